This is an optimization exercise on Yosys and OpenROAD, whose aim is small area and a short achievable clock period, not a production implementation.
Where RTL was checked, it was by simulation tests only, not by an equivalence proof against the original.
The runs stand in the order in which they began. Some may have run side by side, so a run need not build on the results above it, and the first need not be the original design.
The series may have gaps, and a smaller design here may also do less where the tests do not look.
The RTL of runs 3, 4 and 17 was laid out without a check of its function.

File: flow/config.mk
export PLATFORM = sky130hd
export DESIGN_NAME = qe_arb
export DESIGN_NICKNAME = qe_arb
export VERILOG_FILES = /design/flow/design.v
export SDC_FILE = /design/flow/constraint.sdc
export NUM_CORES = 4
export LEC_CHECK = 0
export CAP_MARGIN = 20
export CORE_MARGIN = 2
export CORE_UTILIZATION = 40
export SLEW_MARGIN = 20
File: flow/constraint.sdc
create_clock -name core_clock -period 20.0 [get_ports {clk}]
set_input_delay 4.0000 -clock core_clock [delete_from_list [all_inputs] [get_ports {clk}]]
set_output_delay 4.0000 -clock core_clock [all_outputs]
set_load 0.01 [all_outputs]
File: flow/design.v
module qe_arb (
    input  wire        clk,
    input  wire        rst,
    input  wire [7:0]  req,          
    input  wire [31:0] req_len,      
    input  wire        deadline,     
    input  wire        prio_we,      
    input  wire [23:0] prio_wdata,
    output wire [23:0] prio,         
    output wire [7:0]  gnt,          
    output wire [7:0]  aged,         
    output reg         beat_valid,   
    output reg  [2:0]  beat_id,      
    output reg         beat_first    
);
    localparam [23:0] PRIO_RESET = {3'd6, 3'd3, 3'd4, 3'd2, 3'd2, 3'd1, 3'd1, 3'd1};
    localparam [12:0] AGE_LIMIT  = 13'd4096;
    reg [23:0] prio_r;
    reg [12:0] wait_cnt [0:7];
    reg [2:0]  rr_ptr   [0:7];       
    reg [4:0]  rem;                  
    assign prio = prio_r;
    wire decide = (rem <= 5'd1);
    genvar g;
    generate
        for (g = 0; g < 8; g = g + 1) begin : g_aged
            assign aged[g] = (wait_cnt[g] == AGE_LIMIT);
        end
    endgenerate
    reg  [7:0] cand;
    reg  [2:0] best_prio;
    reg  [7:0] level_set;
    reg  [2:0] ptr;
    reg  [2:0] winner;
    reg        found;
    reg  [2:0] idx;
    integer    i;
    always @(*) begin
        if (|(aged & req))
            cand = aged & req;
        else
            cand = req;
        best_prio = 3'd7;
        for (i = 0; i < 8; i = i + 1)
            if (cand[i] && prio_r[3*i +: 3] < best_prio)
                best_prio = prio_r[3*i +: 3];
        for (i = 0; i < 8; i = i + 1)
            level_set[i] = cand[i] && (prio_r[3*i +: 3] == best_prio);
        ptr    = rr_ptr[best_prio];
        winner = 3'd0;
        found  = 1'b0;
        for (i = 0; i < 8; i = i + 1) begin
            idx = ptr + i[2:0];
            if (!found && level_set[idx]) begin
                winner = idx;
                found  = 1'b1;
            end
        end
        if (deadline && req[4])
            winner = 3'd4;
    end
    wire       grant = decide && (|req);
    assign gnt = grant ? (8'd1 << winner) : 8'd0;
    wire [2:0] win_prio = prio_r[3*winner +: 3];
    wire [4:0] win_len  = {1'b0, req_len[4*winner +: 4]} + 5'd1;
    integer k;
    always @(posedge clk) begin
        if (rst) begin
            prio_r     <= PRIO_RESET;
            rem        <= 5'd0;
            beat_valid <= 1'b0;
            beat_id    <= 3'd0;
            beat_first <= 1'b0;
            for (k = 0; k < 8; k = k + 1) begin
                wait_cnt[k] <= 13'd0;
                rr_ptr[k]   <= 3'd0;
            end
        end else begin
            if (prio_we)
                prio_r <= prio_wdata;
            for (k = 0; k < 8; k = k + 1) begin
                if (!req[k] || gnt[k])
                    wait_cnt[k] <= 13'd0;
                else if (wait_cnt[k] != AGE_LIMIT)
                    wait_cnt[k] <= wait_cnt[k] + 13'd1;
            end
            if (grant) begin
                rr_ptr[win_prio] <= winner + 3'd1;
                rem        <= win_len;
                beat_valid <= 1'b1;
                beat_id    <= winner;
                beat_first <= 1'b1;
            end else begin
                if (rem != 5'd0)
                    rem <= rem - 5'd1;
                beat_valid <= (rem > 5'd1);
                beat_first <= 1'b0;
            end
        end
    end
endmodule
File: flow/run.sh
#!/bin/bash
# synth_recipe.tcl (not shown) runs the flow's synth.tcl, then flattens the netlist and writes it again
# the make line also repeats each setting of config.mk as NAME=value (left out here)
make -C /OpenROAD-flow-scripts/flow DESIGN_CONFIG=/design/flow/config.mk WORK_HOME=/design/flow/orfs CLKGATE_MAP_FILE= SYNTH_SCRIPT=/design/flow/synth_recipe.tcl finish
==> results of run 1 <==
## flip-flops by register name, summed over array words and instances (netlist names)
| name | cells |
|---|---|
| beat_id | 3 |
| rr_ptr | 24 |
| wait_cnt | 104 |
| beat_first | 1 |
| rem | 5 |
| beat_valid | 1 |
| prio_r | 24 |
## area by class of cell
class,count,area (sq um)
Fill cell,2417,13000
Clock buffer,18,429
Inverter,59,224
Sequential cell,162,3480
Multi-Input combinational cell,892,6270
Tap cell,330,413
Clock inverter,13,121
Timing Repair Buffer,119,1170
## worst min path at each step
stage | cells after the start | slack [ns] | end | startpoint
floorplan | 2 | 0.45 | wait_cnt[1][1]$_SDFFE_PP0P_ | wait_cnt[1][1]$_SDFFE_PP0P_
global placement | 2 | 0.45 | beat_id[0]$_SDFFE_PP0P_ | beat_id[0]$_SDFFE_PP0P_
detailed placement | 2 | 0.46 | beat_id[0]$_SDFFE_PP0P_ | beat_id[0]$_SDFFE_PP0P_
CTS | 2 | 0.47 | beat_id[0]$_SDFFE_PP0P_ | beat_id[0]$_SDFFE_PP0P_
global route | 2 | 0.50 | beat_id[0]$_SDFFE_PP0P_ | beat_id[0]$_SDFFE_PP0P_
finish | 2 | 0.46 | beat_id[0]$_SDFFE_PP0P_ | beat_id[0]$_SDFFE_PP0P_
## tightest hold or removal path, cell delays in order, from the launching register on
cell and delay, ns:
dfxtp_1 0.31, nand2_1 0.05, a21oi_1 0.05
## cells by family after synthesis
logic type	share of synthesized area
simple gates	0.237
flops	0.341
compound gates	0.107
xor+xnor	0.101
mux	0.128
buf+inv	0.0468
fa+ha+maj	0.0380
## Yosys cell counts (all sizes together), types with 4 or more instances
cell and count:
a211oi 8, a21o 8, a21oi 30, a221o 4, a22oi 4, a31oi 7, and2 21, and3 41
buf 21, clkbuf 28, dfxtp 138, edfxtp 24, ha 31, inv 59, mux2 14, mux2i 95
mux4 7, nand2 82, nand2b 7, nand3 52, nand3b 9, nand4 12, nor2 169, nor2b 7
nor3 15, nor3b 5, nor4 14, nor4b 9, o211ai 8, o21ai 32, o31ai 4, or2 10
or3 7, or3b 4, or4 5, or4b 6, xnor2 49, xor2 69
## metrics by stage
stage	hold slack (ns)	setup slack (ns)	util
after floorplan	0.453	3.46	-
after global placement	0.451	1.26	0.460
after detailed placement	0.460	0.931	0.460
after CTS	0.470	0.927	0.482
after global routing	0.504	0.175	0.482
final	0.462	0.932	0.482
## what timing repair did
action	4_1_cts	5_1_grt
setup buffers	0	0
resized for setup	0	1
setup endpoints to repair	0	1
## routing by layer
layer  part of all wire  up-vias
li1                   -     4254
met4             0.0080        0
met5                  0        -
met2               0.46      248
met1               0.47     4029
met3              0.065       14
==> run_results.csv, run 1 <==
group,metric,value,unit
worst_setup_path,r2r_cells,40,
finish,layout_commonest_cell,"nor2_1",
placement,dpl_cell_area,11500,sq um
route,routed_wl,27.2,mm
finish,drive_gt1_frac,0.0808,
clocking,htree_levels,4,
clocking,cts_root_buf,"clkbuf_16",
timing,period_minus_slack,19.07,ns
timing,finalHoldViolations,0,
worst_setup_path,r2r_setup_slack,7.96,ns
finish,final_cell_mix,"168 x nor2_1, 138 x dfxtp_1, 111 x clkdlybuf4s50_1",
timing,worst_pin_slew,0.981,ns
placement,numPortBuffers,112,
synthesis,ys_ff_latch,162,
global_routing,grt_max_degree,36,
worst_setup_path,r2r-start,"wait_cnt[2][0]$_SDFFE_PP0P_",
floorplanning,coreArea,25100,sq um
worst_setup_path,critPathRequiredTime,16.00,ns
worst_setup_path,r2r_end,"rr_ptr[0][2]$_SDFFCE_PN0P_",
finish,diodes,0,
worst_hold_path,hold_path_class,"flip-flop to flip-flop",
global_routing,first_global_vias,7916,
global_routing,grtUsageMet1,0.281,
global_routing,overflow,0,
worst_setup_path,worst_ep_arrival_time,15.07,ns
worst_setup_path,worstPathMaxFanout,15,
synthesis,async_flop_share,0,
timing,maxSlewViolCount,0,
finish,final_area,12100,sq um
floorplanning,ios,113,
clocking,clkTransAtPathRegs,0.06,ns
route,first_iter_violations,449,
floorplanning,die_y,164,um
clocking,clk_latency,0.44,ns
floorplanning,die_w,164,um
run_status,status,"finished clean",
timing,rsz0062_at_grt,"false",
global_routing,busiest_layer,"met2",
placement,globalplace.congestion,0.929,
timing,fmax,52.4,MHz
route,vias,8545,
route,first_pass_iters,5,
clocking,cts.sinks,162,
worst_setup_path,cp-end-kind,"output pin",
worst_setup_path,cpLargestDelayFamily,"compound AO/OA/AOI/OAI gates",
synthesis,synth_cells,1162,
global_routing,antenna_found_initial,0,
synthesis,ys.flop_type,"dfxtp_1",
clocking,cts_buffers,17,
route,vias_per_cell,5.36,
timing,tns,0,ns
worst_setup_path,timing.setup.critical_path_class,"input pin to output pin",
worst_setup_path,cp_slowest_stage_delay,0.66,ns
synthesis,yosysTopAreaCellShare,0.271,
global_routing,grt_pass1_wl,42.4,mm
global_routing,track_usage,0.204,
finish,layoutNonFillerInstCount,1593,
synthesis,netlist_area,10200,sq um
timing,slew_headroom,0.345,
synthesis,ys_warn_count,2,
route,postRouteAntennaNets,0,
synthesis,synth_area_leaders,"dfxtp_1 27%, mux2i_1 8.8%, edfxtp_1 7.1%, nor2_1 6.2%, xor2_1 5.9%",
floorplanning,initial_core_util,0.407,
timing,min_period_over_period,0.953,
clocking,hold_buffers,0,
clocking,tritoncts,"done",
worst_setup_path,crit_cells,39,
finish,syn_to_final_growth,18.5,%
worst_setup_path,cp-start-kind,"input pin",
floorplanning,rows,58,
clocking,cts_buffer_depth,2,
worst_setup_path,slowest_stage,"clkdlybuf4s50_1",
worst_setup_path,startpoint,"req[4]",
timing,setup_viol,0,
timing,skew,0.0137,ns
route,remaining_drc_errors,0,
synthesis,synth.distinct_cells,87,
synthesis,syn_area_per_cell,8.79,sq um
synthesis,ys_seq_area_frac,0.341,
floorplanning,dieArea,26800,sq um
synthesis,synth-edff-count,24,
job,drv_cap,0,
global_routing,use_met2,0.323,
route,routedWlPerCell,17.1,um
finish,nets,1350,
global_routing,grt.met3_usage,0.0470,
synthesis,yosysTopAreaCell,"dfxtp_1",
worst_setup_path,critPathCapture,"gnt[7]",
placement,dp_cells,1562,
worst_setup_path,cp.buffers_inverters,4,
worst_setup_path,cpMostUsedCell,"ha_1",
placement,hpwl,20.3,mm
Power of run 1 is not shown: the default activity estimate is doubtful for this run.
==> run 2: changes to the inputs <==
==> flow/design.v (replaced) <==
module qe_arb (
    input  wire        clk,
    input  wire        rst,
    input  wire [7:0]  req,          
    input  wire [31:0] req_len,      
    input  wire        deadline,     
    input  wire        prio_we,      
    input  wire [23:0] prio_wdata,
    output wire [23:0] prio,         
    output wire [7:0]  gnt,          
    output wire [7:0]  aged,         
    output wire        beat_valid,   
    output wire [2:0]  beat_id,      
    output wire        beat_first    
);
    localparam [23:0] PRIO_RESET = {3'd6, 3'd3, 3'd4, 3'd2, 3'd2, 3'd1, 3'd1, 3'd1};
    reg [23:0] prio_r;
    reg [11:0] seq   [0:7];          
    reg [7:0]  aged_r;
    reg [2:0]  last  [0:7];          
    reg [3:0]  bcnt;                 
    reg        bvalid;
    reg        bfirst;
    reg [2:0]  bid;
    assign prio       = prio_r;
    assign aged       = aged_r;
    assign beat_valid = bvalid;
    assign beat_first = bfirst;
    assign beat_id    = bid;
    wire decide = !bvalid || (bcnt == 4'd0);
    reg  [7:0] after;
    reg  [3:0] key [0:7];
    reg  [7:0] beats [0:7];          
    integer i, j;
    always @(*) begin
        for (i = 0; i < 8; i = i + 1) begin
            after[i] = (i[2:0] > last[prio_r[3*i +: 3]]);
            key[i]   = {prio_r[3*i +: 3], !after[i]};
        end
        for (i = 0; i < 8; i = i + 1)
            for (j = 0; j < 8; j = j + 1)
                if (j < i)
                    beats[i][j] = (key[j] <= key[i]);
                else if (j > i)
                    beats[i][j] = (key[j] < key[i]);
                else
                    beats[i][j] = 1'b0;
    end
    wire [7:0] areq = req & aged_r;
    wire [7:0] cand = (|areq) ? areq : req;
    wire       dl   = deadline && req[4];
    reg  [7:0] win;
    always @(*) begin
        for (i = 0; i < 8; i = i + 1)
            win[i] = cand[i] && !(|(cand & beats[i]));
        if (dl)
            win = 8'b0001_0000;
    end
    assign gnt = decide ? win : 8'd0;
    wire grant = decide && (|req);
    wire [2:0] winner = {|win[7:4], win[7] | win[6] | win[3] | win[2],
                         win[7] | win[5] | win[3] | win[1]};
    reg  [3:0] win_len;
    reg  [7:0] lvl_en;
    always @(*) begin
        win_len = 4'd0;
        lvl_en  = 8'd0;
        for (i = 0; i < 8; i = i + 1)
            if (win[i]) begin
                win_len = win_len | req_len[4*i +: 4];
                lvl_en  = lvl_en | (8'd1 << prio_r[3*i +: 3]);
            end
    end
    integer k;
    always @(posedge clk) begin
        if (rst) begin
            prio_r <= PRIO_RESET;
            bvalid <= 1'b0;
            aged_r <= 8'd0;
            for (k = 0; k < 8; k = k + 1) begin
                seq[k]  <= 12'd0;
                last[k] <= 3'd7;
            end
        end else begin
            if (prio_we)
                prio_r <= prio_wdata;
            for (k = 0; k < 8; k = k + 1) begin
                if (!req[k] || gnt[k]) begin
                    seq[k]    <= 12'd0;
                    aged_r[k] <= 1'b0;
                end else begin
                    seq[k]    <= {seq[k][10:0],
                                  seq[k][11] ^ seq[k][5] ^ seq[k][3] ^ seq[k][0] ^
                                  (seq[k][10:0] == 11'd0)};
                    if (seq[k] == 12'h800)
                        aged_r[k] <= 1'b1;
                end
            end
            if (grant) begin
                for (k = 0; k < 8; k = k + 1)
                    if (lvl_en[k])
                        last[k] <= winner;
                bvalid <= 1'b1;
            end else if (bcnt == 4'd0) begin
                bvalid <= 1'b0;
            end
        end
        if (grant) begin
            bcnt   <= win_len;
            bid    <= winner;
            bfirst <= 1'b1;
        end else begin
            bcnt   <= bcnt - 4'd1;
            bfirst <= 1'b0;
        end
    end
endmodule
==> run_results.csv, run 2 <==
group,metric,value,unit
finish,diodes,0,
worst_setup_path,cp_slowest_stage_delay,0.91,ns
timing,worst_pin_slew,1.11,ns
global_routing,grt_pass1_wl,54.6,mm
synthesis,synth_cells,1173,
worst_setup_path,cp-end-kind,"output pin",
floorplanning,coreArea,25800,sq um
worst_setup_path,critPathRequiredTime,16.00,ns
global_routing,antenna_found_initial,0,
clocking,cts_buffers,17,
worst_setup_path,startpoint,"req[3]",
timing,setup_viol,0,
worst_hold_path,hold_path_class,"flip-flop to flip-flop",
global_routing,grt_max_degree,52,
synthesis,netlist_area,10400,sq um
floorplanning,rows,59,
worst_setup_path,cpLargestDelayFamily,"simple AND/OR/NAND/NOR gates",
synthesis,syn_area_per_cell,8.87,sq um
route,remaining_drc_errors,0,
timing,fmax,84.4,MHz
worst_setup_path,cp.buffers_inverters,2,
finish,largest_register_ffs,96,
route,routed_wl,35.6,mm
worst_setup_path,cpMostUsedCell,"clkdlybuf4s50_1",
finish,regMostFlops,"seq",
synthesis,yosysTopAreaCell,"dfxtp_1",
floorplanning,dieArea,27300,sq um
floorplanning,die_w,165,um
timing,finalHoldViolations,0,
synthesis,synth.cells.most_frequent,"158 x dfxtp_1, 113 x ha_1, 94 x and2_1",
synthesis,ys_warn_count,5,
clocking,htree_levels,4,
route,first_pass_iters,7,
clocking,cts_resized,0,
timing,layout_setup_ws,8.15,ns
finish,layout_commonest_cell,"dfxtp_1",
timing,maxSlewViolCount,0,
placement,preCtsSetupSlack,8.18,ns
global_routing,overflow,0,
route,postRouteAntennaNets,0,
worst_setup_path,worst_ep_arrival_time,7.85,ns
clocking,post-cts-setup-buffers,0,
route,routedWlPerCell,22.1,um
synthesis,synth_area_leaders,"dfxtp_1 30%, ha_1 14%, and2_1 5.7%, mux2i_1 3.7%, nor2_1 3.0%",
finish,nets,1447,
timing,skew,0.0130,ns
synthesis,synth-edff-count,3,
finish,final_cell_mix,"158 x dfxtp_1, 113 x ha_1, 111 x clkdlybuf4s50_1",
clocking,tritoncts,"done",
finish,syn_to_final_growth,19.5,%
timing,tns,0,ns
global_routing,first_global_vias,9258,
clocking,hold_buffers,0,
synthesis,yosysTopAreaCellShare,0.304,
floorplanning,die_y,165,um
worst_setup_path,cp-start-kind,"input pin",
run_status,status,"finished clean",
clocking,cts_root_buf,"clkbuf_16",
placement,hpwl,25.9,mm
timing,period_minus_slack,11.85,ns
placement,numPortBuffers,112,
synthesis,yosysMostFrequentCell,"dfxtp_1",
synthesis,ys_seq_area_frac,0.313,
clocking,cts_buffer_depth,2,
clocking,cts.sinks,161,
route,vias,9891,
timing,rsz0062_at_grt,"false",
floorplanning,ios,113,
finish,drive_gt1_frac,0.0625,
worst_setup_path,cp_cell_sequence,"clkdlybuf4s50_1, a22oi_4, and4_4, o21ai_1, or3_1, nor4b_4, and2_1, clkdlybuf4s50_1",
timing,min_period_over_period,0.593,
route,first_iter_violations,1127,
synthesis,async_flop_share,0,
floorplanning,initial_core_util,0.404,
global_routing,track_usage,0.263,
synthesis,synth.distinct_cells,88,
worst_hold_path,holdCritStartpoint,"seq[6][1]$_SDFF_PP0_",
worst_setup_path,slowest_stage,"nor4b_4",
finish,nFillCells,2447,
timing,slew_headroom,0.243,
placement,globalplace.congestion,0.975,
clocking,clk_latency,0.44,ns
clocking,clkTransAtPathRegs,0.07,ns
job,drv_cap,0,
worst_setup_path,worstPathMaxFanout,16,
synthesis,ys_ff_latch,161,
worst_setup_path,r2r-start,"prio_r[16]$_SDFFE_PP0P_",
route,vias_per_cell,6.13,
worst_setup_path,timing.setup.critical_path_class,"input pin to output pin",
finish,top_regs,"seq: 96 flops, last: 24 flops, prio_r: 24 flops",
synthesis,ys.flop_type,"dfxtp_1",
[run 2: changes by cell type after synthesis, sizes merged, moves of 20 or more]
cell    previous run  this run
nor2             169        85
ha                31       113
and2              21        94
xor2              69         5
mux2i             95        38
nand2             82        37
and3              41         5
nand4             12        43
nor4              14        42
nor3              15        38
edfxtp            24         3
dfxtp            138       158
xnor2             49        29
[run 2: through the flow]
step / cell area, sq um / hold slack [ns] / utilization / std cells
floorplan: 10400 / 0.430 / - / 1179
global placement: 11800 / 0.432 / 0.458 / 1582
detailed placement: 11800 / 0.442 / 0.459 / 1582
CTS: 12400 / 0.459 / 0.482 / 1614
global route: 12400 / 0.475 / 0.483 / 1614
finish: 12400 / 0.453 / 0.483 / 1614
[run 2: path summary, 6_finish.rpt]
kind	end	slack, ns	cells after the start
worst max-delay path	gnt[6]	8.15	8
worst min-delay path	seq[6][2]$_SDFF_PP0_	0.45	1
worst max register to register	last[6][1]$_SDFFE_PP1P_	13.55	16
worst min register to register	seq[6][2]$_SDFF_PP0_	0.45	1
[run 2: final cells by class]
cell class / instances / area (sq um) / area share
clock buffer: 17 / 425 / 0.0342
clock inverter: 15 / 191 / 0.0154
tap: 335 / 419 / 0.0337
sequential: 161 / 3250 / 0.262
timing repair buffer: 124 / 1210 / 0.0970
inverter: 44 / 165 / 0.0133
multi-input combinational: 918 / 6770 / 0.545
[run 2: routing by layer]
metal  vias to the layer above  part of all wire  wire (um)  GRT usage
met5                         -                 0          0          0
met4                         0             0.030       1070     0.0929
met3                        88             0.091       3220     0.0502
met2                       486              0.44      15600      0.411
met1                      4647              0.44      15800      0.361
li1                       4670                 -          -          -
[run 2: cells by family after synthesis]
logic type | Yosys count | synth area share
AND/OR/NAND/NOR | 467 | 0.255
AO/OA/AOI/OAI | 254 | 0.181
flip-flops | 161 | 0.313
adder cells (fa/ha/maj) | 113 | 0.136
buffers and inverters | 100 | 0.0402
multiplexers | 43 | 0.0463
XOR/XNOR | 34 | 0.0286
other | 1 | 0.000360
Power of run 2 is not shown: the default activity estimate is doubtful for this run.
==> run 3: changes to the inputs <==
--- a/flow/design.v
+++ b/flow/design.v
@@ -30,2 +30,3 @@
     wire decide = !bvalid || (bcnt == 4'd0);
+    reg  [7:0] gt [0:7];             
     reg  [7:0] after;
@@ -35,4 +36,7 @@
     always @(*) begin
+        for (i = 0; i < 8; i = i + 1)
+            for (j = 0; j < 8; j = j + 1)
+                gt[i][j] = (j[2:0] > last[i]);
         for (i = 0; i < 8; i = i + 1) begin
-            after[i] = (i[2:0] > last[prio_r[3*i +: 3]]);
+            after[i] = gt[prio_r[3*i +: 3]][i];
             key[i]   = {prio_r[3*i +: 3], !after[i]};
@@ -40,9 +44,8 @@
         for (i = 0; i < 8; i = i + 1)
-            for (j = 0; j < 8; j = j + 1)
-                if (j < i)
-                    beats[i][j] = (key[j] <= key[i]);
-                else if (j > i)
-                    beats[i][j] = (key[j] < key[i]);
-                else
-                    beats[i][j] = 1'b0;
+            beats[i][i] = 1'b0;
+        for (i = 0; i < 8; i = i + 1)
+            for (j = i + 1; j < 8; j = j + 1) begin
+                beats[j][i] = (key[i] <= key[j]);
+                beats[i][j] = !beats[j][i];
+            end
     end
==> flow/flow/run.sh (new file) <==
#!/bin/bash
# Standard layout, with plain buffers on the ports instead of the delay buffers buffer_ports picks.
set -euo pipefail
bash standard.sh "BUFFER_PORTS_ARGS=-buffer_cell sky130_fd_sc_hd__buf_2" finish > orfs_make.log 2>&1
==> flow/standard.sh (new file) <==
#!/bin/bash
# synth_recipe.tcl (not shown) runs the flow's synth.tcl, then flattens the netlist and writes it again
# the make line also repeats each setting of config.mk as NAME=value (left out here)
make -C /OpenROAD-flow-scripts/flow DESIGN_CONFIG=/design/flow/config.mk WORK_HOME=/design/flow/orfs CLKGATE_MAP_FILE= SYNTH_SCRIPT=/design/flow/synth_recipe.tcl "${@:-finish}"
removed: flow/run.sh
==> run_results.csv, run 3 <==
group,metric,value,unit
timing,layout_setup_ws,9.01,ns
worst_setup_path,cp_cell_sequence,"buf_2, a22oi_1, a41oi_2, or3_1, or4b_1, nor4_2, buf_2",
floorplanning,rows,58,
clocking,cts_buffer_depth,2,
synthesis,syn_area_per_cell,8.79,sq um
route,vias_per_cell,6.20,
synthesis,ys_warn_count,6,
timing,maxSlewViolCount,0,
route,postRouteAntennaNets,0,
timing,finalHoldViolations,0,
worst_hold_path,hold_path_class,"flip-flop to flip-flop",
worst_setup_path,r2r_end,"last[5][0]$_SDFFE_PP1P_",
finish,final_cell_mix,"158 x dfxtp_1, 113 x ha_1, 112 x buf_2",
worst_setup_path,startpoint,"req[2]",
route,vias,9936,
synthesis,ys_seq_area_frac,0.319,
finish,drive_gt1_frac,0.143,
worst_hold_path,holdCritStartpoint,"seq[2][6]$_SDFF_PP0_",
clocking,clkTransAtPathRegs,0.08,ns
synthesis,synth.cells.most_frequent,"158 x dfxtp_1, 113 x ha_1, 100 x and2_1",
worst_setup_path,critPathRequiredTime,16.00,ns
timing,setup_viol,0,
worst_setup_path,cpMostUsedCell,"buf_2",
synthesis,ys_ff_latch,161,
route,first_pass_iters,7,
route,drt-met1-wl,15.8,mm
synthesis,yosysMostFrequentCell,"dfxtp_1",
finish,diodes,0,
global_routing,overflow,0,
worst_setup_path,cp.buffers_inverters,2,
route,met3_length,3.32,mm
clocking,htree_levels,4,
finish,top_regs,"seq: 96 flops, last: 24 flops, prio_r: 24 flops",
synthesis,synth-edff-count,3,
run_status,status,"finished clean",
worst_setup_path,cp_slowest_stage_delay,0.72,ns
worst_setup_path,cp-start-kind,"input pin",
worst_setup_path,r2r_cells,13,
global_routing,track_usage,0.273,
timing,worst_pin_slew,1.12,ns
timing,tns,0,ns
timing,fmax,91.0,MHz
floorplanning,coreArea,25100,sq um
timing,min_period_over_period,0.549,
floorplanning,dieArea,26800,sq um
worst_setup_path,timing.setup.critical_path_class,"input pin to output pin",
floorplanning,die_y,164,um
worst_setup_path,r2r-start,"prio_r[10]$_SDFFE_PP1P_",
worst_setup_path,cpLargestDelayFamily,"simple AND/OR/NAND/NOR gates",
synthesis,yosysTopAreaCell,"dfxtp_1",
clocking,hold_buffers,0,
finish,nFillCells,2500,
route,remaining_drc_errors,0,
placement,hpwl,27.1,mm
route,routedWlPerCell,22.8,um
global_routing,antenna_found_initial,0,
route,highest_layer,"met4",
global_routing,grt_pass1_wl,55.3,mm
floorplanning,die_w,164,um
worst_setup_path,worst_ep_arrival_time,6.99,ns
synthesis,netlist_area,10200,sq um
clocking,clk_latency,0.44,ns
timing,rsz0062_at_grt,"false",
worst_setup_path,critPathCapture,"gnt[2]",
clocking,cts_buffers,17,
synthesis,synth_cells,1159,
finish,syn_to_final_growth,15.1,%
finish,final_area,11700,sq um
worst_setup_path,r2r_setup_slack,14.30,ns
global_routing,grt_max_degree,59,
worst_setup_path,worstPathMaxFanout,12,
placement,globalplace.congestion,0.973,
timing,slew_headroom,0.253,
worst_setup_path,slowest_stage,"a22oi_1",
route,met2_length,16.0,mm
job,drv_cap,0,
global_routing,first_global_vias,9183,
finish,largest_register_ffs,96,
clocking,cts.sinks,161,
synthesis,yosysTopAreaCellShare,0.310,
clocking,cts_resized,0,
route,first_iter_violations,1052,
worst_setup_path,crit_cells,7,
placement,numPortBuffers,112,
clocking,tritoncts,"done",
route,routed_wl,36.5,mm
timing,skew,0.0178,ns
clocking,post-cts-setup-buffers,0,
finish,regMostFlops,"seq",
clocking,cts_root_buf,"clkbuf_16",
timing,timing.hold.ws,0.450,ns
finish,nets,1440,
timing,period_minus_slack,10.99,ns
finish,layout_commonest_cell,"dfxtp_1",
floorplanning,initial_core_util,0.406,
synthesis,ys.flop_type,"dfxtp_1",
placement,preCtsSetupSlack,9.14,ns
synthesis,synth_area_leaders,"dfxtp_1 31%, ha_1 14%, and2_1 6.1%, mux2i_1 3.2%, nor4_1 2.8%",
synthesis,async_flop_share,0,
floorplanning,ios,113,
worst_setup_path,cp-end-kind,"output pin",
placement,dpl_cell_area,11100,sq um
synthesis,synth.distinct_cells,80,
[run 3: cell types whose count changed after synthesis, moves of 6 or more]
cell,delta
and2_1,+6
o21ai_1,-11
a221o_1,+7
nand4_1,-9
a21oi_1,+6
nor2_1,-26
a211oi_1,+7
nand2_1,+9
o21ai_0,-13
inv_1,+14
nor3_1,+10
[run 3: final cells by class]
cell class | count | area, sq um | share of cell area
clock buffers | 17 | 425 | 0.0363
flip-flops and latches | 161 | 3250 | 0.277
well taps | 330 | 413 | 0.0352
inverters | 56 | 210 | 0.0179
multi-input cells | 893 | 6530 | 0.557
repair buffers | 130 | 696 | 0.0593
clock inverters | 15 | 204 | 0.0174
[run 3: metal layers]
layer | vias to the layer above | track usage
li1 | 4610 | -
met1 | 4701 | 0.366
met2 | 530 | 0.425
met3 | 95 | 0.0630
met4 | 0 | 0.103
met5 | - | 0
[run 3: metrics by stage]
step,std cells,utilization
after CTS,1602,0.467
after detailed placement,1570,0.442
after floorplan,1165,-
after global routing,1602,0.467
after global placement,1570,0.442
final,1602,0.467
[run 3: logic make-up after synthesis]
| kind of cell | after synthesis | share of synthesized area |
|---|---|---|
| mux | 34 | 0.0346 |
| other cells | 1 | 0.000368 |
| simple gates | 460 | 0.256 |
| fa+ha+maj | 113 | 0.139 |
| buf+inv | 111 | 0.0428 |
| flops | 161 | 0.319 |
| compound gates | 246 | 0.180 |
| xor+xnor | 33 | 0.0284 |
[run 3: worst register-to-register path, stage by stage, from the launching register on]
cell      delay (ns)
dfxtp_1         0.73
clkinv_1        0.57
mux4_2          0.72
inv_1           0.24
ha_1            0.27
and4_1          0.18
a31oi_1         0.46
nor3_1          0.11
or4_1           0.62
o21ai_1         0.79
nand4_1         0.21
nand4_1         0.22
o21ai_2         0.11
a221o_1         0.36
[run 3: how the worst min path moves through the flow]
stage / to / slack [ns] / depth (start not counted)
2_1_floorplan: seq[0][2]$_SDFF_PP0_ / 0.43 / 1
3_3_place_gp: seq[5][10]$_SDFF_PP0_ / 0.43 / 1
3_5_place_dp: seq[3][2]$_SDFF_PP0_ / 0.44 / 1
4_1_cts: seq[2][7]$_SDFF_PP0_ / 0.45 / 1
5_1_grt: seq[2][5]$_SDFF_PP0_ / 0.47 / 1
6_report: seq[2][7]$_SDFF_PP0_ / 0.45 / 1
Power of run 3 is not shown: the default activity estimate is doubtful for this run.
==> run 4: changes to the inputs <==
==> flow/flow/run.sh (replaced) <==
#!/bin/bash
# Standard layout, with plain buffers on the ports and timing repair aimed below the clock period.
set -euo pipefail
bash standard.sh "BUFFER_PORTS_ARGS=-buffer_cell sky130_fd_sc_hd__buf_2" "SETUP_SLACK_MARGIN=10.5" finish > orfs_make.log 2>&1
==> run_results.csv, run 4 <==
group,metric,value,unit
run_status,status,"finished clean",
worst_setup_path,timing.setup.critical_path_class,"input pin to output pin",
timing,slew_headroom,0.319,
worst_setup_path,cp_cell_sequence,"buf_8, a22oi_2, buf_4, buf_6, buf_4, a41o_4, and3_1, a2111o_1, nor3_4, buf_2",
synthesis,syn_area_per_cell,8.79,sq um
worst_setup_path,r2r_cells,15,
synthesis,synth.distinct_cells,80,
synthesis,ys_warn_count,6,
finish,layout_commonest_cell,"dfxtp_1",
worst_setup_path,r2r-start,"prio_r[14]$_SDFFE_PP0P_",
global_routing,grt.met3_usage,0.0726,
finish,utilization,0.494,
synthesis,ys_ff_latch,161,
finish,syn_to_final_growth,21.7,%
worst_setup_path,r2r_end,"last[5][0]$_SDFFE_PP1P_",
clocking,cts_buffer_depth,2,
route,routedWlPerCell,22.3,um
finish,top_regs,"seq: 96 flops, last: 24 flops, prio_r: 24 flops",
floorplanning,die_w,164,um
placement,hpwl,26.8,mm
synthesis,async_flop_share,0,
timing,min_period_over_period,0.495,
global_routing,use_met2,0.417,
worst_hold_path,holdCritStartpoint,"seq[2][4]$_SDFF_PP0_",
finish,regMostFlops,"seq",
synthesis,ys_seq_area_frac,0.319,
global_routing,first_global_vias,9363,
route,first_iter_violations,1070,
clocking,clk_latency,0.45,ns
worst_setup_path,cp_slowest_stage_delay,0.44,ns
floorplanning,die_y,164,um
worst_setup_path,worst_ep_arrival_time,5.90,ns
floorplanning,ios,113,
clocking,htree_levels,4,
route,remaining_drc_errors,0,
global_routing,grt_pass1_wl,55.3,mm
route,vias_per_cell,6.06,
synthesis,synth_cells,1159,
worst_hold_path,min_path_cells,1,
route,postRouteAntennaNets,0,
worst_hold_path,hold_path_class,"flip-flop to flip-flop",
global_routing,overflow,0,
timing,worst_pin_slew,1.02,ns
placement,globalplace.congestion,0.939,
worst_hold_path,hold_end,"seq[2][5]$_SDFF_PP0_",
timing,finalHoldViolations,0,
synthesis,yosysTopAreaCell,"dfxtp_1",
floorplanning,initial_core_util,0.406,
synthesis,synth.cells.most_frequent,"158 x dfxtp_1, 113 x ha_1, 100 x and2_1",
finish,largest_register_ffs,96,
clocking,hold_buffers,0,
global_routing,busiest_layer,"met2",
placement,numPortBuffers,112,
floorplanning,rows,58,
finish,diodes,0,
finish,nets,1481,
global_routing,grtUsageMet1,0.372,
timing,tns,0,ns
job,drv_cap,0,
worst_setup_path,worstPathMaxFanout,5,
route,first_pass_iters,7,
route,vias,9955,
global_routing,grt_max_degree,59,
route,routed_wl,36.6,mm
timing,fmax,101,MHz
floorplanning,coreArea,25100,sq um
global_routing,antenna_found_initial,0,
floorplanning,dieArea,26800,sq um
worst_setup_path,cpMostUsedCell,"buf_4",
global_routing,track_usage,0.274,
worst_setup_path,cp-start-kind,"input pin",
timing,setup_viol,0,
timing,maxSlewViolCount,0,
clocking,cts.sinks,161,
finish,drive_gt1_frac,0.195,
worst_setup_path,slowest_stage,"a2111o_1",
finish,final_cell_mix,"158 x dfxtp_1, 113 x ha_1, 102 x buf_2",
clocking,cts_root_buf,"clkbuf_16",
synthesis,netlist_area,10200,sq um
worst_setup_path,cp-end-kind,"output pin",
synthesis,yosysTopAreaCellShare,0.310,
timing,skew,0.0180,ns
clocking,tritoncts,"done",
timing,timing.hold.ws,0.458,ns
clocking,clkTransAtPathRegs,0.07,ns
synthesis,yosysMostFrequentCell,"dfxtp_1",
worst_setup_path,critPathRequiredTime,16.00,ns
synthesis,synth-edff-count,3,
synthesis,ys.flop_type,"dfxtp_1",
clocking,cts_buffers,17,
timing,period_minus_slack,9.90,ns
worst_setup_path,r2r_setup_slack,14.51,ns
timing,rsz0062_at_grt,"true",
synthesis,synth_area_leaders,"dfxtp_1 31%, ha_1 14%, and2_1 6.1%, mux2i_1 3.2%, nor4_1 2.8%",
[run 4: changes by cell type in the layout (fill, tap and decap cells not counted), moves of 3 or more]
cell	before	now
buf_2	112	102
and2_4	0	3
nor4_1	46	42
a41oi_1	13	9
o21ai_1	4	1
and2_1	100	97
buf_4	18	57
nor4_4	0	5
buf_6	0	9
[run 4: repair_timing]
action | CTS | global route
gates resized for setup | 52 | 3
pin swaps | 25 | 11
hold endpoints to repair | 0 | 0
endpoints found under the setup margin | 8 | 8
setup buffers | 33 | 7
[run 4: logic make-up after synthesis]
| family | Yosys count | synth area share |
|---|---|---|
| mux | 34 | 0.0346 |
| simple gates | 460 | 0.256 |
| other cells | 1 | 0.000368 |
| compound gates | 246 | 0.180 |
| fa+ha+maj | 113 | 0.139 |
| buf+inv | 111 | 0.0428 |
| flops | 161 | 0.319 |
| xor+xnor | 33 | 0.0284 |
[run 4: worst max-delay path by stage]
stage | start | end | slack (ns)
2_1_floorplan | req[3] | gnt[7] | 10.32
3_3_place_gp | req[4] | gnt[7] | 9.39
3_5_place_dp | req[4] | gnt[4] | 9.38
4_1_cts | req[4] | gnt[1] | 10.09
5_1_grt | req[1] | gnt[5] | 10.03
6_report | req[1] | gnt[1] | 10.10
[run 4: layout make-up]
class                   instances  area, sq um
fillers                      2480        12700
multi-input cells             893         6800
flip-flops and latches        161         3250
repair buffers                171         1090
clock buffers                  17          425
well taps                     330          413
inverters                      56          210
clock inverters                15          199
[run 4: metal layers]
metal	part of all wire	routed length (um)
met3	0.096	3520
met1	0.44	16000
met2	0.43	15700
met5	0	0
met4	0.036	1320
[run 4: worst max-delay path: cells and delay by family]
kind                   cells  cell delay (ns)
AOI/OAI and AO/OA          3             0.78
buffers and inverters      5             0.67
and+or+nand+nor            2             0.43
[run 4: metrics by stage]
stage / worst slack, ns / cell area [sq um] / std cells
2_1_floorplan: 10.32 / 10400 / 1165
3_5_place_dp: 9.38 / 11200 / 1571
3_3_place_gp: 9.39 / 11200 / 1571
4_1_cts: 10.09 / 12300 / 1636
5_1_grt: 10.03 / 12400 / 1643
6_report: 10.10 / 12400 / 1643
Power of run 4 is not shown: the default activity estimate is doubtful for this run.
==> run 5: changes to the inputs <==
==> flow/design.v (replaced) <==
module qe_arb_wait (
    input  wire clk,
    input  wire clr,                 
    output reg  aged
);
    localparam [11:0] SEQ_INV = 12'b1010_1010_1010;
    reg  [11:0] seq_q;
    wire [11:0] s    = seq_q ^ SEQ_INV;
    wire        zero = (s[10:0] == 11'd0);
    wire [11:0] nxt  = {s[10:0], s[11] ^ s[5] ^ s[3] ^ s[0] ^ zero};
    always @(posedge clk) begin
        seq_q <= (clr ? 12'd0 : nxt) ^ SEQ_INV;
        aged  <= !clr && (aged || (s[11] && zero));
    end
endmodule
module qe_arb_order (
    input  wire [23:0] prio,
    input  wire [23:0] last,         
    output reg  [63:0] prec
);
    reg  [7:0] after;                
    reg  [3:0] key [0:7];
    reg  [7:0] gt;
    integer i, l;
    function automatic key_le(input [3:0] a, input [3:0] b);
        reg c;
        integer n;
        begin
            c = !a[0] | b[0];
            for (n = 1; n < 4; n = n + 1)
                c = b[n] ? (!a[n] | c) : (!a[n] & c);
            key_le = c;
        end
    endfunction
    always @(*) begin
        for (i = 0; i < 8; i = i + 1) begin
            for (l = 0; l < 8; l = l + 1)
                gt[l] = (i[2:0] > last[3*l +: 3]);
            after[i] = gt[prio[3*i +: 3]];
            key[i]   = {prio[3*i +: 3], !after[i]};
        end
        for (i = 0; i < 8; i = i + 1)
            prec[8*i + i] = 1'b0;
        for (i = 0; i < 8; i = i + 1)
            for (l = i + 1; l < 8; l = l + 1) begin
                prec[8*l + i] = key_le(key[i], key[l]);
                prec[8*i + l] = !prec[8*l + i];
            end
    end
endmodule
module qe_arb_pick (
    input  wire [7:0]  req,
    input  wire [7:0]  aged,
    input  wire        deadline,
    input  wire [63:0] prec,
    output reg  [7:0]  win
);
    wire [7:0] areq = req & aged;
    wire [7:0] cand = (|areq) ? areq : req;
    integer i;
    always @(*) begin
        for (i = 0; i < 8; i = i + 1)
            win[i] = cand[i] && !(|(cand & prec[8*i +: 8]));
        if (deadline && req[4])
            win = 8'b0001_0000;
    end
endmodule
module qe_arb (
    input  wire        clk,
    input  wire        rst,
    input  wire [7:0]  req,          
    input  wire [31:0] req_len,      
    input  wire        deadline,     
    input  wire        prio_we,      
    input  wire [23:0] prio_wdata,
    output wire [23:0] prio,         
    output wire [7:0]  gnt,          
    output wire [7:0]  aged,         
    output wire        beat_valid,   
    output wire [2:0]  beat_id,      
    output wire        beat_first    
);
    localparam [23:0] PRIO_RESET = {3'd6, 3'd3, 3'd4, 3'd2, 3'd2, 3'd1, 3'd1, 3'd1};
    reg [23:0] prio_r;
    reg [23:0] last;                 
    reg [3:0]  bcnt;                 
    reg        bvalid;
    reg        bfirst;
    reg [2:0]  bid;
    assign prio       = prio_r;
    assign beat_valid = bvalid;
    assign beat_first = bfirst;
    assign beat_id    = bid;
    wire decide = !bvalid || (bcnt == 4'd0);
    wire [63:0] prec;
    wire [7:0]  win;
    qe_arb_order u_order (.prio(prio_r), .last(last), .prec(prec));
    qe_arb_pick  u_pick  (.req(req), .aged(aged), .deadline(deadline), .prec(prec), .win(win));
    assign gnt = decide ? win : 8'd0;
    wire grant = decide && (|req);
    genvar g;
    generate
        for (g = 0; g < 8; g = g + 1) begin : g_wait
            qe_arb_wait u_wait (.clk(clk), .clr(rst || !req[g] || gnt[g]), .aged(aged[g]));
        end
    endgenerate
    wire [2:0] winner = {|win[7:4], win[7] | win[6] | win[3] | win[2],
                         win[7] | win[5] | win[3] | win[1]};
    reg  [3:0] win_len;
    reg  [2:0] win_prio;
    integer i;
    always @(*) begin
        win_len  = 4'd0;
        win_prio = 3'd0;
        for (i = 0; i < 8; i = i + 1)
            if (win[i]) begin
                win_len  = win_len | req_len[4*i +: 4];
                win_prio = win_prio | prio_r[3*i +: 3];
            end
    end
    always @(posedge clk) begin
        if (rst) begin
            prio_r <= PRIO_RESET;
            last   <= {8{3'd7}};
            bvalid <= 1'b0;
        end else begin
            if (prio_we)
                prio_r <= prio_wdata;
            if (grant) begin
                last[3*win_prio +: 3] <= winner;
                bvalid <= 1'b1;
            end else if (bcnt == 4'd0) begin
                bvalid <= 1'b0;
            end
        end
        if (grant) begin
            bcnt   <= win_len;
            bid    <= winner;
            bfirst <= 1'b1;
        end else begin
            bcnt   <= bcnt - 4'd1;
            bfirst <= 1'b0;
        end
    end
endmodule
==> flow/flow/run.sh (replaced) <==
#!/bin/bash
# Layout flow: the standard ORFS flow (standard.sh), with three changes:
#  - synthesis maps the logic with an area-oriented ABC script (flow/abc_area.script);
#    flip-flops are mapped before ABC runs, so the registers are the standard synthesis's;
#  - the ports get plain buffers (buf_1) instead of the delay buffers buffer_ports picks;
#  - timing repair aims for a setup slack of SETUP_SLACK_MARGIN below the clock period.
# Each tool's output goes to the ORFS logs under orfs/logs; make's output to orfs_make.log.
set -euo pipefail
here=$(pwd)
rm -rf "$here/orfs_scripts"
cp -r "$FLOW_HOME/scripts" "$here/orfs_scripts"
pre="$here/orfs_scripts/synth_preamble.tcl"
sed -i 's|^if { \$::env(ABC_AREA) } {|if { [info exists ::env(FLOW_ABC_SCRIPT)] } {\n  set abc_script $::env(FLOW_ABC_SCRIPT)\n} elseif { $::env(ABC_AREA) } {|' "$pre"
grep -q FLOW_ABC_SCRIPT "$pre"
export FLOW_ABC_SCRIPT="$here/flow/abc_area.script"
bash standard.sh "SCRIPTS_DIR=$here/orfs_scripts" \
    "BUFFER_PORTS_ARGS=-buffer_cell sky130_fd_sc_hd__buf_1" \
    "SETUP_SLACK_MARGIN=11" finish > orfs_make.log 2>&1
==> flow/flow/abc_area.script (new file) <==
strash
dch
map -a
strash
dch
map -a
topo
--- a/flow/config.mk
+++ b/flow/config.mk
@@ -9,3 +9,5 @@
 export CORE_MARGIN = 2
-export CORE_UTILIZATION = 40
+export CORE_UTILIZATION = 50
+export CTS_BUF_LIST = sky130_fd_sc_hd__clkbuf_4 sky130_fd_sc_hd__clkbuf_8
+export CTS_CLUSTER_SIZE = 30
 export SLEW_MARGIN = 20
==> run_results.csv, run 5 <==
group,metric,value,unit
worst_setup_path,timing.setup.critical_path_class,"input pin to output pin",
job,drv_cap,0,
timing,slew_headroom,0.275,
clocking,clkTransAtPathRegs,0.08,ns
finish,nFillCells,1312,
synthesis,syn_area_per_cell,7.65,sq um
finish,multi_input_area,4120,sq um
clocking,tritoncts,"done",
worst_setup_path,cp-start-kind,"input pin",
timing,skew,0.0125,ns
finish,final_cell_mix,"158 x dfxtp_1, 142 x nor2_1, 115 x nand2_1",
route,vias,8332,
clocking,cts_buffers,17,
worst_setup_path,worstPathMaxFanout,6,
global_routing,antenna_found_initial,0,
timing,tns,0,ns
worst_setup_path,worst_ep_arrival_time,5.91,ns
route,first_pass_iters,6,
timing,setup_viol,0,
finish,drive_gt1_frac,0.136,
synthesis,synth.cells.most_frequent,"158 x dfxtp_1, 158 x nor2_1, 117 x nand2_1",
route,postRouteAntennaNets,0,
synthesis,synth-edff-count,3,
route,vias_per_cell,6.17,
global_routing,track_usage,0.329,
global_routing,grt_max_degree,52,
global_routing,grt_pass1_wl,41.4,mm
finish,largest_register_ffs,96,
synthesis,synth_cells,987,
finish,diodes,0,
placement,numPortBuffers,112,
finish,layout_commonest_cell,"dfxtp_1",
floorplanning,die_y,127,um
timing,fmax,101,MHz
floorplanning,die_w,127,um
placement,hpwl,18.7,mm
synthesis,yosysTopAreaCellShare,0.419,
timing,worst_pin_slew,1.08,ns
timing,rsz0062_at_grt,"true",
synthesis,ys_seq_area_frac,0.431,
timing,maxSlewViolCount,0,
finish,nets,1225,
synthesis,synth_area_leaders,"dfxtp_1 42%, nor2_1 7.9%, nand2_1 5.8%, clkinv_1 5.6%, a21oi_1 4.8%",
timing,finalHoldViolations,0,
synthesis,async_flop_share,0,
synthesis,yosysTopAreaCell,"dfxtp_1",
finish,syn_to_final_growth,24.3,%
global_routing,overflow,0,
route,routedWlPerCell,19.8,um
synthesis,ys_warn_count,5,
route,routed_wl,26.8,mm
synthesis,ys.flop_type,"dfxtp_1",
floorplanning,rows,44,
global_routing,first_global_vias,7656,
placement,globalplace.congestion,0.991,
clocking,cts.sinks,161,
floorplanning,ios,113,
worst_setup_path,critPathRequiredTime,16.00,ns
route,first_iter_violations,985,
finish,regMostFlops,"g_wait.u_wait.seq_q",
floorplanning,initial_core_util,0.515,
clocking,cts_root_buf,"clkbuf_8",
synthesis,synth.distinct_cells,31,
clocking,cts_buffer_depth,2,
route,remaining_drc_errors,0,
synthesis,netlist_area,7550,sq um
run_status,status,"finished clean",
worst_setup_path,cp-end-kind,"output pin",
synthesis,ys_ff_latch,161,
worst_hold_path,hold_path_class,"flip-flop to flip-flop",
finish,top_regs,"g_wait.u_wait.seq_q: 96 flops, last: 24 flops, prio_r: 24 flops",
finish,regArea,3250,sq um
timing,period_minus_slack,9.91,ns
timing,min_period_over_period,0.495,
floorplanning,dieArea,16100,sq um
floorplanning,coreArea,14600,sq um
clocking,htree_levels,4,
clocking,clk_latency,0.46,ns
-- run 5: cell types whose count changed after synthesis, sizes merged, moves of 33 or more --
cell,previous run,this run
and2,100,0
inv,55,0
clkbuf,39,0
ha,113,4
nand2,46,117
nor4,48,10
nor2,59,158
o21ai,25,63
o22ai,12,46
mux2i,33,0
clkinv,1,113
-- run 5: per-stage QoR --
stage | setup WS [ns] | area [sq um] | instances | utilization | hold WS, ns
6_report | 10.09 | 9380 | 1350 | 0.641 | 0.392
4_1_cts | 10.09 | 9270 | 1342 | 0.633 | 0.389
3_5_place_dp | 9.53 | 8240 | 1277 | 0.562 | 0.371
2_1_floorplan | 10.27 | 7630 | 987 | - | 0.366
3_3_place_gp | 9.59 | 8240 | 1277 | 0.562 | 0.368
5_1_grt | 9.97 | 9380 | 1350 | 0.641 | 0.403
-- run 5: timing repair --
| action | in CTS | in global routing |
|---|---|---|
| hold buffers | 0 | 0 |
| setup endpoints to repair | 8 | 8 |
| setup buffers | 33 | 8 |
| endpoints found under the hold margin | 0 | 0 |
| gates resized for setup | 99 | 14 |
| pin swaps | 34 | 18 |
-- run 5: metal layers --
| metal | vias to the layer above | global-route usage | wire length (um) |
|---|---|---|---|
| met5 | - | 0 | 0 |
| met3 | 121 | 0.103 | 2700 |
| li1 | 3904 | - | - |
| met4 | 0 | 0.118 | 1100 |
| met1 | 3843 | 0.431 | 11400 |
| met2 | 464 | 0.514 | 11600 |
-- run 5: final cells by class --
cell class | instances | area share
multi-input cells | 705 | 0.439
flip-flops and latches | 161 | 0.347
repair buffers | 155 | 0.0935
inverters | 113 | 0.0489
clock buffers | 18 | 0.0257
well taps | 184 | 0.0245
clock inverters | 14 | 0.0212
-- run 5: logic make-up (layout without fill, tap and decap cells) --
| kind of cell | count (synthesis) | in the layout | share of synthesized area |
|---|---|---|---|
| flops | 161 | 161 | 0.431 |
| fa+ha+maj | 4 | 4 | 0.00663 |
| xor+xnor | 28 | 28 | 0.0325 |
| buf+inv | 121 | 300 | 0.0642 |
| compound gates | 313 | 313 | 0.268 |
| simple gates | 360 | 360 | 0.197 |
-- run 5: final timing paths --
kind                                                      endpoint  cells past startpoint  slack [ns]                                  start
worst min-delay path            g_wait[1].u_wait.seq_q[11]$_DFF_P_                      1        0.39  g_wait[1].u_wait.seq_q[10]$_SDFF_PP0_
worst min register to register  g_wait[1].u_wait.seq_q[11]$_DFF_P_                      1        0.39  g_wait[1].u_wait.seq_q[10]$_SDFF_PP0_
worst max-delay path                                        gnt[7]                     14       10.09                                 req[2]
worst max register to register               last[20]$_SDFFE_PP1P_                     25       13.93                prio_r[15]$_SDFFE_PP0P_
-- run 5: worst max-delay path, stage by stage --
cell and delay [ns]:
buf_8 0.09, clkinv_4 0.05, o21ai_4 0.14, a211oi_4 0.06, buf_6 0.15, buf_4 0.13
o21ai_4 0.23, nor2_1 0.10, nor4_2 0.27, o211ai_1 0.18, nor2_4 0.16, clkinv_4 0.08
nor2_4 0.13, buf_6 0.13
Power of run 5 is not shown: the default activity estimate is doubtful for this run.
==> run 6: changes to the inputs <==
--- a/flow/flow/run.sh
+++ b/flow/flow/run.sh
@@ -4,3 +4,3 @@
 #    flip-flops are mapped before ABC runs, so the registers are the standard synthesis's;
-#  - the ports get plain buffers (buf_1) instead of the delay buffers buffer_ports picks;
+#  - the ports get plain buffers (buf_2) instead of the delay buffers buffer_ports picks;
 #  - timing repair aims for a setup slack of SETUP_SLACK_MARGIN below the clock period.
@@ -16,3 +16,3 @@
 bash standard.sh "SCRIPTS_DIR=$here/orfs_scripts" \
-    "BUFFER_PORTS_ARGS=-buffer_cell sky130_fd_sc_hd__buf_1" \
-    "SETUP_SLACK_MARGIN=11" finish > orfs_make.log 2>&1
+    "BUFFER_PORTS_ARGS=-buffer_cell sky130_fd_sc_hd__buf_2" \
+    "SETUP_SLACK_MARGIN=10.5" finish > orfs_make.log 2>&1
--- a/flow/config.mk
+++ b/flow/config.mk
@@ -9,5 +9,3 @@
 export CORE_MARGIN = 2
-export CORE_UTILIZATION = 50
-export CTS_BUF_LIST = sky130_fd_sc_hd__clkbuf_4 sky130_fd_sc_hd__clkbuf_8
-export CTS_CLUSTER_SIZE = 30
+export CORE_UTILIZATION = 40
 export SLEW_MARGIN = 20
==> run_results.csv, run 6 <==
group,metric,value,unit
synthesis,synth-edff-count,3,
clocking,cts_root_buf,"clkbuf_16",
timing,tns,0,ns
synthesis,ys_ff_latch,161,
floorplanning,ios,113,
worst_hold_path,hold_path_class,"flip-flop to flip-flop",
floorplanning,initial_core_util,0.406,
worst_setup_path,cp_cell_sequence,"buf_8, a22oi_2, nand2_2, a211oi_4, buf_12, buf_4, o21ai_4, buf_6, a211oi_2, o211ai_1, nor2_4, inv_2, nor2_4, buf_6",
timing,period_minus_slack,9.93,ns
run_status,status,"finished clean",
finish,nFillCells,1869,
worst_setup_path,cpLargestDelayFamily,"compound AO/OA/AOI/OAI gates",
synthesis,yosysTopAreaCellShare,0.419,
finish,regMostFlops,"g_wait.u_wait.seq_q",
route,first_iter_violations,1054,
finish,syn_to_final_growth,27.0,%
global_routing,first_global_vias,7512,
synthesis,syn_area_per_cell,7.65,sq um
timing,worst_pin_slew,1.10,ns
worst_setup_path,timing.setup.critical_path_class,"input pin to output pin",
global_routing,track_usage,0.271,
floorplanning,rows,50,
worst_setup_path,worstPathMaxFanout,8,
job,drv_cap,0,
timing,setup_viol,0,
synthesis,ys_seq_area_frac,0.431,
synthesis,ys_warn_count,5,
clocking,clkTransAtPathRegs,0.07,ns
finish,final_cell_mix,"158 x dfxtp_1, 142 x nor2_1, 115 x nand2_1",
finish,multi_input_area,4110,sq um
synthesis,synth.cells.most_frequent,"158 x dfxtp_1, 158 x nor2_1, 117 x nand2_1",
synthesis,ys.flop_type,"dfxtp_1",
placement,numPortBuffers,112,
worst_setup_path,cp-start-kind,"input pin",
timing,rsz0062_at_grt,"true",
finish,layout_commonest_cell,"dfxtp_1",
clocking,cts.sinks,161,
route,remaining_drc_errors,0,
route,first_pass_iters,7,
clocking,tritoncts,"done",
route,routedWlPerCell,19.8,um
worst_setup_path,cp.buffers_inverters,6,
route,postRouteAntennaNets,0,
finish,nets,1213,
timing,min_period_over_period,0.497,
synthesis,synth.distinct_cells,31,
global_routing,grt_pass1_wl,42.2,mm
floorplanning,die_y,141,um
clocking,cts_buffers,17,
global_routing,antenna_found_initial,0,
synthesis,synth_area_leaders,"dfxtp_1 42%, nor2_1 7.9%, nand2_1 5.8%, clkinv_1 5.6%, a21oi_1 4.8%",
timing,finalHoldViolations,0,
global_routing,overflow,0,
worst_setup_path,cp_slowest_stage_delay,0.25,ns
clocking,clk_latency,0.43,ns
global_routing,grt_max_degree,52,
finish,regArea,3250,sq um
synthesis,async_flop_share,0,
route,vias_per_cell,5.91,
timing,skew,0.0140,ns
floorplanning,die_w,141,um
clocking,htree_levels,4,
worst_setup_path,slowest_stage,"a211oi_4",
worst_setup_path,worst_ep_arrival_time,5.93,ns
timing,maxSlewViolCount,0,
finish,diodes,0,
clocking,cts_buffer_depth,2,
timing,slew_headroom,0.262,
synthesis,synth_cells,987,
synthesis,yosysTopAreaCell,"dfxtp_1",
placement,hpwl,19.8,mm
timing,fmax,101,MHz
floorplanning,coreArea,18600,sq um
clocking,hold_buffers,0,
placement,globalplace.congestion,0.976,
synthesis,netlist_area,7550,sq um
finish,drive_gt1_frac,0.207,
route,routed_wl,27.5,mm
floorplanning,dieArea,20000,sq um
worst_setup_path,critPathRequiredTime,16.00,ns
route,vias,8208,
worst_setup_path,cp-end-kind,"output pin",
finish,top_regs,"g_wait.u_wait.seq_q: 96 flops, last: 24 flops, prio_r: 24 flops",
finish,largest_register_ffs,96,
run 6: cell count changes in the layout (fill, tap and decap cells not counted), moves of 3 or more:
| cell | before | now |
|---|---|---|
| buf_1 | 94 | 0 |
| buf_2 | 3 | 100 |
| buf_4 | 38 | 29 |
| buf_6 | 15 | 10 |
| bufinv_16 | 3 | 0 |
| clkbuf_16 | 0 | 17 |
| clkbuf_8 | 17 | 1 |
| clkinv_4 | 5 | 2 |
| inv_2 | 1 | 4 |
| inv_6 | 2 | 5 |
run 6: worst register-to-register path, delay by kind of cell, from the launching register on:
kind / cells / cell delay [ns]
AO/OA/AOI/OAI: 8 / 2.08
buffers and inverters: 7 / 1.52
adder cells (fa/ha/maj): 1 / 0.23
flip-flops: 1 / 0.59
AND/OR/NAND/NOR: 8 / 1.71
run 6: what timing repair did:
action                                  CTS  global route
gates cloned                              0             0
hold endpoints to repair                  0             0
gates resized for setup                  40            51
endpoints found under the setup margin    8             8
setup buffers                            19            11
pin swaps                                23            31
run 6: path summary, 6_finish.rpt:
check	from	to	slack, ns	depth (start not counted)
min reg2reg	g_wait[3].u_wait.seq_q[4]$_SDFF_PP0_	g_wait[3].u_wait.seq_q[5]$_DFF_P_	0.39	1
min	g_wait[3].u_wait.seq_q[4]$_SDFF_PP0_	g_wait[3].u_wait.seq_q[5]$_DFF_P_	0.39	1
max	req[0]	gnt[6]	10.07	14
max reg2reg	prio_r[15]$_SDFFE_PP0P_	last[20]$_SDFFE_PP1P_	13.78	24
run 6: layout make-up:
type | count | share of cell area
flip-flops and latches | 161 | 0.339
repair buffers | 143 | 0.0934
inverters | 113 | 0.0467
clock inverters | 13 | 0.0149
clock buffers | 19 | 0.0462
multi-input cells | 705 | 0.429
well taps | 234 | 0.0305
run 6: cells by family (layout without fill, tap and decap cells):
family | count (synthesis) | in the layout | synth area share
XOR/XNOR | 28 | 28 | 0.0325
adder cells (fa/ha/maj) | 4 | 4 | 0.00663
AO/OA/AOI/OAI | 313 | 313 | 0.268
AND/OR/NAND/NOR | 360 | 360 | 0.197
buffers and inverters | 121 | 288 | 0.0642
flip-flops | 161 | 161 | 0.431
run 6: metrics by stage:
stage | utilization | area (sq um) | cells | hold WS (ns) | setup slack (ns)
floorplan | - | 7630 | 987 | 0.366 | 10.27
global placement | 0.454 | 8430 | 1326 | 0.371 | 9.60
detailed placement | 0.454 | 8430 | 1326 | 0.375 | 9.51
CTS | 0.502 | 9330 | 1377 | 0.389 | 10.04
global route | 0.516 | 9590 | 1388 | 0.391 | 10.01
finish | 0.516 | 9590 | 1388 | 0.385 | 10.07
run 6: per-layer routing:
layer,global-route usage,wire length (um),vias to the layer above
met5,0,0,-
met2,0.417,12300,461
met3,0.0645,2340,71
met4,0.0963,736,0
li1,-,-,3879
met1,0.373,12200,3797
Power of run 6 is not shown: the default activity estimate is doubtful for this run.
==> run 7: changes to the inputs <==
--- a/flow/flow/run.sh
+++ b/flow/flow/run.sh
@@ -4,3 +4,3 @@
 #    flip-flops are mapped before ABC runs, so the registers are the standard synthesis's;
-#  - the ports get plain buffers (buf_2) instead of the delay buffers buffer_ports picks;
+#  - the ports get plain buffers (buf_1) instead of the delay buffers buffer_ports picks;
 #  - timing repair aims for a setup slack of SETUP_SLACK_MARGIN below the clock period.
@@ -16,3 +16,3 @@
 bash standard.sh "SCRIPTS_DIR=$here/orfs_scripts" \
-    "BUFFER_PORTS_ARGS=-buffer_cell sky130_fd_sc_hd__buf_2" \
-    "SETUP_SLACK_MARGIN=10.5" finish > orfs_make.log 2>&1
+    "BUFFER_PORTS_ARGS=-buffer_cell sky130_fd_sc_hd__buf_1" \
+    "SETUP_SLACK_MARGIN=0" finish > orfs_make.log 2>&1
--- a/flow/config.mk
+++ b/flow/config.mk
@@ -9,3 +9,5 @@
 export CORE_MARGIN = 2
-export CORE_UTILIZATION = 40
+export CORE_UTILIZATION = 50
+export CTS_BUF_LIST = sky130_fd_sc_hd__clkbuf_4 sky130_fd_sc_hd__clkbuf_8
+export CTS_CLUSTER_SIZE = 30
 export SLEW_MARGIN = 20
==> run_results.csv, run 7 <==
group,metric,value,unit
run_status,status,"finished clean",
worst_setup_path,r2r-start,"prio_r[9]$_SDFFE_PP0P_",
route,routed_wl,25.3,mm
finish,regArea,3250,sq um
synthesis,ys_ff_latch,161,
synthesis,synth_area_leaders,"dfxtp_1 42%, nor2_1 7.9%, nand2_1 5.8%, clkinv_1 5.6%, a21oi_1 4.8%",
worst_setup_path,cp_slowest_stage_delay,0.83,ns
route,highest_layer,"met4",
route,postRouteAntennaNets,0,
placement,globalplace.congestion,1.01,
global_routing,overflow,0,
global_routing,antenna_found_initial,0,
synthesis,ys.flop_type,"dfxtp_1",
timing,layout_setup_ws,8.83,ns
clocking,clk_latency,0.46,ns
job,drv_cap,0,
route,vias_per_cell,6.12,
global_routing,track_usage,0.315,
finish,layoutNonFillerInstCount,1309,
synthesis,ys_seq_area_frac,0.431,
worst_setup_path,r2r_end,"last[18]$_SDFFE_PP1P_",
placement,dp_cells,1277,
worst_setup_path,cp.buffers_inverters,4,
synthesis,yosysTopAreaCellShare,0.419,
timing,tns,0,ns
global_routing,first_global_vias,7423,
floorplanning,initial_core_util,0.515,
global_routing,grt_max_degree,52,
floorplanning,ios,113,
worst_setup_path,slowest_stage,"o21ai_0",
timing,worst_pin_slew,1.03,ns
synthesis,yosysTopAreaCell,"dfxtp_1",
clocking,cts.sinks,161,
clocking,cts_buffers,17,
worst_setup_path,worst_ep_arrival_time,7.17,ns
global_routing,grt_pass1_wl,39.8,mm
synthesis,async_flop_share,0,
clocking,clkTransAtPathRegs,0.09,ns
floorplanning,rows,44,
floorplanning,dieArea,16100,sq um
finish,final_cell_mix,"158 x nor2_1, 158 x dfxtp_1, 117 x nand2_1",
synthesis,ys_warn_count,5,
finish,regMostFlops,"g_wait.u_wait.seq_q",
worst_setup_path,crit_cells,12,
finish,diodes,0,
worst_setup_path,cp_cell_sequence,"buf_1, clkinv_1, o21ai_0, a211oi_1, o21ai_0, o21ai_0, a211oi_1, o221ai_1, nor2_1, clkinv_1, nor2_1, buf_1",
clocking,cts_root_buf,"clkbuf_8",
worst_setup_path,cp-end-kind,"output pin",
synthesis,synth_cells,987,
clocking,tritoncts,"done",
finish,syn_to_final_growth,13.0,%
route,routedWlPerCell,19.3,um
route,first_pass_iters,7,
timing,finalHoldViolations,0,
synthesis,syn_area_per_cell,7.65,sq um
route,met2_length,11.3,mm
floorplanning,die_y,127,um
worst_setup_path,cp-start-kind,"input pin",
placement,dpl_cell_area,8160,sq um
worst_setup_path,critPathCapture,"gnt[3]",
floorplanning,coreArea,14600,sq um
worst_setup_path,r2r_setup_slack,13.68,ns
clocking,hold_buffers,0,
route,remaining_drc_errors,0,
synthesis,synth-edff-count,3,
finish,largest_register_ffs,96,
clocking,post-cts-setup-buffers,0,
finish,multi_input_area,3810,sq um
finish,drive_gt1_frac,0.0364,
timing,slew_headroom,0.311,
worst_setup_path,cpMostUsedCell,"o21ai_0",
clocking,cts_resized,0,
finish,final_area,8530,sq um
route,first_iter_violations,1089,
worst_hold_path,hold_path_class,"flip-flop to flip-flop",
synthesis,synth.cells.most_frequent,"158 x dfxtp_1, 158 x nor2_1, 117 x nand2_1",
clocking,cts_buffer_depth,2,
placement,numPortBuffers,112,
timing,rsz0062_at_grt,"false",
timing,skew,0.0124,ns
route,vias,8016,
timing,min_period_over_period,0.559,
timing,fmax,89.5,MHz
finish,nFillCells,1427,
worst_setup_path,r2r_cells,24,
placement,preCtsSetupSlack,8.98,ns
worst_setup_path,timing.setup.critical_path_class,"input pin to output pin",
worst_setup_path,worstPathMaxFanout,9,
timing,setup_viol,0,
floorplanning,die_w,127,um
synthesis,netlist_area,7550,sq um
worst_setup_path,startpoint,"req[2]",
placement,hpwl,18.5,mm
route,met3_length,2.37,mm
timing,maxSlewViolCount,0,
timing,period_minus_slack,11.17,ns
worst_setup_path,cpLargestDelayFamily,"compound AO/OA/AOI/OAI gates",
finish,top_regs,"g_wait.u_wait.seq_q: 96 flops, last: 24 flops, prio_r: 24 flops",
clocking,htree_levels,4,
route,drt-met1-wl,10.7,mm
finish,nets,1184,
worst_setup_path,critPathRequiredTime,16.00,ns
synthesis,synth.distinct_cells,31,
[run 7: cell types whose count changed in the layout (fill, tap and decap cells not counted), sizes merged]
cell	before	now
clkbuf	19	21
clkinv	109	117
inv	16	8
buf	143	112
[run 7: worst min-delay path by stage]
stage | from | depth (start not counted) | endpoint | slack (ns)
floorplan | g_wait[0].u_wait.seq_q[10]$_SDFF_PP0_ | 1 | g_wait[0].u_wait.seq_q[11]$_DFF_P_ | 0.37
global placement | g_wait[6].u_wait.seq_q[4]$_SDFF_PP0_ | 1 | g_wait[6].u_wait.seq_q[5]$_DFF_P_ | 0.37
detailed placement | g_wait[4].u_wait.seq_q[6]$_SDFF_PP0_ | 1 | g_wait[4].u_wait.seq_q[7]$_DFF_P_ | 0.37
CTS | g_wait[4].u_wait.seq_q[2]$_SDFF_PP0_ | 1 | g_wait[4].u_wait.seq_q[3]$_DFF_P_ | 0.39
global route | g_wait[4].u_wait.seq_q[2]$_SDFF_PP0_ | 1 | g_wait[4].u_wait.seq_q[3]$_DFF_P_ | 0.40
finish | g_wait[4].u_wait.seq_q[2]$_SDFF_PP0_ | 1 | g_wait[4].u_wait.seq_q[3]$_DFF_P_ | 0.39
[run 7: cell type report]
class,instances,share of cell area
flip-flops and latches,161,0.382
repair buffers,114,0.0514
inverters,113,0.0498
clock buffers,19,0.0292
multi-input cells,705,0.447
well taps,184,0.0270
clock inverters,13,0.0142
[run 7: routing by layer]
metal	GRT usage	up-vias
li1	-	3815
met1	0.412	3602
met2	0.495	494
met3	0.0759	105
met4	0.141	0
met5	0	-
[run 7: kinds of logic (layout without fill, tap and decap cells)]
group,count (synthesis),count (layout),synth area share
AND/OR/NAND/NOR,360,360,0.197
AO/OA/AOI/OAI,313,313,0.268
flip-flops,161,161,0.431
buffers and inverters,121,259,0.0642
XOR/XNOR,28,28,0.0325
adder cells (fa/ha/maj),4,4,0.00663
[run 7: metrics by stage]
step,hold slack (ns),util
final,0.390,0.582
after global routing,0.404,0.582
after CTS,0.393,0.582
after detailed placement,0.372,0.557
after global placement,0.373,0.557
after floorplan,0.366,-
Power of run 7 is not shown: the default activity estimate is doubtful for this run.
==> run 8: changes to the inputs <==
--- a/flow/flow/run.sh
+++ b/flow/flow/run.sh
@@ -17,2 +17,2 @@
     "BUFFER_PORTS_ARGS=-buffer_cell sky130_fd_sc_hd__buf_1" \
-    "SETUP_SLACK_MARGIN=0" finish > orfs_make.log 2>&1
+    "SETUP_SLACK_MARGIN=10" finish > orfs_make.log 2>&1
==> run_results.csv, run 8 <==
group,metric,value,unit
clocking,cts_buffers,17,
worst_setup_path,critPathRequiredTime,16.00,ns
synthesis,synth.cells.most_frequent,"158 x dfxtp_1, 158 x nor2_1, 117 x nand2_1",
placement,dpl_cell_area,8170,sq um
clocking,htree_levels,4,
synthesis,syn_area_per_cell,7.65,sq um
clocking,hold_buffers,0,
floorplanning,coreArea,14600,sq um
placement,numPortBuffers,112,
floorplanning,initial_core_util,0.515,
worst_hold_path,hold_path_class,"flip-flop to flip-flop",
synthesis,synth_cells,987,
timing,skew,0.0208,ns
timing,min_period_over_period,0.501,
synthesis,ys_ff_latch,161,
synthesis,synth-adder-area-share,0.00663,
finish,largest_register_ffs,96,
clocking,cts.sinks,161,
route,met2_length,11.5,mm
timing,slew_headroom,0.304,
route,vias,8280,
finish,diodes,0,
global_routing,overflow,0,
clocking,cts_buffer_depth,2,
global_routing,track_usage,0.326,
worst_setup_path,worst_ep_arrival_time,6.03,ns
worst_setup_path,worstPathMaxFanout,8,
route,remaining_drc_errors,0,
worst_setup_path,timing.setup.critical_path_class,"input pin to output pin",
worst_setup_path,cp-start-kind,"input pin",
finish,nets,1213,
route,first_pass_iters,9,
synthesis,ys_seq_area_frac,0.431,
placement,hpwl,18.6,mm
global_routing,grt_pass1_wl,41.2,mm
clocking,clk_latency,0.48,ns
floorplanning,die_y,127,um
placement,dp_cells,1278,
worst_setup_path,cp_cell_sequence,"buf_2, inv_2, o21ai_2, a211oi_4, buf_12, o21ai_4, clkinv_2, a221oi_1, nand4_1, nand2_4, clkinvlp_4, nor2_4, buf_6",
finish,layout_commonest_cell,"dfxtp_1",
route,vias_per_cell,6.19,
synthesis,synth-edff-count,3,
synthesis,yosys.area_share.simple,0.197,
floorplanning,die_w,127,um
timing,worst_pin_slew,1.04,ns
synthesis,synth_comb_area_leader,"compound AO/OA/AOI/OAI gates",
synthesis,synth-compound-area-share,0.268,
floorplanning,ios,113,
global_routing,first_global_vias,7576,
finish,nFillCells,1350,
floorplanning,dieArea,16100,sq um
timing,maxSlewViolCount,0,
finish,top_regs,"g_wait.u_wait.seq_q: 96 flops, last: 24 flops, prio_r: 24 flops",
worst_setup_path,cp_slowest_stage_delay,0.31,ns
timing,fmax,99.7,MHz
synthesis,ys.flop_type,"dfxtp_1",
timing,timing.hold.ws,0.380,ns
global_routing,antenna_found_initial,0,
synthesis,synth.distinct_cells,31,
finish,drive_gt1_frac,0.121,
run_status,status,"finished clean",
synthesis,yosysTopAreaCellShare,0.419,
global_routing,grt_max_degree,52,
synthesis,netlist_area,7550,sq um
clocking,tritoncts,"done",
clocking,cts_root_buf,"clkbuf_8",
job,drv_cap,0,
clocking,clkTransAtPathRegs,0.10,ns
route,met3_length,2.70,mm
finish,final_cell_mix,"158 x dfxtp_1, 142 x nor2_1, 115 x nand2_1",
synthesis,ys_warn_count,5,
synthesis,async_flop_share,0,
synthesis,synth_mux_area_frac,0,
placement,globalplace.congestion,1.03,
timing,tns,0,ns
worst_setup_path,cp.buffers_inverters,6,
timing,period_minus_slack,10.03,ns
route,first_iter_violations,1229,
worst_setup_path,cpLargestDelayFamily,"compound AO/OA/AOI/OAI gates",
timing,finalHoldViolations,0,
worst_setup_path,cp-end-kind,"output pin",
finish,regMostFlops,"g_wait.u_wait.seq_q",
route,routedWlPerCell,19.8,um
route,drt-met1-wl,11.5,mm
synthesis,synth_area_leaders,"dfxtp_1 42%, nor2_1 7.9%, nand2_1 5.8%, clkinv_1 5.6%, a21oi_1 4.8%",
route,routed_wl,26.4,mm
finish,syn_to_final_growth,21.1,%
route,highest_layer,"met4",
timing,setup_viol,0,
finish,final_area,9140,sq um
floorplanning,rows,44,
finish,layoutNonFillerInstCount,1338,
route,postRouteAntennaNets,0,
synthesis,synth_xor_area_frac,0.0325,
worst_setup_path,slowest_stage,"a221oi_1",
synthesis,yosysTopAreaCell,"dfxtp_1",
timing,rsz0062_at_grt,"true",
run 8: area by class of cell:
cell class	instances	area (sq um)	area share
multi-input combinational	705	4080	0.446
sequential	161	3250	0.356
timing repair buffer	143	711	0.0778
inverter	113	438	0.0479
clock buffer	19	255	0.0279
tap	184	230	0.0252
clock inverter	13	173	0.0189
run 8: what timing repair did:
action	4_1_cts	5_1_grt
endpoints found under the hold margin	0	0
endpoints found under the setup margin	8	8
setup buffers	15	13
gates resized for setup	68	37
pin swaps	20	25
run 8: kinds of logic after synthesis:
| group | Yosys count |
|---|---|
| and+or+nand+nor | 360 |
| AOI/OAI and AO/OA | 313 |
| DFF | 161 |
| buffers and inverters | 121 |
| xor gates and xnor gates | 28 |
| adders and majority gates | 4 |
run 8: metrics by stage:
stage          utilization  setup slack [ns]
2_1_floorplan            -             10.02
4_1_cts              0.609              9.99
5_1_grt              0.624              9.93
3_5_place_dp         0.558              9.03
6_report             0.624              9.97
3_3_place_gp         0.558              9.09
run 8: final timing paths:
kind / slack [ns] / start / cells past startpoint / to
worst max-delay path: 9.97 / req[2] / 13 / gnt[4]
worst max register to register: 13.69 / prio_r[15]$_SDFFE_PP0P_ / 26 / last[18]$_SDFFE_PP1P_
worst min-delay path: 0.38 / g_wait[3].u_wait.seq_q[2]$_SDFF_PP0_ / 1 / g_wait[3].u_wait.seq_q[3]$_DFF_P_
worst min register to register: 0.38 / g_wait[3].u_wait.seq_q[2]$_SDFF_PP0_ / 1 / g_wait[3].u_wait.seq_q[3]$_DFF_P_
run 8: routing by layer:
layer / vias to the layer above / GRT usage
met5: - / 0
met4: 0 / 0.124
met3: 99 / 0.0692
met2: 522 / 0.490
met1: 3775 / 0.460
li1: 3884 / -
Power of run 8 is not shown: the default activity estimate is doubtful for this run.
==> run 9: changes to the inputs <==
--- a/flow/flow/run.sh
+++ b/flow/flow/run.sh
@@ -17,2 +17,2 @@
     "BUFFER_PORTS_ARGS=-buffer_cell sky130_fd_sc_hd__buf_1" \
-    "SETUP_SLACK_MARGIN=10" finish > orfs_make.log 2>&1
+    "SETUP_SLACK_MARGIN=9.3" finish > orfs_make.log 2>&1
==> run_results.csv, run 9 <==
group,metric,value,unit
run_status,status,"finished clean",
timing,maxSlewViolCount,0,
route,vias_per_cell,6.12,
placement,numPortBuffers,112,
worst_setup_path,worst_ep_arrival_time,6.66,ns
global_routing,busiest_layer,"met2",
worst_setup_path,r2r_cells,24,
worst_setup_path,critPathRequiredTime,16.00,ns
synthesis,yosysTopAreaCellShare,0.419,
finish,nFillCells,1419,
worst_setup_path,worstPathMaxFanout,9,
synthesis,netlist_area,7550,sq um
finish,regMostFlops,"g_wait.u_wait.seq_q",
synthesis,syn_area_per_cell,7.65,sq um
synthesis,ys_seq_area_frac,0.431,
synthesis,async_flop_share,0,
global_routing,track_usage,0.315,
synthesis,ys.flop_type,"dfxtp_1",
floorplanning,coreArea,14600,sq um
finish,final_cell_mix,"158 x dfxtp_1, 152 x nor2_1, 117 x nand2_1",
timing,finalHoldViolations,0,
route,routedWlPerCell,19.3,um
timing,skew,0.0143,ns
finish,syn_to_final_growth,13.5,%
worst_hold_path,min_path_cells,1,
timing,period_minus_slack,10.66,ns
placement,globalplace.congestion,1.01,
worst_setup_path,cp-end-kind,"output pin",
route,vias,8013,
clocking,cts_root_buf,"clkbuf_8",
worst_setup_path,r2r-start,"prio_r[15]$_SDFFE_PP0P_",
floorplanning,die_w,127,um
global_routing,grt_pass1_wl,39.8,mm
placement,hpwl,18.5,mm
timing,fmax,93.9,MHz
clocking,clkTransAtPathRegs,0.09,ns
clocking,cts.sinks,161,
synthesis,synth-edff-count,3,
clocking,hold_buffers,0,
route,first_pass_iters,8,
timing,min_period_over_period,0.533,
route,routed_wl,25.3,mm
route,first_iter_violations,1031,
floorplanning,dieArea,16100,sq um
finish,diodes,0,
route,postRouteAntennaNets,0,
timing,setup_viol,0,
finish,multi_input_area,3840,sq um
timing,tns,0,ns
route,remaining_drc_errors,0,
finish,top_regs,"g_wait.u_wait.seq_q: 96 flops, last: 24 flops, prio_r: 24 flops",
global_routing,use_met2,0.496,
timing,slew_headroom,0.309,
synthesis,synth.cells.most_frequent,"158 x dfxtp_1, 158 x nor2_1, 117 x nand2_1",
finish,drive_gt1_frac,0.0444,
worst_hold_path,holdCritStartpoint,"g_wait[4].u_wait.seq_q[4]$_SDFF_PP0_",
worst_hold_path,hold_path_class,"flip-flop to flip-flop",
placement,dpl_cell_area,8160,sq um
timing,rsz0062_at_grt,"true",
clocking,cts_buffers,17,
clocking,clk_latency,0.46,ns
floorplanning,die_y,127,um
finish,layout_commonest_cell,"dfxtp_1",
worst_setup_path,r2r_setup_slack,13.92,ns
timing,worst_pin_slew,1.03,ns
global_routing,grt.met3_usage,0.0755,
floorplanning,ios,113,
floorplanning,rows,44,
global_routing,overflow,0,
global_routing,antenna_found_initial,0,
worst_setup_path,timing.setup.critical_path_class,"input pin to output pin",
synthesis,ys_ff_latch,161,
global_routing,grtUsageMet1,0.412,
clocking,tritoncts,"done",
synthesis,yosysTopAreaCell,"dfxtp_1",
floorplanning,initial_core_util,0.515,
synthesis,ys_warn_count,5,
finish,regArea,3250,sq um
synthesis,synth_area_leaders,"dfxtp_1 42%, nor2_1 7.9%, nand2_1 5.8%, clkinv_1 5.6%, a21oi_1 4.8%",
finish,largest_register_ffs,96,
finish,final_area,8570,sq um
worst_setup_path,startpoint,"req[2]",
clocking,htree_levels,4,
worst_setup_path,cp-start-kind,"input pin",
global_routing,grt_max_degree,52,
synthesis,synth_cells,987,
global_routing,first_global_vias,7433,
synthesis,synth.distinct_cells,31,
job,drv_cap,0,
clocking,cts_buffer_depth,2,
finish,nets,1185,
==> run 9: logic make-up after synthesis <==
group / synth area share
flops: 0.431
buf+inv: 0.0642
xor+xnor: 0.0325
fa+ha+maj: 0.00663
simple gates: 0.197
compound gates: 0.268
==> run 9: worst max-delay path, cell delays in order <==
cell      delay (ns)
buf_1           0.14
clkinv_1        0.10
o21ai_0         0.23
a211oi_2        0.13
o21ai_1         0.43
clkinv_1        0.24
a211oi_1        0.26
o211ai_1        0.14
nor2_2          0.37
clkinv_1        0.19
nor2_1          0.24
buf_1           0.18
==> run 9: metal layers <==
layer | vias to the layer above | wire (um)
met5 | - | 0
met4 | 0 | 902
met3 | 96 | 2480
met2 | 472 | 11300
met1 | 3625 | 10600
li1 | 3820 | -
==> run 9: cell type report <==
class,instances,share of cell area
Multi-Input combinational cell,705,0.449
Clock buffer,19,0.0291
Sequential cell,161,0.380
Clock inverter,13,0.0142
Tap cell,184,0.0269
Timing Repair Buffer,115,0.0520
Inverter,113,0.0495
==> run 9: worst paths after layout <==
kind                                                          end
worst max-delay path                                       gnt[6]
worst max register to register              last[18]$_SDFFE_PP1P_
worst min register to register  g_wait[4].u_wait.seq_q[5]$_DFF_P_
worst min-delay path            g_wait[4].u_wait.seq_q[5]$_DFF_P_
==> run 9: timing repair <==
action,CTS,global route
resized for setup,8,9
pin swaps,0,1
setup buffers,0,1
setup endpoints to repair,7,8
==> run 9: through the flow <==
step | util | cells | hold slack [ns] | worst slack [ns]
floorplan | - | 987 | 0.366 | 9.86
global placement | 0.557 | 1277 | 0.373 | 9.09
detailed placement | 0.557 | 1277 | 0.372 | 8.98
CTS | 0.583 | 1309 | 0.393 | 9.30
global route | 0.585 | 1310 | 0.404 | 9.13
finish | 0.585 | 1310 | 0.390 | 9.34
Power of run 9 is not shown: the default activity estimate is doubtful for this run.
==> run 10: changes to the inputs <==
--- a/flow/design.v
+++ b/flow/design.v
@@ -51,2 +51,3 @@
 module qe_arb_pick (
+    input  wire        decide,
     input  wire [7:0]  req,
@@ -55,6 +56,7 @@
     input  wire [63:0] prec,
-    output reg  [7:0]  win
+    output reg  [7:0]  gnt
 );
+    wire       dl   = deadline && req[4];
     wire [7:0] areq = req & aged;
-    wire [7:0] cand = (|areq) ? areq : req;
+    wire [7:0] cand = ((|areq) ? areq : req) & {8{decide && !dl}};
     integer i;
@@ -62,5 +64,4 @@
         for (i = 0; i < 8; i = i + 1)
-            win[i] = cand[i] && !(|(cand & prec[8*i +: 8]));
-        if (deadline && req[4])
-            win = 8'b0001_0000;
+            gnt[i] = cand[i] && !(|(cand & prec[8*i +: 8]));
+        gnt[4] = gnt[4] || (decide && dl);
     end
@@ -95,6 +96,5 @@
     wire [63:0] prec;
-    wire [7:0]  win;
     qe_arb_order u_order (.prio(prio_r), .last(last), .prec(prec));
-    qe_arb_pick  u_pick  (.req(req), .aged(aged), .deadline(deadline), .prec(prec), .win(win));
-    assign gnt = decide ? win : 8'd0;
+    qe_arb_pick  u_pick  (.decide(decide), .req(req), .aged(aged), .deadline(deadline),
+                          .prec(prec), .gnt(gnt));
     wire grant = decide && (|req);
@@ -106,4 +106,4 @@
     endgenerate
-    wire [2:0] winner = {|win[7:4], win[7] | win[6] | win[3] | win[2],
-                         win[7] | win[5] | win[3] | win[1]};
+    wire [2:0] winner = {|gnt[7:4], gnt[7] | gnt[6] | gnt[3] | gnt[2],
+                         gnt[7] | gnt[5] | gnt[3] | gnt[1]};
     reg  [3:0] win_len;
@@ -115,3 +115,3 @@
         for (i = 0; i < 8; i = i + 1)
-            if (win[i]) begin
+            if (gnt[i]) begin
                 win_len  = win_len | req_len[4*i +: 4];
--- a/flow/flow/run.sh
+++ b/flow/flow/run.sh
@@ -17,2 +17,2 @@
     "BUFFER_PORTS_ARGS=-buffer_cell sky130_fd_sc_hd__buf_1" \
-    "SETUP_SLACK_MARGIN=9.3" finish > orfs_make.log 2>&1
+    "SETUP_SLACK_MARGIN=9.6" finish > orfs_make.log 2>&1
==> run_results.csv, run 10 <==
group,metric,value,unit
run_status,status,"finished clean",
global_routing,track_usage,0.314,
finish,syn_to_final_growth,15.3,%
worst_setup_path,worstPathMaxFanout,10,
timing,worst_pin_slew,0.951,ns
worst_setup_path,r2r_cells,24,
synthesis,netlist_area,7590,sq um
worst_setup_path,worst_ep_arrival_time,6.29,ns
global_routing,grt_pass1_wl,39.8,mm
worst_hold_path,hold_path_class,"flip-flop to flip-flop",
worst_setup_path,cp_slowest_stage_delay,0.31,ns
synthesis,yosysTopAreaCell,"dfxtp_1",
synthesis,yosysTopAreaCellShare,0.417,
synthesis,synth.cells.most_frequent,"158 x dfxtp_1, 155 x nor2_1, 116 x clkinv_1",
timing,min_period_over_period,0.514,
synthesis,syn_area_per_cell,7.62,sq um
synthesis,ys_seq_area_frac,0.429,
route,first_pass_iters,8,
global_routing,first_global_vias,7249,
clocking,clk_latency,0.47,ns
clocking,cts_buffers,17,
global_routing,overflow,0,
finish,final_cell_mix,"158 x dfxtp_1, 152 x nor2_1, 116 x clkinv_1",
route,postRouteAntennaNets,0,
timing,tns,0,ns
route,first_iter_violations,940,
synthesis,synth_cells,996,
worst_setup_path,cp-start-kind,"input pin",
timing,skew,0.0166,ns
floorplanning,dieArea,16200,sq um
clocking,htree_levels,4,
route,vias,8032,
clocking,clkTransAtPathRegs,0.10,ns
route,routedWlPerCell,19.0,um
route,routed_wl,25.2,mm
synthesis,synth.distinct_cells,34,
timing,fmax,97.2,MHz
clocking,hold_buffers,0,
worst_hold_path,min_path_cells,1,
worst_setup_path,critPathRequiredTime,16.00,ns
floorplanning,die_w,127,um
timing,rsz0062_at_grt,"true",
worst_setup_path,cp_cell_sequence,"buf_1, a22oi_1, nand2_1, nor2_4, nor2_1, nor3_4, clkinv_1, a211oi_2, a21oi_1, nor2_1, o211ai_1, nor2_4, buf_1",
timing,setup_viol,0,
synthesis,async_flop_share,0,
synthesis,ys_warn_count,5,
floorplanning,die_y,127,um
finish,final_area,8750,sq um
worst_setup_path,slowest_stage,"nor2_4",
synthesis,ys_ff_latch,161,
finish,layout_commonest_cell,"dfxtp_1",
synthesis,synth-edff-count,3,
floorplanning,initial_core_util,0.505,
finish,nets,1202,
finish,nFillCells,1475,
floorplanning,rows,45,
placement,numPortBuffers,112,
finish,largest_register_ffs,96,
clocking,post-cts-setup-buffers,0,
placement,globalplace.congestion,0.941,
finish,diodes,0,
synthesis,synth_area_leaders,"dfxtp_1 42%, nor2_1 7.7%, clkinv_1 5.7%, nand2_1 5.7%, a21oi_1 5.1%",
synthesis,ys.flop_type,"dfxtp_1",
timing,maxSlewViolCount,0,
floorplanning,ios,113,
route,vias_per_cell,6.03,
worst_setup_path,timing.setup.critical_path_class,"input pin to output pin",
job,drv_cap,0,
timing,period_minus_slack,10.29,ns
clocking,tritoncts,"done",
global_routing,antenna_found_initial,0,
finish,regMostFlops,"g_wait.u_wait.seq_q",
global_routing,grt_max_degree,49,
timing,slew_headroom,0.361,
floorplanning,coreArea,15000,sq um
clocking,cts.sinks,161,
synthesis,yosysMostFrequentCell,"dfxtp_1",
route,remaining_drc_errors,0,
placement,dpl_cell_area,8270,sq um
worst_setup_path,cp-end-kind,"output pin",
placement,hpwl,18.0,mm
timing,finalHoldViolations,0,
finish,top_regs,"g_wait.u_wait.seq_q: 96 flops, last: 24 flops, prio_r: 24 flops",
finish,drive_gt1_frac,0.0534,
clocking,cts_buffer_depth,2,
clocking,cts_root_buf,"clkbuf_8",
-- run 10: cell count changes after synthesis, moves of 5 or more --
cell	change
nor3_1	+5
nand3_1	+11
a21oi_1	+5
o21ai_0	-10
a211oi_1	-6
-- run 10: worst max-delay path, delay by kind of cell --
family / cells / cell delay (ns)
buf+inv: 3 / 0.50
simple gates: 6 / 1.13
compound gates: 4 / 0.65
-- run 10: worst paths after layout --
check | end | slack [ns] | from
max | gnt[3] | 9.71 | req[4]
min | g_wait[4].u_wait.seq_q[3]$_DFF_P_ | 0.39 | g_wait[4].u_wait.seq_q[2]$_SDFF_PP0_
max reg2reg | last[19]$_SDFFE_PP1P_ | 13.84 | prio_r[18]$_SDFFE_PP1P_
min reg2reg | g_wait[4].u_wait.seq_q[3]$_DFF_P_ | 0.39 | g_wait[4].u_wait.seq_q[2]$_SDFF_PP0_
-- run 10: metal layers --
layer	GRT usage	part of all wire
met1	0.451	0.45
met5	0	0
met4	0.100	0.027
met2	0.465	0.42
met3	0.0750	0.10
-- run 10: layout make-up --
cell class	count	area (sq um)	share of cell area
Clock buffer	18	241	0.0276
Clock inverter	14	186	0.0213
Inverter	116	435	0.0498
Multi-Input combinational cell	711	3890	0.445
Sequential cell	161	3250	0.372
Tap cell	188	235	0.0269
Timing Repair Buffer	123	505	0.0578
-- run 10: metrics by stage --
step | cells | hold WS (ns) | setup slack [ns] | utilization
3_5_place_dp | 1299 | 0.371 | 8.74 | 0.550
5_1_grt | 1331 | 0.401 | 9.46 | 0.582
2_1_floorplan | 996 | 0.361 | 9.84 | -
4_1_cts | 1331 | 0.388 | 9.62 | 0.580
3_3_place_gp | 1299 | 0.371 | 8.79 | 0.550
6_report | 1331 | 0.386 | 9.71 | 0.582
-- run 10: kinds of logic (layout without fill, tap and decap cells) --
group	Yosys count	in the layout	synth area share
adder cells (fa/ha/maj)	4	4	0.00660
buffers and inverters	124	271	0.0653
flip-flops	161	161	0.429
AO/OA/AOI/OAI	304	304	0.259
AND/OR/NAND/NOR	378	378	0.212
XOR/XNOR	25	25	0.0289
-- run 10: repair_timing --
item                       in CTS  in global routing
setup endpoints to repair       6                  6
pin swaps                       0                  1
gates resized for setup         7                  5
hold endpoints to repair        0                  0
Power of run 10 is not shown: the default activity estimate is doubtful for this run.
==> run 11: changes to the inputs <==
==> flow/flow/abc_area.script (replaced) <==
&get -n
&st
&dc2
&syn2
&dch -f
&nf -R 1000 -p
&put
--- a/flow/config.mk
+++ b/flow/config.mk
@@ -9,3 +9,3 @@
 export CORE_MARGIN = 2
-export CORE_UTILIZATION = 50
+export CORE_UTILIZATION = 55
 export CTS_BUF_LIST = sky130_fd_sc_hd__clkbuf_4 sky130_fd_sc_hd__clkbuf_8
==> run_results.csv, run 11 <==
group,metric,value,unit
run_status,status,"finished clean",
synthesis,async_flop_share,0,
finish,syn_to_final_growth,15.5,%
timing,rsz0062_at_grt,"true",
finish,final_cell_mix,"158 x dfxtp_1, 110 x buf_1, 100 x nor2_1",
timing,worst_pin_slew,1.01,ns
clocking,cts_buffers,17,
synthesis,syn_area_per_cell,8.70,sq um
worst_setup_path,slowest_stage,"a222oi_1",
synthesis,synth_area_leaders,"dfxtp_1 43%, nor2_1 5.2%, nand2_1 4.8%, o22ai_1 3.4%, a21oi_1 3.3%",
timing,setup_viol,0,
synthesis,ys_warn_count,5,
synthesis,synth_cells,853,
synthesis,synth.cells.most_frequent,"158 x dfxtp_1, 102 x nor2_1, 94 x nand2_1",
finish,top_regs,"g_wait.u_wait.seq_q: 96 flops, last: 24 flops, prio_r: 24 flops",
timing,skew,0.0138,ns
timing,fmax,97.2,MHz
clocking,cts_root_buf,"clkbuf_8",
floorplanning,die_y,120,um
route,routed_wl,24.1,mm
timing,maxSlewViolCount,0,
worst_setup_path,startpoint,"req[0]",
synthesis,synth.distinct_cells,52,
finish,layoutNonFillerInstCount,1179,
worst_setup_path,r2r-start,"prio_r[9]$_SDFFE_PP0P_",
synthesis,synth_comb_area_leader,"compound AO/OA/AOI/OAI gates",
worst_setup_path,critPathRequiredTime,16.00,ns
worst_setup_path,cp-start-kind,"input pin",
worst_setup_path,cp_cell_sequence,"buf_1, a222oi_1, and3_2, o21ai_0, nor2_2, clkinv_1, a221oi_1, o21ai_0, nor3_2, buf_4, buf_1",
route,vias,7756,
placement,numPortBuffers,112,
global_routing,grt_max_degree,52,
route,vias_per_cell,6.58,
global_routing,track_usage,0.330,
finish,nets,1062,
floorplanning,ios,113,
synthesis,synth-edff-count,3,
floorplanning,die_w,120,um
timing,min_period_over_period,0.514,
worst_setup_path,worstPathMaxFanout,12,
floorplanning,dieArea,14400,sq um
synthesis,synth-adder-area-share,0.00810,
timing,tns,0,ns
timing,slew_headroom,0.324,
worst_setup_path,r2r_cells,20,
floorplanning,initial_core_util,0.562,
synthesis,netlist_area,7420,sq um
finish,layout_commonest_cell,"dfxtp_1",
worst_setup_path,cp_slowest_stage_delay,0.34,ns
synthesis,ys.flop_type,"dfxtp_1",
placement,globalplace.congestion,0.980,
worst_setup_path,r2r_end,"last[6]$_SDFFE_PP1P_",
global_routing,antenna_found_initial,0,
clocking,cts_buffer_depth,2,
worst_setup_path,worst_ep_arrival_time,6.29,ns
worst_setup_path,critPathCapture,"gnt[6]",
global_routing,grt_pass1_wl,37.4,mm
route,first_iter_violations,1030,
synthesis,yosys.area_share.simple,0.201,
clocking,htree_levels,4,
synthesis,ys_seq_area_frac,0.439,
synthesis,yosysTopAreaCell,"dfxtp_1",
synthesis,synth_xor_area_frac,0.0378,
synthesis,yosysMostFrequentCell,"dfxtp_1",
floorplanning,rows,42,
route,postRouteAntennaNets,0,
worst_setup_path,cp-end-kind,"output pin",
route,first_pass_iters,10,
job,drv_cap,0,
timing,finalHoldViolations,0,
synthesis,synth-compound-area-share,0.249,
finish,regMostFlops,"g_wait.u_wait.seq_q",
finish,diodes,0,
synthesis,yosysTopAreaCellShare,0.426,
finish,drive_gt1_frac,0.0618,
clocking,clkTransAtPathRegs,0.09,ns
synthesis,ys_ff_latch,161,
placement,hpwl,17.1,mm
finish,nFillCells,1146,
clocking,cts.sinks,161,
floorplanning,coreArea,13200,sq um
placement,dp_cells,1142,
timing,period_minus_slack,10.29,ns
route,routedWlPerCell,20.4,um
finish,largest_register_ffs,96,
global_routing,overflow,0,
global_routing,first_global_vias,7076,
clocking,clk_latency,0.47,ns
route,remaining_drc_errors,0,
synthesis,synth_mux_area_frac,0.0361,
worst_setup_path,timing.setup.critical_path_class,"input pin to output pin",
worst_setup_path,r2r_setup_slack,13.82,ns
clocking,tritoncts,"done",
worst_hold_path,hold_path_class,"flip-flop to flip-flop",
## run 11: worst min path at each step
stage | slack [ns] | cells past startpoint | endpoint | from
after detailed placement | 0.36 | 1 | g_wait[6].u_wait.seq_q[11]$_DFF_P_ | g_wait[6].u_wait.seq_q[10]$_SDFF_PP0_
after floorplan | 0.35 | 1 | g_wait[3].u_wait.seq_q[11]$_DFF_P_ | g_wait[3].u_wait.seq_q[10]$_SDFF_PP0_
after global routing | 0.39 | 1 | g_wait[3].u_wait.seq_q[5]$_DFF_P_ | g_wait[3].u_wait.seq_q[4]$_SDFF_PP0_
final | 0.38 | 1 | g_wait[6].u_wait.seq_q[11]$_DFF_P_ | g_wait[6].u_wait.seq_q[10]$_SDFF_PP0_
after global placement | 0.36 | 1 | g_wait[7].u_wait.seq_q[11]$_DFF_P_ | g_wait[7].u_wait.seq_q[10]$_SDFF_PP0_
after CTS | 0.38 | 1 | g_wait[6].u_wait.seq_q[11]$_DFF_P_ | g_wait[6].u_wait.seq_q[10]$_SDFF_PP0_
## run 11: critical path: cells and delay by family
kind	cells	cell delay [ns]
AO/OA/AOI/OAI	4	0.85
buffers and inverters	4	0.74
AND/OR/NAND/NOR	3	0.69
## run 11: logic make-up after synthesis
group	Yosys count
simple gates	314
buf+inv	50
fa+ha+maj	5
flops	161
compound gates	268
mux	23
xor+xnor	32
## run 11: metrics by stage
step	worst slack, ns	area, sq um	util	hold slack, ns
6_report	9.71	8570	0.650	0.382
5_1_grt	9.41	8570	0.650	0.388
4_1_cts	9.63	8510	0.645	0.383
3_5_place_dp	9.52	8100	0.614	0.360
3_3_place_gp	9.63	8100	0.614	0.359
2_1_floorplan	9.76	7420	-	0.352
## run 11: what timing repair did
item | CTS | global route
pin swaps | 0 | 3
setup buffers | 0 | 5
gates resized for setup | 1 | 7
gates cloned | 0 | 0
setup endpoints to repair | 1 | 6
hold buffers | 0 | 0
## run 11: area by class of cell
| class | count | area [sq um] | area share |
|---|---|---|---|
| multi-input cells | 642 | 4000 | 0.467 |
| flip-flops and latches | 161 | 3250 | 0.380 |
| inverters | 42 | 158 | 0.0184 |
| well taps | 176 | 220 | 0.0257 |
| clock buffers | 18 | 248 | 0.0289 |
| repair buffers | 126 | 528 | 0.0616 |
| clock inverters | 14 | 159 | 0.0185 |
## run 11: routing by layer
| metal | vias up | track usage | wire length, um |
|---|---|---|---|
| li1 | 3535 | - | - |
| met1 | 3659 | 0.428 | 9630 |
| met2 | 479 | 0.525 | 11200 |
| met3 | 83 | 0.0917 | 2520 |
| met4 | 0 | 0.121 | 747 |
| met5 | - | 0.0184 | 0 |
Power of run 11 is not shown: the default activity estimate is doubtful for this run.
==> run 12: changes to the inputs <==
--- a/flow/config.mk
+++ b/flow/config.mk
@@ -9,3 +9,3 @@
 export CORE_MARGIN = 2
-export CORE_UTILIZATION = 55
+export CORE_UTILIZATION = 50
 export CTS_BUF_LIST = sky130_fd_sc_hd__clkbuf_4 sky130_fd_sc_hd__clkbuf_8
==> run_results.csv, run 12 <==
group,metric,value,unit
run_status,status,"finished clean",
worst_setup_path,cpMostUsedCell,"buf_1",
synthesis,synth_area_leaders,"dfxtp_1 43%, nor2_1 5.2%, nand2_1 4.8%, o22ai_1 3.4%, a21oi_1 3.3%",
finish,drive_gt1_frac,0.0589,
synthesis,netlist_area,7420,sq um
placement,hpwl,16.8,mm
clocking,hold_buffers,0,
finish,regMostFlops,"g_wait.u_wait.seq_q",
synthesis,yosysMostFrequentCell,"dfxtp_1",
worst_hold_path,holdCritStartpoint,"g_wait[5].u_wait.seq_q[2]$_SDFF_PP0_",
worst_hold_path,min_path_cells,1,
worst_setup_path,r2r_cells,20,
clocking,clkTransAtPathRegs,0.09,ns
floorplanning,die_w,126,um
route,routedWlPerCell,20.1,um
worst_setup_path,r2r_end,"last[6]$_SDFFE_PP1P_",
finish,final_area,8520,sq um
finish,final_cell_mix,"158 x dfxtp_1, 110 x buf_1, 101 x nor2_1",
global_routing,overflow,0,
synthesis,yosysTopAreaCellShare,0.426,
worst_setup_path,worstPathMaxFanout,10,
worst_setup_path,cp_cell_sequence,"buf_1, a222oi_1, and3_2, o21ai_0, nand2b_1, a211oi_2, a21o_1, nand4b_1, nor4_2, buf_4, buf_1",
finish,diodes,0,
finish,layoutNonFillerInstCount,1186,
route,remaining_drc_errors,0,
placement,dpl_cell_area,8120,sq um
timing,period_minus_slack,10.28,ns
worst_setup_path,startpoint,"req[2]",
synthesis,synth-compound-area-share,0.249,
synthesis,syn_area_per_cell,8.70,sq um
synthesis,ys.flop_type,"dfxtp_1",
synthesis,ys_warn_count,5,
worst_setup_path,worst_ep_arrival_time,6.28,ns
timing,setup_viol,0,
finish,layout_commonest_cell,"dfxtp_1",
clocking,tritoncts,"done",
worst_setup_path,cp_slowest_stage_delay,0.32,ns
synthesis,synth_xor_area_frac,0.0378,
timing,maxSlewViolCount,0,
synthesis,synth_comb_area_leader,"compound AO/OA/AOI/OAI gates",
synthesis,ys_ff_latch,161,
synthesis,synth_cells,853,
timing,finalHoldViolations,0,
route,first_pass_iters,7,
synthesis,synth-edff-count,3,
timing,skew,0.0254,ns
floorplanning,initial_core_util,0.510,
clocking,htree_levels,4,
worst_setup_path,cp-start-kind,"input pin",
floorplanning,rows,44,
route,routed_wl,23.8,mm
finish,largest_register_ffs,96,
timing,min_period_over_period,0.514,
timing,fmax,97.3,MHz
synthesis,synth-adder-area-share,0.00810,
worst_setup_path,r2r-start,"prio_r[9]$_SDFFE_PP0P_",
finish,syn_to_final_growth,14.9,%
floorplanning,die_y,126,um
synthesis,synth.distinct_cells,52,
global_routing,first_global_vias,7107,
synthesis,yosys.area_share.simple,0.201,
timing,rsz0062_at_grt,"true",
global_routing,track_usage,0.294,
worst_setup_path,cpLargestDelayFamily,"compound AO/OA/AOI/OAI gates",
synthesis,async_flop_share,0,
floorplanning,dieArea,15800,sq um
finish,top_regs,"g_wait.u_wait.seq_q: 96 flops, last: 24 flops, prio_r: 24 flops",
worst_hold_path,hold_path_class,"flip-flop to flip-flop",
synthesis,yosysTopAreaCell,"dfxtp_1",
route,vias,7652,
synthesis,synth.cells.most_frequent,"158 x dfxtp_1, 102 x nor2_1, 94 x nand2_1",
timing,worst_pin_slew,1.01,ns
placement,globalplace.congestion,0.941,
synthesis,ys_seq_area_frac,0.439,
global_routing,antenna_found_initial,0,
timing,slew_headroom,0.321,
worst_setup_path,cp.buffers_inverters,3,
clocking,cts_root_buf,"clkbuf_8",
timing,tns,0,ns
route,first_iter_violations,980,
worst_setup_path,critPathRequiredTime,16.00,ns
finish,nFillCells,1351,
worst_setup_path,slowest_stage,"a222oi_1",
clocking,cts.sinks,161,
floorplanning,coreArea,14500,sq um
finish,nets,1062,
route,vias_per_cell,6.45,
synthesis,synth_mux_area_frac,0.0361,
clocking,cts_buffers,17,
worst_hold_path,hold_end,"g_wait[5].u_wait.seq_q[3]$_DFF_P_",
clocking,cts_buffer_depth,2,
placement,dp_cells,1152,
worst_setup_path,cp-end-kind,"output pin",
route,postRouteAntennaNets,0,
worst_setup_path,r2r_setup_slack,13.77,ns
job,drv_cap,0,
clocking,clk_latency,0.46,ns
placement,numPortBuffers,112,
floorplanning,ios,113,
global_routing,grt_max_degree,52,
worst_setup_path,timing.setup.critical_path_class,"input pin to output pin",
global_routing,grt_pass1_wl,37.5,mm
## run 12: changes by cell type in the layout (fill, tap and decap cells not counted), sizes merged
cell,previous run,this run
clkinvlp,1,3
clkinv,46,45
inv,9,7
## run 12: worst max-delay path by stage
stage / end / slack (ns) / cells after the start
global route: gnt[5] / 9.59 / 10
CTS: gnt[7] / 9.67 / 10
floorplan: gnt[0] / 9.76 / 8
finish: gnt[0] / 9.72 / 11
global placement: gnt[7] / 9.55 / 10
detailed placement: gnt[7] / 9.50 / 10
## run 12: stage by stage
step / worst slack [ns] / hold WS [ns] / utilization
floorplan: 9.76 / 0.352 / -
global placement: 9.55 / 0.361 / 0.559
detailed placement: 9.50 / 0.366 / 0.559
CTS: 9.67 / 0.382 / 0.584
global route: 9.59 / 0.395 / 0.586
finish: 9.72 / 0.381 / 0.586
## run 12: timing repair
item | CTS | global route
setup buffers | 0 | 3
endpoints found under the setup margin | 2 | 6
pin swaps | 0 | 2
resized for setup | 2 | 4
## run 12: layout make-up
| type | count | area, sq um | share of cell area |
|---|---|---|---|
| tap | 184 | 230 | 0.0270 |
| inverter | 42 | 158 | 0.0185 |
| timing repair buffer | 126 | 528 | 0.0619 |
| clock inverter | 13 | 119 | 0.0139 |
| clock buffer | 18 | 248 | 0.0291 |
| multi-input combinational | 642 | 3990 | 0.468 |
| sequential | 161 | 3250 | 0.382 |
## run 12: worst reg2reg max path: stages (launching register included)
cell	delay, ns
dfxtp_1	0.71
clkinv_1	0.55
a211oi_1	0.32
nor3_1	0.10
o31ai_1	0.88
clkinv_1	0.27
o22ai_1	0.18
o221ai_1	0.14
o221ai_1	0.10
o21ai_0	0.20
a22o_1	0.30
nor3_2	0.23
buf_4	0.27
a221oi_1	0.11
and3_1	0.29
ha_1	0.24
xnor2_1	0.53
nor2b_1	0.15
nand3_1	0.22
nor2b_1	0.07
a211o_1	0.27
## run 12: per-layer routing
layer | global-route usage | part of all wire | up-vias | wire length (um)
met3 | 0.0701 | 0.086 | 87 | 2030
met1 | 0.380 | 0.42 | 3591 | 9980
li1 | - | - | 3527 | -
met5 | 0 | 0 | - | 0
met2 | 0.477 | 0.46 | 447 | 10900
met4 | 0.116 | 0.035 | 0 | 827
## run 12: kinds of logic (layout without fill, tap and decap cells)
kind of cell,after synthesis,count (layout)
DFF,161,161
adders and majority gates,5,5
muxes,23,23
and+or+nand+nor,314,314
xor gates and xnor gates,32,32
AOI/OAI and AO/OA,268,268
buffers and inverters,50,199
Power of run 12 is not shown: the default activity estimate is doubtful for this run.
==> run 13: changes to the inputs <==
--- a/flow/config.mk
+++ b/flow/config.mk
@@ -10,4 +10,5 @@
 export CORE_UTILIZATION = 50
-export CTS_BUF_LIST = sky130_fd_sc_hd__clkbuf_4 sky130_fd_sc_hd__clkbuf_8
-export CTS_CLUSTER_SIZE = 30
+export CTS_BUF_LIST = sky130_fd_sc_hd__clkbuf_8 sky130_fd_sc_hd__clkbuf_16
+export CTS_CLUSTER_DIAMETER = 150
+export CTS_CLUSTER_SIZE = 40
 export SLEW_MARGIN = 20
==> run_results.csv, run 13 <==
group,metric,value,unit
route,postRouteAntennaNets,0,
synthesis,ys_warn_count,5,
timing,fmax,97.4,MHz
finish,diodes,0,
synthesis,synth_cells,853,
worst_setup_path,cpLargestDelayFamily,"compound AO/OA/AOI/OAI gates",
run_status,status,"finished clean",
worst_setup_path,slowest_stage,"a222oi_1",
clocking,clkTransAtPathRegs,0.07,ns
floorplanning,initial_core_util,0.510,
worst_setup_path,cp_cell_sequence,"buf_1, a222oi_1, and3_2, o21ai_0, nand2b_1, a211oi_2, a21o_1, nand4b_1, nor4_2, buf_4, buf_1",
timing,finalHoldViolations,0,
worst_setup_path,worst_ep_arrival_time,6.27,ns
finish,regMostFlops,"g_wait.u_wait.seq_q",
finish,nets,1062,
synthesis,synth.distinct_cells,52,
synthesis,ys_ff_latch,161,
worst_setup_path,cpMostUsedCell,"buf_1",
timing,maxSlewViolCount,0,
timing,min_period_over_period,0.514,
synthesis,ys.flop_type,"dfxtp_1",
placement,hpwl,16.8,mm
timing,setup_viol,0,
clocking,cts_buffer_depth,2,
clocking,cts_buffers,17,
floorplanning,die_w,126,um
synthesis,yosysMostFrequentCell,"dfxtp_1",
synthesis,synth_area_leaders,"dfxtp_1 43%, nor2_1 5.2%, nand2_1 4.8%, o22ai_1 3.4%, a21oi_1 3.3%",
finish,top_regs,"g_wait.u_wait.seq_q: 96 flops, last: 24 flops, prio_r: 24 flops",
global_routing,antenna_found_initial,0,
clocking,tritoncts,"done",
worst_hold_path,hold_path_class,"flip-flop to flip-flop",
worst_setup_path,cp.buffers_inverters,3,
clocking,htree_levels,4,
floorplanning,rows,44,
worst_setup_path,cp_slowest_stage_delay,0.33,ns
finish,drive_gt1_frac,0.0589,
worst_setup_path,critPathRequiredTime,16.00,ns
timing,rsz0062_at_grt,"true",
global_routing,first_global_vias,7093,
global_routing,track_usage,0.296,
timing,period_minus_slack,10.27,ns
floorplanning,dieArea,15800,sq um
synthesis,synth-edff-count,3,
global_routing,grt_pass1_wl,37.6,mm
timing,skew,0.0145,ns
worst_setup_path,timing.setup.critical_path_class,"input pin to output pin",
synthesis,netlist_area,7420,sq um
route,vias_per_cell,6.49,
clocking,cts_root_buf,"clkbuf_16",
worst_setup_path,worstPathMaxFanout,10,
route,routed_wl,23.9,mm
route,remaining_drc_errors,0,
route,first_pass_iters,8,
finish,layout_commonest_cell,"dfxtp_1",
finish,nFillCells,1322,
floorplanning,ios,113,
synthesis,synth.cells.most_frequent,"158 x dfxtp_1, 102 x nor2_1, 94 x nand2_1",
synthesis,ys_seq_area_frac,0.439,
worst_setup_path,cp-start-kind,"input pin",
global_routing,grt_max_degree,52,
finish,final_cell_mix,"158 x dfxtp_1, 110 x buf_1, 101 x nor2_1",
clocking,clk_latency,0.43,ns
clocking,hold_buffers,0,
job,drv_cap,0,
route,routedWlPerCell,20.1,um
synthesis,async_flop_share,0,
worst_setup_path,cp-end-kind,"output pin",
global_routing,overflow,0,
synthesis,syn_area_per_cell,8.70,sq um
clocking,cts.sinks,161,
timing,tns,0,ns
floorplanning,die_y,126,um
finish,syn_to_final_growth,17.5,%
floorplanning,coreArea,14500,sq um
synthesis,yosysTopAreaCellShare,0.426,
finish,largest_register_ffs,96,
worst_setup_path,r2r_setup_slack,13.73,ns
placement,numPortBuffers,112,
route,first_iter_violations,1049,
timing,slew_headroom,0.302,
synthesis,yosysTopAreaCell,"dfxtp_1",
route,vias,7701,
timing,worst_pin_slew,1.04,ns
placement,globalplace.congestion,0.941,
==> run 13: cell counts after synthesis <==
Identical to the previous run, type by type.
==> run 13: path summary, 6_finish.rpt <==
path	from	end	depth (start not counted)
max	req[2]	gnt[0]	11
min	g_wait[5].u_wait.seq_q[2]$_SDFF_PP0_	g_wait[5].u_wait.seq_q[3]$_DFF_P_	1
max reg2reg	prio_r[9]$_SDFFE_PP0P_	last[6]$_SDFFE_PP1P_	20
min reg2reg	g_wait[5].u_wait.seq_q[2]$_SDFF_PP0_	g_wait[5].u_wait.seq_q[3]$_DFF_P_	1
==> run 13: per-layer routing <==
metal | global-route usage | vias up | part of all wire
met5 | 0 | - | 0
met4 | 0.120 | 0 | 0.035
met3 | 0.0709 | 86 | 0.091
met2 | 0.479 | 445 | 0.46
met1 | 0.382 | 3637 | 0.41
li1 | - | 3533 | -
==> run 13: cells by family after synthesis <==
| group | Yosys count | share of synthesized area |
|---|---|---|
| mux | 23 | 0.0361 |
| fa+ha+maj | 5 | 0.00810 |
| compound gates | 268 | 0.249 |
| xor+xnor | 32 | 0.0378 |
| flops | 161 | 0.439 |
| simple gates | 314 | 0.201 |
| buf+inv | 50 | 0.0293 |
==> run 13: cell type report <==
cell class | instances | area, sq um | area share
multi-input cells | 642 | 3990 | 0.458
flip-flops and latches | 161 | 3250 | 0.373
repair buffers | 126 | 528 | 0.0606
clock buffers | 18 | 439 | 0.0504
well taps | 184 | 230 | 0.0264
inverters | 42 | 158 | 0.0181
clock inverters | 13 | 119 | 0.0136
==> run 13: worst reg2reg max path, cell delays in order, from the launching register on <==
cell	delay (ns)
dfxtp_1	0.72
clkinv_1	0.55
a211oi_1	0.32
nor3_1	0.10
o31ai_1	0.89
clkinv_1	0.28
o22ai_1	0.19
o221ai_1	0.14
o221ai_1	0.10
o21ai_0	0.19
a22o_1	0.30
nor3_2	0.25
buf_4	0.27
a221oi_1	0.11
and3_1	0.29
ha_1	0.24
xnor2_1	0.53
nor2b_1	0.15
nand3_1	0.22
nor2b_1	0.07
a211o_1	0.27
==> run 13: what timing repair did <==
item | CTS | global route
setup buffers | 0 | 3
pin swaps | 0 | 2
endpoints found under the hold margin | 0 | 0
cloned | 0 | 0
setup endpoints to repair | 2 | 6
resized for setup | 2 | 4
==> run 13: metrics by stage <==
| step | std cells | hold WS [ns] | util | instance area, sq um | setup slack (ns) |
|---|---|---|---|---|---|
| 4_1_cts | 1183 | 0.383 | 0.597 | 8680 | 9.67 |
| 3_5_place_dp | 1152 | 0.366 | 0.559 | 8120 | 9.50 |
| 6_report | 1186 | 0.379 | 0.600 | 8710 | 9.73 |
| 5_1_grt | 1186 | 0.390 | 0.600 | 8710 | 9.59 |
| 3_3_place_gp | 1152 | 0.361 | 0.559 | 8120 | 9.55 |
| 2_1_floorplan | 853 | 0.352 | - | 7420 | 9.76 |
Power of run 13 is not shown: the default activity estimate is doubtful for this run.
==> run 14: changes to the inputs <==
--- a/flow/flow/run.sh
+++ b/flow/flow/run.sh
@@ -5,3 +5,4 @@
 #  - the ports get plain buffers (buf_1) instead of the delay buffers buffer_ports picks;
-#  - timing repair aims for a setup slack of SETUP_SLACK_MARGIN below the clock period.
+#  - timing repair aims for a setup slack of SETUP_SLACK_MARGIN below the clock period,
+#    by resizing and pin swapping only.
 # Each tool's output goes to the ORFS logs under orfs/logs; make's output to orfs_make.log.
@@ -17,2 +18,2 @@
     "BUFFER_PORTS_ARGS=-buffer_cell sky130_fd_sc_hd__buf_1" \
-    "SETUP_SLACK_MARGIN=9.6" finish > orfs_make.log 2>&1
+    "SETUP_SLACK_MARGIN=10.5" "SETUP_MOVE_SEQUENCE=unbuffer,sizeup,swap" finish > orfs_make.log 2>&1
--- a/flow/config.mk
+++ b/flow/config.mk
@@ -10,5 +10,4 @@
 export CORE_UTILIZATION = 50
-export CTS_BUF_LIST = sky130_fd_sc_hd__clkbuf_8 sky130_fd_sc_hd__clkbuf_16
-export CTS_CLUSTER_DIAMETER = 150
-export CTS_CLUSTER_SIZE = 40
+export CTS_BUF_LIST = sky130_fd_sc_hd__clkbuf_4 sky130_fd_sc_hd__clkbuf_8
+export CTS_CLUSTER_SIZE = 30
 export SLEW_MARGIN = 20
==> run_results.csv, run 14 <==
group,metric,value,unit
route,first_iter_violations,1160,
timing,skew,0.0151,ns
finish,layout_commonest_cell,"dfxtp_1",
synthesis,ys.flop_type,"dfxtp_1",
placement,globalplace.congestion,0.983,
clocking,htree_levels,4,
finish,largest_register_ffs,96,
global_routing,overflow,0,
clocking,cts_root_buf,"clkbuf_8",
synthesis,synth-edff-count,3,
clocking,tritoncts,"done",
timing,fmax,97.3,MHz
floorplanning,initial_core_util,0.510,
finish,utilization,0.598,
finish,regArea,3250,sq um
finish,nFillCells,1322,
synthesis,ys_warn_count,5,
global_routing,antenna_found_initial,0,
clocking,cts.sinks,161,
floorplanning,coreArea,14500,sq um
clocking,cts_buffer_depth,2,
worst_setup_path,critPathCapture,"gnt[2]",
finish,final_cell_mix,"158 x dfxtp_1, 99 x nor2_1, 96 x buf_1",
synthesis,async_flop_share,0,
synthesis,ys_seq_area_frac,0.439,
timing,finalHoldViolations,0,
finish,syn_to_final_growth,17.2,%
worst_setup_path,critPathRequiredTime,16.00,ns
route,postRouteAntennaNets,0,
synthesis,yosysMostFrequentCell,"dfxtp_1",
global_routing,track_usage,0.318,
synthesis,synth.distinct_cells,52,
synthesis,yosysTopAreaCell,"dfxtp_1",
synthesis,ys_ff_latch,161,
synthesis,netlist_area,7420,sq um
finish,drive_gt1_frac,0.0775,
global_routing,grt_pass1_wl,39.8,mm
finish,diodes,0,
route,routed_wl,25.1,mm
worst_setup_path,worstPathMaxFanout,11,
route,first_pass_iters,9,
clocking,clk_latency,0.49,ns
floorplanning,rows,44,
worst_setup_path,r2r_end,"last[6]$_SDFFE_PP1P_",
finish,top_regs,"g_wait.u_wait.seq_q: 96 flops, last: 24 flops, prio_r: 24 flops",
global_routing,grt_max_degree,52,
worst_setup_path,timing.setup.critical_path_class,"input pin to output pin",
worst_hold_path,hold_path_class,"flip-flop to flip-flop",
worst_setup_path,worst_ep_arrival_time,6.27,ns
job,drv_cap,0,
worst_setup_path,r2r_cells,19,
placement,hpwl,17.8,mm
placement,numPortBuffers,112,
timing,tns,0,ns
clocking,clkTransAtPathRegs,0.10,ns
finish,multi_input_area,4130,sq um
timing,worst_pin_slew,1.01,ns
synthesis,synth.cells.most_frequent,"158 x dfxtp_1, 102 x nor2_1, 94 x nand2_1",
placement,dpl_cell_area,8160,sq um
timing,slew_headroom,0.318,
worst_setup_path,r2r-start,"prio_r[9]$_SDFFE_PP0P_",
floorplanning,dieArea,15800,sq um
timing,timing.hold.ws,0.378,ns
synthesis,syn_area_per_cell,8.70,sq um
clocking,hold_buffers,0,
timing,maxSlewViolCount,0,
route,routedWlPerCell,21.3,um
timing,rsz0062_at_grt,"true",
worst_setup_path,cp-end-kind,"output pin",
global_routing,first_global_vias,7369,
route,vias_per_cell,6.60,
timing,period_minus_slack,10.27,ns
finish,final_area,8690,sq um
synthesis,yosysTopAreaCellShare,0.426,
floorplanning,ios,113,
route,vias,7766,
clocking,cts_buffers,17,
timing,min_period_over_period,0.514,
finish,nets,1053,
floorplanning,die_w,126,um
synthesis,synth_cells,853,
route,remaining_drc_errors,0,
floorplanning,die_y,126,um
worst_setup_path,startpoint,"req[0]",
finish,regMostFlops,"g_wait.u_wait.seq_q",
worst_setup_path,cp-start-kind,"input pin",
clocking,post-cts-setup-buffers,0,
timing,setup_viol,0,
synthesis,synth_area_leaders,"dfxtp_1 43%, nor2_1 5.2%, nand2_1 4.8%, o22ai_1 3.4%, a21oi_1 3.3%",
worst_setup_path,r2r_setup_slack,13.66,ns
run_status,status,"finished clean",
## run 14: changes by cell type in the layout (fill, tap and decap cells not counted), sizes merged
cell and change:
clkinv +4, clkinvlp -3, clkbuf -1, buf -9
## run 14: layout make-up
cell class / count / share of cell area
Multi-Input combinational cell: 642 / 0.475
Sequential cell: 161 / 0.374
Timing Repair Buffer: 117 / 0.0607
Clock buffer: 17 / 0.0269
Tap cell: 184 / 0.0265
Clock inverter: 14 / 0.0187
Inverter: 42 / 0.0183
## run 14: critical path, cell delays in order
cell and delay [ns]:
buf_8 0.11, a222oi_1 0.32, and3_4 0.30, o211ai_1 0.31, a21oi_1 0.23, o21ai_1 0.11
nand2_1 0.11, o2111ai_2 0.15, a21oi_4 0.41, buf_2 0.22
## run 14: logic make-up (layout without fill, tap and decap cells)
| logic type | after synthesis | after routing | synth area share |
|---|---|---|---|
| and+or+nand+nor | 314 | 314 | 0.201 |
| xor gates and xnor gates | 32 | 32 | 0.0378 |
| buffers and inverters | 50 | 190 | 0.0293 |
| adders and majority gates | 5 | 5 | 0.00810 |
| DFF | 161 | 161 | 0.439 |
| muxes | 23 | 23 | 0.0361 |
| AOI/OAI and AO/OA | 268 | 268 | 0.249 |
## run 14: metal layers
layer	GRT usage	routed length [um]	part of all wire	up-vias
li1	-	-	-	3520
met1	0.397	9920	0.40	3634
met2	0.515	11700	0.47	503
met3	0.0871	2470	0.098	109
met4	0.148	1020	0.040	0
met5	0	0	0	-
## run 14: how the worst min path moves through the flow
stage                                                from                            endpoint  slack, ns  cells after the start
finish               g_wait[1].u_wait.seq_q[6]$_SDFF_PP0_   g_wait[1].u_wait.seq_q[7]$_DFF_P_       0.38                      1
global route         g_wait[2].u_wait.seq_q[4]$_SDFF_PP0_   g_wait[2].u_wait.seq_q[5]$_DFF_P_       0.40                      1
floorplan           g_wait[3].u_wait.seq_q[10]$_SDFF_PP0_  g_wait[3].u_wait.seq_q[11]$_DFF_P_       0.35                      1
detailed placement   g_wait[1].u_wait.seq_q[6]$_SDFF_PP0_   g_wait[1].u_wait.seq_q[7]$_DFF_P_       0.36                      1
CTS                  g_wait[1].u_wait.seq_q[6]$_SDFF_PP0_   g_wait[1].u_wait.seq_q[7]$_DFF_P_       0.38                      1
global placement     g_wait[2].u_wait.seq_q[8]$_SDFF_PP0_   g_wait[2].u_wait.seq_q[9]$_DFF_P_       0.36                      1
## run 14: timing repair
action | in CTS | in global routing
endpoints found under the setup margin | 8 | 8
pin swaps | 15 | 7
resized for setup | 40 | 9
endpoints found under the hold margin | 0 | 0
gates cloned | 0 | 0
## run 14: stage by stage
step                worst slack, ns  instances
detailed placement             9.59       1146
floorplan                     10.33        853
CTS                            9.74       1177
global route                   9.62       1177
finish                         9.73       1177
global placement               9.63       1146
Power of run 14 is not shown: the default activity estimate is doubtful for this run.
==> run 15: changes to the inputs <==
--- a/flow/flow/run.sh
+++ b/flow/flow/run.sh
@@ -5,4 +5,3 @@
 #  - the ports get plain buffers (buf_1) instead of the delay buffers buffer_ports picks;
-#  - timing repair aims for a setup slack of SETUP_SLACK_MARGIN below the clock period,
-#    by resizing and pin swapping only.
+#  - timing repair aims for a setup slack of SETUP_SLACK_MARGIN below the clock period.
 # Each tool's output goes to the ORFS logs under orfs/logs; make's output to orfs_make.log.
@@ -18,2 +17,2 @@
     "BUFFER_PORTS_ARGS=-buffer_cell sky130_fd_sc_hd__buf_1" \
-    "SETUP_SLACK_MARGIN=10.5" "SETUP_MOVE_SEQUENCE=unbuffer,sizeup,swap" finish > orfs_make.log 2>&1
+    "SETUP_SLACK_MARGIN=9.6" finish > orfs_make.log 2>&1
==> flow/flow/abc_area.script (replaced) <==
&get -n
&st
&syn2
&dch
&nf -R 1000 -p
&st
&syn2
&dch
&nf -R 1000 -p
&put
==> run_results.csv, run 15 <==
group,metric,value,unit
timing,setup_viol,0,
finish,nets,1087,
finish,top_regs,"g_wait.u_wait.seq_q: 96 flops, last: 24 flops, prio_r: 24 flops",
route,first_iter_violations,1014,
floorplanning,initial_core_util,0.513,
clocking,tritoncts,"done",
placement,hpwl,17.8,mm
synthesis,synth-edff-count,3,
synthesis,ys.flop_type,"dfxtp_1",
timing,period_minus_slack,10.26,ns
floorplanning,die_y,126,um
finish,final_cell_mix,"158 x dfxtp_1, 111 x nor2_1, 110 x buf_1",
floorplanning,rows,44,
synthesis,async_flop_share,0,
floorplanning,dieArea,15900,sq um
placement,numPortBuffers,112,
finish,layout_commonest_cell,"dfxtp_1",
clocking,cts.sinks,161,
synthesis,ys_seq_area_frac,0.436,
timing,maxSlewViolCount,0,
timing,fmax,97.4,MHz
synthesis,synth.distinct_cells,54,
global_routing,first_global_vias,7483,
worst_hold_path,hold_path_class,"flip-flop to flip-flop",
synthesis,netlist_area,7460,sq um
clocking,htree_levels,4,
timing,rsz0062_at_grt,"false",
floorplanning,ios,113,
global_routing,grt_pass1_wl,39.9,mm
finish,regMostFlops,"g_wait.u_wait.seq_q",
job,drv_cap,0,
clocking,cts_buffers,17,
global_routing,track_usage,0.314,
synthesis,synth.cells.most_frequent,"158 x dfxtp_1, 113 x nor2_1, 83 x nand2_1",
worst_setup_path,timing.setup.critical_path_class,"input pin to output pin",
worst_setup_path,worstPathMaxFanout,13,
worst_setup_path,cp-start-kind,"input pin",
timing,skew,0.0116,ns
synthesis,syn_area_per_cell,8.51,sq um
route,vias_per_cell,6.49,
route,vias,7864,
run_status,status,"finished clean",
worst_setup_path,critPathRequiredTime,16.00,ns
floorplanning,die_w,126,um
route,remaining_drc_errors,0,
synthesis,synth_cells,877,
timing,min_period_over_period,0.513,
global_routing,grt_max_degree,66,
global_routing,antenna_found_initial,0,
timing,worst_pin_slew,1.12,ns
synthesis,yosysTopAreaCellShare,0.424,
timing,finalHoldViolations,0,
finish,drive_gt1_frac,0.0535,
synthesis,yosysMostFrequentCell,"dfxtp_1",
worst_setup_path,worst_ep_arrival_time,6.26,ns
floorplanning,coreArea,14500,sq um
clocking,clkTransAtPathRegs,0.10,ns
finish,syn_to_final_growth,15.1,%
synthesis,synth_area_leaders,"dfxtp_1 42%, nor2_1 5.7%, a21oi_1 5.2%, nand2_1 4.2%, o21ai_0 3.5%",
route,routedWlPerCell,20.8,um
timing,tns,0,ns
timing,slew_headroom,0.250,
worst_setup_path,cp-end-kind,"output pin",
global_routing,overflow,0,
route,routed_wl,25.2,mm
clocking,clk_latency,0.47,ns
clocking,cts_root_buf,"clkbuf_8",
route,first_pass_iters,10,
synthesis,ys_warn_count,5,
synthesis,ys_ff_latch,161,
synthesis,yosysTopAreaCell,"dfxtp_1",
placement,globalplace.congestion,1.01,
timing,timing.hold.ws,0.382,ns
finish,largest_register_ffs,96,
clocking,cts_buffer_depth,2,
finish,nFillCells,1343,
route,postRouteAntennaNets,0,
finish,diodes,0,
[run 15: layer usage]
metal / global-route usage / up-vias / share of wire
met3: 0.0837 / 88 / 0.10
li1: - / 3625 / -
met5: 0 / - / 0
met4: 0.108 / 0 / 0.031
met1: 0.410 / 3678 / 0.41
met2: 0.505 / 473 / 0.45
[run 15: through the flow]
stage	util	area, sq um	std cells	setup WS, ns
global placement	0.560	8140	1176	9.68
detailed placement	0.560	8140	1176	9.58
global route	0.591	8590	1212	9.62
CTS	0.588	8550	1208	9.68
finish	0.591	8590	1212	9.74
floorplan	-	7460	877	9.66
[run 15: what timing repair did]
action                                 4_1_cts  5_1_grt
pin swaps                                    0        1
gates resized for setup                      1        6
setup buffers                                0        4
hold buffers                                 0        0
setup endpoints to repair                    1        7
endpoints found under the hold margin        0        0
[run 15: worst max-delay path, stage by stage]
cell      delay [ns]
buf_1           0.29
a222oi_1        0.12
and3_4          0.23
o21ai_0         0.43
nor2_2          0.13
a221oi_1        0.46
nand2_1         0.09
a21oi_1         0.13
buf_4           0.21
buf_1           0.17
[run 15: cells by family after synthesis]
logic type	share of synthesized area
xor gates and xnor gates	0.0399
muxes	0.0215
buffers and inverters	0.0302
adders and majority gates	0.00805
DFF	0.436
and+or+nand+nor	0.193
AOI/OAI and AO/OA	0.272
[run 15: cell type report]
cell class              instances  area, sq um  share of cell area
multi-input cells             664         4000               0.466
clock buffers                  18          241              0.0281
well taps                     184          230              0.0268
inverters                      44          165              0.0192
repair buffers                127          536              0.0623
clock inverters                14          163              0.0189
flip-flops and latches        161         3250               0.379
[run 15: final timing paths]
path | startpoint | to | slack, ns | cells after the start
setup / recovery | req[6] | gnt[7] | 9.74 | 10
setup reg to reg | prio_r[4]$_SDFFE_PP0P_ | last[6]$_SDFFE_PP1P_ | 13.20 | 19
hold / removal | g_wait[6].u_wait.seq_q[10]$_SDFF_PP0_ | g_wait[6].u_wait.seq_q[11]$_DFF_P_ | 0.38 | 1
hold reg to reg | g_wait[6].u_wait.seq_q[10]$_SDFF_PP0_ | g_wait[6].u_wait.seq_q[11]$_DFF_P_ | 0.38 | 1
Power of run 15 is not shown: the default activity estimate is doubtful for this run.
==> run 16: changes to the inputs <==
--- a/flow/flow/run.sh
+++ b/flow/flow/run.sh
@@ -17,2 +17,2 @@
     "BUFFER_PORTS_ARGS=-buffer_cell sky130_fd_sc_hd__buf_1" \
-    "SETUP_SLACK_MARGIN=9.6" finish > orfs_make.log 2>&1
+    "SETUP_SLACK_MARGIN=10.2" finish > orfs_make.log 2>&1
==> flow/flow/abc_area.script (replaced) <==
&get -n
&st
&dc2
&syn2
&dch -f
&nf -R 1000 -p
&put
==> run_results.csv, run 16 <==
group,metric,value,unit
timing,period_minus_slack,9.87,ns
route,first_iter_violations,1009,
floorplanning,coreArea,14500,sq um
placement,hpwl,17.2,mm
synthesis,ys_seq_area_frac,0.439,
timing,finalHoldViolations,0,
floorplanning,ios,113,
global_routing,grt.met3_usage,0.0722,
synthesis,synth-edff-count,3,
route,postRouteAntennaNets,0,
route,vias,7703,
timing,tns,0,ns
global_routing,first_global_vias,7299,
route,routed_wl,24.6,mm
timing,min_period_over_period,0.493,
route,remaining_drc_errors,0,
worst_setup_path,r2r_cells,21,
floorplanning,die_y,126,um
route,vias_per_cell,6.38,
worst_setup_path,slowest_stage,"a222oi_1",
worst_hold_path,hold_path_class,"flip-flop to flip-flop",
finish,nets,1083,
global_routing,grtUsageMet1,0.383,
finish,diodes,0,
global_routing,overflow,0,
worst_setup_path,cp_slowest_stage_delay,0.35,ns
worst_setup_path,cp-end-kind,"output pin",
timing,slew_headroom,0.321,
synthesis,yosysTopAreaCellShare,0.426,
job,drv_cap,0,
worst_setup_path,cp.buffers_inverters,2,
synthesis,syn_area_per_cell,8.70,sq um
synthesis,yosysTopAreaCell,"dfxtp_1",
run_status,status,"finished clean",
worst_hold_path,hold_end,"g_wait[5].u_wait.seq_q[11]$_DFF_P_",
worst_hold_path,min_path_cells,1,
clocking,cts_buffer_depth,2,
finish,drive_gt1_frac,0.109,
synthesis,synth_cells,853,
clocking,htree_levels,4,
finish,regMostFlops,"g_wait.u_wait.seq_q",
synthesis,synth_area_leaders,"dfxtp_1 43%, nor2_1 5.2%, nand2_1 4.8%, o22ai_1 3.4%, a21oi_1 3.3%",
finish,final_cell_mix,"158 x dfxtp_1, 98 x buf_1, 96 x nor2_1",
synthesis,yosysMostFrequentCell,"dfxtp_1",
timing,setup_viol,0,
timing,maxSlewViolCount,0,
floorplanning,initial_core_util,0.510,
worst_setup_path,r2r_end,"last[6]$_SDFFE_PP1P_",
clocking,cts_root_buf,"clkbuf_8",
global_routing,use_met2,0.516,
clocking,cts.sinks,161,
clocking,cts_buffers,17,
worst_setup_path,cpLargestDelayFamily,"compound AO/OA/AOI/OAI gates",
worst_setup_path,cp_cell_sequence,"buf_8, a222oi_1, and3_4, o211ai_1, nand2b_1, o21ai_1, o21ai_1, a221oi_1, and3_4, buf_6",
finish,largest_register_ffs,96,
finish,syn_to_final_growth,19.9,%
worst_setup_path,r2r_setup_slack,13.73,ns
floorplanning,die_w,126,um
clocking,tritoncts,"done",
timing,fmax,101,MHz
timing,skew,0.0217,ns
finish,top_regs,"g_wait.u_wait.seq_q: 96 flops, last: 24 flops, prio_r: 24 flops",
route,routedWlPerCell,20.4,um
finish,layout_commonest_cell,"dfxtp_1",
worst_setup_path,r2r-start,"prio_r[9]$_SDFFE_PP0P_",
timing,worst_pin_slew,1.01,ns
global_routing,grt_pass1_wl,38.8,mm
synthesis,synth.cells.most_frequent,"158 x dfxtp_1, 102 x nor2_1, 94 x nand2_1",
synthesis,synth.distinct_cells,52,
timing,rsz0062_at_grt,"true",
synthesis,ys_ff_latch,161,
global_routing,track_usage,0.305,
clocking,clkTransAtPathRegs,0.10,ns
clocking,hold_buffers,0,
synthesis,ys_warn_count,5,
clocking,clk_latency,0.47,ns
synthesis,async_flop_share,0,
placement,globalplace.congestion,0.951,
global_routing,grt_max_degree,52,
worst_setup_path,worst_ep_arrival_time,5.87,ns
synthesis,ys.flop_type,"dfxtp_1",
placement,numPortBuffers,112,
worst_setup_path,worstPathMaxFanout,8,
finish,nFillCells,1305,
global_routing,busiest_layer,"met2",
worst_setup_path,timing.setup.critical_path_class,"input pin to output pin",
global_routing,antenna_found_initial,0,
worst_setup_path,crit_cells,10,
synthesis,netlist_area,7420,sq um
worst_setup_path,cp-start-kind,"input pin",
worst_setup_path,critPathRequiredTime,16.00,ns
route,first_pass_iters,11,
worst_hold_path,holdCritStartpoint,"g_wait[5].u_wait.seq_q[10]$_SDFF_PP0_",
floorplanning,dieArea,15800,sq um
floorplanning,rows,44,
[run 16: cell types whose count changed in the layout (fill, tap and decap cells not counted), sizes merged, moves of 4 or more]
cell / change
a21oi: -29
buf: +18
nand2: +11
nor2: -11
a221o: +9
or3b: -8
nand3b: +7
a22oi: -6
o31ai: -5
a211oi: +4
mux2i: +4
nor2b: +4
or3: +4
[run 16: cell type report]
class,instances,area (sq um),area share
Clock buffer,17,234,0.0263
Clock inverter,14,163,0.0183
Inverter,42,159,0.0179
Multi-Input combinational cell,642,4120,0.463
Sequential cell,161,3250,0.366
Tap cell,184,230,0.0259
Timing Repair Buffer,147,733,0.0824
[run 16: worst max path at each step]
stage	startpoint	slack, ns	endpoint
after global routing	req[2]	10.05	gnt[0]
final	req[2]	10.13	gnt[7]
after CTS	req[2]	10.05	gnt[0]
after detailed placement	req[2]	9.32	gnt[6]
after global placement	req[2]	9.48	gnt[6]
after floorplan	req[0]	10.06	gnt[0]
[run 16: cells by family (layout without fill, tap and decap cells)]
group | count (synthesis) | in the layout | synth area share
adder cells (fa/ha/maj) | 5 | 5 | 0.00810
buffers and inverters | 50 | 220 | 0.0293
flip-flops | 161 | 161 | 0.439
AND/OR/NAND/NOR | 314 | 314 | 0.201
AO/OA/AOI/OAI | 268 | 268 | 0.249
XOR/XNOR | 32 | 32 | 0.0378
multiplexers | 23 | 23 | 0.0361
[run 16: worst reg2reg max path: cells and delay by family (launching register included)]
family          cells  cell delay [ns]
compound gates      9             2.57
xor+xnor            1             0.55
fa+ha+maj           1             0.24
buf+inv             4             1.11
flops               1             0.69
simple gates        6             1.00
[run 16: repair_timing]
item,CTS,global route
pin swaps,19,14
setup buffers,18,9
resized for setup,39,25
setup endpoints to repair,8,8
gates cloned,0,0
[run 16: through the flow]
step                hold slack [ns]  setup slack (ns)  cells   util  area (sq um)
floorplan                     0.352             10.06    853      -          7460
detailed placement            0.363              9.32   1149  0.558          8120
global route                  0.388             10.05   1207  0.612          8890
finish                        0.380             10.13   1207  0.612          8890
global placement              0.359              9.48   1149  0.558          8120
CTS                           0.383             10.05   1198  0.603          8760
[run 16: metal layers]
metal / up-vias / part of all wire
met5: - / 0
met4: 0 / 0.029
met3: 83 / 0.088
met2: 416 / 0.48
met1: 3625 / 0.40
li1: 3579 / -
Power of run 16 is not shown: the default activity estimate is doubtful for this run.
==> run 17: changes to the inputs <==
--- a/flow/design.v
+++ b/flow/design.v
@@ -108,14 +108,4 @@
                          gnt[7] | gnt[5] | gnt[3] | gnt[1]};
-    reg  [3:0] win_len;
-    reg  [2:0] win_prio;
-    integer i;
-    always @(*) begin
-        win_len  = 4'd0;
-        win_prio = 3'd0;
-        for (i = 0; i < 8; i = i + 1)
-            if (gnt[i]) begin
-                win_len  = win_len | req_len[4*i +: 4];
-                win_prio = win_prio | prio_r[3*i +: 3];
-            end
-    end
+    wire [3:0] win_len  = req_len[4*winner +: 4];
+    wire [2:0] win_prio = prio_r[3*winner +: 3];
     always @(posedge clk) begin
--- a/flow/flow/run.sh
+++ b/flow/flow/run.sh
@@ -17,2 +17,2 @@
     "BUFFER_PORTS_ARGS=-buffer_cell sky130_fd_sc_hd__buf_1" \
-    "SETUP_SLACK_MARGIN=10.2" finish > orfs_make.log 2>&1
+    "SETUP_SLACK_MARGIN=9.6" finish > orfs_make.log 2>&1
==> run_results.csv, run 17 <==
group,metric,value,unit
run_status,status,"finished clean",
clocking,cts_buffer_depth,2,
synthesis,syn_area_per_cell,8.51,sq um
worst_setup_path,worstPathMaxFanout,11,
timing,fmax,98.0,MHz
route,remaining_drc_errors,0,
job,drv_cap,0,
floorplanning,die_y,128,um
worst_setup_path,r2r_cells,23,
clocking,clk_latency,0.46,ns
worst_setup_path,worst_ep_arrival_time,6.21,ns
synthesis,yosysTopAreaCell,"dfxtp_1",
timing,setup_viol,0,
worst_hold_path,hold_end,"g_wait[6].u_wait.seq_q[3]$_DFF_P_",
floorplanning,coreArea,15100,sq um
worst_setup_path,r2r-start,"prio_r[3]$_SDFFE_PP1P_",
clocking,tritoncts,"done",
global_routing,track_usage,0.287,
worst_setup_path,r2r_setup_slack,12.83,ns
finish,final_cell_mix,"158 x dfxtp_1, 115 x nor2_1, 110 x buf_1",
timing,maxSlewViolCount,0,
global_routing,overflow,0,
worst_setup_path,cp-start-kind,"input pin",
finish,top_regs,"g_wait.u_wait.seq_q: 96 flops, last: 24 flops, prio_r: 24 flops",
synthesis,synth-adder-area-share,0.00914,
synthesis,synth.cells.most_frequent,"158 x dfxtp_1, 115 x nor2_1, 101 x nand2_1",
route,routedWlPerCell,19.0,um
timing,slew_headroom,0.422,
synthesis,synth-compound-area-share,0.264,
floorplanning,initial_core_util,0.508,
synthesis,yosysTopAreaCellShare,0.413,
worst_hold_path,hold_path_class,"flip-flop to flip-flop",
worst_setup_path,cp-end-kind,"output pin",
synthesis,ys_ff_latch,161,
timing,period_minus_slack,10.21,ns
timing,min_period_over_period,0.510,
worst_setup_path,r2r_end,"last[10]$_SDFFE_PP1P_",
synthesis,synth_comb_area_leader,"compound AO/OA/AOI/OAI gates",
synthesis,synth.distinct_cells,58,
worst_setup_path,critPathRequiredTime,16.00,ns
timing,rsz0062_at_grt,"false",
synthesis,synth_cells,901,
placement,globalplace.congestion,0.907,
floorplanning,rows,45,
route,first_pass_iters,6,
placement,numPortBuffers,112,
finish,largest_register_ffs,96,
synthesis,yosysMostFrequentCell,"dfxtp_1",
placement,hpwl,16.6,mm
global_routing,grt_max_degree,48,
route,vias,7681,
route,postRouteAntennaNets,0,
timing,finalHoldViolations,0,
worst_hold_path,holdCritStartpoint,"g_wait[6].u_wait.seq_q[2]$_SDFF_PP0_",
route,vias_per_cell,6.21,
global_routing,grt_pass1_wl,37.1,mm
synthesis,netlist_area,7670,sq um
finish,diodes,0,
synthesis,async_flop_share,0,
clocking,cts_buffers,17,
clocking,htree_levels,4,
timing,tns,0,ns
global_routing,first_global_vias,7066,
finish,layout_commonest_cell,"dfxtp_1",
synthesis,synth_area_leaders,"dfxtp_1 41%, nor2_1 5.6%, a21oi_1 5.6%, nand2_1 4.9%, mux2i_1 3.8%",
synthesis,ys_seq_area_frac,0.424,
worst_setup_path,timing.setup.critical_path_class,"input pin to output pin",
finish,nets,1107,
finish,syn_to_final_growth,14.5,%
synthesis,synth-edff-count,3,
synthesis,yosys.area_share.simple,0.184,
floorplanning,ios,113,
clocking,cts_root_buf,"clkbuf_8",
worst_hold_path,min_path_cells,1,
route,routed_wl,23.5,mm
finish,drive_gt1_frac,0.0525,
timing,worst_pin_slew,0.867,ns
finish,regMostFlops,"g_wait.u_wait.seq_q",
synthesis,synth_xor_area_frac,0.0366,
clocking,clkTransAtPathRegs,0.10,ns
floorplanning,die_w,128,um
synthesis,synth_mux_area_frac,0.0525,
synthesis,ys_warn_count,5,
global_routing,antenna_found_initial,0,
synthesis,ys.flop_type,"dfxtp_1",
clocking,cts.sinks,161,
clocking,hold_buffers,0,
route,first_iter_violations,620,
timing,skew,0.0193,ns
floorplanning,dieArea,16300,sq um
[run 17: kinds of logic after synthesis]
family          Yosys count
mux                      36
compound gates          305
flops                   161
simple gates            309
fa+ha+maj                 6
xor+xnor                 32
buf+inv                  52
[run 17: critical path, stage by stage]
cell,delay (ns)
buf_1,0.15
a222oi_1,0.33
and3_4,0.32
o211a_1,0.23
o21ai_0,0.12
a221o_1,0.28
nor4_2,0.39
buf_4,0.23
buf_1,0.15
[run 17: cell type report]
| class | instances | area [sq um] |
|---|---|---|
| flip-flops and latches | 161 | 3250 |
| inverters | 44 | 165 |
| clock buffers | 17 | 234 |
| multi-input cells | 688 | 4220 |
| well taps | 188 | 235 |
| fillers | 1409 | 6310 |
| repair buffers | 123 | 505 |
| clock inverters | 15 | 164 |
[run 17: worst max-delay path by stage]
stage	startpoint	endpoint	slack, ns
2_1_floorplan	req[3]	gnt[2]	10.26
3_3_place_gp	req[2]	gnt[2]	9.31
3_5_place_dp	req[2]	gnt[2]	9.23
4_1_cts	req[2]	gnt[6]	9.63
5_1_grt	req[4]	gnt[5]	9.62
6_report	req[4]	gnt[2]	9.79
[run 17: what timing repair did]
item,4_1_cts,5_1_grt
setup buffers,1,4
endpoints found under the hold margin,0,0
endpoints found under the setup margin,3,5
resized for setup,2,4
pin swaps,1,1
[run 17: routing by layer]
layer	routed length (um)	track usage	share of wire
met5	0	0	0
met3	1690	0.0547	0.072
met4	850	0.133	0.036
met1	10500	0.393	0.44
met2	10500	0.441	0.45
[run 17: through the flow]
stage / instance area (sq um) / util / hold WS (ns) / instances / setup WS [ns]
floorplan: 7670 / - / 0.352 / 901 / 10.26
global placement: 8320 / 0.552 / 0.360 / 1199 / 9.31
detailed placement: 8320 / 0.552 / 0.361 / 1199 / 9.23
CTS: 8740 / 0.579 / 0.379 / 1232 / 9.63
global route: 8780 / 0.582 / 0.388 / 1236 / 9.62
finish: 8780 / 0.582 / 0.369 / 1236 / 9.79
Power of run 17 is not shown: the default activity estimate is doubtful for this run.
==> run 18: changes to the inputs <==
--- a/flow/design.v
+++ b/flow/design.v
@@ -108,4 +108,14 @@
                          gnt[7] | gnt[5] | gnt[3] | gnt[1]};
-    wire [3:0] win_len  = req_len[4*winner +: 4];
-    wire [2:0] win_prio = prio_r[3*winner +: 3];
+    reg  [3:0] win_len;
+    reg  [2:0] win_prio;
+    integer i;
+    always @(*) begin
+        win_len  = 4'd0;
+        win_prio = 3'd0;
+        for (i = 0; i < 8; i = i + 1)
+            if (gnt[i]) begin
+                win_len  = win_len | req_len[4*i +: 4];
+                win_prio = win_prio | prio_r[3*i +: 3];
+            end
+    end
     always @(posedge clk) begin
--- a/flow/config.mk
+++ b/flow/config.mk
@@ -7,3 +7,3 @@
 export LEC_CHECK = 0
-export CAP_MARGIN = 20
+export CAP_MARGIN = 0
 export CORE_MARGIN = 2
@@ -12,2 +12,2 @@
 export CTS_CLUSTER_SIZE = 30
-export SLEW_MARGIN = 20
+export SLEW_MARGIN = 0
==> run_results.csv, run 18 <==
group,metric,value,unit
clocking,cts_root_buf,"clkbuf_8",
clocking,cts_buffers,17,
clocking,cts.sinks,161,
timing,fmax,97.3,MHz
finish,layout_commonest_cell,"dfxtp_1",
synthesis,yosysMostFrequentCell,"dfxtp_1",
global_routing,busiest_layer,"met2",
route,routedWlPerCell,20.1,um
floorplanning,initial_core_util,0.510,
synthesis,synth-edff-count,3,
finish,final_cell_mix,"158 x dfxtp_1, 110 x buf_1, 101 x nor2_1",
route,remaining_drc_errors,0,
worst_setup_path,r2r_setup_slack,13.77,ns
synthesis,yosysTopAreaCell,"dfxtp_1",
synthesis,synth.cells.most_frequent,"158 x dfxtp_1, 102 x nor2_1, 94 x nand2_1",
global_routing,antenna_found_initial,0,
finish,regMostFlops,"g_wait.u_wait.seq_q",
synthesis,ys_warn_count,5,
placement,globalplace.congestion,0.941,
route,first_pass_iters,7,
finish,diodes,0,
global_routing,overflow,0,
synthesis,synth_cells,853,
synthesis,ys_ff_latch,161,
synthesis,ys.flop_type,"dfxtp_1",
clocking,clkTransAtPathRegs,0.09,ns
synthesis,async_flop_share,0,
worst_setup_path,slowest_stage,"a222oi_1",
synthesis,synth_area_leaders,"dfxtp_1 43%, nor2_1 5.2%, nand2_1 4.8%, o22ai_1 3.4%, a21oi_1 3.3%",
run_status,status,"finished clean",
worst_setup_path,cpLargestDelayFamily,"compound AO/OA/AOI/OAI gates",
route,routed_wl,23.8,mm
placement,preCtsSetupSlack,9.50,ns
timing,finalHoldViolations,0,
worst_setup_path,cpMostUsedCell,"buf_1",
timing,min_period_over_period,0.514,
global_routing,grtUsageMet1,0.380,
timing,skew,0.0254,ns
floorplanning,die_y,126,um
route,vias,7652,
finish,final_area,8520,sq um
synthesis,ys_seq_area_frac,0.439,
timing,rsz0062_at_grt,"true",
worst_setup_path,cp_cell_sequence,"buf_1, a222oi_1, and3_2, o21ai_0, nand2b_1, a211oi_2, a21o_1, nand4b_1, nor4_2, buf_4, buf_1",
worst_setup_path,cp_slowest_stage_delay,0.32,ns
global_routing,grt_max_degree,52,
floorplanning,dieArea,15800,sq um
worst_setup_path,r2r_cells,20,
worst_hold_path,holdCritStartpoint,"g_wait[5].u_wait.seq_q[2]$_SDFF_PP0_",
clocking,cts_buffer_depth,2,
worst_setup_path,r2r_end,"last[6]$_SDFFE_PP1P_",
floorplanning,rows,44,
finish,nets,1062,
worst_setup_path,worst_ep_arrival_time,6.28,ns
floorplanning,coreArea,14500,sq um
placement,dpl_cell_area,8120,sq um
floorplanning,die_w,126,um
finish,largest_register_ffs,96,
timing,tns,0,ns
clocking,tritoncts,"done",
finish,syn_to_final_growth,14.9,%
synthesis,syn_area_per_cell,8.70,sq um
job,drv_cap,0,
clocking,clk_latency,0.46,ns
route,vias_per_cell,6.45,
timing,slew_headroom,0.321,
worst_setup_path,timing.setup.critical_path_class,"input pin to output pin",
clocking,hold_buffers,0,
synthesis,synth.distinct_cells,52,
floorplanning,ios,113,
worst_setup_path,cp-end-kind,"output pin",
route,first_iter_violations,980,
timing,maxSlewViolCount,0,
timing,worst_pin_slew,1.01,ns
worst_setup_path,worstPathMaxFanout,10,
worst_setup_path,cp.buffers_inverters,3,
worst_setup_path,cp-start-kind,"input pin",
timing,period_minus_slack,10.28,ns
worst_hold_path,min_path_cells,1,
worst_setup_path,critPathRequiredTime,16.00,ns
placement,hpwl,16.8,mm
synthesis,netlist_area,7420,sq um
finish,top_regs,"g_wait.u_wait.seq_q: 96 flops, last: 24 flops, prio_r: 24 flops",
finish,drive_gt1_frac,0.0589,
worst_setup_path,r2r-start,"prio_r[9]$_SDFFE_PP0P_",
global_routing,use_met2,0.477,
global_routing,grt_pass1_wl,37.5,mm
worst_hold_path,hold_path_class,"flip-flop to flip-flop",
synthesis,yosysTopAreaCellShare,0.426,
global_routing,first_global_vias,7107,
timing,setup_viol,0,
worst_hold_path,hold_end,"g_wait[5].u_wait.seq_q[3]$_DFF_P_",
timing,layout_setup_ws,9.72,ns
clocking,htree_levels,4,
global_routing,grt.met3_usage,0.0701,
global_routing,track_usage,0.294,
placement,numPortBuffers,112,
route,postRouteAntennaNets,0,
-- run 18: changes by cell type after synthesis, sizes merged, moves of 6 or more --
cell / before / now
o211a: 6 / 0
a21oi: 86 / 49
a222oi: 6 / 15
o22ai: 33 / 40
a22oi: 13 / 6
o21ai: 56 / 49
a22o: 0 / 6
nand2: 101 / 94
nand3b: 0 / 9
a221oi: 12 / 22
nand3: 6 / 17
mux2i: 29 / 20
or2: 7 / 1
nor2: 115 / 102
-- run 18: how the worst max path moves through the flow --
stage,from,end,slack (ns),cells after the start
CTS,req[2],gnt[7],9.67,10
global placement,req[2],gnt[7],9.55,10
global route,req[2],gnt[5],9.59,10
floorplan,req[0],gnt[0],9.76,8
finish,req[2],gnt[0],9.72,11
detailed placement,req[2],gnt[7],9.50,10
-- run 18: stage by stage --
stage	hold WS [ns]	util	instances
floorplan	0.352	-	853
global placement	0.361	0.559	1152
detailed placement	0.366	0.559	1152
global route	0.395	0.586	1186
finish	0.381	0.586	1186
CTS	0.382	0.584	1183
-- run 18: routing by layer --
metal / routed length, um / vias to the layer above
li1: - / 3527
met1: 9980 / 3591
met2: 10900 / 447
met3: 2030 / 87
met4: 827 / 0
met5: 0 / -
-- run 18: cell type report --
type                       instances  area, sq um
clock buffer                      18          248
clock inverter                    13          119
fill                            1351         6010
inverter                          42          158
multi-input combinational        642         3990
sequential                       161         3250
tap                              184          230
timing repair buffer             126          528
-- run 18: worst register-to-register path: cells and delay by family, from the launching register on --
kind | cells | cell delay (ns)
compound gates | 9 | 2.50
simple gates | 6 | 1.06
flops | 1 | 0.71
xor+xnor | 1 | 0.53
fa+ha+maj | 1 | 0.24
buf+inv | 3 | 1.09
-- run 18: kinds of logic after synthesis --
| logic type | share of synthesized area |
|---|---|
| xor gates and xnor gates | 0.0378 |
| adders and majority gates | 0.00810 |
| buffers and inverters | 0.0293 |
| and+or+nand+nor | 0.201 |
| DFF | 0.439 |
| AOI/OAI and AO/OA | 0.249 |
| muxes | 0.0361 |
-- run 18: repair_timing --
action	CTS	global route
setup buffers	0	3
endpoints found under the setup margin	2	6
gates resized for setup	2	4
pin swaps	0	2
hold endpoints to repair	0	0
Power of run 18 is not shown: the default activity estimate is doubtful for this run.
==> run 19: changes to the inputs <==
--- a/flow/design.v
+++ b/flow/design.v
@@ -123,3 +123,2 @@
             prio_r <= PRIO_RESET;
-            last   <= {8{3'd7}};
             bvalid <= 1'b0;
@@ -128,9 +127,10 @@
                 prio_r <= prio_wdata;
-            if (grant) begin
-                last[3*win_prio +: 3] <= winner;
+            if (grant)
                 bvalid <= 1'b1;
-            end else if (bcnt == 4'd0) begin
+            else if (bcnt == 4'd0)
                 bvalid <= 1'b0;
-            end
         end
+        for (i = 0; i < 8; i = i + 1)
+            if (rst || (grant && win_prio == i))
+                last[3*i +: 3] <= rst ? 3'd7 : winner;
         if (grant) begin
--- a/flow/config.mk
+++ b/flow/config.mk
@@ -7,3 +7,3 @@
 export LEC_CHECK = 0
-export CAP_MARGIN = 0
+export CAP_MARGIN = 20
 export CORE_MARGIN = 2
@@ -12,2 +12,3 @@
 export CTS_CLUSTER_SIZE = 30
-export SLEW_MARGIN = 0
+export PLACE_DENSITY = 0.75
+export SLEW_MARGIN = 20
==> run_results.csv, run 19 <==
group,metric,value,unit
synthesis,ys.flop_type,"dfxtp_1",
synthesis,yosysTopAreaCellShare,0.364,
timing,tns,0,ns
floorplanning,dieArea,15700,sq um
global_routing,track_usage,0.279,
placement,numPortBuffers,112,
worst_setup_path,cp-start-kind,"input pin",
finish,multi_input_area,3730,sq um
finish,regMostFlops,"g_wait.u_wait.seq_q",
timing,worst_pin_slew,1.20,ns
placement,dp_cells,1111,
job,drv_cap,0,
timing,skew,0.0108,ns
clocking,cts.sinks,161,
global_routing,grt_pass1_wl,35.1,mm
route,routedWlPerCell,19.3,um
synthesis,synth-edff-count,27,
floorplanning,die_y,125,um
finish,diodes,0,
floorplanning,rows,44,
finish,drive_gt1_frac,0.0669,
timing,rsz0062_at_grt,"false",
route,postRouteAntennaNets,0,
run_status,status,"finished clean",
synthesis,synth_area_leaders,"dfxtp_1 36%, edfxtp_1 11%, nor2_1 5.1%, nand2_1 4.5%, a21oi_1 4.5%",
synthesis,yosysMostFrequentCell,"dfxtp_1",
synthesis,syn_area_per_cell,9.01,sq um
timing,timing.hold.ws,0.382,ns
finish,largest_register_ffs,96,
finish,final_area,8500,sq um
worst_setup_path,worstPathMaxFanout,6,
synthesis,synth.distinct_cells,53,
worst_setup_path,timing.setup.critical_path_class,"input pin to output pin",
global_routing,overflow,0,
timing,period_minus_slack,10.26,ns
finish,nets,1027,
synthesis,synth_cells,817,
finish,nFillCells,1284,
synthesis,ys_seq_area_frac,0.474,
global_routing,first_global_vias,6546,
synthesis,yosysTopAreaCell,"dfxtp_1",
clocking,cts_buffers,17,
worst_setup_path,cp-end-kind,"output pin",
synthesis,ys_ff_latch,161,
timing,fmax,97.5,MHz
clocking,tritoncts,"done",
route,routed_wl,22.2,mm
floorplanning,ios,113,
finish,layout_commonest_cell,"dfxtp_1",
route,first_pass_iters,8,
synthesis,ys_warn_count,5,
route,first_iter_violations,1221,
clocking,htree_levels,4,
route,vias,7362,
finish,layoutNonFillerInstCount,1155,
timing,slew_headroom,0.198,
clocking,clkTransAtPathRegs,0.08,ns
synthesis,synth.cells.most_frequent,"134 x dfxtp_1, 101 x nor2_1, 89 x nand2_1",
finish,top_regs,"g_wait.u_wait.seq_q: 96 flops, last: 24 flops, prio_r: 24 flops",
finish,syn_to_final_growth,15.5,%
placement,hpwl,15.8,mm
clocking,cts_buffer_depth,2,
timing,maxSlewViolCount,0,
clocking,clk_latency,0.47,ns
floorplanning,coreArea,14500,sq um
floorplanning,die_w,125,um
global_routing,grt_max_degree,53,
finish,final_cell_mix,"134 x dfxtp_1, 110 x buf_1, 100 x nor2_1",
synthesis,async_flop_share,0,
global_routing,antenna_found_initial,0,
route,vias_per_cell,6.37,
worst_setup_path,critPathRequiredTime,16.00,ns
timing,finalHoldViolations,0,
worst_setup_path,r2r_setup_slack,13.61,ns
route,remaining_drc_errors,0,
finish,regArea,3490,sq um
worst_hold_path,hold_path_class,"flip-flop to flip-flop",
clocking,hold_buffers,0,
worst_setup_path,worst_ep_arrival_time,6.26,ns
timing,setup_viol,0,
timing,min_period_over_period,0.513,
floorplanning,initial_core_util,0.509,
synthesis,netlist_area,7360,sq um
placement,globalplace.congestion,1.01,
placement,dpl_cell_area,8010,sq um
clocking,cts_root_buf,"clkbuf_8",
[run 19: cell types whose count changed after synthesis, moves of 5 or more]
cell / delta
clkinv_1: -10
and3_1: -6
a221o_1: -12
nand2_1: -5
o221ai_1: -7
edfxtp_1: +24
a211oi_1: -7
dfxtp_1: -24
or3b_1: +7
nand3b_1: -9
a21oi_1: +17
[run 19: final cells by class]
class                           count  share of cell area
Multi-Input combinational cell    617               0.439
Sequential cell                   161               0.411
Timing Repair Buffer              129              0.0647
Clock buffer                       19              0.0293
Tap cell                          184              0.0271
Clock inverter                     13              0.0150
Inverter                           32              0.0141
[run 19: metal layers]
metal  GRT usage  part of all wire
met1       0.397              0.42
met2       0.417              0.44
met3      0.0650              0.11
met4       0.105             0.029
met5           0                 0
[run 19: stage by stage]
stage / worst slack (ns) / util
final: 9.74 / 0.587
after global routing: 9.57 / 0.587
after CTS: 9.60 / 0.580
after detailed placement: 9.38 / 0.553
after global placement: 9.46 / 0.553
after floorplan: 9.89 / -
[run 19: worst paths after layout]
path	startpoint	end	cells after the start
hold reg to reg	g_wait[4].u_wait.seq_q[2]$_SDFF_PP0_	g_wait[4].u_wait.seq_q[3]$_DFF_P_	1
setup reg to reg	prio_r[3]$_SDFFE_PP1P_	last[4]$_DFFE_PP_	21
hold / removal	g_wait[4].u_wait.seq_q[2]$_SDFF_PP0_	g_wait[4].u_wait.seq_q[3]$_DFF_P_	1
setup / recovery	req[1]	gnt[5]	11
[run 19: worst max-delay path: stages]
cell and delay [ns]:
buf_1 0.14, a22o_1 0.25, a221oi_2 0.20, and3_4 0.25, o211ai_1 0.19, inv_2 0.14, and2_0 0.16, a21oi_1 0.05
a2111oi_1 0.40, and3_4 0.30, buf_1 0.16
[run 19: kinds of logic (layout without fill, tap and decap cells)]
kind of cell	count (synthesis)	after routing	synth area share
mux	20	20	0.0340
buf+inv	40	193	0.0245
flops	161	161	0.474
fa+ha+maj	4	4	0.00578
xor+xnor	29	29	0.0345
compound gates	266	266	0.237
simple gates	297	298	0.189
[run 19: what timing repair did]
| item | in CTS | in global routing |
|---|---|---|
| gates resized for setup | 4 | 8 |
| setup endpoints to repair | 3 | 7 |
| gates cloned | 0 | 1 |
| setup buffers | 0 | 11 |
| pin swaps | 0 | 8 |
Power of run 19 is not shown: the default activity estimate is doubtful for this run.
==> run 20: changes to the inputs <==
--- a/flow/config.mk
+++ b/flow/config.mk
@@ -12,3 +12,2 @@
 export CTS_CLUSTER_SIZE = 30
-export PLACE_DENSITY = 0.75
 export SLEW_MARGIN = 20
==> run_results.csv, run 20 <==
group,metric,value,unit
finish,final_cell_mix,"134 x dfxtp_1, 110 x buf_1, 100 x nor2_1",
synthesis,synth_cells,817,
worst_setup_path,cp-start-kind,"input pin",
floorplanning,initial_core_util,0.509,
worst_hold_path,holdCritStartpoint,"g_wait[0].u_wait.seq_q[2]$_SDFF_PP0_",
timing,maxSlewViolCount,0,
global_routing,grt_max_degree,53,
clocking,tritoncts,"done",
worst_setup_path,cp-end-kind,"output pin",
clocking,cts_buffer_depth,2,
finish,drive_gt1_frac,0.0649,
synthesis,ys_seq_area_frac,0.474,
synthesis,ys_warn_count,5,
worst_setup_path,critPathRequiredTime,16.00,ns
timing,min_period_over_period,0.514,
global_routing,antenna_found_initial,0,
clocking,cts_root_buf,"clkbuf_8",
finish,top_regs,"g_wait.u_wait.seq_q: 96 flops, last: 24 flops, prio_r: 24 flops",
worst_hold_path,min_path_cells,1,
route,routed_wl,23.2,mm
placement,numPortBuffers,112,
synthesis,synth_area_leaders,"dfxtp_1 36%, edfxtp_1 11%, nor2_1 5.1%, nand2_1 4.5%, a21oi_1 4.5%",
placement,hpwl,16.4,mm
route,vias_per_cell,6.31,
finish,diodes,0,
worst_setup_path,worst_ep_arrival_time,6.28,ns
finish,nFillCells,1295,
placement,preCtsSetupSlack,9.33,ns
route,postRouteAntennaNets,0,
timing,worst_pin_slew,1.02,ns
timing,finalHoldViolations,0,
global_routing,grt_pass1_wl,37.1,mm
job,drv_cap,0,
clocking,htree_levels,4,
global_routing,track_usage,0.296,
route,vias,7287,
floorplanning,die_w,125,um
timing,tns,0,ns
global_routing,first_global_vias,6891,
timing,skew,0.0173,ns
clocking,clkTransAtPathRegs,0.09,ns
global_routing,overflow,0,
synthesis,yosysTopAreaCellShare,0.364,
finish,nets,1027,
timing,fmax,97.3,MHz
route,first_pass_iters,7,
run_status,status,"finished clean",
timing,setup_viol,0,
synthesis,async_flop_share,0,
finish,final_area,8480,sq um
finish,syn_to_final_growth,15.2,%
clocking,cts.sinks,161,
synthesis,synth-edff-count,27,
floorplanning,dieArea,15700,sq um
timing,slew_headroom,0.318,
synthesis,netlist_area,7360,sq um
finish,regMostFlops,"g_wait.u_wait.seq_q",
clocking,cts_buffers,17,
worst_setup_path,timing.setup.critical_path_class,"input pin to output pin",
clocking,clk_latency,0.46,ns
floorplanning,die_y,125,um
clocking,hold_buffers,0,
route,routedWlPerCell,20.1,um
synthesis,ys_ff_latch,161,
timing,rsz0062_at_grt,"true",
timing,layout_setup_ws,9.72,ns
worst_hold_path,hold_end,"g_wait[0].u_wait.seq_q[3]$_DFF_P_",
synthesis,yosysTopAreaCell,"dfxtp_1",
synthesis,syn_area_per_cell,9.01,sq um
placement,dpl_cell_area,8020,sq um
worst_setup_path,worstPathMaxFanout,9,
route,first_iter_violations,920,
worst_hold_path,hold_path_class,"flip-flop to flip-flop",
worst_setup_path,r2r_cells,22,
synthesis,yosysMostFrequentCell,"dfxtp_1",
timing,period_minus_slack,10.28,ns
finish,largest_register_ffs,96,
synthesis,synth.cells.most_frequent,"134 x dfxtp_1, 101 x nor2_1, 89 x nand2_1",
worst_setup_path,r2r_end,"last[2]$_DFFE_PP_",
synthesis,synth.distinct_cells,53,
route,remaining_drc_errors,0,
floorplanning,coreArea,14500,sq um
floorplanning,ios,113,
synthesis,ys.flop_type,"dfxtp_1",
placement,globalplace.congestion,0.980,
floorplanning,rows,44,
worst_setup_path,r2r_setup_slack,14.32,ns
worst_setup_path,r2r-start,"prio_r[3]$_SDFFE_PP1P_",
finish,layout_commonest_cell,"dfxtp_1",
==> run 20: cell counts after synthesis <==
No cell type changed its count.
==> run 20: stage by stage <==
| stage | util | hold slack (ns) | instances |
|---|---|---|---|
| after global placement | 0.554 | 0.360 | 1112 |
| after floorplan | - | 0.352 | 817 |
| after detailed placement | 0.554 | 0.367 | 1112 |
| final | 0.586 | 0.385 | 1154 |
| after CTS | 0.580 | 0.387 | 1145 |
| after global routing | 0.586 | 0.401 | 1154 |
==> run 20: worst max-delay path by stage <==
stage | from | end | cells after the start
after detailed placement | req[4] | gnt[5] | 9
after global placement | req[1] | gnt[5] | 11
after global routing | req[3] | gnt[7] | 10
after CTS | req[4] | gnt[5] | 9
after floorplan | req[1] | gnt[6] | 8
final | req[1] | gnt[5] | 11
==> run 20: cells by family after synthesis <==
kind of cell	after synthesis	share of synthesized area
AO/OA/AOI/OAI	266	0.237
flip-flops	161	0.474
buffers and inverters	40	0.0245
adder cells (fa/ha/maj)	4	0.00578
AND/OR/NAND/NOR	297	0.189
XOR/XNOR	29	0.0345
multiplexers	20	0.0340
==> run 20: metal layers <==
metal | up-vias | share of wire | track usage
li1 | 3379 | - | -
met1 | 3382 | 0.43 | 0.404
met2 | 453 | 0.44 | 0.460
met3 | 73 | 0.094 | 0.0659
met4 | 0 | 0.036 | 0.118
met5 | - | 0 | 0
==> run 20: cell type report <==
class                           instances  area (sq um)  area share
Clock inverter                         14           124      0.0146
Multi-Input combinational cell        616          3720       0.439
Tap cell                              184           230      0.0271
Sequential cell                       161          3490       0.412
Timing Repair Buffer                  130           558      0.0658
Inverter                               32           120      0.0142
Clock buffer                           17           234      0.0276
==> run 20: timing repair <==
action                                  CTS  global route
setup buffers                             2             9
endpoints found under the setup margin    4             7
gates resized for setup                   5             6
pin swaps                                 1             7
==> run 20: worst max-delay path, stage by stage <==
cell       delay (ns)
buf_1            0.14
a22o_1           0.23
a221oi_1         0.20
and3_4           0.28
o211ai_1         0.19
clkinv_1         0.15
and2_0           0.17
a21oi_1          0.05
a2111oi_0        0.39
and3_4           0.31
buf_1            0.16
Power of run 20 is not shown: the default activity estimate is doubtful for this run.
==> run 21: changes to the inputs <==
--- a/flow/config.mk
+++ b/flow/config.mk
@@ -12,2 +12,3 @@
 export CTS_CLUSTER_SIZE = 30
+export GPL_TIMING_DRIVEN = 0
 export SLEW_MARGIN = 20
==> run_results.csv, run 21 <==
group,metric,value,unit
finish,nets,1035,
global_routing,overflow,0,
global_routing,grtUsageMet1,0.395,
global_routing,use_met2,0.452,
synthesis,ys.flop_type,"dfxtp_1",
finish,largest_register_ffs,96,
timing,skew,0.0344,ns
global_routing,grt_pass1_wl,36.4,mm
clocking,cts_root_buf,"clkbuf_8",
worst_setup_path,r2r-start,"prio_r[3]$_SDFFE_PP1P_",
worst_setup_path,cp_slowest_stage_delay,0.47,ns
timing,min_period_over_period,0.520,
synthesis,ys_seq_area_frac,0.474,
route,routed_wl,23.1,mm
worst_hold_path,min_path_cells,1,
placement,numPortBuffers,112,
synthesis,ys_warn_count,5,
global_routing,grt_max_degree,35,
global_routing,busiest_layer,"met2",
timing,finalHoldViolations,0,
finish,drive_gt1_frac,0.0797,
synthesis,netlist_area,7360,sq um
synthesis,synth_area_leaders,"dfxtp_1 36%, edfxtp_1 11%, nor2_1 5.1%, nand2_1 4.5%, a21oi_1 4.5%",
timing,rsz0062_at_grt,"true",
route,first_pass_iters,7,
synthesis,synth.distinct_cells,53,
placement,globalplace.congestion,1.01,
clocking,hold_buffers,0,
floorplanning,die_w,125,um
worst_setup_path,worstPathMaxFanout,9,
floorplanning,dieArea,15700,sq um
timing,slew_headroom,0.0967,
worst_setup_path,r2r_cells,17,
floorplanning,initial_core_util,0.509,
timing,fmax,96.2,MHz
global_routing,track_usage,0.291,
floorplanning,ios,113,
clocking,htree_levels,4,
worst_setup_path,cpLargestDelayFamily,"buffers and inverters",
finish,syn_to_final_growth,17.2,%
clocking,cts.sinks,161,
synthesis,ys_ff_latch,161,
clocking,cts_buffer_depth,2,
route,vias,7335,
finish,top_regs,"g_wait.u_wait.seq_q: 96 flops, last: 24 flops, prio_r: 24 flops",
timing,period_minus_slack,10.40,ns
route,postRouteAntennaNets,0,
worst_setup_path,r2r_setup_slack,13.55,ns
worst_setup_path,critPathRequiredTime,16.00,ns
route,routedWlPerCell,19.8,um
finish,final_cell_mix,"134 x dfxtp_1, 110 x buf_1, 100 x nor2_1",
finish,layout_commonest_cell,"dfxtp_1",
worst_setup_path,cpMostUsedCell,"buf_4",
synthesis,async_flop_share,0,
floorplanning,die_y,125,um
route,remaining_drc_errors,0,
run_status,status,"finished clean",
timing,worst_pin_slew,1.35,ns
global_routing,antenna_found_initial,0,
worst_setup_path,slowest_stage,"o211ai_1",
clocking,clk_latency,0.48,ns
placement,hpwl,15.9,mm
worst_hold_path,hold_path_class,"flip-flop to flip-flop",
synthesis,yosysTopAreaCellShare,0.364,
job,drv_cap,0,
route,vias_per_cell,6.31,
timing,setup_viol,0,
synthesis,yosysMostFrequentCell,"dfxtp_1",
finish,diodes,0,
synthesis,synth.cells.most_frequent,"134 x dfxtp_1, 101 x nor2_1, 89 x nand2_1",
synthesis,synth-edff-count,27,
finish,regMostFlops,"g_wait.u_wait.seq_q",
synthesis,yosysTopAreaCell,"dfxtp_1",
clocking,tritoncts,"done",
worst_hold_path,holdCritStartpoint,"g_wait[0].u_wait.seq_q[10]$_SDFF_PP0_",
worst_setup_path,cp-start-kind,"input pin",
timing,maxSlewViolCount,0,
worst_hold_path,hold_end,"g_wait[0].u_wait.seq_q[11]$_DFF_P_",
synthesis,synth_cells,817,
clocking,clkTransAtPathRegs,0.12,ns
floorplanning,rows,44,
worst_setup_path,timing.setup.critical_path_class,"input pin to output pin",
global_routing,grt.met3_usage,0.0642,
route,first_iter_violations,829,
worst_setup_path,cp-end-kind,"output pin",
synthesis,syn_area_per_cell,9.01,sq um
global_routing,first_global_vias,6779,
clocking,cts_buffers,17,
timing,tns,0,ns
worst_setup_path,r2r_end,"last[0]$_DFFE_PP_",
worst_setup_path,cp.buffers_inverters,5,
worst_setup_path,worst_ep_arrival_time,6.40,ns
floorplanning,coreArea,14500,sq um
worst_setup_path,cp_cell_sequence,"buf_1, nand2_1, and3_4, o211ai_1, buf_4, buf_4, buf_4, o221ai_1, nor4bb_4, buf_1",
-- run 21: cell counts after synthesis --
Identical to the previous run, type by type.
-- run 21: repair_timing --
action                                  CTS  global route
endpoints found under the setup margin    7             7
gates cloned                              0             0
pin swaps                                 6             6
setup buffers                             8             7
gates resized for setup                  10            11
-- run 21: worst max path at each step --
stage	depth (start not counted)	startpoint	slack (ns)	endpoint
2_1_floorplan	8	req[1]	9.89	gnt[6]
3_3_place_gp	7	req[4]	8.58	gnt[0]
3_5_place_dp	9	req[4]	8.78	gnt[1]
4_1_cts	12	req[1]	9.61	gnt[2]
5_1_grt	10	req[4]	9.56	gnt[0]
6_report	10	req[4]	9.60	gnt[0]
-- run 21: metrics by stage --
step / area, sq um / hold slack, ns / std cells / utilization / worst slack, ns
floorplan: 7360 / 0.352 / 817 / - / 9.89
global placement: 8010 / 0.359 / 1113 / 0.553 / 8.58
detailed placement: 8090 / 0.365 / 1116 / 0.559 / 8.78
CTS: 8550 / 0.372 / 1156 / 0.590 / 9.61
global route: 8630 / 0.385 / 1163 / 0.596 / 9.56
finish: 8630 / 0.359 / 1163 / 0.596 / 9.60
-- run 21: layout make-up --
class / instances / area, sq um
buffer: 8 / 60.1
clock buffer: 18 / 241
clock inverter: 14 / 123
fill: 1327 / 5850
inverter: 32 / 120
multi-input combinational: 616 / 3780
sequential: 161 / 3490
tap: 184 / 230
timing repair buffer: 130 / 582
-- run 21: cell families (layout without fill, tap and decap cells) --
logic type / after synthesis / after routing / share of synthesized area
multiplexers: 20 / 20 / 0.0340
AO/OA/AOI/OAI: 266 / 266 / 0.237
flip-flops: 161 / 161 / 0.474
adder cells (fa/ha/maj): 4 / 4 / 0.00578
XOR/XNOR: 29 / 29 / 0.0345
AND/OR/NAND/NOR: 297 / 297 / 0.189
buffers and inverters: 40 / 202 / 0.0245
-- run 21: routing by layer --
| layer | up-vias | share of wire | wire (um) |
|---|---|---|---|
| li1 | 3412 | - | - |
| met2 | 393 | 0.45 | 10400 |
| met1 | 3451 | 0.42 | 9690 |
| met3 | 79 | 0.090 | 2080 |
| met5 | - | 0 | 0 |
| met4 | 0 | 0.039 | 895 |
Power of run 21 is not shown: the default activity estimate is doubtful for this run.

==> port drivers added, routing unchanged <==
The flow's constraints put no driver on any port. The routed layouts listed below were extracted and timed again, unchanged, in two steps. Step 1, drivers: a clkbuf_16 drives clk and a buf_2 each remaining input, both assumed. Step 2 moves the port delays by t, midway between the first and last clock arrival at a register: inputs arrive t later, outputs are due t later. That takes back most of the time a late clock gives input paths. a / b / c = no drivers / after step 1 / after step 2; a / b = the first two.
| run | t (ns) | setup slack, ns | hold slack, ns | worst data-port slew with drivers (ns) |
|---|---|---|---|---|
| run 1 | 0.484 | 0.932 / 0.893 / 0.893 | 0.462 / 0.462 / 0.462 | 0.07 |
| run 2 | 0.486 | 8.145 / 8.107 / 8.107 | 0.453 / 0.453 / 0.453 | 0.05 |
| run 3 | 0.482 | 9.013 / 8.993 / 8.993 | 0.450 / 0.450 / 0.450 | 0.05 |
| run 4 | 0.488 | 10.103 / 10.048 / 10.048 | 0.458 / 0.458 / 0.458 | 0.07 |
| run 5 | 0.501 | 10.091 / 10.038 / 10.038 | 0.392 / 0.392 / 0.392 | 0.05 |
| run 6 | 0.474 | 10.068 / 10.023 / 10.023 | 0.385 / 0.385 / 0.385 | 0.06 |
| run 7 | 0.495 | 8.826 / 8.802 / 8.802 | 0.390 / 0.390 / 0.390 | 0.06 |
| run 8 | 0.507 | 9.971 / 9.939 / 9.939 | 0.380 / 0.380 / 0.380 | 0.06 |
| run 9 | 0.495 | 9.345 / 9.320 / 9.320 | 0.390 / 0.390 / 0.390 | 0.06 |
| run 10 | 0.502 | 9.713 / 9.691 / 9.691 | 0.386 / 0.386 / 0.386 | 0.04 |
| run 11 | 0.499 | 9.710 / 9.691 / 9.691 | 0.382 / 0.382 / 0.382 | 0.05 |
| run 12 | 0.487 | 9.721 / 9.693 / 9.693 | 0.381 / 0.381 / 0.381 | 0.06 |
| run 13 | 0.465 | 9.729 / 9.701 / 9.701 | 0.379 / 0.379 / 0.379 | 0.06 |
| run 14 | 0.516 | 9.725 / 9.684 / 9.684 | 0.378 / 0.378 / 0.378 | 0.07 |
| run 15 | 0.508 | 9.737 / 9.714 / 9.714 | 0.382 / 0.382 / 0.382 | 0.05 |
| run 16 | 0.498 | 10.132 / 10.089 / 10.089 | 0.380 / 0.380 / 0.380 | 0.08 |
| run 17 | 0.494 | 9.794 / 9.768 / 9.768 | 0.369 / 0.369 / 0.369 | 0.05 |
| run 18 | 0.487 | 9.721 / 9.693 / 9.693 | 0.381 / 0.381 / 0.381 | 0.06 |
| run 19 | 0.504 | 9.741 / 9.713 / 9.713 | 0.382 / 0.382 / 0.382 | 0.06 |
| run 20 | 0.490 | 9.725 / 9.702 / 9.702 | 0.385 / 0.385 / 0.385 | 0.04 |
| run 21 | 0.508 | 9.600 / 9.554 / 9.554 | 0.359 / 0.359 / 0.359 | 0.05 |
After both steps every run listed still meets setup and hold. For run 4, which loses most, drivers alone change the setup slack by -0.055 ns; drivers and shift together by -0.055 ns.
